Background: an optimization exercise with open tools, aiming at small area, a short achievable clock period and few clock cycles. Do not read the settings as production practice.
Function was checked by simulation only, so behaviour that the tests miss may differ from the original.
The runs stand in the order in which they began. Some may have run side by side, so a run need not build on the results above it, and the first need not be the original design.
Some runs may be left out. An edit can pass the tests and still lose a function that they never use.
Power and IR drop assume default switching activity.

==> design/flow/design.v <==
module tumbler_sel (
    input  wire               clk,
    input  wire               rst,
    input  wire               wr_en,
    input  wire [4:0]         wr_pos,
    input  wire signed [23:0] wr_key,
    input  wire signed [7:0]  wr_temp,
    input  wire               wr_elig,
    input  wire               wr_fb,
    input  wire               wr_activate,
    input  wire               start,
    input  wire signed [15:0] lvl_n,
    input  wire [11:0]        lvl_f,
    input  wire signed [31:0] iarm,
    input  wire [7:0]         max_swap,
    input  wire [10:0]        f_dead,
    input  wire               therm_en,
    input  wire               frac_rotate,
    input  wire [15:0]        hyst,
    input  wire [7:0]         depth,
    input  wire               rate_en,
    input  wire [23:0]        credit_add,
    input  wire signed [7:0]  t0,
    input  wire [15:0]        gain,
    input  wire [15:0]        i_db,
    output wire               ready,
    output reg                done,
    output reg  [95:0]        cmd,
    output reg                out_pol,
    output reg  [5:0]         out_m,
    output reg  [11:0]        out_f,
    output reg                dir,
    output reg                pos_clamp,
    output reg                neg_clamp,
    output reg                frac_drop,
    output reg                frac_valid,
    output reg  [4:0]         frac_pos,
    output reg  [7:0]         swaps,
    output reg  [5:0]         healthy
);
    localparam NC = 32;
    localparam [2:0] C_BLOCK    = 3'd0,
                     C_BYPASS   = 3'd1,
                     C_INS_POS  = 3'd2,
                     C_INS_NEG  = 3'd3,
                     C_FRAC_POS = 3'd4,
                     C_FRAC_NEG = 3'd5;
    localparam [2:0] S_IDLE   = 3'd0,
                     S_PREP   = 3'd1,
                     S_LOAD   = 3'd2,
                     S_ADJ    = 3'd3,
                     S_SWAP   = 3'd4,
                     S_FRAC   = 3'd5,
                     S_COMMIT = 3'd6;
    reg signed [23:0] key      [0:NC-1];
    reg signed [7:0]  temp     [0:NC-1];
    reg        [2:0]  cmd_last [0:NC-1];
    reg        [23:0] credit   [0:NC-1];
    reg [NC-1:0]      elig;
    reg [NC-1:0]      fb;
    reg signed [27:0] rk [0:NC-1];    
    reg [NC-1:0]      ins;
    reg [NC-1:0]      out;
    reg [2:0]         state;
    reg [4:0]         idx;
    reg [5:0]         ins_cnt;
    reg [7:0]         swap_cnt;
    reg               frac_sel;
    reg [4:0]         frac_sel_pos;
    reg               prev_frac_valid;
    reg [4:0]         prev_frac_pos;
    reg signed [15:0] s_n;
    reg [11:0]        s_f;
    reg signed [31:0] s_iarm;
    reg [7:0]         s_max_swap;
    reg [10:0]        s_f_dead;
    reg               s_therm_en;
    reg               s_rotate;
    reg [15:0]        s_hyst;
    reg [7:0]         s_depth;
    reg               s_rate_en;
    reg [23:0]        s_credit_add;
    reg signed [7:0]  s_t0;
    reg [15:0]        s_gain;
    reg [15:0]        s_i_db;
    reg               pos;       
    reg               low;       
    reg [5:0]         m;
    reg [11:0]        fp;
    assign ready = (state == S_IDLE);
    integer i;
    reg               p_pos;
    reg [16:0]        p_m;
    reg [11:0]        p_fp;
    reg               p_dir;
    reg               p_low;
    reg [5:0]         p_avail_cnt;
    reg [5:0]         p_healthy;
    reg [5:0]         p_ins_cnt;
    reg               p_any_fb;
    reg               p_pos_clamp;
    reg               p_neg_clamp;
    reg               p_frac_drop;
    reg [NC-1:0]      p_avail;
    reg [NC-1:0]      p_ins;
    always @* begin
        if (s_n >= 0) begin
            p_pos = 1'b1;
            p_m   = {1'b0, s_n};
            p_fp  = s_f;
        end else if (s_f == 12'd0) begin
            p_pos = 1'b0;
            p_m   = -{s_n[15], s_n};
            p_fp  = 12'd0;
        end else begin
            p_pos = 1'b0;
            p_m   = -{s_n[15], s_n} - 17'd1;
            p_fp  = 12'd0 - s_f;
        end
        if (s_f_dead != 11'd0 && p_fp != 12'd0) begin
            if (p_fp < {1'b0, s_f_dead}) begin
                p_fp = 12'd0;
            end else if ({1'b0, p_fp} >= 13'd4096 - {2'b00, s_f_dead}) begin
                p_m  = p_m + 17'd1;
                p_fp = 12'd0;
            end
        end
        p_dir = dir;
        if (s_iarm > $signed({16'd0, s_i_db}))
            p_dir = 1'b0;
        else if (s_iarm < -$signed({16'd0, s_i_db}))
            p_dir = 1'b1;
        p_low = (p_dir == 1'b0) == p_pos;
        p_healthy   = 6'd0;
        p_avail_cnt = 6'd0;
        p_ins_cnt   = 6'd0;
        p_any_fb    = 1'b0;
        for (i = 0; i < NC; i = i + 1) begin
            p_avail[i] = elig[i] & (p_pos | fb[i]);
            p_ins[i]   = p_avail[i] & (cmd_last[i] == (p_pos ? C_INS_POS : C_INS_NEG));
            p_healthy   = p_healthy + {5'd0, elig[i]};
            p_avail_cnt = p_avail_cnt + {5'd0, p_avail[i]};
            p_ins_cnt   = p_ins_cnt + {5'd0, p_ins[i]};
            p_any_fb    = p_any_fb | fb[i];
        end
        p_pos_clamp = 1'b0;
        p_neg_clamp = 1'b0;
        if (!p_pos && !p_any_fb) begin
            p_m  = 17'd0;
            p_fp = 12'd0;
            p_neg_clamp = 1'b1;
        end else if (p_m > {11'd0, p_avail_cnt}) begin
            p_m  = {11'd0, p_avail_cnt};
            p_fp = 12'd0;
            if (p_pos) p_pos_clamp = 1'b1;
            else       p_neg_clamp = 1'b1;
        end
        p_frac_drop = 1'b0;
        if (p_fp != 12'd0 && p_m == {11'd0, p_avail_cnt}) begin
            p_fp = 12'd0;
            p_frac_drop = 1'b1;
        end
    end
    reg signed [8:0]  l_dt;
    reg [24:0]        l_pen;
    reg signed [27:0] l_ek;
    reg signed [27:0] l_rk;
    always @* begin
        l_dt  = $signed({temp[idx][7], temp[idx]}) - $signed({s_t0[7], s_t0});
        l_pen = 25'd0;
        if (s_therm_en && l_dt > 0)
            l_pen = s_gain * l_dt[7:0];
        if (low)
            l_ek = $signed({{4{key[idx][23]}}, key[idx]}) + $signed({3'd0, l_pen});
        else
            l_ek = $signed({{4{key[idx][23]}}, key[idx]}) - $signed({3'd0, l_pen});
        l_rk = low ? l_ek : -l_ek;
    end
    reg               b_found;
    reg [4:0]         b_pos;
    reg               b_cr;
    reg signed [27:0] b_rk;
    reg               w_found;
    reg [4:0]         w_pos;
    reg               w_cr;
    reg signed [27:0] w_rk;
    reg               f_found;
    reg [4:0]         f_pos;
    reg               f_rich;
    reg signed [27:0] f_rk;
    reg [NC-1:0]      has_cr;
    reg [NC-1:0]      has_cr2;
    reg [NC-1:0]      f_pool;
    reg               f_excl;
    always @* begin
        for (i = 0; i < NC; i = i + 1) begin
            has_cr[i]  = !s_rate_en || (credit[i] >= 24'h010000);
            has_cr2[i] = !s_rate_en || (credit[i] >= 24'h020000);
        end
        b_found = 1'b0; b_pos = 5'd0; b_cr = 1'b0; b_rk = 28'sd0;
        w_found = 1'b0; w_pos = 5'd0; w_cr = 1'b0; w_rk = 28'sd0;
        for (i = 0; i < NC; i = i + 1) begin
            if (out[i]) begin
                if (!b_found || (has_cr[i] && !b_cr) ||
                    (has_cr[i] == b_cr && rk[i] < b_rk)) begin
                    b_found = 1'b1;
                    b_pos   = i[4:0];
                    b_cr    = has_cr[i];
                    b_rk    = rk[i];
                end
            end
            if (ins[i]) begin
                if (!w_found || (has_cr[i] && !w_cr) ||
                    (has_cr[i] == w_cr && rk[i] >= w_rk)) begin
                    w_found = 1'b1;
                    w_pos   = i[4:0];
                    w_cr    = has_cr[i];
                    w_rk    = rk[i];
                end
            end
        end
        f_excl = s_rotate && prev_frac_valid && (out & ~({{(NC-1){1'b0}}, 1'b1} << prev_frac_pos)) != 0;
        for (i = 0; i < NC; i = i + 1)
            f_pool[i] = out[i] && !(f_excl && prev_frac_pos == i[4:0]);
        f_found = 1'b0; f_pos = 5'd0; f_rich = 1'b0; f_rk = 28'sd0;
        for (i = 0; i < NC; i = i + 1) begin
            if (f_pool[i]) begin
                if (!f_found || (has_cr2[i] && !f_rich) ||
                    (has_cr2[i] == f_rich && rk[i] < f_rk)) begin
                    f_found = 1'b1;
                    f_pos   = i[4:0];
                    f_rich  = has_cr2[i];
                    f_rk    = rk[i];
                end
            end
        end
    end
    wire signed [28:0] margin = $signed({w_rk[27], w_rk}) - $signed({b_rk[27], b_rk});
    wire               swap_ok = b_found && w_found && b_cr && w_cr &&
                                 (margin > $signed({13'd0, s_hyst}));
    reg [2:0]   c_new  [0:NC-1];
    reg [1:0]   c_cost [0:NC-1];
    reg [23:0]  c_cred [0:NC-1];
    reg [24:0]  c_sum;
    reg [24:0]  c_lim;
    reg [25:0]  c_left;
    reg [7:0]   c_depth;
    always @* begin
        c_depth = (s_depth == 8'd0) ? 8'd1 : s_depth;
        c_lim   = {1'b0, c_depth, 16'd0};
        for (i = 0; i < NC; i = i + 1) begin
            if (!elig[i])
                c_new[i] = C_BLOCK;
            else if (ins[i])
                c_new[i] = pos ? C_INS_POS : C_INS_NEG;
            else if (frac_sel && frac_sel_pos == i[4:0])
                c_new[i] = pos ? C_FRAC_POS : C_FRAC_NEG;
            else
                c_new[i] = C_BYPASS;
            if (c_new[i] == C_BLOCK || cmd_last[i] == C_BLOCK)
                c_cost[i] = 2'd0;
            else if (c_new[i] == C_FRAC_POS || c_new[i] == C_FRAC_NEG)
                c_cost[i] = 2'd2;
            else if (cmd_last[i] == C_FRAC_POS || cmd_last[i] == C_FRAC_NEG)
                c_cost[i] = (c_new[i] == C_BYPASS) ? 2'd0 : 2'd1;
            else
                c_cost[i] = (c_new[i] == cmd_last[i]) ? 2'd0 : 2'd1;
            c_sum = {1'b0, credit[i]} + {1'b0, s_credit_add};
            if (c_sum > c_lim)
                c_sum = c_lim;
            c_left = {1'b0, c_sum} - {8'd0, c_cost[i], 16'd0};
            if (c_left[25])
                c_cred[i] = 24'd0;
            else
                c_cred[i] = c_left[23:0];
        end
    end
    always @(posedge clk) begin
        if (rst) begin
            state           <= S_IDLE;
            idx             <= 5'd0;
            ins_cnt         <= 6'd0;
            swap_cnt        <= 8'd0;
            frac_sel        <= 1'b0;
            frac_sel_pos    <= 5'd0;
            prev_frac_valid <= 1'b0;
            prev_frac_pos   <= 5'd0;
            elig            <= {NC{1'b0}};
            fb              <= {NC{1'b0}};
            ins             <= {NC{1'b0}};
            out             <= {NC{1'b0}};
            for (i = 0; i < NC; i = i + 1) begin
                key[i]      <= 24'sd0;
                temp[i]     <= 8'sd0;
                cmd_last[i] <= C_BLOCK;
                credit[i]   <= 24'd0;
                rk[i]       <= 28'sd0;
            end
            s_n <= 16'sd0; s_f <= 12'd0; s_iarm <= 32'sd0;
            s_max_swap <= 8'd0; s_f_dead <= 11'd0; s_therm_en <= 1'b0;
            s_rotate <= 1'b0; s_hyst <= 16'd0; s_depth <= 8'd0;
            s_rate_en <= 1'b0; s_credit_add <= 24'd0; s_t0 <= 8'sd0;
            s_gain <= 16'd0; s_i_db <= 16'd0;
            pos <= 1'b1; low <= 1'b1; m <= 6'd0; fp <= 12'd0;
            done       <= 1'b0;
            cmd        <= 96'd0;
            out_pol    <= 1'b0;
            out_m      <= 6'd0;
            out_f      <= 12'd0;
            dir        <= 1'b0;
            pos_clamp  <= 1'b0;
            neg_clamp  <= 1'b0;
            frac_drop  <= 1'b0;
            frac_valid <= 1'b0;
            frac_pos   <= 5'd0;
            swaps      <= 8'd0;
            healthy    <= 6'd0;
        end else begin
            done <= 1'b0;
            case (state)
            S_IDLE: begin
                if (start) begin
                    s_n          <= lvl_n;
                    s_f          <= lvl_f;
                    s_iarm       <= iarm;
                    s_max_swap   <= max_swap;
                    s_f_dead     <= f_dead;
                    s_therm_en   <= therm_en;
                    s_rotate     <= frac_rotate;
                    s_hyst       <= hyst;
                    s_depth      <= depth;
                    s_rate_en    <= rate_en;
                    s_credit_add <= credit_add;
                    s_t0         <= t0;
                    s_gain       <= gain;
                    s_i_db       <= i_db;
                    state        <= S_PREP;
                end else if (wr_en) begin
                    key[wr_pos]  <= wr_key;
                    temp[wr_pos] <= wr_temp;
                    elig[wr_pos] <= wr_elig;
                    fb[wr_pos]   <= wr_fb;
                    if (wr_activate)
                        credit[wr_pos] <= {((depth == 8'd0) ? 8'd1 : depth), 16'd0};
                end
            end
            S_PREP: begin
                pos       <= p_pos;
                low       <= p_low;
                dir       <= p_dir;
                m         <= p_m[5:0];
                fp        <= p_fp;
                ins       <= p_ins;
                out       <= p_avail & ~p_ins;
                ins_cnt   <= p_ins_cnt;
                healthy   <= p_healthy;
                pos_clamp <= p_pos_clamp;
                neg_clamp <= p_neg_clamp;
                frac_drop <= p_frac_drop;
                idx       <= 5'd0;
                state     <= S_LOAD;
            end
            S_LOAD: begin
                rk[idx] <= l_rk;
                idx     <= idx + 5'd1;
                if (idx == 5'd31)
                    state <= S_ADJ;
            end
            S_ADJ: begin
                if (ins_cnt < m) begin
                    ins[b_pos] <= 1'b1;
                    out[b_pos] <= 1'b0;
                    ins_cnt    <= ins_cnt + 6'd1;
                end else if (ins_cnt > m) begin
                    ins[w_pos] <= 1'b0;
                    out[w_pos] <= 1'b1;
                    ins_cnt    <= ins_cnt - 6'd1;
                end else begin
                    swap_cnt <= 8'd0;
                    state    <= S_SWAP;
                end
            end
            S_SWAP: begin
                if (swap_cnt < s_max_swap && swap_ok) begin
                    ins[b_pos] <= 1'b1;
                    out[b_pos] <= 1'b0;
                    ins[w_pos] <= 1'b0;
                    out[w_pos] <= 1'b1;
                    swap_cnt   <= swap_cnt + 8'd1;
                end else begin
                    state <= S_FRAC;
                end
            end
            S_FRAC: begin
                frac_sel     <= (fp != 12'd0) && f_found;
                frac_sel_pos <= f_pos;
                state        <= S_COMMIT;
            end
            S_COMMIT: begin
                for (i = 0; i < NC; i = i + 1) begin
                    cmd[3*i +: 3] <= c_new[i];
                    cmd_last[i]   <= c_new[i];
                    if (elig[i] && s_rate_en)
                        credit[i] <= c_cred[i];
                end
                prev_frac_valid <= frac_sel;
                prev_frac_pos   <= frac_sel_pos;
                out_pol    <= !pos;
                out_m      <= m;
                out_f      <= fp;
                frac_valid <= frac_sel;
                frac_pos   <= frac_sel ? frac_sel_pos : 5'd0;
                swaps      <= swap_cnt;
                done       <= 1'b1;
                state      <= S_IDLE;
            end
            default: state <= S_IDLE;
            endcase
        end
    end
endmodule
==> design/flow/config.mk <==
export PLATFORM = sky130hd
export DESIGN_NAME = tumbler_sel
export DESIGN_NICKNAME = tumbler_sel
export VERILOG_FILES = /design/flow/design.v
export SDC_FILE = /design/flow/constraint.sdc
export NUM_CORES = 8
export LEC_CHECK = 0
export CAP_MARGIN = 20
export CORE_MARGIN = 2
export CORE_UTILIZATION = 40
export PLACE_DENSITY = 0.6
export SLEW_MARGIN = 20
==> design/flow/run.sh <==
#!/bin/bash
# synth_recipe.tcl (not shown) runs the flow's synth.tcl, then flattens the netlist and writes it again
# the make line also repeats each setting of config.mk as NAME=value (left out here)
make -C /OpenROAD-flow-scripts/flow DESIGN_CONFIG=/design/flow/config.mk WORK_HOME=/design/flow/orfs CLKGATE_MAP_FILE= SYNTH_SCRIPT=/design/flow/synth_recipe.tcl finish
==> design/flow/constraint.sdc <==
create_clock -name core_clock -period 110.0 [get_ports {clk}]
set_input_delay 22.0000 -clock core_clock [delete_from_list [all_inputs] [get_ports {clk}]]
set_output_delay 22.0000 -clock core_clock [all_outputs]
set_load 0.01 [all_outputs]
==> results of run 1 <==
-- routing by layer --
layer | up-vias | global-route usage | wire length [um] | part of all wire
met5 | - | 0 | 320 | 0.00025
met4 | 48 | 0.194 | 90200 | 0.069
met3 | 2834 | 0.0842 | 137000 | 0.11
met2 | 13000 | 0.520 | 548000 | 0.42
met1 | 126000 | 0.452 | 525000 | 0.40
li1 | 116000 | - | - | -
-- sequential cells by signal, summed over array words and instances, names as in the netlist, 32 cells and up, named ones only --
| register | count |
|---|---|
| cmd | 41 |
| s_iarm | 32 |
| temp | 256 |
| credit | 768 |
| ins | 32 |
| cmd_last | 55 |
| fb | 32 |
| rk | 896 |
| key | 768 |
| out | 32 |
| elig | 32 |
-- layout make-up --
cell class / instances / area share
clock inverters: 216 / 0.00769
multi-input cells: 23700 / 0.557
flip-flops and latches: 3184 / 0.256
inverters: 2938 / 0.0330
diodes: 58 / 0.000434
clock buffers: 527 / 0.0327
repair buffers: 3230 / 0.0781
well taps: 9516 / 0.0356
-- through the flow --
step           setup TNS [ns]  hold WS (ns)  std cells
4_1_cts                     0         0.453      43200
6_report                    0         0.451      43300
3_5_place_dp          -132.68         0.442      42400
5_1_grt                 -8.62         0.465      43300
3_3_place_gp          -236.07         0.434      42400
2_1_floorplan               0         0.424      31200
-- worst max-delay path by stage --
stage              start     end  slack, ns  depth (start not counted)
global placement  ins[0]  out[0]      -3.24                        539
floorplan         out[0]  fp[10]       8.81                        581
-- synthesized netlist by cell type (all sizes together), types with 95 or more instances --
cell	instances	area [sq um]
a211oi	117	893
a21o	632	4740
a21oi	2370	11900
a22o	486	4260
a31oi	95	594
and2	1157	7240
and3	101	632
buf	181	743
clkbuf	1228	4610
dfxtp	1008	20200
edfxtp	2176	65300
fa	224	4480
ha	3982	49800
inv	2932	11000
mux2	1419	16000
mux2i	781	7830
mux4	320	7210
nand2	2315	8690
nand2b	502	3140
nand3	278	1400
nand4	614	3840
nor2	2099	7880
nor2b	584	3650
nor3	306	1550
nor4	181	1140
o21a	360	2700
o21ai	1556	7790
o21bai	682	5120
o22ai	112	701
o31ai	109	837
or4	117	890
xnor2	965	8450
xor2	207	1810
-- repair_timing --
item / 4_1_cts / 5_1_grt
setup buffers: 3 / 94
cloned: 1 / 3
pin swaps: 4 / 46
gates resized for setup: 7 / 238
setup endpoints to repair: 112 / 113
-- cells by family after synthesis --
family | Yosys count
and+or+nand+nor | 8701
AOI/OAI and AO/OA | 7077
buffers and inverters | 4347
adders and majority gates | 4206
DFF | 3184
muxes | 2520
xor gates and xnor gates | 1172
==> results.tsv, run 1 <==
stage	metric	value	unit
route	routed len/inst	30.0	um
timing	final hold violation count	0	
die	chip height	849	um
synth	dominant synthesized flop cell	edfxtp_1	
timing	final worst-path cycle share	0.943	
critical_path	CP peak stage delay	0.65	ns
critical_path	critical path launch point	out[0]	
timing	Worst Max-Slew Pin Slew	1.28	ns
final_layout	footprint of the multi-input gates	186000	sq um
die	FP Rows	310	
synth	number of synthesized flops with an enable pin	2176	
synth	Async SR Flop Fraction	0	
die	Initial Util	0.401	
critical_path	WS Path Type	register to register	
synth	Yosys reg bits	3184	
die	Die Wd	849	um
grt	first-pass GRT wire length	1820000	um
final_layout	register area	85600	sq um
critical_path	slowest CP cell	or4b_2	
synth	adder-cell area share of the yosys netlist	0.190	
timing	# setup viols final	0	
placed_design	Post-DP HPWL	989000	um
job	MaxCap Viol Count	0	
final_layout	Finished Core Util	0.470	
timing	final worst slack	6.24	ns
critical_path	Worst EP arrival	104.63	ns
clock_tree	clock net sink count	3184	
synth	post-synthesis sequential area ratio	0.300	
synth	Yosys cell types	122	
critical_path	worst r2r dst	out[0]	
die	die area	721000	sq um
timing	clk_skew	0.108	ns
synth	proportion of synthesized area in mux cells	0.109	
timing	Max-Slew Margin vs Limit	0.141	
final_layout	Fillers	67400	
hold_path	Hold Startpoint	s_hyst[11]	
synth	Compound-Gate Fraction of Synth Area	0.156	
final_layout	nets@finish	37900	
critical_path	Worst Setup EP	out[0]	
placed_design	Place WS	-1.77	ns
synth	post-synthesis simple-gate area fraction	0.152	
final_layout	most frequent cells in the layout	ha_1, inv_1, buf_4	
route	DRT iter0 DRCs	29800	
critical_path	kind of start point of the critical path	register	
synth	largest family of logic cells by synthesized area	adder cells	
clock_tree	clk latency of the worst-skew pair	1.14	ns
hold_path	worst hold path depth	2	
clock_tree	CTS buffer count	397	
clock_tree	clock tree buffer depth	4	
grt	initial antenna violation count	114	
placed_design	I/O Buffers	354	
route	residual DRC count	0	
route	routed via count	259000	
critical_path	reg-to-reg startpoint	out[0]	
grt	vias in the first global route	248000	
grt	global-route usage over all layers	0.345	
timing	final slew viol count	0	
critical_path	crit-path max FO	38	
critical_path	Top delay family on crit path	compound AO/OA/AOI/OAI gates	
route	drt total wl	1300000	um
clock_tree	clk root buf	clkbuf_16	
critical_path	reg2reg setup slack	6.24	ns
hold_path	Hold Path End	s_hyst[11]	
final_layout	layout cell share with drive strength beyond 1	0.172	
critical_path	WP buf/inv	96	
synth	Post-Syn Area	285000	sq um
critical_path	crit end category	register	
die	total core area	712000	sq um
clock_tree	Hold Buf Count CTS	0	
grt	grt total ovfl	0	
final_layout	Design Area, Final	335000	sq um
route	vias per cell	5.96	
route	router iterations before antenna repair	11	
synth	syn_area_per_cell	9.15	sq um
die	IO Count	355	
synth	Cells after Synth	31200	
critical_path	Worst path depth	581	
clock_tree	CTS tree	done	
timing	FMAX	9.64	MHz
grt	pin count of the biggest net entering global routing	101	
critical_path	worst reg-to-reg path cell count	581	
timing	fin crit period	103.76	ns
final_layout	most common cell after layout, fill and taps aside	ha_1	
status	status	complete, no violations	
synth	YS warnings	5	
hold_path	HP Class	register to register	
synth	post-synthesis xor/xnor area fraction	0.0360	
placed_design	gpl congestion	1.04	
clock_tree	htree depth	5	
clock_tree	Clock transition at path regs	0.06	ns
final_layout	Area Growth Syn to Fin	17.2	%
placed_design	DP Area	319000	sq um
route	Post-DRT Antenna Nets	0	
critical_path	CP required	110.86	ns
Testbench counts, summed over its fixed seeds: cycles 51,899.
Power of run 1 is not shown: the default activity estimate is doubtful for this run.
==> run 2: changes to the inputs <==
==> design/flow/design.v (replaced) <==
module tumbler_sel (
    input  wire               clk,
    input  wire               rst,
    input  wire               wr_en,
    input  wire [4:0]         wr_pos,
    input  wire signed [23:0] wr_key,
    input  wire signed [7:0]  wr_temp,
    input  wire               wr_elig,
    input  wire               wr_fb,
    input  wire               wr_activate,
    input  wire               start,
    input  wire signed [15:0] lvl_n,
    input  wire [11:0]        lvl_f,
    input  wire signed [31:0] iarm,
    input  wire [7:0]         max_swap,
    input  wire [10:0]        f_dead,
    input  wire               therm_en,
    input  wire               frac_rotate,
    input  wire [15:0]        hyst,
    input  wire [7:0]         depth,
    input  wire               rate_en,
    input  wire [23:0]        credit_add,
    input  wire signed [7:0]  t0,
    input  wire [15:0]        gain,
    input  wire [15:0]        i_db,
    output wire               ready,
    output reg                done,
    output reg  [95:0]        cmd,
    output reg                out_pol,
    output reg  [5:0]         out_m,
    output reg  [11:0]        out_f,
    output reg                dir,
    output reg                pos_clamp,
    output reg                neg_clamp,
    output reg                frac_drop,
    output reg                frac_valid,
    output reg  [4:0]         frac_pos,
    output reg  [7:0]         swaps,
    output reg  [5:0]         healthy
);
    localparam NC = 32;
    localparam RW = 26;              
    localparam [2:0] C_BLOCK    = 3'd0,
                     C_BYPASS   = 3'd1,
                     C_INS_POS  = 3'd2,
                     C_INS_NEG  = 3'd3,
                     C_FRAC_POS = 3'd4,
                     C_FRAC_NEG = 3'd5;
    integer i;
    reg signed [23:0] key    [0:NC-1];
    reg signed [7:0]  temp   [0:NC-1];
    reg        [23:0] credit [0:NC-1];
    reg [NC-1:0]      elig;
    reg [NC-1:0]      fb;
    reg               busy;
    reg [NC-1:0]      ins;
    reg [5:0]         ins_cnt;
    reg               pos;           
    reg               low;           
    reg               s_therm_en;
    reg               s_rotate;
    reg [15:0]        s_hyst;
    reg [7:0]         s_max_swap;
    reg [7:0]         s_depth;
    reg               s_rate_en;
    reg [23:0]        s_credit_add;
    reg signed [7:0]  s_t0;
    reg [15:0]        s_gain;
    assign ready = !busy;
    reg               p_pos;
    reg [16:0]        p_m;
    reg [11:0]        p_fp;
    reg               p_dir;
    reg [5:0]         p_avail_cnt;
    reg [5:0]         p_healthy;
    reg [5:0]         p_ins_cnt;
    reg               p_pos_clamp;
    reg               p_neg_clamp;
    reg               p_frac_drop;
    reg [NC-1:0]      p_ins;
    reg [5:0]         cnt_pos, cnt_neg, ins_pos_cnt, ins_neg_cnt;
    reg [NC-1:0]      ins_pos0, ins_neg0;
    always @* begin
        cnt_pos = 6'd0; cnt_neg = 6'd0; ins_pos_cnt = 6'd0; ins_neg_cnt = 6'd0;
        for (i = 0; i < NC; i = i + 1) begin
            ins_pos0[i] = elig[i] & (cmd[3*i +: 3] == C_INS_POS);
            ins_neg0[i] = elig[i] & fb[i] & (cmd[3*i +: 3] == C_INS_NEG);
            cnt_pos     = cnt_pos + {5'd0, elig[i]};
            cnt_neg     = cnt_neg + {5'd0, elig[i] & fb[i]};
            ins_pos_cnt = ins_pos_cnt + {5'd0, ins_pos0[i]};
            ins_neg_cnt = ins_neg_cnt + {5'd0, ins_neg0[i]};
        end
        p_healthy = cnt_pos;
        if (lvl_n >= 0) begin
            p_pos = 1'b1;
            p_m   = {1'b0, lvl_n};
            p_fp  = lvl_f;
        end else if (lvl_f == 12'd0) begin
            p_pos = 1'b0;
            p_m   = -{lvl_n[15], lvl_n};
            p_fp  = 12'd0;
        end else begin
            p_pos = 1'b0;
            p_m   = -{lvl_n[15], lvl_n} - 17'd1;
            p_fp  = 12'd0 - lvl_f;
        end
        if (f_dead != 11'd0 && p_fp != 12'd0) begin
            if (p_fp < {1'b0, f_dead}) begin
                p_fp = 12'd0;
            end else if ({1'b0, p_fp} >= 13'd4096 - {2'b00, f_dead}) begin
                p_m  = p_m + 17'd1;
                p_fp = 12'd0;
            end
        end
        p_dir = dir;
        if (iarm > $signed({16'd0, i_db}))
            p_dir = 1'b0;
        else if (iarm < -$signed({16'd0, i_db}))
            p_dir = 1'b1;
        p_avail_cnt = p_pos ? cnt_pos : cnt_neg;
        p_ins       = p_pos ? ins_pos0 : ins_neg0;
        p_ins_cnt   = p_pos ? ins_pos_cnt : ins_neg_cnt;
        p_pos_clamp = 1'b0;
        p_neg_clamp = 1'b0;
        if (!p_pos && fb == {NC{1'b0}}) begin
            p_m  = 17'd0;
            p_fp = 12'd0;
            p_neg_clamp = 1'b1;
        end else if (p_m > {11'd0, p_avail_cnt}) begin
            p_m  = {11'd0, p_avail_cnt};
            p_fp = 12'd0;
            if (p_pos) p_pos_clamp = 1'b1;
            else       p_neg_clamp = 1'b1;
        end
        p_frac_drop = 1'b0;
        if (p_fp != 12'd0 && p_m == {11'd0, p_avail_cnt}) begin
            p_fp = 12'd0;
            p_frac_drop = 1'b1;
        end
    end
    reg [NC-1:0]      avail, outs, has_cr, has_cr2;
    reg [RW-1:0]      rku [0:NC-1];      
    reg signed [8:0]  dt;
    reg [23:0]        pen;
    reg signed [RW-1:0] rks;
    always @* begin
        for (i = 0; i < NC; i = i + 1) begin
            avail[i]   = elig[i] & (pos | fb[i]);
            outs[i]    = avail[i] & ~ins[i];
            has_cr[i]  = !s_rate_en || (credit[i][23:16] != 8'd0);
            has_cr2[i] = !s_rate_en || (credit[i][23:17] != 7'd0);
            dt  = $signed({temp[i][7], temp[i]}) - $signed({s_t0[7], s_t0});
            pen = 24'd0;
            if (s_therm_en && dt > 0)
                pen = s_gain * dt[7:0];
            if (low)
                rks = $signed({{(RW-24){key[i][23]}}, key[i]}) + $signed({2'b00, pen});
            else
                rks = $signed({2'b00, pen}) - $signed({{(RW-24){key[i][23]}}, key[i]});
            rku[i] = {~rks[RW-1], rks[RW-2:0]};
        end
    end
    reg [NC-1:0] f_pool;
    reg          f_excl;
    always @* begin
        f_excl = s_rotate && frac_valid &&
                 ((outs & ~({{(NC-1){1'b0}}, 1'b1} << frac_pos)) != {NC{1'b0}});
        for (i = 0; i < NC; i = i + 1)
            f_pool[i] = outs[i] && !(f_excl && frac_pos == i[4:0]);
    end
    wire [NC*(RW+2)-1:0] bflat, wflat, fflat;
    genvar g;
    generate
        for (g = 0; g < NC; g = g + 1) begin : g_keys
            assign bflat[g*(RW+2) +: RW+2] = {~outs[g],   ~has_cr[g],  rku[g]};
            assign wflat[g*(RW+2) +: RW+2] = {~ins[g],    ~has_cr[g], ~rku[g]};
            assign fflat[g*(RW+2) +: RW+2] = {~f_pool[g], ~has_cr2[g], rku[g]};
        end
    endgenerate
    wire [RW+1:0] b_k, w_k, f_k;
    wire [4:0]    b_pos, w_pos, f_pos;
    tsel_min #(.W(RW+2), .TIE_HI(0)) u_b (.keys_flat(bflat), .k(b_k), .idx(b_pos));
    tsel_min #(.W(RW+2), .TIE_HI(1)) u_w (.keys_flat(wflat), .k(w_k), .idx(w_pos));
    tsel_min #(.W(RW+2), .TIE_HI(0)) u_f (.keys_flat(fflat), .k(f_k), .idx(f_pos));
    wire b_found = !b_k[RW+1];
    wire b_cr    = !b_k[RW];
    wire w_found = !w_k[RW+1];
    wire w_cr    = !w_k[RW];
    wire f_found = !f_k[RW+1];
    wire [RW:0]   margin  = {1'b0, ~w_k[RW-1:0]} - {1'b0, b_k[RW-1:0]};
    wire          swap_ok = b_found && w_found && b_cr && w_cr &&
                            !margin[RW] && (margin[RW-1:0] > {{(RW-16){1'b0}}, s_hyst});
    wire         frac_sel = (out_f != 12'd0) && f_found;
    reg [2:0]    c_new  [0:NC-1];
    reg [1:0]    c_cost [0:NC-1];
    reg [23:0]   c_cred [0:NC-1];
    reg [2:0]    c_last;
    reg [24:0]   c_sum;
    reg [24:0]   c_lim;
    reg [25:0]   c_left;
    reg [7:0]    c_depth;
    always @* begin
        c_depth = (s_depth == 8'd0) ? 8'd1 : s_depth;
        c_lim   = {1'b0, c_depth, 16'd0};
        for (i = 0; i < NC; i = i + 1) begin
            c_last = cmd[3*i +: 3];
            if (!elig[i])
                c_new[i] = C_BLOCK;
            else if (ins[i])
                c_new[i] = pos ? C_INS_POS : C_INS_NEG;
            else if (frac_sel && f_pos == i[4:0])
                c_new[i] = pos ? C_FRAC_POS : C_FRAC_NEG;
            else
                c_new[i] = C_BYPASS;
            if (c_new[i] == C_BLOCK || c_last == C_BLOCK)
                c_cost[i] = 2'd0;
            else if (c_new[i] == C_FRAC_POS || c_new[i] == C_FRAC_NEG)
                c_cost[i] = 2'd2;
            else if (c_last == C_FRAC_POS || c_last == C_FRAC_NEG)
                c_cost[i] = (c_new[i] == C_BYPASS) ? 2'd0 : 2'd1;
            else
                c_cost[i] = (c_new[i] == c_last) ? 2'd0 : 2'd1;
            c_sum = {1'b0, credit[i]} + {1'b0, s_credit_add};
            if (c_sum > c_lim)
                c_sum = c_lim;
            c_left = {1'b0, c_sum} - {8'd0, c_cost[i], 16'd0};
            if (c_left[25])
                c_cred[i] = 24'd0;
            else
                c_cred[i] = c_left[23:0];
        end
    end
    always @(posedge clk) begin
        if (rst) begin
            busy         <= 1'b0;
            ins          <= {NC{1'b0}};
            ins_cnt      <= 6'd0;
            pos          <= 1'b1;
            low          <= 1'b1;
            s_therm_en   <= 1'b0;
            s_rotate     <= 1'b0;
            s_hyst       <= 16'd0;
            s_max_swap   <= 8'd0;
            s_depth      <= 8'd0;
            s_rate_en    <= 1'b0;
            s_credit_add <= 24'd0;
            s_t0         <= 8'sd0;
            s_gain       <= 16'd0;
            elig         <= {NC{1'b0}};
            fb           <= {NC{1'b0}};
            for (i = 0; i < NC; i = i + 1) begin
                key[i]    <= 24'sd0;
                temp[i]   <= 8'sd0;
                credit[i] <= 24'd0;
            end
            done       <= 1'b0;
            cmd        <= 96'd0;
            out_pol    <= 1'b0;
            out_m      <= 6'd0;
            out_f      <= 12'd0;
            dir        <= 1'b0;
            pos_clamp  <= 1'b0;
            neg_clamp  <= 1'b0;
            frac_drop  <= 1'b0;
            frac_valid <= 1'b0;
            frac_pos   <= 5'd0;
            swaps      <= 8'd0;
            healthy    <= 6'd0;
        end else begin
            done <= 1'b0;
            if (!busy) begin
                if (start) begin
                    busy         <= 1'b1;
                    s_therm_en   <= therm_en;
                    s_rotate     <= frac_rotate;
                    s_hyst       <= hyst;
                    s_max_swap   <= max_swap;
                    s_depth      <= depth;
                    s_rate_en    <= rate_en;
                    s_credit_add <= credit_add;
                    s_t0         <= t0;
                    s_gain       <= gain;
                    pos          <= p_pos;
                    low          <= (p_dir == 1'b0) == p_pos;
                    ins          <= p_ins;
                    ins_cnt      <= p_ins_cnt;
                    out_pol      <= !p_pos;
                    out_m        <= p_m[5:0];
                    out_f        <= p_fp;
                    dir          <= p_dir;
                    pos_clamp    <= p_pos_clamp;
                    neg_clamp    <= p_neg_clamp;
                    frac_drop    <= p_frac_drop;
                    healthy      <= p_healthy;
                    swaps        <= 8'd0;
                end else if (wr_en) begin
                    key[wr_pos]  <= wr_key;
                    temp[wr_pos] <= wr_temp;
                    elig[wr_pos] <= wr_elig;
                    fb[wr_pos]   <= wr_fb;
                    if (wr_activate)
                        credit[wr_pos] <= {((depth == 8'd0) ? 8'd1 : depth), 16'd0};
                end
            end else begin
                if (ins_cnt < out_m) begin
                    ins[b_pos] <= 1'b1;
                    ins_cnt    <= ins_cnt + 6'd1;
                end else if (ins_cnt > out_m) begin
                    ins[w_pos] <= 1'b0;
                    ins_cnt    <= ins_cnt - 6'd1;
                end else if (swaps < s_max_swap && swap_ok) begin
                    ins[b_pos] <= 1'b1;
                    ins[w_pos] <= 1'b0;
                    swaps      <= swaps + 8'd1;
                end else begin
                    for (i = 0; i < NC; i = i + 1) begin
                        cmd[3*i +: 3] <= c_new[i];
                        if (elig[i] && s_rate_en)
                            credit[i] <= c_cred[i];
                    end
                    frac_valid <= frac_sel;
                    frac_pos   <= frac_sel ? f_pos : 5'd0;
                    done       <= 1'b1;
                    busy       <= 1'b0;
                end
            end
        end
    end
endmodule
module tsel_min #(parameter W = 8, parameter TIE_HI = 0) (
    input  wire [32*W-1:0] keys_flat,
    output wire [W-1:0]    k,
    output wire [4:0]      idx
);
    genvar l, n;
    generate
        for (l = 0; l <= 5; l = l + 1) begin : lv
            localparam NN = 32 >> l;
            wire [W-1:0] kk [0:NN-1];
            wire [4:0]   ii [0:NN-1];
            for (n = 0; n < NN; n = n + 1) begin : nd
                if (l == 0) begin : leaf
                    assign kk[n] = keys_flat[n*W +: W];
                    assign ii[n] = n;
                end else begin : node
                    wire [W-1:0] ka = lv[l-1].kk[2*n];
                    wire [W-1:0] kb = lv[l-1].kk[2*n+1];
                    wire         pick_b = TIE_HI ? (kb <= ka) : (kb < ka);
                    assign kk[n] = pick_b ? kb : ka;
                    assign ii[n] = pick_b ? lv[l-1].ii[2*n+1] : lv[l-1].ii[2*n];
                end
            end
        end
    endgenerate
    assign k   = lv[5].kk[0];
    assign idx = lv[5].ii[0];
endmodule
==> results.tsv, run 2 <==
stage	metric	value	unit	change
timing	Max-Slew Margin vs Limit	0.0494		-0.0912
critical_path	crit end category	register		
die	Initial Util	0.401		about the same
final_layout	Design Area, Final	448000	sq um	+34%
clock_tree	number of gates resized after CTS	0		-7
grt	pin count of the biggest net entering global routing	120		+19%
timing	final worst slack	74.87	ns	+68.63 ns
clock_tree	Hold Buf Count CTS	0		unchanged
placed_design	Place WS	75.82	ns	+77.59 ns
final_layout	Area Growth Syn to Fin	8.49	%	
synth	syn_area_per_cell	8.12	sq um	-11%
final_layout	top flop regs	credit: 768 flops, key: 768 flops, temp: 256 flops		
placed_design	gpl congestion	1.06		+2.4%
clock_tree	clock net sink count	2120		-33%
clock_tree	CTS buffer count	321		-19%
clock_tree	clock tree buffer depth	5		+1
placed_design	DP Area	436000	sq um	+37%
die	total core area	1030000	sq um	+45%
final_layout	layout cell share with drive strength beyond 1	0.0519		-0.120
route	Post-DRT Antenna Nets	1		+1
clock_tree	CTS tree	done		
clock_tree	Clock transition at path regs	0.06	ns	about the same
clock_tree	Setup Buffers After CTS	0		-3
critical_path	slowest CP cell	and2_1		
die	IO Count	355		unchanged
timing	final worst-path cycle share	0.319		-0.624
timing	final slew viol count	0		unchanged
synth	area leader, netlist	ha_1		
timing	setup TNS	0	ns	unchanged
job	MaxCap Viol Count	0		unchanged
critical_path	CP required	110.76	ns	-0.10 ns
synth	post-synthesis sequential area ratio	0.134		-0.166
die	die area	1040000	sq um	+44%
clock_tree	clk latency of the worst-skew pair	1.12	ns	-0.02 ns
route	vias per cell	5.86		-1.8%
die	Die Wd	1020	um	+20%
synth	Post-Syn Area	413000	sq um	+45%
synth	top cells by count, synth	ha_1, inv_1, a21oi_1		
timing	final hold violation count	0		unchanged
timing	clk_skew	0.188	ns	+0.0803 ns
synth	Yosys reg bits	2120		-33%
critical_path	worst reg-to-reg path cell count	126		-78%
route	routed len/inst	27.7	um	-7.7%
critical_path	Worst EP arrival	35.89	ns	-68.74 ns
clock_tree	clk root buf	clkbuf_16		
synth	Async SR Flop Fraction	0		unchanged
grt	vias in the first global route	355000		+43%
grt	global-route usage over all layers	0.334		-0.0112
grt	first-pass GRT wire length	2550000	um	+40%
clock_tree	htree depth	5		unchanged
synth	post-synth top area share	0.176		-0.0529
route	routed via count	381000		+47%
status	status	complete, but fails checks		
die	FP Rows	373		+20%
placed_design	Post-DP HPWL	1440000	um	+45%
hold_path	HP Class	register to register		
final_layout	most frequent cells in the layout	ha_1, inv_1, a21oi_1		
placed_design	I/O Buffers	354		unchanged
hold_path	worst hold path depth	2		unchanged
final_layout	nets@finish	59500		+57%
critical_path	kind of start point of the critical path	register		
critical_path	CP peak stage delay	0.94	ns	+0.29 ns
grt	initial antenna violation count	222		+95%
synth	Yosys cell types	133		+9.0%
route	residual DRC count	0		unchanged
route	router iterations before antenna repair	8		-3
synth	YS warnings	7		+2
die	chip height	1020	um	+20%
timing	fin crit period	35.13	ns	-68.63 ns
synth	most frequent cell after synthesis	ha_1		
status	Failing Checks	antenna violations		
synth	dominant cells by area after synthesis	ha_1, fa_1, edfxtp_1, and2_1, inv_1		
critical_path	WS Path Type	register to register		
route	drt total wl	1800000	um	+38%
timing	# setup viols final	0		unchanged
timing	FMAX	28.5	MHz	+200%
timing	Worst Max-Slew Pin Slew	1.41	ns	+0.135 ns
timing	RSZ-0062 raised after global routing	no		
critical_path	crit-path max FO	72		+89%
critical_path	crit-path most repeated cell	a21o_1		
grt	grt total ovfl	0		unchanged
synth	Cells after Synth	50900		+63%
synth	number of synthesized flops with an enable pin	1280		-41%
synth	dominant synthesized flop cell	edfxtp_1		
final_layout	most common cell after layout, fill and taps aside	ha_1		
route	DRT iter0 DRCs	43300		+45%
-- run 2: cell count changes after synthesis, sizes merged, moves of 1305 or more --
cell	previous run	this run
ha	3982	5810
nor2	2099	3404
inv	2932	5795
fa	224	2914
and2	1157	3960
nand2	2315	3882
a21oi	2370	4059
-- run 2: through the flow --
stage	instances	hold slack (ns)	utilization
6_report	65000	0.454	0.435
5_1_grt	64600	0.469	0.434
4_1_cts	64500	0.456	0.433
3_5_place_dp	63900	0.448	0.423
3_3_place_gp	63900	0.445	0.423
2_1_floorplan	50900	0.432	-
-- run 2: worst paths after layout --
kind / from / slack, ns / end
max reg2reg: s_t0[1] / 74.87 / credit[21][18]
min reg2reg: credit[25][15] / 0.45 / credit[25][15]
max: s_t0[1] / 74.87 / credit[21][18]
min: credit[25][15] / 0.45 / credit[25][15]
-- run 2: cell families after synthesis --
family          synth area share
simple gates               0.199
compound gates             0.182
fa+ha+maj                  0.318
buf+inv                   0.0720
xor+xnor                  0.0672
flops                      0.134
mux                       0.0287
-- run 2: area by class of cell --
class | count | area, sq um
well taps | 13700 | 17100
diodes | 474 | 1190
multi-input cells | 40900 | 330000
inverters | 5803 | 21800
fillers | 104000 | 582000
clock buffers | 391 | 8660
repair buffers | 1440 | 12100
flip-flops and latches | 2120 | 55400
clock inverters | 168 | 1640
-- run 2: critical path, delay by kind of cell (launching register included) --
family | cells | cell delay [ns]
xor+xnor | 4 | 0.77
mux | 1 | 0.35
flops | 1 | 0.36
buf+inv | 12 | 4.20
compound gates | 76 | 18.25
fa+ha+maj | 15 | 5.87
simple gates | 18 | 4.57
-- run 2: per-layer routing --
layer	up-vias	wire, um	global-route usage
li1	174000	-	-
met1	184000	724000	0.434
met2	18500	766000	0.507
met3	3858	181000	0.0721
met4	68	129000	0.203
met5	-	483	0
Testbench counts for the RTL of run 2, summed over its fixed seeds: cycles 8,699.
Power of run 2 is left out: the tool's default activity adds up to more than one toggle a clock period on the data nets, which glitch-free logic cannot reach.
==> run 3: changes to the inputs <==
==> design/flow/design.v (replaced) <==
module tumbler_sel (
    input  wire               clk,
    input  wire               rst,
    input  wire               wr_en,
    input  wire [4:0]         wr_pos,
    input  wire signed [23:0] wr_key,
    input  wire signed [7:0]  wr_temp,
    input  wire               wr_elig,
    input  wire               wr_fb,
    input  wire               wr_activate,
    input  wire               start,
    input  wire signed [15:0] lvl_n,
    input  wire [11:0]        lvl_f,
    input  wire signed [31:0] iarm,
    input  wire [7:0]         max_swap,
    input  wire [10:0]        f_dead,
    input  wire               therm_en,
    input  wire               frac_rotate,
    input  wire [15:0]        hyst,
    input  wire [7:0]         depth,
    input  wire               rate_en,
    input  wire [23:0]        credit_add,
    input  wire signed [7:0]  t0,
    input  wire [15:0]        gain,
    input  wire [15:0]        i_db,
    output wire               ready,
    output reg                done,
    output reg  [95:0]        cmd,
    output reg                out_pol,
    output reg  [5:0]         out_m,
    output reg  [11:0]        out_f,
    output reg                dir,
    output reg                pos_clamp,
    output reg                neg_clamp,
    output reg                frac_drop,
    output reg                frac_valid,
    output reg  [4:0]         frac_pos,
    output reg  [7:0]         swaps,
    output reg  [5:0]         healthy
);
    localparam NC = 32;
    localparam RW = 26;              
    localparam [2:0] C_BLOCK    = 3'd0,
                     C_BYPASS   = 3'd1,
                     C_INS_POS  = 3'd2,
                     C_INS_NEG  = 3'd3,
                     C_FRAC_POS = 3'd4,
                     C_FRAC_NEG = 3'd5;
    integer i;
    function automatic lt28(input [27:0] x, input [27:0] y);
        reg l;
        integer k;
        begin
            l = 1'b0;
            for (k = 0; k < 28; k = k + 1)
                l = (~x[k] & y[k]) | ((~x[k] | y[k]) & l);
            lt28 = l;
        end
    endfunction
    function automatic [24:0] add24(input [23:0] x, input [23:0] y);
        reg c;
        integer k;
        begin
            c = 1'b0;
            for (k = 0; k < 24; k = k + 1) begin
                add24[k] = x[k] ^ y[k] ^ c;
                c = (x[k] & y[k]) | ((x[k] | y[k]) & c);
            end
            add24[24] = c;
        end
    endfunction
    reg signed [23:0] key    [0:NC-1];
    reg signed [7:0]  temp   [0:NC-1];
    reg        [23:0] credit [0:NC-1];
    reg [NC-1:0]      elig;
    reg [NC-1:0]      fb;
    reg [23:0]        pen_t [0:NC-1];
    reg [NC-1:0]      pen_ok;
    reg [15:0]        pen_gain;
    reg signed [7:0]  pen_t0;
    reg               busy;
    reg [NC-1:0]      ins;
    reg [5:0]         ins_cnt;
    reg               pos;           
    reg               low;           
    reg signed [15:0] s_n;
    reg [11:0]        s_f;
    reg [10:0]        s_f_dead;
    reg               s_therm_en;
    reg               s_rotate;
    reg [15:0]        s_hyst;
    reg [7:0]         s_max_swap;
    reg [7:0]         s_depth;
    reg               s_rate_en;
    reg [23:0]        s_credit_add;
    reg signed [7:0]  s_t0;
    reg [15:0]        s_gain;
    assign ready = !busy;
    reg [5:0]         cnt_pos, cnt_neg, ins_pos_cnt, ins_neg_cnt;
    reg [NC-1:0]      ins_pos0, ins_neg0;
    always @* begin
        cnt_pos = 6'd0; cnt_neg = 6'd0; ins_pos_cnt = 6'd0; ins_neg_cnt = 6'd0;
        for (i = 0; i < NC; i = i + 1) begin
            ins_pos0[i] = elig[i] & (cmd[3*i +: 3] == C_INS_POS);
            ins_neg0[i] = elig[i] & fb[i] & (cmd[3*i +: 3] == C_INS_NEG);
            cnt_pos     = cnt_pos + {5'd0, elig[i]};
            cnt_neg     = cnt_neg + {5'd0, elig[i] & fb[i]};
            ins_pos_cnt = ins_pos_cnt + {5'd0, ins_pos0[i]};
            ins_neg_cnt = ins_neg_cnt + {5'd0, ins_neg0[i]};
        end
    end
    reg st_dir;
    always @* begin
        st_dir = dir;
        if (iarm > $signed({16'd0, i_db}))
            st_dir = 1'b0;
        else if (iarm < -$signed({16'd0, i_db}))
            st_dir = 1'b1;
    end
    reg [16:0]        p_m;
    reg [11:0]        p_fp;
    reg [5:0]         p_avail_cnt;
    reg               p_pos_clamp;
    reg               p_neg_clamp;
    reg               p_frac_drop;
    always @* begin
        if (!s_n[15]) begin
            p_m   = {1'b0, s_n};
            p_fp  = s_f;
        end else if (s_f == 12'd0) begin
            p_m   = -{s_n[15], s_n};
            p_fp  = 12'd0;
        end else begin
            p_m   = ~{s_n[15], s_n};
            p_fp  = 12'd0 - s_f;
        end
        if (s_f_dead != 11'd0 && p_fp != 12'd0) begin
            if (p_fp < {1'b0, s_f_dead}) begin
                p_fp = 12'd0;
            end else if ({1'b0, p_fp} >= 13'd4096 - {2'b00, s_f_dead}) begin
                p_m  = p_m + 17'd1;
                p_fp = 12'd0;
            end
        end
        p_avail_cnt = pos ? cnt_pos : cnt_neg;
        p_pos_clamp = 1'b0;
        p_neg_clamp = 1'b0;
        if (!pos && fb == {NC{1'b0}}) begin
            p_m  = 17'd0;
            p_fp = 12'd0;
            p_neg_clamp = 1'b1;
        end else if (p_m > {11'd0, p_avail_cnt}) begin
            p_m  = {11'd0, p_avail_cnt};
            p_fp = 12'd0;
            if (pos) p_pos_clamp = 1'b1;
            else     p_neg_clamp = 1'b1;
        end
        p_frac_drop = 1'b0;
        if (p_fp != 12'd0 && p_m[5:0] == p_avail_cnt) begin
            p_fp = 12'd0;
            p_frac_drop = 1'b1;
        end
    end
    wire [5:0] m = p_m[5:0];
    reg [NC-1:0]      avail, outs, has_cr, has_cr2;
    reg [RW-1:0]      rku [0:NC-1];      
    reg [23:0]        pen;
    reg [23:0]        kx;
    reg signed [RW-1:0] rks;
    always @* begin
        for (i = 0; i < NC; i = i + 1) begin
            avail[i]   = elig[i] & (pos | fb[i]);
            outs[i]    = avail[i] & ~ins[i];
            has_cr[i]  = !s_rate_en || (credit[i][23:16] != 8'd0);
            has_cr2[i] = !s_rate_en || (credit[i][23:17] != 7'd0);
            pen = s_therm_en ? pen_t[i] : 24'd0;
            kx  = key[i] ^ {24{~low}};
            rks = $signed({2'b00, pen}) + $signed({{(RW-24){kx[23]}}, kx});
            rku[i] = {~rks[RW-1], rks[RW-2:0]};
        end
    end
    reg [4:0]         e_pos;
    reg               e_any;
    reg signed [8:0]  e_dt;
    reg [23:0]        e_pen;
    always @* begin
        e_pos = 5'd0;
        e_any = 1'b0;
        for (i = NC - 1; i >= 0; i = i - 1)
            if (!pen_ok[i]) begin
                e_pos = i[4:0];
                e_any = 1'b1;
            end
        e_dt  = $signed({temp[e_pos][7], temp[e_pos]}) - $signed({pen_t0[7], pen_t0});
        e_pen = (e_dt > 0) ? pen_gain * e_dt[7:0] : 24'd0;
    end
    wire pen_new = s_therm_en && (s_gain != pen_gain || s_t0 != pen_t0);
    wire hold    = s_therm_en && (pen_new || pen_ok != {NC{1'b1}});
    reg [NC-1:0] f_pool;
    reg          f_excl;
    always @* begin
        f_excl = s_rotate && frac_valid &&
                 ((outs & ~({{(NC-1){1'b0}}, 1'b1} << frac_pos)) != {NC{1'b0}});
        for (i = 0; i < NC; i = i + 1)
            f_pool[i] = outs[i] && !(f_excl && frac_pos == i[4:0]);
    end
    wire [NC*RW-1:0] rk_flat;
    genvar g;
    generate
        for (g = 0; g < NC; g = g + 1) begin : g_keys
            assign rk_flat[g*RW +: RW] = rku[g];
        end
    endgenerate
    wire [RW+1:0] b_k, w_k, f_k;
    wire [4:0]    b_pos, w_pos, f_pos;
    tsel_search #(.W(RW)) u_s (
        .rk(rk_flat),
        .b_mem(outs),   .b_tier(has_cr),
        .w_mem(ins),    .w_tier(has_cr),
        .f_mem(f_pool), .f_tier(has_cr2),
        .b_k(b_k), .b_idx(b_pos),
        .w_k(w_k), .w_idx(w_pos),
        .f_k(f_k), .f_idx(f_pos));
    wire b_found = !b_k[RW+1];
    wire b_cr    = !b_k[RW];
    wire w_found = !w_k[RW+1];
    wire w_cr    = !w_k[RW];
    wire f_found = !f_k[RW+1];
    wire [RW:0]   margin  = {1'b0, ~w_k[RW-1:0]} - {1'b0, b_k[RW-1:0]};
    wire          swap_ok = b_found && w_found && b_cr && w_cr && !margin[RW] &&
                            lt28({{(28-16){1'b0}}, s_hyst}, {{(28-RW){1'b0}}, margin[RW-1:0]});
    wire         frac_sel = (p_fp != 12'd0) && f_found;
    reg [2:0]    c_new  [0:NC-1];
    reg [1:0]    c_cost [0:NC-1];
    reg [23:0]   c_cred [0:NC-1];
    reg [2:0]    c_last;
    reg [24:0]   c_sum;
    reg [23:0]   c_base;
    reg [7:0]    c_depth;
    always @* begin
        c_depth = (s_depth == 8'd0) ? 8'd1 : s_depth;
        for (i = 0; i < NC; i = i + 1) begin
            c_last = cmd[3*i +: 3];
            if (!elig[i])
                c_new[i] = C_BLOCK;
            else if (ins[i])
                c_new[i] = pos ? C_INS_POS : C_INS_NEG;
            else if (frac_sel && f_pos == i[4:0])
                c_new[i] = pos ? C_FRAC_POS : C_FRAC_NEG;
            else
                c_new[i] = C_BYPASS;
            if (c_new[i] == C_BLOCK || c_last == C_BLOCK)
                c_cost[i] = 2'd0;
            else if (c_new[i] == C_FRAC_POS || c_new[i] == C_FRAC_NEG)
                c_cost[i] = 2'd2;
            else if (c_last == C_FRAC_POS || c_last == C_FRAC_NEG)
                c_cost[i] = (c_new[i] == C_BYPASS) ? 2'd0 : 2'd1;
            else
                c_cost[i] = (c_new[i] == c_last) ? 2'd0 : 2'd1;
            c_sum = add24(credit[i], s_credit_add);
            if (lt28({3'd0, c_depth, 16'd0}, {3'd0, c_sum}))
                c_base = {c_depth, 16'd0};
            else
                c_base = c_sum[23:0];
            if (c_base[23:16] < {6'd0, c_cost[i]})
                c_cred[i] = 24'd0;
            else
                c_cred[i] = {c_base[23:16] - {6'd0, c_cost[i]}, c_base[15:0]};
        end
    end
    always @(posedge clk) begin
        if (rst) begin
            busy         <= 1'b0;
            ins          <= {NC{1'b0}};
            ins_cnt      <= 6'd0;
            pos          <= 1'b1;
            low          <= 1'b1;
            s_n          <= 16'sd0;
            s_f          <= 12'd0;
            s_f_dead     <= 11'd0;
            s_therm_en   <= 1'b0;
            s_rotate     <= 1'b0;
            s_hyst       <= 16'd0;
            s_max_swap   <= 8'd0;
            s_depth      <= 8'd0;
            s_rate_en    <= 1'b0;
            s_credit_add <= 24'd0;
            s_t0         <= 8'sd0;
            s_gain       <= 16'd0;
            elig         <= {NC{1'b0}};
            fb           <= {NC{1'b0}};
            pen_ok       <= {NC{1'b0}};
            pen_gain     <= 16'd0;
            pen_t0       <= 8'sd0;
            for (i = 0; i < NC; i = i + 1) begin
                pen_t[i]  <= 24'd0;
                key[i]    <= 24'sd0;
                temp[i]   <= 8'sd0;
                credit[i] <= 24'd0;
            end
            done       <= 1'b0;
            cmd        <= 96'd0;
            out_pol    <= 1'b0;
            out_m      <= 6'd0;
            out_f      <= 12'd0;
            dir        <= 1'b0;
            pos_clamp  <= 1'b0;
            neg_clamp  <= 1'b0;
            frac_drop  <= 1'b0;
            frac_valid <= 1'b0;
            frac_pos   <= 5'd0;
            swaps      <= 8'd0;
            healthy    <= 6'd0;
        end else begin
            done <= 1'b0;
            if (e_any) begin
                pen_t[e_pos]  <= e_pen;
                pen_ok[e_pos] <= 1'b1;
            end
            if (!busy) begin
                if (start) begin
                    busy         <= 1'b1;
                    pos          <= !lvl_n[15];
                    low          <= (st_dir == 1'b0) == !lvl_n[15];
                    dir          <= st_dir;
                    ins          <= lvl_n[15] ? ins_neg0 : ins_pos0;
                    ins_cnt      <= lvl_n[15] ? ins_neg_cnt : ins_pos_cnt;
                    s_n          <= lvl_n;
                    s_f          <= lvl_f;
                    s_f_dead     <= f_dead;
                    s_therm_en   <= therm_en;
                    s_rotate     <= frac_rotate;
                    s_hyst       <= hyst;
                    s_max_swap   <= max_swap;
                    s_depth      <= depth;
                    s_rate_en    <= rate_en;
                    s_credit_add <= credit_add;
                    s_t0         <= t0;
                    s_gain       <= gain;
                    swaps        <= 8'd0;
                end else if (wr_en) begin
                    key[wr_pos]    <= wr_key;
                    temp[wr_pos]   <= wr_temp;
                    elig[wr_pos]   <= wr_elig;
                    fb[wr_pos]     <= wr_fb;
                    pen_ok[wr_pos] <= 1'b0;
                    if (wr_activate)
                        credit[wr_pos] <= {((depth == 8'd0) ? 8'd1 : depth), 16'd0};
                end
            end else if (hold) begin
                if (pen_new) begin
                    pen_gain <= s_gain;
                    pen_t0   <= s_t0;
                    pen_ok   <= {NC{1'b0}};
                end
            end else if (ins_cnt < m) begin
                ins[b_pos] <= 1'b1;
                ins_cnt    <= ins_cnt + 6'd1;
            end else if (ins_cnt > m) begin
                ins[w_pos] <= 1'b0;
                ins_cnt    <= ins_cnt - 6'd1;
            end else if (swaps < s_max_swap && swap_ok) begin
                ins[b_pos] <= 1'b1;
                ins[w_pos] <= 1'b0;
                swaps      <= swaps + 8'd1;
            end else begin
                for (i = 0; i < NC; i = i + 1) begin
                    cmd[3*i +: 3] <= c_new[i];
                    if (elig[i] && s_rate_en)
                        credit[i] <= c_cred[i];
                end
                out_pol    <= !pos;
                out_m      <= m;
                out_f      <= p_fp;
                pos_clamp  <= p_pos_clamp;
                neg_clamp  <= p_neg_clamp;
                frac_drop  <= p_frac_drop;
                healthy    <= cnt_pos;
                frac_valid <= frac_sel;
                frac_pos   <= frac_sel ? f_pos : 5'd0;
                done       <= 1'b1;
                busy       <= 1'b0;
            end
        end
    end
endmodule
module tsel_search #(parameter W = 26) (
    input  wire [32*W-1:0] rk,
    input  wire [31:0]     b_mem, b_tier,
    input  wire [31:0]     w_mem, w_tier,
    input  wire [31:0]     f_mem, f_tier,
    output wire [W+1:0]    b_k, w_k, f_k,
    output wire [4:0]      b_idx, w_idx, f_idx
);
    function automatic lt28(input [27:0] x, input [27:0] y);
        reg l;
        integer k;
        begin
            l = 1'b0;
            for (k = 0; k < 28; k = k + 1)
                l = (~x[k] & y[k]) | ((~x[k] | y[k]) & l);
            lt28 = l;
        end
    endfunction
    genvar n;
    wire [15:0] lt;      
    wire [16*(W+2)-1:0] b1, w1, f1;
    wire [16*5-1:0]     bi1, wi1, fi1;
    generate
        for (n = 0; n < 16; n = n + 1) begin : l1
            wire [W-1:0] ra = rk[(2*n)*W +: W];
            wire [W-1:0] rb = rk[(2*n+1)*W +: W];
            assign lt[n] = lt28({{(28-W){1'b0}}, rb}, {{(28-W){1'b0}}, ra});
            wire [1:0] bta = {~b_mem[2*n],   ~b_tier[2*n]};
            wire [1:0] btb = {~b_mem[2*n+1], ~b_tier[2*n+1]};
            wire [1:0] wta = {~w_mem[2*n],   ~w_tier[2*n]};
            wire [1:0] wtb = {~w_mem[2*n+1], ~w_tier[2*n+1]};
            wire [1:0] fta = {~f_mem[2*n],   ~f_tier[2*n]};
            wire [1:0] ftb = {~f_mem[2*n+1], ~f_tier[2*n+1]};
            wire pb = (btb < bta) || (btb == bta && lt[n]);
            wire pw = (wtb < wta) || (wtb == wta && !lt[n]);
            wire pf = (ftb < fta) || (ftb == fta && lt[n]);
            assign b1[n*(W+2) +: W+2] = pb ? {btb, rb} : {bta, ra};
            assign w1[n*(W+2) +: W+2] = pw ? {wtb, ~rb} : {wta, ~ra};
            assign f1[n*(W+2) +: W+2] = pf ? {ftb, rb} : {fta, ra};
            assign bi1[n*5 +: 5] = {n[3:0], pb};
            assign wi1[n*5 +: 5] = {n[3:0], pw};
            assign fi1[n*5 +: 5] = {n[3:0], pf};
        end
    endgenerate
    tsel_min16 #(.W(W+2), .TIE_HI(0)) u_b (.keys_flat(b1), .idx_flat(bi1), .k(b_k), .idx(b_idx));
    tsel_min16 #(.W(W+2), .TIE_HI(1)) u_w (.keys_flat(w1), .idx_flat(wi1), .k(w_k), .idx(w_idx));
    tsel_min16 #(.W(W+2), .TIE_HI(0)) u_f (.keys_flat(f1), .idx_flat(fi1), .k(f_k), .idx(f_idx));
endmodule
module tsel_min16 #(parameter W = 8, parameter TIE_HI = 0) (
    input  wire [16*W-1:0] keys_flat,
    input  wire [16*5-1:0] idx_flat,
    output wire [W-1:0]    k,
    output wire [4:0]      idx
);
    function automatic lt28(input [27:0] x, input [27:0] y);
        reg l;
        integer j;
        begin
            l = 1'b0;
            for (j = 0; j < 28; j = j + 1)
                l = (~x[j] & y[j]) | ((~x[j] | y[j]) & l);
            lt28 = l;
        end
    endfunction
    genvar l, n;
    generate
        for (l = 0; l <= 4; l = l + 1) begin : lv
            localparam NN = 16 >> l;
            wire [W-1:0] kk [0:NN-1];
            wire [4:0]   ii [0:NN-1];
            for (n = 0; n < NN; n = n + 1) begin : nd
                if (l == 0) begin : leaf
                    assign kk[n] = keys_flat[n*W +: W];
                    assign ii[n] = idx_flat[n*5 +: 5];
                end else begin : node
                    wire [W-1:0] ka = lv[l-1].kk[2*n];
                    wire [W-1:0] kb = lv[l-1].kk[2*n+1];
                    wire         pick_b = TIE_HI ? !lt28({{(28-W){1'b0}}, ka}, {{(28-W){1'b0}}, kb})
                                                 :  lt28({{(28-W){1'b0}}, kb}, {{(28-W){1'b0}}, ka});
                    assign kk[n] = pick_b ? kb : ka;
                    assign ii[n] = pick_b ? lv[l-1].ii[2*n+1] : lv[l-1].ii[2*n];
                end
            end
        end
    endgenerate
    assign k   = lv[4].kk[0];
    assign idx = lv[4].ii[0];
endmodule
==> results.tsv, run 3 <==
stage	metric	value	unit	change
timing	FMAX	32.8	MHz	+15%
die	Initial Util	0.401		+0.000488
route	router iterations before antenna repair	10		+2
timing	hold_ws	0.455	ns	+0.000289 ns
clock_tree	clock tree buffer depth	4		-1
clock_tree	Setup Buffers After CTS	0		unchanged
placed_design	I/O Buffers	354		unchanged
clock_tree	CTS buffer count	362		+13%
die	Die Wd	844	um	-17%
timing	Worst Max-Slew Pin Slew	1.38	ns	-0.0321 ns
synth	dominant cells by area after synthesis	edfxtp_1, fa_1, dfxtp_1, ha_1, and2_1		
grt	first-pass GRT wire length	2090000	um	-18%
timing	Max-Slew Margin vs Limit	0.0710		+0.0216
synth	post-synthesis sequential area ratio	0.284		+0.150
clock_tree	htree depth	5		unchanged
clock_tree	CTS tree	done		
placed_design	Post-DP HPWL	1230000	um	-15%
synth	Yosys cell types	162		+22%
clock_tree	clk root buf	clkbuf_16		
final_layout	most common cell after layout, fill and taps aside	nor2_1		
job	MaxCap Viol Count	0		unchanged
final_layout	Design Area, Final	311000	sq um	-31%
route	routed via count	276000		-27%
route	drt total wl	1560000	um	-14%
hold_path	HP Class	register to register		
clock_tree	number of gates resized after CTS	0		unchanged
final_layout	layout cell share with drive strength beyond 1	0.0829		+0.0310
synth	top cells by count, synth	nor2_1, nand2_1, inv_1		
synth	Cells after Synth	32700		-36%
final_layout	nets@finish	35000		-41%
timing	final worst-path cycle share	0.277		-0.0421
final_layout	most frequent cells in the layout	nor2_1, nand2_1, inv_1		
clock_tree	clk latency of the worst-skew pair	1.14	ns	+0.02 ns
die	die area	713000	sq um	-32%
critical_path	WS Path Type	register to register		
placed_design	DP Area	298000	sq um	-32%
grt	grt total ovfl	0		unchanged
route	routed len/inst	36.5	um	+32%
die	FP Rows	308		-17%
critical_path	CP peak stage delay	0.92	ns	-0.02 ns
die	total core area	704000	sq um	-32%
status	Failing Checks	antenna violations		
grt	GRT busiest layer	met2		
synth	Async SR Flop Fraction	0		unchanged
grt	initial antenna violation count	178		-20%
grt	pin count of the biggest net entering global routing	152		+27%
placed_design	Place WS	80.58	ns	+4.76 ns
status	status	complete, but fails checks		
critical_path	crit end category	register		
timing	# setup viols final	0		unchanged
final_layout	Area Growth Syn to Fin	10.2	%	
critical_path	Worst EP arrival	31.48	ns	-4.41 ns
synth	syn_area_per_cell	8.64	sq um	+6.5%
timing	final worst slack	79.50	ns	+4.63 ns
grt	grt met3 use	0.113		+0.0411
timing	fin crit period	30.50	ns	-4.63 ns
clock_tree	Hold Buf Count CTS	0		unchanged
synth	Post-Syn Area	282000	sq um	-32%
timing	clk_skew	0.114	ns	-0.0744 ns
critical_path	slowest CP cell	a21boi_1		
critical_path	kind of start point of the critical path	register		
critical_path	crit-path max FO	92		+28%
grt	vias in the first global route	252000		-29%
critical_path	crit-path most repeated cell	maj3_1		
synth	area leader, netlist	edfxtp_1		
timing	final slew viol count	0		unchanged
synth	YS warnings	8		+1
route	vias per cell	6.49		+11%
grt	GRT met1 Usage	0.541		+0.107
synth	Yosys reg bits	2983		+41%
timing	RSZ-0062 raised after global routing	no		
final_layout	top flop regs	credit: 768 flops, key: 768 flops, pen_t: 768 flops		
die	chip height	844	um	-17%
route	Post-DRT Antenna Nets	1		unchanged
route	DRT iter0 DRCs	40500		-6.5%
timing	final hold violation count	0		unchanged
clock_tree	Clock transition at path regs	0.06	ns	about the same
synth	dominant synthesized flop cell	edfxtp_1		
synth	number of synthesized flops with an enable pin	2048		+60%
critical_path	CP required	110.97	ns	+0.21 ns
timing	setup TNS	0	ns	unchanged
route	residual DRC count	0		unchanged
grt	global-route usage over all layers	0.416		+0.0824
clock_tree	clock net sink count	2983		+41%
die	IO Count	355		unchanged
synth	post-synth top area share	0.218		+0.0418
grt	M2 GR Usage	0.599		+0.0925
synth	most frequent cell after synthesis	nor2_1		
placed_design	gpl congestion	1.09		+2.7%
==> run 3: changes by cell type after synthesis, sizes merged, moves of 768 or more <==
cell	before	now
nand2	3882	2519
and2	3960	2103
a21oi	4059	2139
edfxtp	1280	2048
ha	5810	1260
inv	5795	2181
fa	2914	951
a21o	1315	493
==> run 3: path summary, 6_finish.rpt <==
check | start | to | slack [ns] | depth (start not counted)
max | low | credit[24][4] | 79.50 | 79
min | s_max_swap[2] | s_max_swap[2] | 0.45 | 2
max reg2reg | low | credit[24][4] | 79.50 | 79
min reg2reg | s_max_swap[2] | s_max_swap[2] | 0.45 | 2
==> run 3: layout make-up <==
| cell class | count | area (sq um) |
|---|---|---|
| fillers | 69100 | 392000 |
| multi-input cells | 25800 | 188000 |
| flip-flops and latches | 2983 | 80300 |
| well taps | 9300 | 11600 |
| repair buffers | 1230 | 10100 |
| clock buffers | 485 | 9900 |
| inverters | 2185 | 8230 |
| clock inverters | 179 | 2060 |
| diodes | 380 | 951 |
==> run 3: cells by family (layout without fill, tap and decap cells) <==
| logic type | Yosys count | in the layout | share of synthesized area |
|---|---|---|---|
| AND/OR/NAND/NOR | 10900 | 10900 | 0.191 |
| AO/OA/AOI/OAI | 8533 | 8533 | 0.202 |
| buffers and inverters | 3881 | 4079 | 0.0551 |
| flip-flops | 2983 | 2983 | 0.284 |
| adder cells (fa/ha/maj) | 2758 | 2758 | 0.143 |
| XOR/XNOR | 1953 | 1953 | 0.0611 |
| multiplexers | 1676 | 1676 | 0.0636 |
| other | 0 | 380 | 0 |
==> run 3: critical path: cells and delay by family (launching register included) <==
kind | cells | cell delay, ns
flops | 1 | 0.72
mux | 2 | 0.86
simple gates | 17 | 4.87
xor+xnor | 2 | 0.40
buf+inv | 12 | 5.97
fa+ha+maj | 19 | 7.05
compound gates | 27 | 9.91
==> run 3: stage by stage <==
stage,std cells,utilization
after floorplan,32700,-
after global placement,41500,0.424
after detailed placement,41500,0.424
after CTS,42200,0.441
after global routing,42200,0.441
final,42600,0.443
==> run 3: per-layer routing <==
metal	vias to the layer above	wire [um]
li1	118000	-
met1	136000	612000
met2	17900	643000
met3	3599	176000
met4	62	125000
met5	-	405
Testbench counts for the RTL of run 3, summed over its fixed seeds: cycles 8,831.
Power of run 3 is left out for the same reason.
==> run 4: changes to the inputs <==
--- a/design/flow/design.v
+++ b/design/flow/design.v
@@ -70,13 +70,30 @@
         end
     endfunction
-    reg signed [23:0] key    [0:NC-1];
+    function automatic [7:0] dec8(input [7:0] x, input [1:0] c);
+        reg b;
+        integer k;
+        begin
+            dec8[0] = x[0] ^ c[0];
+            b       = ~x[0] & c[0];
+            dec8[1] = x[1] ^ c[1] ^ b;
+            b       = (~x[1] & (c[1] | b)) | (c[1] & b);
+            for (k = 2; k < 8; k = k + 1) begin
+                dec8[k] = x[k] ^ b;
+                b       = ~x[k] & b;
+            end
+        end
+    endfunction
+    reg [RW-1:0]      ek_lo  [0:NC-1];
+    reg [RW-1:0]      ek_hi  [0:NC-1];
     reg signed [7:0]  temp   [0:NC-1];
     reg        [23:0] credit [0:NC-1];
     reg [NC-1:0]      elig;
     reg [NC-1:0]      fb;
-    reg [23:0]        pen_t [0:NC-1];
     reg [NC-1:0]      pen_ok;
     reg [15:0]        pen_gain;
     reg signed [7:0]  pen_t0;
+    reg               wp_v;
+    reg [4:0]         wp_pos;
+    reg [23:0]        wp_key;
     reg               busy;
     reg [NC-1:0]      ins;
@@ -110,4 +127,37 @@
         end
     end
+    reg [NC-1:0] crr, av_p, av_n, cr_p, cr_n, st_ins;
+    reg [5:0]    ncr_pos, ncr_neg, st_cnt, st_n, st_nc;
+    reg [15:0]   st_mag;
+    reg          st_empty;
+    always @* begin
+        ncr_pos = 6'd0; ncr_neg = 6'd0;
+        for (i = 0; i < NC; i = i + 1) begin
+            crr[i]  = credit[i][23:16] != 8'd0;
+            av_p[i] = elig[i];
+            av_n[i] = elig[i] & fb[i];
+            cr_p[i] = av_p[i] & crr[i];
+            cr_n[i] = av_n[i] & crr[i];
+            ncr_pos = ncr_pos + {5'd0, cr_p[i]};
+            ncr_neg = ncr_neg + {5'd0, cr_n[i]};
+        end
+        st_mag   = lvl_n[15] ? ~lvl_n : lvl_n;
+        st_empty = lvl_n[15] ? (ins_neg_cnt == 6'd0) : (ins_pos_cnt == 6'd0);
+        st_n     = lvl_n[15] ? cnt_neg : cnt_pos;
+        st_nc    = !rate_en ? st_n : lvl_n[15] ? ncr_neg : ncr_pos;
+        st_ins   = lvl_n[15] ? ins_neg0 : ins_pos0;
+        st_cnt   = lvl_n[15] ? ins_neg_cnt : ins_pos_cnt;
+        if (st_empty) begin
+            if (st_nc == 6'd0) begin
+                if (st_mag[15:6] != 10'd0 || st_mag[5:0] > {1'b0, st_n[5:1]}) begin
+                    st_ins = lvl_n[15] ? av_n : av_p;
+                    st_cnt = st_n;
+                end
+            end else if (st_mag[15:6] != 10'd0 || st_mag[5:0] >= {1'b0, st_nc[5:1]}) begin
+                st_ins = !rate_en ? (lvl_n[15] ? av_n : av_p) : (lvl_n[15] ? cr_n : cr_p);
+                st_cnt = st_nc;
+            end
+        end
+    end
     reg st_dir;
     always @* begin
@@ -165,7 +215,4 @@
     reg [NC-1:0]      avail, outs, has_cr, has_cr2;
     reg [RW-1:0]      rku [0:NC-1];      
-    reg [23:0]        pen;
-    reg [23:0]        kx;
-    reg signed [RW-1:0] rks;
     always @* begin
         for (i = 0; i < NC; i = i + 1) begin
@@ -174,14 +221,16 @@
             has_cr[i]  = !s_rate_en || (credit[i][23:16] != 8'd0);
             has_cr2[i] = !s_rate_en || (credit[i][23:17] != 7'd0);
-            pen = s_therm_en ? pen_t[i] : 24'd0;
-            kx  = key[i] ^ {24{~low}};
-            rks = $signed({2'b00, pen}) + $signed({{(RW-24){kx[23]}}, kx});
-            rku[i] = {~rks[RW-1], rks[RW-2:0]};
+            rku[i]     = low ? {~ek_lo[i][RW-1], ek_lo[i][RW-2:0]}
+                             : {~ek_hi[i][RW-1], ek_hi[i][RW-2:0]};
         end
     end
     reg [4:0]         e_pos;
     reg               e_any;
+    reg [RW:0]        e_k2;
+    reg [23:0]        e_key;
+    reg signed [7:0]  e_temp;
     reg signed [8:0]  e_dt;
     reg [23:0]        e_pen;
+    reg [RW-1:0]      e_lo, e_hi;
     always @* begin
         e_pos = 5'd0;
@@ -192,9 +241,21 @@
                 e_any = 1'b1;
             end
-        e_dt  = $signed({temp[e_pos][7], temp[e_pos]}) - $signed({pen_t0[7], pen_t0});
-        e_pen = (e_dt > 0) ? pen_gain * e_dt[7:0] : 24'd0;
+        if (wp_v) begin
+            e_pos = wp_pos;
+            e_key = wp_key;
+        end else begin
+            e_k2  = {ek_lo[e_pos][RW-1], ek_lo[e_pos]} + {~ek_hi[e_pos][RW-1], ~ek_hi[e_pos]};
+            e_key = e_k2[24:1];
+        end
+        e_temp = temp[e_pos];
+        e_dt   = $signed({e_temp[7], e_temp}) - $signed({pen_t0[7], pen_t0});
+        e_pen  = (e_dt > 0) ? pen_gain * e_dt[7:0] : 24'd0;
+        e_lo   = {2'b00, e_pen} + {{(RW-24){e_key[23]}}, e_key};
+        e_hi   = {2'b00, e_pen} + {{(RW-24){~e_key[23]}}, ~e_key};
     end
-    wire pen_new = s_therm_en && (s_gain != pen_gain || s_t0 != pen_t0);
-    wire hold    = s_therm_en && (pen_new || pen_ok != {NC{1'b1}});
+    wire [15:0] eff_gain = s_therm_en ? s_gain : 16'd0;
+    wire [7:0]  eff_t0   = (s_therm_en && s_gain != 16'd0) ? s_t0 : 8'sd0;
+    wire pen_new = (eff_gain != pen_gain || eff_t0 != pen_t0);
+    wire hold    = pen_new || pen_ok != {NC{1'b1}} || wp_v;
     reg [NC-1:0] f_pool;
     reg          f_excl;
@@ -263,40 +324,28 @@
             else
                 c_base = c_sum[23:0];
-            if (c_base[23:16] < {6'd0, c_cost[i]})
+            if (c_base[23:17] == 7'd0 && (c_cost[i][1] || (c_cost[i][0] && !c_base[16])))
                 c_cred[i] = 24'd0;
             else
-                c_cred[i] = {c_base[23:16] - {6'd0, c_cost[i]}, c_base[15:0]};
+                c_cred[i] = {dec8(c_base[23:16], c_cost[i]), c_base[15:0]};
         end
     end
+    wire st_go    = !busy && start;
+    wire st_wr    = !busy && !start && wr_en;
+    wire go       = busy && !hold;
+    wire do_add   = go && (ins_cnt < m);
+    wire do_rem   = go && !(ins_cnt < m) && (ins_cnt > m);
+    wire do_swap  = go && (ins_cnt == m) && (swaps < s_max_swap) && swap_ok;
+    wire do_commit = go && (ins_cnt == m) && !((swaps < s_max_swap) && swap_ok);
     always @(posedge clk) begin
         if (rst) begin
-            busy         <= 1'b0;
-            ins          <= {NC{1'b0}};
-            ins_cnt      <= 6'd0;
-            pos          <= 1'b1;
-            low          <= 1'b1;
-            s_n          <= 16'sd0;
-            s_f          <= 12'd0;
-            s_f_dead     <= 11'd0;
-            s_therm_en   <= 1'b0;
-            s_rotate     <= 1'b0;
-            s_hyst       <= 16'd0;
-            s_max_swap   <= 8'd0;
-            s_depth      <= 8'd0;
-            s_rate_en    <= 1'b0;
-            s_credit_add <= 24'd0;
-            s_t0         <= 8'sd0;
-            s_gain       <= 16'd0;
-            elig         <= {NC{1'b0}};
-            fb           <= {NC{1'b0}};
-            pen_ok       <= {NC{1'b0}};
-            pen_gain     <= 16'd0;
-            pen_t0       <= 8'sd0;
-            for (i = 0; i < NC; i = i + 1) begin
-                pen_t[i]  <= 24'd0;
-                key[i]    <= 24'sd0;
-                temp[i]   <= 8'sd0;
+            busy       <= 1'b0;
+            elig       <= {NC{1'b0}};
+            fb         <= {NC{1'b0}};
+            pen_ok     <= {NC{1'b1}};
+            pen_gain   <= 16'd0;
+            pen_t0     <= 8'sd0;
+            wp_v       <= 1'b0;
+            for (i = 0; i < NC; i = i + 1)
                 credit[i] <= 24'd0;
-            end
             done       <= 1'b0;
             cmd        <= 96'd0;
@@ -313,56 +362,28 @@
             healthy    <= 6'd0;
         end else begin
-            done <= 1'b0;
-            if (e_any) begin
-                pen_t[e_pos]  <= e_pen;
+            done <= do_commit;
+            wp_v <= st_wr;
+            if (wp_v || e_any)
                 pen_ok[e_pos] <= 1'b1;
+            if (st_go) begin
+                busy  <= 1'b1;
+                dir   <= st_dir;
+                swaps <= 8'd0;
             end
-            if (!busy) begin
-                if (start) begin
-                    busy         <= 1'b1;
-                    pos          <= !lvl_n[15];
-                    low          <= (st_dir == 1'b0) == !lvl_n[15];
-                    dir          <= st_dir;
-                    ins          <= lvl_n[15] ? ins_neg0 : ins_pos0;
-                    ins_cnt      <= lvl_n[15] ? ins_neg_cnt : ins_pos_cnt;
-                    s_n          <= lvl_n;
-                    s_f          <= lvl_f;
-                    s_f_dead     <= f_dead;
-                    s_therm_en   <= therm_en;
-                    s_rotate     <= frac_rotate;
-                    s_hyst       <= hyst;
-                    s_max_swap   <= max_swap;
-                    s_depth      <= depth;
-                    s_rate_en    <= rate_en;
-                    s_credit_add <= credit_add;
-                    s_t0         <= t0;
-                    s_gain       <= gain;
-                    swaps        <= 8'd0;
-                end else if (wr_en) begin
-                    key[wr_pos]    <= wr_key;
-                    temp[wr_pos]   <= wr_temp;
-                    elig[wr_pos]   <= wr_elig;
-                    fb[wr_pos]     <= wr_fb;
-                    pen_ok[wr_pos] <= 1'b0;
-                    if (wr_activate)
-                        credit[wr_pos] <= {((depth == 8'd0) ? 8'd1 : depth), 16'd0};
-                end
-            end else if (hold) begin
-                if (pen_new) begin
-                    pen_gain <= s_gain;
-                    pen_t0   <= s_t0;
-                    pen_ok   <= {NC{1'b0}};
-                end
-            end else if (ins_cnt < m) begin
-                ins[b_pos] <= 1'b1;
-                ins_cnt    <= ins_cnt + 6'd1;
-            end else if (ins_cnt > m) begin
-                ins[w_pos] <= 1'b0;
-                ins_cnt    <= ins_cnt - 6'd1;
-            end else if (swaps < s_max_swap && swap_ok) begin
-                ins[b_pos] <= 1'b1;
-                ins[w_pos] <= 1'b0;
-                swaps      <= swaps + 8'd1;
-            end else begin
+            if (st_wr) begin
+                elig[wr_pos]   <= wr_elig;
+                fb[wr_pos]     <= wr_fb;
+                pen_ok[wr_pos] <= 1'b0;
+                if (wr_activate)
+                    credit[wr_pos] <= {((depth == 8'd0) ? 8'd1 : depth), 16'd0};
+            end
+            if (busy && hold && pen_new) begin
+                pen_gain <= eff_gain;
+                pen_t0   <= eff_t0;
+                pen_ok   <= {NC{1'b0}};
+            end
+            if (do_swap)
+                swaps <= swaps + 8'd1;
+            if (do_commit) begin
                 for (i = 0; i < NC; i = i + 1) begin
                     cmd[3*i +: 3] <= c_new[i];
@@ -379,9 +400,44 @@
                 frac_valid <= frac_sel;
                 frac_pos   <= frac_sel ? f_pos : 5'd0;
-                done       <= 1'b1;
                 busy       <= 1'b0;
             end
         end
     end
+    always @(posedge clk) begin
+        if (wp_v || e_any) begin
+            ek_lo[e_pos] <= e_lo;
+            ek_hi[e_pos] <= e_hi;
+        end
+        if (st_wr)
+            temp[wr_pos] <= wr_temp;
+        wp_pos <= wr_pos;
+        wp_key <= wr_key;
+        if (!busy) begin
+            pos          <= !lvl_n[15];
+            low          <= (st_dir == 1'b0) == !lvl_n[15];
+            ins          <= st_ins;
+            ins_cnt      <= st_cnt;
+            s_n          <= lvl_n;
+            s_f          <= lvl_f;
+            s_f_dead     <= f_dead;
+            s_therm_en   <= therm_en;
+            s_rotate     <= frac_rotate;
+            s_hyst       <= hyst;
+            s_max_swap   <= max_swap;
+            s_depth      <= depth;
+            s_rate_en    <= rate_en;
+            s_credit_add <= credit_add;
+            s_t0         <= t0;
+            s_gain       <= gain;
+        end
+        if (do_add || do_swap)
+            ins[b_pos] <= 1'b1;
+        if (do_rem || do_swap)
+            ins[w_pos] <= 1'b0;
+        if (do_add)
+            ins_cnt <= ins_cnt + 6'd1;
+        if (do_rem)
+            ins_cnt <= ins_cnt - 6'd1;
+    end
 endmodule
 module tsel_search #(parameter W = 26) (
--- a/design/flow/config.mk
+++ b/design/flow/config.mk
@@ -8,5 +8,5 @@
 export CAP_MARGIN = 20
 export CORE_MARGIN = 2
-export CORE_UTILIZATION = 40
-export PLACE_DENSITY = 0.6
+export CORE_UTILIZATION = 50
+export PLACE_DENSITY = 0.65
 export SLEW_MARGIN = 20
==> results.tsv, run 4 <==
stage	metric	value	unit	change
placed_design	Placed Cells incl. Taps	33400		-20%
timing	final hold violation count	0		unchanged
clock_tree	htree depth	5		unchanged
synth	post-synth top area share	0.268		+0.0507
final_layout	most common cell after layout, fill and taps aside	nand2_1		
clock_tree	Setup Buffers After CTS	0		unchanged
die	die area	522000	sq um	-27%
route	residual DRC count	0		unchanged
timing	RSZ-0062 raised after global routing	no		
final_layout	top flop regs	ek_hi: 832 flops, ek_lo: 832 flops, credit: 768 flops		
clock_tree	Clock transition at path regs	0.06	ns	about the same
hold_path	HP Class	register to register		
synth	post-synthesis sequential area ratio	0.333		+0.0492
route	routed len/inst	39.6	um	+8.2%
die	IO Count	355		unchanged
job	MaxCap Viol Count	0		unchanged
critical_path	Worst EP arrival	30.64	ns	-0.84 ns
placed_design	I/O Buffers	354		unchanged
synth	Post-Syn Area	258000	sq um	-8.7%
timing	final slew viol count	0		unchanged
timing	# setup viols final	0		unchanged
clock_tree	number of gates resized after CTS	0		unchanged
timing	final worst-path cycle share	0.271		-0.00644
clock_tree	clock net sink count	3141		+5.3%
timing	Worst Max-Slew Pin Slew	1.43	ns	+0.0464 ns
synth	dominant synthesized flop cell	edfxtp_1		
synth	top cells by count, synth	nand2_1, inv_1, edfxtp_1		
timing	Max-Slew Margin vs Limit	0.0463		-0.0247
synth	most frequent cell after synthesis	nand2_1		
placed_design	Post-DP HPWL	1070000	um	-13%
die	total core area	513000	sq um	-27%
route	DRT iter0 DRCs	41400		+2.3%
die	chip height	722	um	-14%
critical_path	slowest CP cell	mux2i_1		
route	routed via count	245000		-11%
grt	grt total ovfl	0		unchanged
timing	setup TNS	0	ns	unchanged
clock_tree	clock tree buffer depth	4		unchanged
synth	Yosys cell types	140		-14%
final_layout	Area Growth Syn to Fin	10.1	%	about the same
synth	dominant cells by area after synthesis	edfxtp_1, fa_1, dfxtp_1, mux2i_1, mux4_2		
die	Initial Util	0.503		+0.101
critical_path	crit-path most repeated cell	buf_4		
final_layout	nets@finish	28900		-17%
final_layout	layout cell share with drive strength beyond 1	0.121		+0.0383
die	Die Wd	722	um	-14%
timing	fin crit period	29.80	ns	-0.708 ns
clock_tree	CTS buffer count	359		-0.83%
clock_tree	clk root buf	clkbuf_16		
synth	Cells after Synth	26900		-18%
placed_design	gpl congestion	1.14		+3.9%
synth	number of synthesized flops with an enable pin	2306		+13%
timing	FMAX	33.6	MHz	+2.4%
clock_tree	clk latency of the worst-skew pair	1.13	ns	about the same
synth	Yosys reg bits	3141		+5.3%
timing	clk_skew	0.147	ns	+0.0335 ns
synth	Async SR Flop Fraction	0		unchanged
clock_tree	CTS tree	done		
route	drt total wl	1350000	um	-13%
synth	YS warnings	8		unchanged
grt	initial antenna violation count	181		+1.7%
grt	first-pass GRT wire length	1830000	um	-13%
route	Post-DRT Antenna Nets	0		-1
die	FP Rows	263		-15%
critical_path	crit end category	register		
critical_path	WS Path Type	register to register		
final_layout	Non-Filler Instances	34200		-20%
grt	global-route usage over all layers	0.501		+0.0844
critical_path	crit-path max FO	63		-32%
grt	vias in the first global route	228000		-9.7%
status	status	complete, no violations		
critical_path	kind of start point of the critical path	register		
synth	syn_area_per_cell	9.61	sq um	+11%
final_layout	most frequent cells in the layout	nand2_1, inv_1, edfxtp_1		
grt	pin count of the biggest net entering global routing	125		-18%
clock_tree	Hold Buf Count CTS	0		unchanged
critical_path	CP required	110.84	ns	-0.13 ns
route	vias per cell	7.16		+10%
route	router iterations before antenna repair	10		unchanged
critical_path	CP peak stage delay	0.84	ns	-0.08 ns
synth	area leader, netlist	edfxtp_1		
==> run 4: cell types whose count changed after synthesis, sizes merged, moves of 440 or more <==
cell and change:
and2 -1874, xnor2 -1298, mux2i +457, mux4 +541, ha -593, clkbuf -440
nor2 -1285, a21oi -704
==> run 4: worst max-delay path, delay by kind of cell (launching register included) <==
kind            cells  cell delay (ns)
compound gates     26             9.05
buf+inv            15             7.17
fa+ha+maj          16             5.61
simple gates       14             4.78
mux                 3             2.01
flops               1             0.33
xor+xnor            1             0.16
==> run 4: kinds of logic after synthesis <==
kind of cell / share of synthesized area
adders and majority gates: 0.129
buffers and inverters: 0.0625
AOI/OAI and AO/OA: 0.178
muxes: 0.149
and+or+nand+nor: 0.139
DFF: 0.333
xor gates and xnor gates: 0.00831
==> run 4: cell type report <==
class	count	area [sq um]
multi-input combinational	19800	158000
clock inverter	207	2510
fill	45200	229000
inverter	2499	9420
sequential	3141	86000
clock buffer	458	9740
tap	6757	8450
timing repair buffer	1174	9840
antenna	112	280
==> run 4: worst paths after layout <==
kind	start	end	slack, ns	depth (start not counted)
worst max-delay path	low	credit[4][23]	80.20	75
worst min-delay path	credit[16][12]	credit[16][12]	0.45	2
worst max register to register	low	credit[4][23]	80.20	75
worst min register to register	credit[16][12]	credit[16][12]	0.45	2
==> run 4: layer usage <==
metal | share of wire | track usage
met2 | 0.41 | 0.714
met1 | 0.35 | 0.612
met4 | 0.094 | 0.368
met5 | 0.00054 | 0.00527
met3 | 0.15 | 0.197
==> run 4: per-stage QoR <==
stage,setup slack (ns),hold slack [ns],area (sq um),util
2_1_floorplan,83.91,0.420,258000,-
3_3_place_gp,80.34,0.432,271000,0.528
3_5_place_dp,81.23,0.434,271000,0.529
4_1_cts,81.29,0.448,284000,0.553
5_1_grt,79.82,0.462,284000,0.553
6_report,80.20,0.452,284000,0.554
Testbench counts for the RTL of run 4, summed over its fixed seeds: cycles 7,878.
Power of run 4 is left out for the same reason.
==> run 5: changes to the inputs <==
--- a/design/flow/design.v
+++ b/design/flow/design.v
@@ -58,4 +58,44 @@
         end
     endfunction
+    function automatic margin_gt(input [27:0] x, input [27:0] y, input [27:0] h);
+        reg [27:0] a, b, sm, cy;
+        reg [31:0] g, p;
+        integer k, w;
+        begin
+            a  = ~y;
+            b  = ~h;
+            sm = x ^ a ^ b;
+            cy = {(x[26:0] & a[26:0]) | (x[26:0] & b[26:0]) | (a[26:0] & b[26:0]), 1'b0};
+            g = 32'd0;
+            p = {32{1'b1}};
+            for (k = 0; k < 27; k = k + 1) begin
+                g[k] = sm[k] & cy[k];
+                p[k] = sm[k] ^ cy[k];
+            end
+            g[0] = g[0] | p[0];
+            for (w = 1; w < 32; w = w * 2)
+                for (k = 0; k + w < 32; k = k + 2 * w) begin
+                    g[k] = g[k+w] | (p[k+w] & g[k]);
+                    p[k] = p[k+w] & p[k];
+                end
+            margin_gt = ~(sm[27] ^ cy[27] ^ g[0]);
+        end
+    endfunction
+    function automatic ltt16(input [15:0] x, input [15:0] y);
+        reg [15:0] l, e;
+        integer k, w;
+        begin
+            for (k = 0; k < 16; k = k + 1) begin
+                l[k] = ~x[k] & y[k];
+                e[k] = ~(x[k] ^ y[k]);
+            end
+            for (w = 1; w < 16; w = w * 2)
+                for (k = 0; k + w < 16; k = k + 2 * w) begin
+                    l[k] = l[k+w] | (e[k+w] & l[k]);
+                    e[k] = e[k+w] & e[k];
+                end
+            ltt16 = l[0];
+        end
+    endfunction
     function automatic [24:0] add24(input [23:0] x, input [23:0] y);
         reg c;
@@ -94,4 +134,7 @@
     reg signed [7:0]  pen_t0;
     reg               wp_v;
+    reg               rc_ph;         
+    reg [4:0]         rc_e;
+    reg [RW-1:0]      rc_s;
     reg [4:0]         wp_pos;
     reg [23:0]        wp_key;
@@ -127,8 +170,7 @@
         end
     end
-    reg [NC-1:0] crr, av_p, av_n, cr_p, cr_n, st_ins;
-    reg [5:0]    ncr_pos, ncr_neg, st_cnt, st_n, st_nc;
-    reg [15:0]   st_mag;
-    reg          st_empty;
+    reg [NC-1:0] crr, av_p, av_n, cr_p, cr_n, al_p1, al_n1;
+    reg [5:0]    ncr_pos, ncr_neg, ac_p1, ac_n1;
+    reg [6:0]    th_p0, th_p1, th_n0, th_n1;
     always @* begin
         ncr_pos = 6'd0; ncr_neg = 6'd0;
@@ -142,30 +184,43 @@
             ncr_neg = ncr_neg + {5'd0, cr_n[i]};
         end
-        st_mag   = lvl_n[15] ? ~lvl_n : lvl_n;
-        st_empty = lvl_n[15] ? (ins_neg_cnt == 6'd0) : (ins_pos_cnt == 6'd0);
-        st_n     = lvl_n[15] ? cnt_neg : cnt_pos;
-        st_nc    = !rate_en ? st_n : lvl_n[15] ? ncr_neg : ncr_pos;
-        st_ins   = lvl_n[15] ? ins_neg0 : ins_pos0;
-        st_cnt   = lvl_n[15] ? ins_neg_cnt : ins_pos_cnt;
-        if (st_empty) begin
-            if (st_nc == 6'd0) begin
-                if (st_mag[15:6] != 10'd0 || st_mag[5:0] > {1'b0, st_n[5:1]}) begin
-                    st_ins = lvl_n[15] ? av_n : av_p;
-                    st_cnt = st_n;
-                end
-            end else if (st_mag[15:6] != 10'd0 || st_mag[5:0] >= {1'b0, st_nc[5:1]}) begin
-                st_ins = !rate_en ? (lvl_n[15] ? av_n : av_p) : (lvl_n[15] ? cr_n : cr_p);
-                st_cnt = st_nc;
-            end
+        th_p0 = (ins_pos_cnt != 6'd0) ? 7'd64 : {2'b00, cnt_pos[5:1]};
+        th_n0 = (ins_neg_cnt != 6'd0) ? 7'd64 : {2'b00, cnt_neg[5:1]};
+        if (ncr_pos == 6'd0) begin
+            al_p1 = av_p; ac_p1 = cnt_pos; th_p1 = {2'b00, cnt_pos[5:1]} + 7'd1;
+        end else begin
+            al_p1 = cr_p; ac_p1 = ncr_pos; th_p1 = {2'b00, ncr_pos[5:1]};
+        end
+        if (ncr_neg == 6'd0) begin
+            al_n1 = av_n; ac_n1 = cnt_neg; th_n1 = {2'b00, cnt_neg[5:1]} + 7'd1;
+        end else begin
+            al_n1 = cr_n; ac_n1 = ncr_neg; th_n1 = {2'b00, ncr_neg[5:1]};
         end
+        if (ins_pos_cnt != 6'd0) th_p1 = 7'd64;
+        if (ins_neg_cnt != 6'd0) th_n1 = 7'd64;
     end
-    reg st_dir;
+    wire [5:0] mg_p  = (lvl_n[14:6] != 9'd0)    ? 6'd63 : lvl_n[5:0];
+    wire [5:0] mg_n  = (lvl_n[14:6] != 9'h1ff)  ? 6'd63 : ~lvl_n[5:0];
+    wire       fl_p0 = {1'b0, mg_p} >= th_p0;
+    wire       fl_p1 = {1'b0, mg_p} >= th_p1;
+    wire       fl_n0 = {1'b0, mg_n} >= th_n0;
+    wire       fl_n1 = {1'b0, mg_n} >= th_n1;
+    reg [NC-1:0] st_ins;
+    reg [5:0]    st_cnt;
     always @* begin
-        st_dir = dir;
-        if (iarm > $signed({16'd0, i_db}))
-            st_dir = 1'b0;
-        else if (iarm < -$signed({16'd0, i_db}))
-            st_dir = 1'b1;
+        if (!lvl_n[15]) begin
+            if (!rate_en)
+                {st_ins, st_cnt} = fl_p0 ? {av_p, cnt_pos} : {ins_pos0, ins_pos_cnt};
+            else
+                {st_ins, st_cnt} = fl_p1 ? {al_p1, ac_p1} : {ins_pos0, ins_pos_cnt};
+        end else begin
+            if (!rate_en)
+                {st_ins, st_cnt} = fl_n0 ? {av_n, cnt_neg} : {ins_neg0, ins_neg_cnt};
+            else
+                {st_ins, st_cnt} = fl_n1 ? {al_n1, ac_n1} : {ins_neg0, ins_neg_cnt};
+        end
     end
+    wire dir_chg = !iarm[31] ? ((iarm[30:16] != 15'd0) || ltt16(i_db, iarm[15:0]))
+                             : ((iarm[30:16] != 15'h7fff) || !ltt16(~iarm[15:0], i_db));
+    wire st_dir  = dir_chg ? iarm[31] : dir;
     reg [16:0]        p_m;
     reg [11:0]        p_fp;
@@ -221,5 +276,5 @@
             has_cr[i]  = !s_rate_en || (credit[i][23:16] != 8'd0);
             has_cr2[i] = !s_rate_en || (credit[i][23:17] != 7'd0);
-            rku[i]     = low ? {~ek_lo[i][RW-1], ek_lo[i][RW-2:0]}
+            rku[i]     = (low_sel & elig[i]) ? {~ek_lo[i][RW-1], ek_lo[i][RW-2:0]}
                              : {~ek_hi[i][RW-1], ek_hi[i][RW-2:0]};
         end
@@ -227,10 +282,13 @@
     reg [4:0]         e_pos;
     reg               e_any;
+    reg [NC-1:0]      e_oh;
     reg [RW:0]        e_k2;
     reg [23:0]        e_key;
+    reg [4:0]         c_pos;
     reg signed [7:0]  e_temp;
     reg signed [8:0]  e_dt;
     reg [23:0]        e_pen;
     reg [RW-1:0]      e_lo, e_hi;
+    wire [RW+1:0]     f_k;
     always @* begin
         e_pos = 5'd0;
@@ -241,12 +299,16 @@
                 e_any = 1'b1;
             end
+        for (i = 0; i < NC; i = i + 1)
+            e_oh[i] = (rc_ph ? rc_e : e_pos) == i[4:0];
+        e_k2 = {rc_s[RW-1], ~rc_s[RW-1], rc_s[RW-2:0]} +
+               {f_k[RW-1], f_k[RW-1], ~f_k[RW-2:0]};
         if (wp_v) begin
-            e_pos = wp_pos;
+            c_pos = wp_pos;
             e_key = wp_key;
         end else begin
-            e_k2  = {ek_lo[e_pos][RW-1], ek_lo[e_pos]} + {~ek_hi[e_pos][RW-1], ~ek_hi[e_pos]};
+            c_pos = rc_e;
             e_key = e_k2[24:1];
         end
-        e_temp = temp[e_pos];
+        e_temp = temp[c_pos];
         e_dt   = $signed({e_temp[7], e_temp}) - $signed({pen_t0[7], pen_t0});
         e_pen  = (e_dt > 0) ? pen_gain * e_dt[7:0] : 24'd0;
@@ -254,4 +316,7 @@
         e_hi   = {2'b00, e_pen} + {{(RW-24){~e_key[23]}}, ~e_key};
     end
+    wire rc_act  = e_any && !wp_v;
+    wire low_sel = rc_act ? !rc_ph : low;
+    wire cook    = wp_v || (rc_act && rc_ph);
     wire [15:0] eff_gain = s_therm_en ? s_gain : 16'd0;
     wire [7:0]  eff_t0   = (s_therm_en && s_gain != 16'd0) ? s_t0 : 8'sd0;
@@ -273,5 +338,5 @@
         end
     endgenerate
-    wire [RW+1:0] b_k, w_k, f_k;
+    wire [RW+1:0] b_k, w_k;
     wire [4:0]    b_pos, w_pos, f_pos;
     tsel_search #(.W(RW)) u_s (
@@ -279,5 +344,5 @@
         .b_mem(outs),   .b_tier(has_cr),
         .w_mem(ins),    .w_tier(has_cr),
-        .f_mem(f_pool), .f_tier(has_cr2),
+        .f_mem(rc_act ? e_oh : f_pool), .f_tier(has_cr2),
         .b_k(b_k), .b_idx(b_pos),
         .w_k(w_k), .w_idx(w_pos),
@@ -288,7 +353,6 @@
     wire w_cr    = !w_k[RW];
     wire f_found = !f_k[RW+1];
-    wire [RW:0]   margin  = {1'b0, ~w_k[RW-1:0]} - {1'b0, b_k[RW-1:0]};
-    wire          swap_ok = b_found && w_found && b_cr && w_cr && !margin[RW] &&
-                            lt28({{(28-16){1'b0}}, s_hyst}, {{(28-RW){1'b0}}, margin[RW-1:0]});
+    wire          swap_ok = b_found && w_found && b_cr && w_cr &&
+                            margin_gt({2'b00, ~w_k[RW-1:0]}, {2'b00, b_k[RW-1:0]}, {12'd0, s_hyst});
     wire         frac_sel = (p_fp != 12'd0) && f_found;
     reg [2:0]    c_new  [0:NC-1];
@@ -346,4 +410,5 @@
             pen_t0     <= 8'sd0;
             wp_v       <= 1'b0;
+            rc_ph      <= 1'b0;
             for (i = 0; i < NC; i = i + 1)
                 credit[i] <= 24'd0;
@@ -364,6 +429,7 @@
             done <= do_commit;
             wp_v <= st_wr;
-            if (wp_v || e_any)
-                pen_ok[e_pos] <= 1'b1;
+            if (cook)
+                pen_ok[c_pos] <= 1'b1;
+            rc_ph <= rc_act && !rc_ph;
             if (st_go) begin
                 busy  <= 1'b1;
@@ -382,4 +448,5 @@
                 pen_t0   <= eff_t0;
                 pen_ok   <= {NC{1'b0}};
+                rc_ph    <= 1'b0;
             end
             if (do_swap)
@@ -405,7 +472,11 @@
     end
     always @(posedge clk) begin
-        if (wp_v || e_any) begin
-            ek_lo[e_pos] <= e_lo;
-            ek_hi[e_pos] <= e_hi;
+        if (cook) begin
+            ek_lo[c_pos] <= e_lo;
+            ek_hi[c_pos] <= e_hi;
+        end
+        if (!rc_ph) begin
+            rc_e <= e_pos;
+            rc_s <= f_k[RW-1:0];
         end
         if (st_wr)
==> results.tsv, run 5 <==
stage	metric	value	unit	change
status	status	complete, no violations		
route	router iterations before antenna repair	13		+3
timing	fin crit period	28.23	ns	-1.56 ns
clock_tree	Clock transition at path regs	0.06	ns	about the same
grt	initial antenna violation count	147		-19%
critical_path	worst reg-to-reg path cell count	73		-2.7%
critical_path	CP required	110.65	ns	-0.19 ns
job	MaxCap Viol Count	0		unchanged
synth	Cells after Synth	26200		-2.5%
clock_tree	clock net sink count	3172		+0.99%
die	IO Count	355		unchanged
timing	final hold violation count	0		unchanged
synth	most frequent cell after synthesis	nand2_1		
placed_design	I/O Buffers	354		unchanged
final_layout	most common cell after layout, fill and taps aside	nand2_1		
critical_path	crit-path most repeated cell	a21oi_1		
die	die area	501000	sq um	-4.0%
placed_design	DP Area	261000	sq um	-4.0%
die	FP Rows	258		-1.9%
timing	RSZ-0062 raised after global routing	no		
timing	clk_skew	0.114	ns	-0.0337 ns
clock_tree	clock tree buffer depth	4		unchanged
die	Initial Util	0.502		-0.000824
grt	global-route usage over all layers	0.490		-0.0112
final_layout	most frequent cells in the layout	nand2_1, edfxtp_1, inv_1		
synth	Yosys reg bits	3172		+0.99%
synth	Async SR Flop Fraction	0		unchanged
grt	grt total ovfl	0		unchanged
die	Die Wd	708	um	-2.0%
timing	Worst Max-Slew Pin Slew	1.34	ns	-0.0831 ns
critical_path	slowest CP cell	a21oi_1		
synth	post-synth top area share	0.283		+0.0142
synth	top cells by count, synth	nand2_1, edfxtp_1, inv_1		
grt	pin count of the biggest net entering global routing	100		-20%
clock_tree	clk latency of the worst-skew pair	1.07	ns	-0.06 ns
critical_path	CP peak stage delay	0.88	ns	+0.04 ns
critical_path	WS Path Type	register to register		
hold_path	worst hold path depth	1		-1
timing	final slew viol count	0		unchanged
clock_tree	number of gates resized after CTS	0		unchanged
final_layout	top flop regs	ek_hi: 832 flops, ek_lo: 832 flops, credit: 768 flops		
critical_path	crit end category	register		
synth	YS warnings	8		unchanged
placed_design	Place WS	82.73	ns	+1.50 ns
critical_path	Top delay family on crit path	compound AO/OA/AOI/OAI gates		
final_layout	Area Growth Syn to Fin	10.5	%	
timing	final worst-path cycle share	0.257		-0.0142
timing	final worst slack	81.77	ns	+1.56 ns
grt	first-pass GRT wire length	1720000	um	-5.9%
route	residual DRC count	0		unchanged
route	vias per cell	7.05		-1.6%
placed_design	gpl congestion	1.14		+0.62%
clock_tree	Setup Buffers After CTS	0		unchanged
clock_tree	CTS tree	done		
synth	Post-Syn Area	248000	sq um	-4.0%
route	routed via count	235000		-4.1%
grt	vias in the first global route	215000		-5.7%
final_layout	nets@finish	28200		-2.4%
critical_path	kind of start point of the critical path	register		
synth	number of synthesized flops with an enable pin	2331		+1.1%
die	chip height	708	um	-2.0%
critical_path	Worst path depth	73		-2.7%
synth	area leader, netlist	edfxtp_1		
critical_path	crit-path max FO	42		-33%
final_layout	Design Area, Final	274000	sq um	-3.7%
clock_tree	CTS buffer count	359		unchanged
clock_tree	htree depth	5		unchanged
final_layout	layout cell share with drive strength beyond 1	0.110		-0.0116
synth	post-synthesis sequential area ratio	0.351		+0.0174
critical_path	WP buf/inv	5		-10
timing	Max-Slew Margin vs Limit	0.0796		+0.0333
timing	FMAX	35.4	MHz	+5.5%
hold_path	HP Class	register to register		
die	total core area	494000	sq um	-3.9%
synth	Yosys cell types	156		+11%
route	DRT iter0 DRCs	40000		-3.4%
timing	# setup viols final	0		unchanged
route	routed len/inst	38.2	um	-3.5%
clock_tree	clk root buf	clkbuf_16		
synth	dominant cells by area after synthesis	edfxtp_1, fa_1, dfxtp_1, mux2i_1, nand2_1		
route	Post-DRT Antenna Nets	0		unchanged
synth	dominant synthesized flop cell	edfxtp_1		
critical_path	Worst EP arrival	28.88	ns	-1.76 ns
route	drt total wl	1270000	um	-5.9%
synth	syn_area_per_cell	9.46	sq um	-1.5%
clock_tree	Hold Buf Count CTS	0		unchanged
placed_design	Post-DP HPWL	986000	um	-8.0%
timing	setup TNS	0	ns	unchanged
-- run 5: changes by cell type in the layout (fill, tap and decap cells not counted), moves of 185 or more --
cell / change
o2bb2ai_1: +401
nand3_1: -185
a21oi_1: +241
o22ai_1: -388
nor2_1: +252
inv_1: -615
mux4_2: -583
-- run 5: layout make-up --
cell class / instances / area [sq um]
fill: 44000 / 220000
multi-input combinational: 19700 / 149000
sequential: 3172 / 86800
timing repair buffer: 1158 / 9810
clock buffer: 456 / 9660
tap: 6500 / 8130
inverter: 1895 / 7160
clock inverter: 208 / 2510
antenna: 218 / 546
-- run 5: layer usage --
| layer | share of wire | wire [um] | global-route usage |
|---|---|---|---|
| met5 | 0.00042 | 535 | 0 |
| met4 | 0.085 | 109000 | 0.338 |
| met2 | 0.38 | 489000 | 0.653 |
| met3 | 0.15 | 197000 | 0.206 |
| met1 | 0.38 | 478000 | 0.636 |
-- run 5: per-stage QoR --
stage / hold WS, ns / utilization / instances
final: 0.451 / 0.555 / 33300
after global routing: 0.465 / 0.554 / 33100
after CTS: 0.452 / 0.553 / 33100
after detailed placement: 0.439 / 0.528 / 32400
after global placement: 0.433 / 0.528 / 32400
after floorplan: 0.426 / - / 26200
-- run 5: final timing paths --
kind                  startpoint  slack [ns]              to
hold / removal    credit[15][13]        0.45  credit[15][13]
hold reg to reg   credit[15][13]        0.45  credit[15][13]
setup / recovery       pen_ok[9]       81.77   ek_lo[10][22]
setup reg to reg       pen_ok[9]       81.77   ek_lo[10][22]
-- run 5: logic make-up after synthesis --
group / count (synthesis) / synth area share
AOI/OAI and AO/OA: 7337 / 0.201
xor gates and xnor gates: 255 / 0.00902
adders and majority gates: 2127 / 0.134
buffers and inverters: 3278 / 0.0563
DFF: 3172 / 0.351
muxes: 2405 / 0.102
other: 1 / 0.0000151
and+or+nand+nor: 7607 / 0.148
Testbench counts for the RTL of run 5, summed over its fixed seeds: cycles 8,006.
Power of run 5 is left out for the same reason.
==> run 6: changes to the inputs <==
--- a/design/flow/design.v
+++ b/design/flow/design.v
@@ -135,11 +135,17 @@
     reg               wp_v;
     reg               rc_ph;         
+    reg               wp_w;          
+    reg               rc_arm;        
     reg [4:0]         rc_e;
     reg [RW-1:0]      rc_s;
     reg [4:0]         wp_pos;
     reg [23:0]        wp_key;
+    reg signed [7:0]  wp_temp;
+    reg               wp_elig, wp_fb, wp_act;
+    reg [7:0]         wp_dep;
     reg               busy;
     reg [NC-1:0]      ins;
     reg [5:0]         ins_cnt;
+    reg               fresh;         
     reg               pos;           
     reg               low;           
@@ -170,6 +176,6 @@
         end
     end
-    reg [NC-1:0] crr, av_p, av_n, cr_p, cr_n, al_p1, al_n1;
-    reg [5:0]    ncr_pos, ncr_neg, ac_p1, ac_n1;
+    reg [NC-1:0] crr, av_p, av_n, cr_p, cr_n;
+    reg [5:0]    ncr_pos, ncr_neg;
     reg [6:0]    th_p0, th_p1, th_n0, th_n1;
     always @* begin
@@ -184,40 +190,27 @@
             ncr_neg = ncr_neg + {5'd0, cr_n[i]};
         end
-        th_p0 = (ins_pos_cnt != 6'd0) ? 7'd64 : {2'b00, cnt_pos[5:1]};
-        th_n0 = (ins_neg_cnt != 6'd0) ? 7'd64 : {2'b00, cnt_neg[5:1]};
-        if (ncr_pos == 6'd0) begin
-            al_p1 = av_p; ac_p1 = cnt_pos; th_p1 = {2'b00, cnt_pos[5:1]} + 7'd1;
-        end else begin
-            al_p1 = cr_p; ac_p1 = ncr_pos; th_p1 = {2'b00, ncr_pos[5:1]};
-        end
-        if (ncr_neg == 6'd0) begin
-            al_n1 = av_n; ac_n1 = cnt_neg; th_n1 = {2'b00, cnt_neg[5:1]} + 7'd1;
-        end else begin
-            al_n1 = cr_n; ac_n1 = ncr_neg; th_n1 = {2'b00, ncr_neg[5:1]};
-        end
-        if (ins_pos_cnt != 6'd0) th_p1 = 7'd64;
-        if (ins_neg_cnt != 6'd0) th_n1 = 7'd64;
+        th_p0 = {2'b00, cnt_pos[5:1]};
+        th_n0 = {2'b00, cnt_neg[5:1]};
+        th_p1 = (ncr_pos == 6'd0) ? {2'b00, cnt_pos[5:1]} + 7'd1 : {2'b00, ncr_pos[5:1]};
+        th_n1 = (ncr_neg == 6'd0) ? {2'b00, cnt_neg[5:1]} + 7'd1 : {2'b00, ncr_neg[5:1]};
     end
     wire [5:0] mg_p  = (lvl_n[14:6] != 9'd0)    ? 6'd63 : lvl_n[5:0];
     wire [5:0] mg_n  = (lvl_n[14:6] != 9'h1ff)  ? 6'd63 : ~lvl_n[5:0];
-    wire       fl_p0 = {1'b0, mg_p} >= th_p0;
-    wire       fl_p1 = {1'b0, mg_p} >= th_p1;
-    wire       fl_n0 = {1'b0, mg_n} >= th_n0;
-    wire       fl_n1 = {1'b0, mg_n} >= th_n1;
-    reg [NC-1:0] st_ins;
-    reg [5:0]    st_cnt;
+    wire       st_flip = lvl_n[15] ? ({1'b0, mg_n} >= (rate_en ? th_n1 : th_n0))
+                                   : ({1'b0, mg_p} >= (rate_en ? th_p1 : th_p0));
+    reg          flip;           
+    wire [NC-1:0] ins0   = pos ? ins_pos0 : ins_neg0;
+    wire [NC-1:0] av_s   = pos ? av_p : av_n;
+    wire [NC-1:0] cr_s   = pos ? cr_p : cr_n;
+    wire [NC-1:0] alt_s  = (!s_rate_en || cr_s == {NC{1'b0}}) ? av_s : cr_s;
+    wire [NC-1:0] st_ins = (flip && ins0 == {NC{1'b0}}) ? alt_s : ins0;
+    reg  [5:0]    st_cnt;
     always @* begin
-        if (!lvl_n[15]) begin
-            if (!rate_en)
-                {st_ins, st_cnt} = fl_p0 ? {av_p, cnt_pos} : {ins_pos0, ins_pos_cnt};
-            else
-                {st_ins, st_cnt} = fl_p1 ? {al_p1, ac_p1} : {ins_pos0, ins_pos_cnt};
-        end else begin
-            if (!rate_en)
-                {st_ins, st_cnt} = fl_n0 ? {av_n, cnt_neg} : {ins_neg0, ins_neg_cnt};
-            else
-                {st_ins, st_cnt} = fl_n1 ? {al_n1, ac_n1} : {ins_neg0, ins_neg_cnt};
-        end
+        st_cnt = 6'd0;
+        for (i = 0; i < NC; i = i + 1)
+            st_cnt = st_cnt + {5'd0, st_ins[i]};
     end
+    wire [NC-1:0] ins_e = fresh ? st_ins : ins;
+    wire [5:0]    cnt_e = fresh ? st_cnt : ins_cnt;
     wire dir_chg = !iarm[31] ? ((iarm[30:16] != 15'd0) || ltt16(i_db, iarm[15:0]))
                              : ((iarm[30:16] != 15'h7fff) || !ltt16(~iarm[15:0], i_db));
@@ -273,5 +266,5 @@
         for (i = 0; i < NC; i = i + 1) begin
             avail[i]   = elig[i] & (pos | fb[i]);
-            outs[i]    = avail[i] & ~ins[i];
+            outs[i]    = avail[i] & ~ins_e[i];
             has_cr[i]  = !s_rate_en || (credit[i][23:16] != 8'd0);
             has_cr2[i] = !s_rate_en || (credit[i][23:17] != 7'd0);
@@ -284,6 +277,4 @@
     reg [NC-1:0]      e_oh;
     reg [RW:0]        e_k2;
-    reg [23:0]        e_key;
-    reg [4:0]         c_pos;
     reg signed [7:0]  e_temp;
     reg signed [8:0]  e_dt;
@@ -301,22 +292,16 @@
         for (i = 0; i < NC; i = i + 1)
             e_oh[i] = (rc_ph ? rc_e : e_pos) == i[4:0];
-        e_k2 = {rc_s[RW-1], ~rc_s[RW-1], rc_s[RW-2:0]} +
-               {f_k[RW-1], f_k[RW-1], ~f_k[RW-2:0]};
-        if (wp_v) begin
-            c_pos = wp_pos;
-            e_key = wp_key;
-        end else begin
-            c_pos = rc_e;
-            e_key = e_k2[24:1];
-        end
-        e_temp = temp[c_pos];
+        e_k2   = {rc_s[RW-1], ~rc_s[RW-1], rc_s[RW-2:0]} +
+                 {f_k[RW-1], f_k[RW-1], ~f_k[RW-2:0]};
+        e_temp = wp_w ? wp_temp : temp[wp_pos];
         e_dt   = $signed({e_temp[7], e_temp}) - $signed({pen_t0[7], pen_t0});
         e_pen  = (e_dt > 0) ? pen_gain * e_dt[7:0] : 24'd0;
-        e_lo   = {2'b00, e_pen} + {{(RW-24){e_key[23]}}, e_key};
-        e_hi   = {2'b00, e_pen} + {{(RW-24){~e_key[23]}}, ~e_key};
+        e_lo   = {2'b00, e_pen} + {{(RW-24){wp_key[23]}}, wp_key};
+        e_hi   = {2'b00, e_pen} + {{(RW-24){~wp_key[23]}}, ~wp_key};
     end
-    wire rc_act  = e_any && !wp_v;
-    wire low_sel = rc_act ? !rc_ph : low;
-    wire cook    = wp_v || (rc_act && rc_ph);
+    wire wp_wr   = wp_v && wp_w;
+    wire rc_p0   = !rc_ph && rc_arm && e_any && !wp_wr;
+    wire rc_load = rc_ph && !wp_wr && !st_wr;
+    wire low_sel = rc_ph ? 1'b0 : (rc_arm ? 1'b1 : low);
     wire [15:0] eff_gain = s_therm_en ? s_gain : 16'd0;
     wire [7:0]  eff_t0   = (s_therm_en && s_gain != 16'd0) ? s_t0 : 8'sd0;
@@ -343,6 +328,6 @@
         .rk(rk_flat),
         .b_mem(outs),   .b_tier(has_cr),
-        .w_mem(ins),    .w_tier(has_cr),
-        .f_mem(rc_act ? e_oh : f_pool), .f_tier(has_cr2),
+        .w_mem(ins_e),    .w_tier(has_cr),
+        .f_mem((rc_ph || rc_arm) ? e_oh : f_pool), .f_tier(has_cr2),
         .b_k(b_k), .b_idx(b_pos),
         .w_k(w_k), .w_idx(w_pos),
@@ -369,5 +354,5 @@
             if (!elig[i])
                 c_new[i] = C_BLOCK;
-            else if (ins[i])
+            else if (ins_e[i])
                 c_new[i] = pos ? C_INS_POS : C_INS_NEG;
             else if (frac_sel && f_pos == i[4:0])
@@ -397,8 +382,8 @@
     wire st_wr    = !busy && !start && wr_en;
     wire go       = busy && !hold;
-    wire do_add   = go && (ins_cnt < m);
-    wire do_rem   = go && !(ins_cnt < m) && (ins_cnt > m);
-    wire do_swap  = go && (ins_cnt == m) && (swaps < s_max_swap) && swap_ok;
-    wire do_commit = go && (ins_cnt == m) && !((swaps < s_max_swap) && swap_ok);
+    wire do_add   = go && (cnt_e < m);
+    wire do_rem   = go && !(cnt_e < m) && (cnt_e > m);
+    wire do_swap  = go && (cnt_e == m) && (swaps < s_max_swap) && swap_ok;
+    wire do_commit = go && (cnt_e == m) && !((swaps < s_max_swap) && swap_ok);
     always @(posedge clk) begin
         if (rst) begin
@@ -410,5 +395,7 @@
             pen_t0     <= 8'sd0;
             wp_v       <= 1'b0;
+            wp_w       <= 1'b0;
             rc_ph      <= 1'b0;
+            rc_arm     <= 1'b0;
             for (i = 0; i < NC; i = i + 1)
                 credit[i] <= 24'd0;
@@ -428,8 +415,12 @@
         end else begin
             done <= do_commit;
-            wp_v <= st_wr;
-            if (cook)
-                pen_ok[c_pos] <= 1'b1;
-            rc_ph <= rc_act && !rc_ph;
+            wp_v <= st_wr || rc_load;
+            wp_w <= st_wr;
+            if (wp_v)
+                pen_ok[wp_pos] <= 1'b1;
+            if (rc_load)
+                pen_ok[rc_e] <= 1'b1;
+            rc_ph  <= rc_p0;
+            rc_arm <= e_any;
             if (st_go) begin
                 busy  <= 1'b1;
@@ -437,10 +428,9 @@
                 swaps <= 8'd0;
             end
-            if (st_wr) begin
-                elig[wr_pos]   <= wr_elig;
-                fb[wr_pos]     <= wr_fb;
-                pen_ok[wr_pos] <= 1'b0;
-                if (wr_activate)
-                    credit[wr_pos] <= {((depth == 8'd0) ? 8'd1 : depth), 16'd0};
+            if (wp_wr) begin
+                elig[wp_pos]   <= wp_elig;
+                fb[wp_pos]     <= wp_fb;
+                if (wp_act)
+                    credit[wp_pos] <= {((wp_dep == 8'd0) ? 8'd1 : wp_dep), 16'd0};
             end
             if (busy && hold && pen_new) begin
@@ -472,7 +462,7 @@
     end
     always @(posedge clk) begin
-        if (cook) begin
-            ek_lo[c_pos] <= e_lo;
-            ek_hi[c_pos] <= e_hi;
+        if (wp_v) begin
+            ek_lo[wp_pos] <= e_lo;
+            ek_hi[wp_pos] <= e_hi;
         end
         if (!rc_ph) begin
@@ -480,13 +470,22 @@
             rc_s <= f_k[RW-1:0];
         end
-        if (st_wr)
-            temp[wr_pos] <= wr_temp;
-        wp_pos <= wr_pos;
-        wp_key <= wr_key;
+        if (wp_wr)
+            temp[wp_pos] <= wp_temp;
+        wp_temp <= wr_temp;
+        wp_elig <= wr_elig;
+        wp_fb   <= wr_fb;
+        wp_act  <= wr_activate;
+        wp_dep  <= depth;
+        if (rc_load) begin
+            wp_pos <= rc_e;
+            wp_key <= e_k2[24:1];
+        end else begin
+            wp_pos <= wr_pos;
+            wp_key <= wr_key;
+        end
         if (!busy) begin
+            flip         <= st_flip;
             pos          <= !lvl_n[15];
             low          <= (st_dir == 1'b0) == !lvl_n[15];
-            ins          <= st_ins;
-            ins_cnt      <= st_cnt;
             s_n          <= lvl_n;
             s_f          <= lvl_f;
@@ -502,12 +501,14 @@
             s_gain       <= gain;
         end
-        if (do_add || do_swap)
-            ins[b_pos] <= 1'b1;
-        if (do_rem || do_swap)
-            ins[w_pos] <= 1'b0;
-        if (do_add)
-            ins_cnt <= ins_cnt + 6'd1;
-        if (do_rem)
-            ins_cnt <= ins_cnt - 6'd1;
+        if (!busy)
+            fresh <= 1'b1;
+        else if (go)
+            fresh <= 1'b0;
+        if (go) begin
+            for (i = 0; i < NC; i = i + 1)
+                ins[i] <= (ins_e[i] || ((do_add || do_swap) && b_pos == i[4:0])) &&
+                          !((do_rem || do_swap) && w_pos == i[4:0]);
+            ins_cnt <= cnt_e + {5'd0, do_add} - {5'd0, do_rem};
+        end
     end
 endmodule
@@ -530,39 +531,71 @@
         end
     endfunction
-    genvar n;
-    wire [15:0] lt;      
-    wire [16*(W+2)-1:0] b1, w1, f1;
-    wire [16*5-1:0]     bi1, wi1, fi1;
+    wire [8*(W+2)-1:0] bq, wq, fq;
+    wire [8*5-1:0]     biq, wiq, fiq;
+    genvar q;
     generate
-        for (n = 0; n < 16; n = n + 1) begin : l1
-            wire [W-1:0] ra = rk[(2*n)*W +: W];
-            wire [W-1:0] rb = rk[(2*n+1)*W +: W];
-            assign lt[n] = lt28({{(28-W){1'b0}}, rb}, {{(28-W){1'b0}}, ra});
-            wire [1:0] bta = {~b_mem[2*n],   ~b_tier[2*n]};
-            wire [1:0] btb = {~b_mem[2*n+1], ~b_tier[2*n+1]};
-            wire [1:0] wta = {~w_mem[2*n],   ~w_tier[2*n]};
-            wire [1:0] wtb = {~w_mem[2*n+1], ~w_tier[2*n+1]};
-            wire [1:0] fta = {~f_mem[2*n],   ~f_tier[2*n]};
-            wire [1:0] ftb = {~f_mem[2*n+1], ~f_tier[2*n+1]};
-            wire pb = (btb < bta) || (btb == bta && lt[n]);
-            wire pw = (wtb < wta) || (wtb == wta && !lt[n]);
-            wire pf = (ftb < fta) || (ftb == fta && lt[n]);
-            assign b1[n*(W+2) +: W+2] = pb ? {btb, rb} : {bta, ra};
-            assign w1[n*(W+2) +: W+2] = pw ? {wtb, ~rb} : {wta, ~ra};
-            assign f1[n*(W+2) +: W+2] = pf ? {ftb, rb} : {fta, ra};
-            assign bi1[n*5 +: 5] = {n[3:0], pb};
-            assign wi1[n*5 +: 5] = {n[3:0], pw};
-            assign fi1[n*5 +: 5] = {n[3:0], pf};
+        for (q = 0; q < 8; q = q + 1) begin : gq
+            wire [W-1:0] r0 = rk[(4*q+0)*W +: W];
+            wire [W-1:0] r1 = rk[(4*q+1)*W +: W];
+            wire [W-1:0] r2 = rk[(4*q+2)*W +: W];
+            wire [W-1:0] r3 = rk[(4*q+3)*W +: W];
+            wire c01 = lt28({{(28-W){1'b0}}, r1}, {{(28-W){1'b0}}, r0});
+            wire c23 = lt28({{(28-W){1'b0}}, r3}, {{(28-W){1'b0}}, r2});
+            wire c02 = lt28({{(28-W){1'b0}}, r2}, {{(28-W){1'b0}}, r0});
+            wire c03 = lt28({{(28-W){1'b0}}, r3}, {{(28-W){1'b0}}, r0});
+            wire c12 = lt28({{(28-W){1'b0}}, r2}, {{(28-W){1'b0}}, r1});
+            wire c13 = lt28({{(28-W){1'b0}}, r3}, {{(28-W){1'b0}}, r1});
+            tsel_quad #(.W(W), .TIE_HI(0)) u_qb (
+                .r0(r0), .r1(r1), .r2(r2), .r3(r3),
+                .c01(c01), .c23(c23), .c02(c02), .c03(c03), .c12(c12), .c13(c13),
+                .mem(b_mem[4*q +: 4]), .tier(b_tier[4*q +: 4]), .q(q[2:0]),
+                .k(bq[q*(W+2) +: W+2]), .idx(biq[q*5 +: 5]));
+            tsel_quad #(.W(W), .TIE_HI(1)) u_qw (
+                .r0(r0), .r1(r1), .r2(r2), .r3(r3),
+                .c01(c01), .c23(c23), .c02(c02), .c03(c03), .c12(c12), .c13(c13),
+                .mem(w_mem[4*q +: 4]), .tier(w_tier[4*q +: 4]), .q(q[2:0]),
+                .k(wq[q*(W+2) +: W+2]), .idx(wiq[q*5 +: 5]));
+            tsel_quad #(.W(W), .TIE_HI(0)) u_qf (
+                .r0(r0), .r1(r1), .r2(r2), .r3(r3),
+                .c01(c01), .c23(c23), .c02(c02), .c03(c03), .c12(c12), .c13(c13),
+                .mem(f_mem[4*q +: 4]), .tier(f_tier[4*q +: 4]), .q(q[2:0]),
+                .k(fq[q*(W+2) +: W+2]), .idx(fiq[q*5 +: 5]));
         end
     endgenerate
-    tsel_min16 #(.W(W+2), .TIE_HI(0)) u_b (.keys_flat(b1), .idx_flat(bi1), .k(b_k), .idx(b_idx));
-    tsel_min16 #(.W(W+2), .TIE_HI(1)) u_w (.keys_flat(w1), .idx_flat(wi1), .k(w_k), .idx(w_idx));
-    tsel_min16 #(.W(W+2), .TIE_HI(0)) u_f (.keys_flat(f1), .idx_flat(fi1), .k(f_k), .idx(f_idx));
+    tsel_min8 #(.W(W+2), .TIE_HI(0)) u_b (.keys_flat(bq), .idx_flat(biq), .k(b_k), .idx(b_idx));
+    tsel_min8 #(.W(W+2), .TIE_HI(1)) u_w (.keys_flat(wq), .idx_flat(wiq), .k(w_k), .idx(w_idx));
+    tsel_min8 #(.W(W+2), .TIE_HI(0)) u_f (.keys_flat(fq), .idx_flat(fiq), .k(f_k), .idx(f_idx));
+endmodule
+module tsel_quad #(parameter W = 26, parameter TIE_HI = 0) (
+    input  wire [W-1:0] r0, r1, r2, r3,
+    input  wire         c01, c23, c02, c03, c12, c13,
+    input  wire [3:0]   mem, tier,
+    input  wire [2:0]   q,
+    output wire [W+1:0] k,
+    output wire [4:0]   idx
+);
+    wire [1:0] t0 = {~mem[0], ~tier[0]};
+    wire [1:0] t1 = {~mem[1], ~tier[1]};
+    wire [1:0] t2 = {~mem[2], ~tier[2]};
+    wire [1:0] t3 = {~mem[3], ~tier[3]};
+    wire pa  = (t1 < t0) || (t1 == t0 && (TIE_HI ? !c01 : c01));
+    wire pb  = (t3 < t2) || (t3 == t2 && (TIE_HI ? !c23 : c23));
+    wire [1:0] ta = pa ? t1 : t0;
+    wire [1:0] tb = pb ? t3 : t2;
+    wire cab = pa ? (pb ? c13 : c12) : (pb ? c03 : c02);
+    wire ph  = (tb < ta) || (tb == ta && (TIE_HI ? !cab : cab));
+    wire s0  = !ph && !pa;
+    wire s1  = !ph &&  pa;
+    wire s2  =  ph && !pb;
+    wire s3  =  ph &&  pb;
+    wire [W-1:0] rr = ({W{s0}} & r0) | ({W{s1}} & r1) | ({W{s2}} & r2) | ({W{s3}} & r3);
+    assign k   = {ph ? tb : ta, TIE_HI ? ~rr : rr};
+    assign idx = {q, ph, ph ? pb : pa};
 endmodule
-module tsel_min16 #(parameter W = 8, parameter TIE_HI = 0) (
-    input  wire [16*W-1:0] keys_flat,
-    input  wire [16*5-1:0] idx_flat,
-    output wire [W-1:0]    k,
-    output wire [4:0]      idx
+module tsel_min8 #(parameter W = 8, parameter TIE_HI = 0) (
+    input  wire [8*W-1:0] keys_flat,
+    input  wire [8*5-1:0] idx_flat,
+    output wire [W-1:0]   k,
+    output wire [4:0]     idx
 );
     function automatic lt28(input [27:0] x, input [27:0] y);
@@ -578,6 +611,6 @@
     genvar l, n;
     generate
-        for (l = 0; l <= 4; l = l + 1) begin : lv
-            localparam NN = 16 >> l;
+        for (l = 0; l <= 3; l = l + 1) begin : lv
+            localparam NN = 8 >> l;
             wire [W-1:0] kk [0:NN-1];
             wire [4:0]   ii [0:NN-1];
@@ -597,5 +630,5 @@
         end
     endgenerate
-    assign k   = lv[4].kk[0];
-    assign idx = lv[4].ii[0];
+    assign k   = lv[3].kk[0];
+    assign idx = lv[3].ii[0];
 endmodule
==> results.tsv, run 6 <==
stage	metric	value	unit	change
grt	pin count of the biggest net entering global routing	180		+80%
clock_tree	Clock transition at path regs	0.06	ns	about the same
power_and_ir_drop	peak supply drop	0.000120	V	
grt	global-route usage over all layers	0.506		+0.0165
critical_path	WS Path Type	register to register		
die	Die Wd	688	um	-2.8%
final_layout	most common cell after layout, fill and taps aside	edfxtp_1		
clock_tree	number of gates resized after CTS	0		unchanged
status	status	complete, no violations		
die	die area	473000	sq um	-5.6%
timing	final hold violation count	0		unchanged
grt	first-pass GRT wire length	1670000	um	-2.6%
route	DRT iter0 DRCs	42800		+7.1%
clock_tree	clock tree buffer depth	4		unchanged
power_and_ir_drop	cell-internal power	0.00292	W	
final_layout	layout cell share with drive strength beyond 1	0.100		-0.00967
power_and_ir_drop	Sequential Power Share	0.284		
critical_path	crit-path most repeated cell	a21oi_1		
power_and_ir_drop	Lkg Pwr	96.6	nW	
critical_path	crit-path max FO	41		-2.4%
hold_path	Hold Path End	credit[14][0]		
hold_path	Hold Startpoint	credit[14][0]		
critical_path	CP peak stage delay	1.01	ns	+0.13 ns
clock_tree	Setup Buffers After CTS	0		unchanged
critical_path	Top delay family on crit path	compound AO/OA/AOI/OAI gates		
synth	Post-Syn Area	234000	sq um	-5.6%
critical_path	kind of start point of the critical path	register		
synth	post-synthesis sequential area ratio	0.375		+0.0241
critical_path	WP buf/inv	10		+5
timing	setup TNS	0	ns	unchanged
synth	Cells after Synth	24700		-5.7%
grt	initial antenna violation count	154		+4.8%
critical_path	crit end category	register		
critical_path	reg2reg setup slack	82.54	ns	+0.78 ns
final_layout	Fillers	40800		-7.3%
route	Post-DRT Antenna Nets	0		unchanged
timing	Worst Max-Slew Pin Slew	1.37	ns	+0.0259 ns
power_and_ir_drop	Sw Share	0.478		
clock_tree	clock net sink count	3195		+0.73%
clock_tree	clk latency of the worst-skew pair	1.10	ns	+0.03 ns
critical_path	reg-to-reg startpoint	credit[19][19]		
die	FP Rows	251		-2.7%
critical_path	slowest CP cell	mux2i_1		
synth	number of synthesized flops with an enable pin	2364		+1.4%
clock_tree	clk root buf	clkbuf_16		
power_and_ir_drop	Net Switching	0.00268	W	
clock_tree	CTS buffer count	363		+1.1%
power_and_ir_drop	Overall Power	0.00560	W	
clock_tree	Hold Buf Count CTS	0		unchanged
synth	dominant cells by area after synthesis	edfxtp_1, fa_1, dfxtp_1, ha_1, nand2_1		
grt	grt total ovfl	0		unchanged
critical_path	worst r2r dst	wp_key[23]		
die	Initial Util	0.501		about the same
synth	most frequent cell after synthesis	edfxtp_1		
timing	RSZ-0062 raised after global routing	no		
synth	dominant synthesized flop cell	edfxtp_1		
die	IO Count	355		unchanged
power_and_ir_drop	clock network power share	0.235		
grt	vias in the first global route	207000		-3.5%
timing	final worst-path cycle share	0.250		-0.00705
power_and_ir_drop	pwr/cell area	21.5	nW/um^2	
synth	Async SR Flop Fraction	0		unchanged
critical_path	Worst EP arrival	28.34	ns	-0.54 ns
job	MaxCap Viol Count	0		unchanged
placed_design	gpl congestion	1.15		+0.62%
final_layout	most frequent cells in the layout	edfxtp_1, nand2_1, inv_1		
final_layout	top flop regs	ek_hi: 832 flops, ek_lo: 832 flops, credit: 768 flops		
timing	# setup viols final	0		unchanged
clock_tree	CTS tree	done		
synth	Yosys cell types	137		-12%
route	routed len/inst	39.2	um	+2.8%
critical_path	worst reg-to-reg path cell count	89		+22%
synth	YS warnings	8		unchanged
route	router iterations before antenna repair	13		unchanged
power_and_ir_drop	Gate power share	0.481		
route	routed via count	228000		-2.9%
route	drt total wl	1240000	um	-2.6%
route	residual DRC count	0		unchanged
synth	area leader, netlist	edfxtp_1		
timing	FMAX	36.4	MHz	+2.8%
hold_path	worst hold path depth	2		+1
timing	final slew viol count	0		unchanged
hold_path	HP Class	register to register		
timing	Max-Slew Margin vs Limit	0.0783		-0.00133
die	total core area	466000	sq um	-5.5%
final_layout	Area Growth Syn to Fin	11.4	%	
synth	Yosys reg bits	3195		+0.73%
critical_path	CP required	110.88	ns	+0.23 ns
final_layout	nets@finish	26800		-5.0%
critical_path	critical path launch point	credit[19][19]		
synth	syn_area_per_cell	9.47	sq um	+0.12%
route	vias per cell	7.22		+2.4%
timing	fin crit period	27.46	ns	-0.775 ns
synth	post-synth top area share	0.304		+0.0210
synth	top cells by count, synth	edfxtp_1, nand2_1, inv_1		
die	chip height	688	um	-2.8%
timing	clk_skew	0.147	ns	+0.0337 ns
placed_design	I/O Buffers	354		unchanged
placed_design	Post-DP HPWL	935000	um	-5.2%
clock_tree	htree depth	5		unchanged
## run 6: cell count changes in the layout (fill, tap and decap cells not counted), moves of 197 or more
cell       previous run  this run
mux2i_1            1551       642
nand2_1            2442      2138
mux2_2              804       413
o2bb2ai_1           445        52
and3_1              155       352
o22ai_1             331      1025
nand2b_1            528       236
## run 6: routing by layer
layer  up-vias  track usage  wire, um
met5         -      0.00347      1560
met4        72        0.351    106000
met3      4050        0.231    206000
met2     19500        0.679    481000
met1    111000        0.641    446000
li1      93000            -         -
## run 6: layout make-up
class | count | area (sq um) | area share
well taps | 6198 | 7750 | 0.0298
clock inverters | 211 | 2660 | 0.0102
clock buffers | 465 | 10100 | 0.0387
multi-input cells | 18300 | 135000 | 0.519
inverters | 1934 | 7290 | 0.0280
flip-flops and latches | 3195 | 87700 | 0.337
repair buffers | 1111 | 9250 | 0.0355
diodes | 217 | 543 | 0.00209
## run 6: power groups by stage
| stage | Combinational (W) | Sequential [W] | Clock (W) |
|---|---|---|---|
| 2_1_floorplan | 0.00113 | 0.00161 | 0 |
| 3_3_place_gp | 0.00246 | 0.00161 | 0 |
| 3_5_place_dp | 0.00247 | 0.00161 | 0 |
| 4_1_cts | 0.00248 | 0.00159 | 0.00131 |
| 5_1_grt | 0.00268 | 0.00159 | 0.00135 |
| 6_report | 0.00269 | 0.00159 | 0.00132 |
## run 6: worst reg2reg max path: cells and delay by family, from the launching register on
family / cells / cell delay, ns
compound gates: 48 / 13.83
buf+inv: 10 / 2.72
xor+xnor: 2 / 0.29
fa+ha+maj: 4 / 1.39
mux: 3 / 1.76
simple gates: 22 / 6.84
flops: 1 / 0.39
## run 6: cell families after synthesis
family                   synth area share
other                           0.0000160
AND/OR/NAND/NOR                     0.141
flip-flops                          0.375
buffers and inverters              0.0548
multiplexers                       0.0552
adder cells (fa/ha/maj)             0.148
XOR/XNOR                          0.00914
AO/OA/AOI/OAI                       0.218
## run 6: how the worst max path moves through the flow
stage	end	slack, ns	cells after the start
floorplan	ready	85.14	1
global placement	credit[26][19]	83.44	94
detailed placement	credit[26][15]	83.85	99
CTS	credit[18][4]	83.72	99
global route	credit[26][0]	81.83	99
finish	wp_key[23]	82.54	89
## run 6: metrics by stage
step                hold WS, ns  setup slack, ns  utilization  std cells  instance area [sq um]
global route              0.486            81.83        0.557      31400                 260000
floorplan                 0.429            85.14            -      24700                 234000
detailed placement        0.449            83.85        0.530      30700                 247000
CTS                       0.462            83.72        0.557      31400                 260000
global placement          0.437            83.44        0.529      30700                 247000
finish                    0.462            82.54        0.558      31600                 260000
Testbench counts for the RTL of run 6, summed over its fixed seeds: cycles 8,016.
==> run 7: changes to the inputs <==
--- a/design/flow/design.v
+++ b/design/flow/design.v
@@ -344,4 +344,6 @@
     reg [1:0]    c_cost [0:NC-1];
     reg [23:0]   c_cred [0:NC-1];
+    reg          cu;
+    reg [1:0]    cu_cost [0:NC-1];
     reg [2:0]    c_last;
     reg [24:0]   c_sum;
@@ -373,8 +375,8 @@
             else
                 c_base = c_sum[23:0];
-            if (c_base[23:17] == 7'd0 && (c_cost[i][1] || (c_cost[i][0] && !c_base[16])))
+            if (c_base[23:17] == 7'd0 && (cu_cost[i][1] || (cu_cost[i][0] && !c_base[16])))
                 c_cred[i] = 24'd0;
             else
-                c_cred[i] = {dec8(c_base[23:16], c_cost[i]), c_base[15:0]};
+                c_cred[i] = {dec8(c_base[23:16], cu_cost[i]), c_base[15:0]};
         end
     end
@@ -396,4 +398,5 @@
             wp_v       <= 1'b0;
             wp_w       <= 1'b0;
+            cu         <= 1'b0;
             rc_ph      <= 1'b0;
             rc_arm     <= 1'b0;
@@ -442,10 +445,13 @@
             if (do_swap)
                 swaps <= swaps + 8'd1;
+            cu <= do_commit && s_rate_en;
+            if (cu) begin
+                for (i = 0; i < NC; i = i + 1)
+                    if (elig[i])
+                        credit[i] <= c_cred[i];
+            end
             if (do_commit) begin
-                for (i = 0; i < NC; i = i + 1) begin
+                for (i = 0; i < NC; i = i + 1)
                     cmd[3*i +: 3] <= c_new[i];
-                    if (elig[i] && s_rate_en)
-                        credit[i] <= c_cred[i];
-                end
                 out_pol    <= !pos;
                 out_m      <= m;
@@ -472,4 +478,7 @@
         if (wp_wr)
             temp[wp_pos] <= wp_temp;
+        if (do_commit)
+            for (i = 0; i < NC; i = i + 1)
+                cu_cost[i] <= c_cost[i];
         wp_temp <= wr_temp;
         wp_elig <= wr_elig;
--- a/design/flow/config.mk
+++ b/design/flow/config.mk
@@ -6,7 +6,7 @@
 export NUM_CORES = 8
 export LEC_CHECK = 0
-export CAP_MARGIN = 20
+export CAP_MARGIN = 30
 export CORE_MARGIN = 2
 export CORE_UTILIZATION = 50
 export PLACE_DENSITY = 0.65
-export SLEW_MARGIN = 20
+export SLEW_MARGIN = 30
==> results.tsv, run 7 <==
stage	metric	value	unit	change
status	status	complete, no violations		
synth	syn_area_per_cell	9.62	sq um	+1.6%
timing	final worst-path cycle share	0.242		-0.00739
final_layout	most common cell after layout, fill and taps aside	edfxtp_1		
timing	hold_ws	0.451	ns	-0.0110 ns
critical_path	crit end category	register		
timing	Worst Max-Slew Pin Slew	1.29	ns	-0.0828 ns
route	router iterations before antenna repair	13		unchanged
grt	first-pass GRT wire length	1670000	um	about the same
power_and_ir_drop	Lkg Pwr	98.0	nW	+1.5%
placed_design	DP Area	250000	sq um	+1.4%
route	Post-DRT Antenna Nets	0		unchanged
power_and_ir_drop	peak supply drop	0.0000746	V	-38%
critical_path	CP peak stage delay	1.00	ns	about the same
clock_tree	CTS tree	done		
timing	# setup viols final	0		unchanged
power_and_ir_drop	Gate power share	0.496		+0.015
critical_path	worst r2r dst	wp_key[23]		
synth	dominant synthesized flop cell	edfxtp_1		
critical_path	Worst EP arrival	27.58	ns	-0.76 ns
timing	RSZ-0062 raised after global routing	no		
final_layout	top flop regs	ek_hi: 832 flops, ek_lo: 832 flops, credit: 768 flops		
die	IO Count	355		unchanged
power_and_ir_drop	cell-internal power	0.00295	W	+1.2%
critical_path	crit-path max FO	45		+9.8%
final_layout	most frequent cells in the layout	edfxtp_1, nand2_1, inv_1		
power_and_ir_drop	Net Switching	0.00281	W	+5.2%
timing	fin crit period	26.64	ns	-0.813 ns
synth	Async SR Flop Fraction	0		unchanged
clock_tree	Clock transition at path regs	0.06	ns	about the same
final_layout	Finished Core Util	0.557		-0.00179
clock_tree	clk root buf	clkbuf_16		
final_layout	layout cell share with drive strength beyond 1	0.106		+0.00632
route	residual DRC count	0		unchanged
die	Die Wd	693	um	+0.75%
synth	Yosys reg bits	3260		+2.0%
critical_path	critical path launch point	credit[12][19]		
clock_tree	clock net sink count	3260		+2.0%
power_and_ir_drop	Sw Share	0.488		+0.00970
synth	post-synthesis sequential area ratio	0.377		+0.00262
placed_design	gpl congestion	1.14		-0.62%
critical_path	WS Path Type	register to register		
critical_path	reg2reg setup slack	83.36	ns	+0.81 ns
die	total core area	474000	sq um	+1.6%
grt	global-route usage over all layers	0.496		-0.00963
timing	final hold violation count	0		unchanged
die	chip height	693	um	+0.75%
critical_path	worst reg-to-reg path cell count	86		-3.4%
critical_path	reg-to-reg startpoint	credit[12][19]		
power_and_ir_drop	Sequential Power Share	0.279		-0.005
grt	grt total ovfl	0		unchanged
die	Initial Util	0.501		-0.000516
clock_tree	Setup Buffers After CTS	0		unchanged
synth	Cells after Synth	24700		-0.085%
critical_path	Worst Setup EP	wp_key[23]		
grt	initial antenna violation count	150		-2.6%
final_layout	Area Growth Syn to Fin	11.1	%	
synth	dominant cells by area after synthesis	edfxtp_1, fa_1, dfxtp_1, ha_1, nand2_1		
timing	clk_skew	0.108	ns	-0.0392 ns
timing	setup TNS	0	ns	unchanged
power_and_ir_drop	clock network power share	0.225		-0.010
clock_tree	CTS buffer count	367		+1.1%
placed_design	Post-DP HPWL	937000	um	+0.20%
route	drt total wl	1240000	um	-0.13%
clock_tree	Hold Buf Count CTS	0		unchanged
route	routed via count	229000		+0.40%
die	FP Rows	253		+0.80%
synth	post-synth top area share	0.307		+0.00359
critical_path	crit-path most repeated cell	a21oi_1		
synth	Post-Syn Area	237000	sq um	+1.5%
clock_tree	number of gates resized after CTS	0		unchanged
timing	final slew viol count	0		unchanged
route	DRT iter0 DRCs	41800		-2.4%
hold_path	HP Class	register to register		
critical_path	kind of start point of the critical path	register		
critical_path	CP required	110.94	ns	+0.06 ns
die	die area	480000	sq um	+1.5%
synth	number of synthesized flops with an enable pin	2428		+2.7%
placed_design	I/O Buffers	354		unchanged
synth	top cells by count, synth	edfxtp_1, nand2_1, inv_1		
power_and_ir_drop	pwr/cell area	21.9	nW/um^2	+1.8%
critical_path	slowest CP cell	a211oi_2		
synth	Yosys cell types	158		+15%
final_layout	Design Area, Final	264000	sq um	+1.3%
final_layout	nets@finish	26800		+0.12%
job	MaxCap Viol Count	0		unchanged
route	vias per cell	7.23		+0.15%
synth	YS warnings	9		+1
grt	vias in the first global route	207000		-0.14%
synth	area leader, netlist	edfxtp_1		
clock_tree	clock tree buffer depth	4		unchanged
timing	FMAX	37.5	MHz	+3.1%
route	routed len/inst	39.1	um	-0.38%
grt	pin count of the biggest net entering global routing	165		-8.3%
synth	most frequent cell after synthesis	edfxtp_1		
clock_tree	clk latency of the worst-skew pair	1.09	ns	about the same
timing	Max-Slew Margin vs Limit	0.143		+0.0649
clock_tree	htree depth	5		unchanged
==> run 7: per-layer routing <==
layer,global-route usage,up-vias,routed length (um)
met5,0.00360,-,825
met4,0.362,50,108000
met3,0.199,4059,190000
met2,0.680,19500,492000
met1,0.629,112000,448000
li1,-,93500,-
==> run 7: worst min path at each step <==
stage	startpoint	end	slack (ns)	depth (start not counted)
CTS	out_f[2]	out_f[2]	0.45	2
detailed placement	out_f[2]	out_f[2]	0.44	2
floorplan	credit[0][0]	credit[0][0]	0.43	2
finish	out_f[2]	out_f[2]	0.45	2
global placement	credit[11][0]	credit[11][0]	0.44	2
global route	out_f[9]	out_f[9]	0.47	2
==> run 7: cells by family (layout without fill, tap and decap cells) <==
group | Yosys count | after routing | share of synthesized area
AOI/OAI and AO/OA | 7555 | 7555 | 0.217
xor gates and xnor gates | 265 | 265 | 0.00978
adders and majority gates | 2297 | 2297 | 0.146
buffers and inverters | 3273 | 3817 | 0.0573
DFF | 3260 | 3260 | 0.377
muxes | 1161 | 1161 | 0.0549
other | 1 | 224 | 0.0000158
and+or+nand+nor | 6856 | 6856 | 0.137
==> run 7: layout make-up <==
cell class                      instances  area (sq um)
Antenna cell                          222           556
Clock buffer                          461          9970
Clock inverter                        216          2470
Fill cell                           41900        210000
Inverter                             1980          7480
Multi-Input combinational cell      18100        136000
Sequential cell                      3260         89600
Tap cell                             6247          7820
Timing Repair Buffer                 1160          9760
==> run 7: power by group through the flow <==
stage          Sequential, W  Clock, W  Combinational [W]
6_report             0.00161   0.00130            0.00286
5_1_grt              0.00161   0.00134            0.00283
4_1_cts              0.00161   0.00129            0.00264
3_5_place_dp         0.00163         0            0.00263
3_3_place_gp         0.00163         0            0.00261
2_1_floorplan        0.00163         0            0.00114
==> run 7: metrics by stage <==
stage	std cells	setup WS (ns)	power, W
6_report	31700	83.36	0.00577
5_1_grt	31500	83.35	0.00578
4_1_cts	31400	85.03	0.00554
3_5_place_dp	30800	83.99	0.00426
3_3_place_gp	30700	83.93	0.00424
2_1_floorplan	24700	83.94	0.00277
==> run 7: worst max-delay path, delay by kind of cell, from the launching register on <==
family                     cells  cell delay (ns)
DFF                            1             0.39
and+or+nand+nor               21             7.08
buffers and inverters          6             2.22
AOI/OAI and AO/OA             49            12.87
adders and majority gates      4             1.44
muxes                          4             2.06
xor gates and xnor gates       2             0.29
Testbench counts for the RTL of run 7, summed over its fixed seeds: cycles 8,015.
==> run 8: changes to the inputs <==
--- a/design/flow/design.v
+++ b/design/flow/design.v
@@ -24,5 +24,5 @@
     input  wire [15:0]        gain,
     input  wire [15:0]        i_db,
-    output wire               ready,
+    output reg                ready,
     output reg                done,
     output reg  [95:0]        cmd,
@@ -162,5 +162,7 @@
     reg signed [7:0]  s_t0;
     reg [15:0]        s_gain;
-    assign ready = !busy;
+    reg [7:0]         sw_cnt;
+    reg               pf_v;
+    reg [4:0]         pf_p;
     reg [5:0]         cnt_pos, cnt_neg, ins_pos_cnt, ins_neg_cnt;
     reg [NC-1:0]      ins_pos0, ins_neg0;
@@ -311,8 +313,8 @@
     reg          f_excl;
     always @* begin
-        f_excl = s_rotate && frac_valid &&
-                 ((outs & ~({{(NC-1){1'b0}}, 1'b1} << frac_pos)) != {NC{1'b0}});
+        f_excl = s_rotate && pf_v &&
+                 ((outs & ~({{(NC-1){1'b0}}, 1'b1} << pf_p)) != {NC{1'b0}});
         for (i = 0; i < NC; i = i + 1)
-            f_pool[i] = outs[i] && !(f_excl && frac_pos == i[4:0]);
+            f_pool[i] = outs[i] && !(f_excl && pf_p == i[4:0]);
     end
     wire [NC*RW-1:0] rk_flat;
@@ -386,9 +388,11 @@
     wire do_add   = go && (cnt_e < m);
     wire do_rem   = go && !(cnt_e < m) && (cnt_e > m);
-    wire do_swap  = go && (cnt_e == m) && (swaps < s_max_swap) && swap_ok;
-    wire do_commit = go && (cnt_e == m) && !((swaps < s_max_swap) && swap_ok);
+    wire do_swap  = go && (cnt_e == m) && (sw_cnt < s_max_swap) && swap_ok;
+    wire do_commit = go && (cnt_e == m) && !((sw_cnt < s_max_swap) && swap_ok);
     always @(posedge clk) begin
         if (rst) begin
             busy       <= 1'b0;
+            ready      <= 1'b1;
+            pf_v       <= 1'b0;
             elig       <= {NC{1'b0}};
             fb         <= {NC{1'b0}};
@@ -428,6 +432,7 @@
             if (st_go) begin
                 busy  <= 1'b1;
+                ready <= 1'b0;
                 dir   <= st_dir;
-                swaps <= 8'd0;
+                sw_cnt <= 8'd0;
             end
             if (wp_wr) begin
@@ -444,5 +449,5 @@
             end
             if (do_swap)
-                swaps <= swaps + 8'd1;
+                sw_cnt <= sw_cnt + 8'd1;
             cu <= do_commit && s_rate_en;
             if (cu) begin
@@ -463,5 +468,9 @@
                 frac_valid <= frac_sel;
                 frac_pos   <= frac_sel ? f_pos : 5'd0;
+                pf_v       <= frac_sel;
+                pf_p       <= f_pos;
+                swaps      <= sw_cnt;
                 busy       <= 1'b0;
+                ready      <= 1'b1;
             end
         end
==> results.tsv, run 8 <==
stage	metric	value	unit	change
status	status	complete, no violations		
synth	top cells by count, synth	edfxtp_1, nand2_1, inv_1		
timing	setup TNS	0	ns	unchanged
synth	most frequent cell after synthesis	edfxtp_1		
power_and_ir_drop	Sw Share	0.487		-0.000730
synth	Yosys reg bits	3274		+0.43%
route	Post-DRT Antenna Nets	0		unchanged
clock_tree	Hold Buf Count CTS	0		unchanged
grt	global-route usage over all layers	0.517		+0.0202
timing	hold_ws	0.454	ns	+0.00311 ns
power_and_ir_drop	Overall Power	0.00576	W	-0.17%
synth	Post-Syn Area	237000	sq um	about the same
final_layout	Finished Core Util	0.557		+0.000676
synth	syn_area_per_cell	9.58	sq um	-0.39%
power_and_ir_drop	Lkg Pwr	97.9	nW	-0.10%
clock_tree	clk latency of the worst-skew pair	1.08	ns	about the same
clock_tree	clock net sink count	3274		+0.43%
synth	Yosys cell types	143		-9.5%
die	IO Count	355		unchanged
timing	RSZ-0062 raised after global routing	no		
placed_design	I/O Buffers	354		unchanged
synth	post-synth top area share	0.309		+0.00147
synth	post-synthesis sequential area ratio	0.379		+0.00151
clock_tree	htree depth	5		unchanged
synth	dominant cells by area after synthesis	edfxtp_1, fa_1, dfxtp_1, ha_1, nand2_1		
final_layout	top flop regs	ek_hi: 832 flops, ek_lo: 832 flops, credit: 768 flops		
power_and_ir_drop	Sequential Power Share	0.282		+0.003
timing	final hold violation count	0		unchanged
route	residual DRC count	0		unchanged
timing	# setup viols final	0		unchanged
placed_design	gpl congestion	1.15		+0.67%
critical_path	WS Path Type	register to register		
timing	final worst-path cycle share	0.251		+0.00837
placed_design	Place WS	83.28	ns	-0.707 ns
die	Initial Util	0.501		about the same
final_layout	Area Growth Syn to Fin	11.2	%	about the same
synth	dominant synthesized flop cell	edfxtp_1		
die	FP Rows	253		unchanged
final_layout	most frequent cells in the layout	edfxtp_1, nand2_1, inv_1		
power_and_ir_drop	pwr/cell area	21.8	nW/um^2	-0.30%
grt	vias in the first global route	212000		+2.3%
clock_tree	Setup Buffers After CTS	0		unchanged
critical_path	kind of start point of the critical path	register		
critical_path	CP peak stage delay	0.99	ns	about the same
job	MaxCap Viol Count	0		unchanged
grt	first-pass GRT wire length	1740000	um	+3.9%
power_and_ir_drop	cell-internal power	0.00295	W	about the same
die	Die Wd	693	um	about the same
synth	Cells after Synth	24800		+0.45%
hold_path	HP Class	register to register		
die	total core area	474000	sq um	unchanged
power_and_ir_drop	Gate power share	0.495		about the same
route	router iterations before antenna repair	17		+4
clock_tree	CTS buffer count	360		-1.9%
clock_tree	Clock transition at path regs	0.07	ns	about the same
critical_path	slowest CP cell	mux2i_1		
timing	FMAX	36.3	MHz	-3.3%
clock_tree	CTS tree	done		
clock_tree	number of gates resized after CTS	0		unchanged
timing	Worst Max-Slew Pin Slew	1.22	ns	-0.0616 ns
clock_tree	clock tree buffer depth	4		unchanged
power_and_ir_drop	Net Switching	0.00280	W	-0.32%
final_layout	layout cell share with drive strength beyond 1	0.104		-0.00180
route	routed via count	233000		+1.7%
route	drt total wl	1290000	um	+4.3%
critical_path	Worst EP arrival	28.54	ns	+0.96 ns
die	die area	480000	sq um	about the same
grt	pin count of the biggest net entering global routing	139		-16%
clock_tree	clk root buf	clkbuf_16		
critical_path	crit end category	register		
grt	initial antenna violation count	139		-7.3%
synth	YS warnings	9		unchanged
critical_path	crit-path most repeated cell	o21ai_0		
timing	final slew viol count	0		unchanged
synth	area leader, netlist	edfxtp_1		
final_layout	most common cell after layout, fill and taps aside	edfxtp_1		
synth	number of synthesized flops with an enable pin	2441		+0.54%
timing	fin crit period	27.56	ns	+0.920 ns
timing	final worst slack	82.44	ns	-0.920 ns
power_and_ir_drop	clock network power share	0.223		-0.002
synth	Async SR Flop Fraction	0		unchanged
timing	Max-Slew Margin vs Limit	0.184		+0.0411
route	DRT iter0 DRCs	43900		+5.0%
grt	grt total ovfl	0		unchanged
timing	clk_skew	0.121	ns	+0.0127 ns
route	routed len/inst	40.7	um	+4.1%
placed_design	Post-DP HPWL	990000	um	+5.7%
power_and_ir_drop	peak supply drop	0.000148	V	+98%
route	vias per cell	7.34		+1.5%
final_layout	nets@finish	26900		+0.23%
critical_path	crit-path max FO	125		+180%
die	chip height	693	um	about the same
critical_path	CP required	110.97	ns	+0.03 ns
run 8: stage by stage:
step / area [sq um] / std cells
2_1_floorplan: 237000 / 24800
3_3_place_gp: 250000 / 30800
3_5_place_dp: 251000 / 30800
4_1_cts: 263000 / 31500
5_1_grt: 264000 / 31500
6_report: 264000 / 31700
run 8: power groups by stage:
stage | combinational, W | clock, W | sequential (W)
CTS | 0.00262 | 0.00128 | 0.00162
detailed placement | 0.00260 | 0 | 0.00165
global placement | 0.00257 | 0 | 0.00165
finish | 0.00285 | 0.00128 | 0.00163
floorplan | 0.00115 | 0 | 0.00164
global route | 0.00282 | 0.00132 | 0.00162
run 8: kinds of logic (layout without fill, tap and decap cells):
family	count (synthesis)	in the layout	share of synthesized area
buffers and inverters	3228	3724	0.0551
multiplexers	1182	1182	0.0559
XOR/XNOR	267	267	0.00985
AND/OR/NAND/NOR	6994	6994	0.139
flip-flops	3274	3274	0.379
other	1	212	0.0000158
AO/OA/AOI/OAI	7560	7560	0.216
adder cells (fa/ha/maj)	2272	2272	0.145
run 8: path summary, 6_finish.rpt:
| kind | from | slack, ns | cells past startpoint | to |
|---|---|---|---|---|
| hold / removal | pos_clamp | 0.45 | 2 | pos_clamp |
| hold reg to reg | pos_clamp | 0.45 | 2 | pos_clamp |
| setup reg to reg | credit[2][22] | 82.44 | 104 | cmd[38] |
| setup / recovery | credit[2][22] | 82.44 | 104 | cmd[38] |
run 8: worst max-delay path, delay by kind of cell, from the launching register on:
| kind | cells | cell delay, ns |
|---|---|---|
| AND/OR/NAND/NOR | 39 | 7.45 |
| adder cells (fa/ha/maj) | 6 | 2.13 |
| buffers and inverters | 10 | 3.91 |
| AO/OA/AOI/OAI | 44 | 9.82 |
| flip-flops | 1 | 0.41 |
| multiplexers | 5 | 3.32 |
run 8: metal layers:
metal,wire length [um],GRT usage
met1,453000,0.639
met2,519000,0.721
met3,191000,0.190
met4,129000,0.412
met5,1070,0.0108
run 8: area by class of cell:
class                           count  area [sq um]
Antenna cell                      210           526
Inverter                         1931          7290
Fill cell                       40900        210000
Clock buffer                      472          9960
Clock inverter                    198          2360
Sequential cell                  3274         90000
Timing Repair Buffer             1123          9400
Tap cell                         6247          7820
Multi-Input combinational cell  18300        137000
Testbench counts for the RTL of run 8, summed over its fixed seeds: cycles 8,015.
==> run 9: changes to the inputs <==
--- a/design/flow/design.v
+++ b/design/flow/design.v
@@ -98,4 +98,15 @@
         end
     endfunction
+    function automatic [26:0] add27(input [26:0] x, input [26:0] y);
+        reg c;
+        integer k;
+        begin
+            c = 1'b0;
+            for (k = 0; k < 27; k = k + 1) begin
+                add27[k] = x[k] ^ y[k] ^ c;
+                c = (x[k] & y[k]) | ((x[k] | y[k]) & c);
+            end
+        end
+    endfunction
     function automatic [24:0] add24(input [23:0] x, input [23:0] y);
         reg c;
@@ -129,4 +140,6 @@
     reg        [23:0] credit [0:NC-1];
     reg [NC-1:0]      elig;
+    reg [3*NC-1:0]    hist;
+    reg               cm;            
     reg [NC-1:0]      fb;
     reg [NC-1:0]      pen_ok;
@@ -138,5 +151,5 @@
     reg               rc_arm;        
     reg [4:0]         rc_e;
-    reg [RW-1:0]      rc_s;
+    reg [RW-1:0]      rc_s, rc_d;
     reg [4:0]         wp_pos;
     reg [23:0]        wp_key;
@@ -145,4 +158,6 @@
     reg [7:0]         wp_dep;
     reg               busy;
+    reg               rst_r;
+    reg [31:0]        lsn;           
     reg [NC-1:0]      ins;
     reg [5:0]         ins_cnt;
@@ -170,6 +185,6 @@
         cnt_pos = 6'd0; cnt_neg = 6'd0; ins_pos_cnt = 6'd0; ins_neg_cnt = 6'd0;
         for (i = 0; i < NC; i = i + 1) begin
-            ins_pos0[i] = elig[i] & (cmd[3*i +: 3] == C_INS_POS);
-            ins_neg0[i] = elig[i] & fb[i] & (cmd[3*i +: 3] == C_INS_NEG);
+            ins_pos0[i] = elig[i] & (hist[3*i +: 3] == C_INS_POS);
+            ins_neg0[i] = elig[i] & fb[i] & (hist[3*i +: 3] == C_INS_NEG);
             cnt_pos     = cnt_pos + {5'd0, elig[i]};
             cnt_neg     = cnt_neg + {5'd0, elig[i] & fb[i]};
@@ -179,8 +194,6 @@
     end
     reg [NC-1:0] crr, av_p, av_n, cr_p, cr_n;
-    reg [5:0]    ncr_pos, ncr_neg;
     reg [6:0]    th_p0, th_p1, th_n0, th_n1;
     always @* begin
-        ncr_pos = 6'd0; ncr_neg = 6'd0;
         for (i = 0; i < NC; i = i + 1) begin
             crr[i]  = credit[i][23:16] != 8'd0;
@@ -189,11 +202,9 @@
             cr_p[i] = av_p[i] & crr[i];
             cr_n[i] = av_n[i] & crr[i];
-            ncr_pos = ncr_pos + {5'd0, cr_p[i]};
-            ncr_neg = ncr_neg + {5'd0, cr_n[i]};
         end
         th_p0 = {2'b00, cnt_pos[5:1]};
         th_n0 = {2'b00, cnt_neg[5:1]};
-        th_p1 = (ncr_pos == 6'd0) ? {2'b00, cnt_pos[5:1]} + 7'd1 : {2'b00, ncr_pos[5:1]};
-        th_n1 = (ncr_neg == 6'd0) ? {2'b00, cnt_neg[5:1]} + 7'd1 : {2'b00, ncr_neg[5:1]};
+        th_p1 = {2'b00, cnt_pos[5:1]};
+        th_n1 = {2'b00, cnt_neg[5:1]};
     end
     wire [5:0] mg_p  = (lvl_n[14:6] != 9'd0)    ? 6'd63 : lvl_n[5:0];
@@ -271,5 +282,5 @@
             has_cr[i]  = !s_rate_en || (credit[i][23:16] != 8'd0);
             has_cr2[i] = !s_rate_en || (credit[i][23:17] != 7'd0);
-            rku[i]     = (low_sel & elig[i]) ? {~ek_lo[i][RW-1], ek_lo[i][RW-2:0]}
+            rku[i]     = lsn[i] ? {~ek_lo[i][RW-1], ek_lo[i][RW-2:0]}
                              : {~ek_hi[i][RW-1], ek_hi[i][RW-2:0]};
         end
@@ -279,4 +290,5 @@
     reg [NC-1:0]      e_oh;
     reg [RW:0]        e_k2;
+    reg [23:0]        e_key;
     reg signed [7:0]  e_temp;
     reg signed [8:0]  e_dt;
@@ -294,16 +306,24 @@
         for (i = 0; i < NC; i = i + 1)
             e_oh[i] = (rc_ph ? rc_e : e_pos) == i[4:0];
-        e_k2   = {rc_s[RW-1], ~rc_s[RW-1], rc_s[RW-2:0]} +
-                 {f_k[RW-1], f_k[RW-1], ~f_k[RW-2:0]};
+        e_k2   = add27({rc_s[RW-1], ~rc_s[RW-1], rc_s[RW-2:0]},
+                       {rc_d[RW-1], rc_d[RW-1], ~rc_d[RW-2:0]});
+        e_key  = wp_w ? wp_key : e_k2[24:1];
         e_temp = wp_w ? wp_temp : temp[wp_pos];
         e_dt   = $signed({e_temp[7], e_temp}) - $signed({pen_t0[7], pen_t0});
         e_pen  = (e_dt > 0) ? pen_gain * e_dt[7:0] : 24'd0;
-        e_lo   = {2'b00, e_pen} + {{(RW-24){wp_key[23]}}, wp_key};
-        e_hi   = {2'b00, e_pen} + {{(RW-24){~wp_key[23]}}, ~wp_key};
+        e_lo   = add27({3'b000, e_pen}, {{(27-24){e_key[23]}}, e_key});
+        e_hi   = add27({3'b000, e_pen}, {{(27-24){~e_key[23]}}, ~e_key});
     end
     wire wp_wr   = wp_v && wp_w;
     wire rc_p0   = !rc_ph && rc_arm && e_any && !wp_wr;
     wire rc_load = rc_ph && !wp_wr && !st_wr;
-    wire low_sel = rc_ph ? 1'b0 : (rc_arm ? 1'b1 : low);
+    wire st_low  = (st_dir == 1'b0) == !lvl_n[15];
+    wire ph_nx   = !(busy && hold && pen_new) && rc_p0;
+    wire sel_nx  = ph_nx ? 1'b0 : (e_any ? 1'b1 : low);
+    reg [NC-1:0] elig_nx;
+    always @* begin
+        for (i = 0; i < NC; i = i + 1)
+            elig_nx[i] = rst_r ? 1'b0 : (wp_wr && wp_pos == i[4:0]) ? wp_elig : elig[i];
+    end
     wire [15:0] eff_gain = s_therm_en ? s_gain : 16'd0;
     wire [7:0]  eff_t0   = (s_therm_en && s_gain != 16'd0) ? s_t0 : 8'sd0;
@@ -346,7 +366,6 @@
     reg [1:0]    c_cost [0:NC-1];
     reg [23:0]   c_cred [0:NC-1];
-    reg          cu;
-    reg [1:0]    cu_cost [0:NC-1];
-    reg [2:0]    c_last;
+    wire         cu = cm && s_rate_en;
+    reg [2:0]    c_last, c_nw;
     reg [24:0]   c_sum;
     reg [23:0]   c_base;
@@ -355,5 +374,6 @@
         c_depth = (s_depth == 8'd0) ? 8'd1 : s_depth;
         for (i = 0; i < NC; i = i + 1) begin
-            c_last = cmd[3*i +: 3];
+            c_last = hist[3*i +: 3];
+            c_nw   = cmd[3*i +: 3];
             if (!elig[i])
                 c_new[i] = C_BLOCK;
@@ -364,12 +384,12 @@
             else
                 c_new[i] = C_BYPASS;
-            if (c_new[i] == C_BLOCK || c_last == C_BLOCK)
+            if (c_nw == C_BLOCK || c_last == C_BLOCK)
                 c_cost[i] = 2'd0;
-            else if (c_new[i] == C_FRAC_POS || c_new[i] == C_FRAC_NEG)
+            else if (c_nw == C_FRAC_POS || c_nw == C_FRAC_NEG)
                 c_cost[i] = 2'd2;
             else if (c_last == C_FRAC_POS || c_last == C_FRAC_NEG)
-                c_cost[i] = (c_new[i] == C_BYPASS) ? 2'd0 : 2'd1;
+                c_cost[i] = (c_nw == C_BYPASS) ? 2'd0 : 2'd1;
             else
-                c_cost[i] = (c_new[i] == c_last) ? 2'd0 : 2'd1;
+                c_cost[i] = (c_nw == c_last) ? 2'd0 : 2'd1;
             c_sum = add24(credit[i], s_credit_add);
             if (lt28({3'd0, c_depth, 16'd0}, {3'd0, c_sum}))
@@ -377,8 +397,8 @@
             else
                 c_base = c_sum[23:0];
-            if (c_base[23:17] == 7'd0 && (cu_cost[i][1] || (cu_cost[i][0] && !c_base[16])))
+            if (c_base[23:17] == 7'd0 && (c_cost[i][1] || (c_cost[i][0] && !c_base[16])))
                 c_cred[i] = 24'd0;
             else
-                c_cred[i] = {dec8(c_base[23:16], cu_cost[i]), c_base[15:0]};
+                c_cred[i] = {dec8(c_base[23:16], c_cost[i]), c_base[15:0]};
         end
     end
@@ -395,6 +415,4 @@
             ready      <= 1'b1;
             pf_v       <= 1'b0;
-            elig       <= {NC{1'b0}};
-            fb         <= {NC{1'b0}};
             pen_ok     <= {NC{1'b1}};
             pen_gain   <= 16'd0;
@@ -402,9 +420,7 @@
             wp_v       <= 1'b0;
             wp_w       <= 1'b0;
-            cu         <= 1'b0;
+            cm         <= 1'b0;
             rc_ph      <= 1'b0;
             rc_arm     <= 1'b0;
-            for (i = 0; i < NC; i = i + 1)
-                credit[i] <= 24'd0;
             done       <= 1'b0;
             cmd        <= 96'd0;
@@ -436,10 +452,4 @@
                 sw_cnt <= 8'd0;
             end
-            if (wp_wr) begin
-                elig[wp_pos]   <= wp_elig;
-                fb[wp_pos]     <= wp_fb;
-                if (wp_act)
-                    credit[wp_pos] <= {((wp_dep == 8'd0) ? 8'd1 : wp_dep), 16'd0};
-            end
             if (busy && hold && pen_new) begin
                 pen_gain <= eff_gain;
@@ -450,11 +460,10 @@
             if (do_swap)
                 sw_cnt <= sw_cnt + 8'd1;
-            cu <= do_commit && s_rate_en;
-            if (cu) begin
-                for (i = 0; i < NC; i = i + 1)
-                    if (elig[i])
-                        credit[i] <= c_cred[i];
+            cm <= do_commit;
+            if (cm) begin
+                pf_v <= frac_valid;
+                pf_p <= frac_pos;
             end
-            if (do_commit) begin
+            if (go) begin
                 for (i = 0; i < NC; i = i + 1)
                     cmd[3*i +: 3] <= c_new[i];
@@ -468,7 +477,7 @@
                 frac_valid <= frac_sel;
                 frac_pos   <= frac_sel ? f_pos : 5'd0;
-                pf_v       <= frac_sel;
-                pf_p       <= f_pos;
                 swaps      <= sw_cnt;
+            end
+            if (do_commit) begin
                 busy       <= 1'b0;
                 ready      <= 1'b1;
@@ -477,4 +486,34 @@
     end
     always @(posedge clk) begin
+        rst_r <= rst;
+        if (rst_r) begin
+            hist <= {3*NC{1'b0}};
+            elig <= {NC{1'b0}};
+            fb   <= {NC{1'b0}};
+            for (i = 0; i < NC; i = i + 1)
+                credit[i] <= 24'd0;
+        end else begin
+            if (cm)
+                hist <= cmd;
+            if (cu) begin
+                for (i = 0; i < NC; i = i + 1)
+                    if (elig[i])
+                        credit[i] <= c_cred[i];
+            end
+            if (wp_wr) begin
+                elig[wp_pos] <= wp_elig;
+                fb[wp_pos]   <= wp_fb;
+                if (wp_act)
+                    credit[wp_pos] <= {((wp_dep == 8'd0) ? 8'd1 : wp_dep), 16'd0};
+            end
+        end
+    end
+    always @(posedge clk) begin
+        if (!busy)
+            lsn <= {NC{st_low}} & elig_nx;
+        else
+            lsn <= {NC{sel_nx}} & elig;
+    end
+    always @(posedge clk) begin
         if (wp_v) begin
             ek_lo[wp_pos] <= e_lo;
@@ -487,7 +526,4 @@
         if (wp_wr)
             temp[wp_pos] <= wp_temp;
-        if (do_commit)
-            for (i = 0; i < NC; i = i + 1)
-                cu_cost[i] <= c_cost[i];
         wp_temp <= wr_temp;
         wp_elig <= wr_elig;
@@ -495,7 +531,8 @@
         wp_act  <= wr_activate;
         wp_dep  <= depth;
+        if (rc_ph)
+            rc_d <= f_k[RW-1:0];
         if (rc_load) begin
             wp_pos <= rc_e;
-            wp_key <= e_k2[24:1];
         end else begin
             wp_pos <= wr_pos;
@@ -505,5 +542,5 @@
             flip         <= st_flip;
             pos          <= !lvl_n[15];
-            low          <= (st_dir == 1'b0) == !lvl_n[15];
+            low          <= st_low;
             s_n          <= lvl_n;
             s_f          <= lvl_f;
==> results.tsv, run 9 <==
stage	metric	value	unit	change
die	FP Rows	252		-0.40%
route	vias per cell	7.22		-1.6%
critical_path	crit-path most repeated cell	nor2_1		
status	status	complete, no violations		
synth	Cells after Synth	23700		-4.5%
power_and_ir_drop	pwr/cell area	27.5	nW/um^2	+26%
route	drt total wl	1240000	um	-3.9%
synth	proportion of synthesized area in mux cells	0.101		+0.0449
final_layout	Fillers	41300		+1.0%
critical_path	WS Path Type	input pin to register		
grt	vias in the first global route	204000		-3.4%
final_layout	Design Area, Final	264000	sq um	about the same
critical_path	Worst EP arrival	28.47	ns	-0.07 ns
clock_tree	Setup Buffers After CTS	0		unchanged
timing	final hold violation count	0		unchanged
synth	Compound-Gate Fraction of Synth Area	0.200		-0.0156
timing	setup TNS	0	ns	unchanged
timing	fin crit period	27.50	ns	-0.0621 ns
synth	YS warnings	8		-1
critical_path	reg2reg setup slack	84.96	ns	+2.52 ns
synth	syn_area_per_cell	10.0	sq um	+4.5%
route	routed len/inst	40.4	um	-0.65%
timing	FMAX	36.4	MHz	+0.23%
synth	area leader, netlist	edfxtp_1		
die	Initial Util	0.503		+0.00137
synth	Yosys reg bits	3364		+2.7%
critical_path	slowest CP cell	xnor2_2		
route	Post-DRT Antenna Nets	0		unchanged
grt	pin count of the biggest net entering global routing	113		-19%
grt	global-route usage over all layers	0.501		-0.0161
critical_path	WP buf/inv	5		-5
synth	dominant cells by area after synthesis	edfxtp_1, fa_1, dfxtp_1, mux2i_1, mux2_2		
clock_tree	number of gates resized after CTS	0		unchanged
grt	first-pass GRT wire length	1670000	um	-3.7%
critical_path	crit-path max FO	22		-82%
clock_tree	clock net sink count	3364		+2.7%
power_and_ir_drop	peak supply drop	0.000146	V	-1.3%
placed_design	Place WS	81.22	ns	-2.06 ns
timing	final slew viol count	0		unchanged
final_layout	layout cell share with drive strength beyond 1	0.128		+0.0235
die	chip height	692	um	-0.13%
synth	adder-cell area share of the yosys netlist	0.139		-0.00671
synth	post-synth top area share	0.308		-0.00111
die	IO Count	355		unchanged
clock_tree	clock tree buffer depth	4		unchanged
placed_design	I/O Buffers	354		unchanged
clock_tree	clk root buf	clkbuf_16		
synth	post-synthesis simple-gate area fraction	0.116		-0.0225
synth	dominant synthesized flop cell	edfxtp_1		
final_layout	nets@finish	25900		-3.7%
job	MaxCap Viol Count	0		unchanged
critical_path	CP peak stage delay	0.75	ns	-0.24 ns
route	router iterations before antenna repair	15		-2
synth	post-synthesis xor/xnor area fraction	0.00477		-0.00508
synth	most frequent cell after synthesis	edfxtp_1		
final_layout	top flop regs	ek_hi: 832 flops, ek_lo: 832 flops, credit: 768 flops		
clock_tree	CTS buffer count	376		+4.4%
synth	Yosys cell types	148		+3.5%
clock_tree	clk latency of the worst-skew pair	1.12	ns	+0.04 ns
timing	# setup viols final	0		unchanged
synth	largest family of logic cells by synthesized area	compound AO/OA/AOI/OAI gates		
synth	Post-Syn Area	237000	sq um	-0.26%
final_layout	most common cell after layout, fill and taps aside	edfxtp_1		
critical_path	CP required	110.97	ns	about the same
final_layout	most frequent cells in the layout	edfxtp_1, nand2_1, inv_1		
route	DRT iter0 DRCs	39000		-11%
timing	final worst-path cycle share	0.250		-0.000565
power_and_ir_drop	Overall Power	0.00725	W	+26%
route	residual DRC count	0		unchanged
timing	clk_skew	0.100	ns	-0.0204 ns
timing	Max-Slew Margin vs Limit	0.173		-0.0117
clock_tree	Hold Buf Count CTS	0		unchanged
die	Die Wd	692	um	-0.13%
final_layout	Area Growth Syn to Fin	11.4	%	
critical_path	Top delay family on crit path	simple AND/OR/NAND/NOR gates		
grt	grt total ovfl	0		unchanged
die	die area	479000	sq um	-0.26%
clock_tree	CTS tree	done		
placed_design	DP Area	250000	sq um	-0.19%
timing	Worst Max-Slew Pin Slew	1.24	ns	+0.0175 ns
clock_tree	Clock transition at path regs	0.06	ns	about the same
timing	RSZ-0062 raised after global routing	no		
hold_path	HP Class	register to register		
critical_path	kind of start point of the critical path	input pin		
timing	final worst slack	82.50	ns	+0.0621 ns
synth	post-synthesis sequential area ratio	0.387		+0.00794
placed_design	Post-DP HPWL	942000	um	-4.8%
clock_tree	htree depth	5		unchanged
synth	top cells by count, synth	edfxtp_1, nand2_1, inv_1		
power_and_ir_drop	Lkg Pwr	90.3	nW	-7.8%
route	routed via count	222000		-4.8%
die	total core area	471000	sq um	-0.53%
critical_path	crit end category	register		
grt	initial antenna violation count	133		-4.3%
placed_design	gpl congestion	1.14		-0.58%
synth	number of synthesized flops with an enable pin	2426		-0.61%
synth	Async SR Flop Fraction	0		unchanged
run 9: logic make-up after synthesis:
family | count (synthesis)
compound gates | 6885
simple gates | 6007
flops | 3364
buf+inv | 2994
mux | 2170
fa+ha+maj | 2109
xor+xnor | 129
run 9: where the power goes:
group	internal [W]	switching, W
Sequential	0.00201	0.0000224
Combinational	0.000719	0.00319
Clock	0.000735	0.000575
Total	0.00347	0.00378
run 9: metrics by stage:
step / utilization / cells / hold slack (ns)
finish: 0.560 / 30700 / 0.450
detailed placement: 0.531 / 29900 / 0.444
CTS: 0.558 / 30600 / 0.452
global route: 0.560 / 30600 / 0.458
global placement: 0.530 / 29800 / 0.437
floorplan: - / 23700 / 0.429
run 9: layout make-up:
| type | count | area (sq um) | share of cell area |
|---|---|---|---|
| antenna | 116 | 290 | 0.00110 |
| clock buffer | 498 | 10400 | 0.0394 |
| clock inverter | 195 | 2200 | 0.00834 |
| inverter | 1840 | 6970 | 0.0264 |
| multi-input combinational | 17300 | 135000 | 0.511 |
| sequential | 3364 | 91700 | 0.347 |
| tap | 6223 | 7790 | 0.0295 |
| timing repair buffer | 1173 | 9850 | 0.0373 |
run 9: tightest hold or removal path, delay by kind of cell, from the launching register on:
family	cells	cell delay, ns
AND/OR/NAND/NOR	1	0.05
flip-flops	1	0.31
AO/OA/AOI/OAI	1	0.05
run 9: worst paths after layout:
check | start | endpoint | cells past startpoint
setup / recovery | i_db[1] | lsn[12] | 40
setup reg to reg | pos | ins[18] | 81
hold reg to reg | out_f[0] | out_f[0] | 2
hold / removal | out_f[0] | out_f[0] | 2
run 9: routing by layer:
metal | part of all wire | wire, um | track usage | up-vias
met4 | 0.12 | 145000 | 0.458 | 42
li1 | - | - | - | 90500
met3 | 0.13 | 166000 | 0.171 | 4565
met2 | 0.40 | 499000 | 0.704 | 17600
met1 | 0.35 | 431000 | 0.602 | 109000
met5 | 0.00051 | 637 | 0.00560 | -
Testbench counts for the RTL of run 9, summed over its fixed seeds: cycles 8,016.
==> run 10: changes to the inputs <==
==> design/flow/flow/run.sh (new file) <==
#!/bin/bash
# The standard layout (standard synthesis, floorplan, placement, clock
# tree, routing), with the timing repair asked to leave 85 ns of setup slack
# at the design's 110 ns clock, that is to reach a 25 ns period where it
# can. All output goes to standard.log here; ORFS keeps its per-step logs
# under orfs/logs.
set -euo pipefail
export SETUP_SLACK_MARGIN=85
bash standard.sh > standard.log 2>&1
==> design/flow/standard.sh (new file) <==
#!/bin/bash
# synth_recipe.tcl (not shown) runs the flow's synth.tcl, then flattens the netlist and writes it again
# the make line also repeats each setting of config.mk as NAME=value (left out here)
make -C /OpenROAD-flow-scripts/flow DESIGN_CONFIG=/design/flow/config.mk WORK_HOME=/design/flow/orfs CLKGATE_MAP_FILE= SYNTH_SCRIPT=/design/flow/synth_recipe.tcl "${@:-finish}"
removed: design/flow/run.sh
==> results.tsv, run 10 <==
stage	metric	value	unit	change
power_and_ir_drop	cell-internal power	0.00349	W	+0.64%
critical_path	crit end category	register		
power_and_ir_drop	Sw Share	0.521		-0.000780
power_and_ir_drop	Sequential Power Share	0.280		about the same
timing	setup TNS	0	ns	unchanged
synth	Yosys reg bits	3364		unchanged
critical_path	Worst EP arrival	26.53	ns	-1.94 ns
clock_tree	clk latency of the worst-skew pair	1.10	ns	-0.02 ns
status	status	complete, no violations		
synth	area leader, netlist	edfxtp_1		
die	chip height	692	um	unchanged
placed_design	Placed Cells incl. Taps	29900		+0.090%
final_layout	Finished Core Util	0.562		+0.00195
timing	# setup viols final	0		unchanged
placed_design	Post-DP HPWL	938000	um	-0.45%
placed_design	Place WS	81.14	ns	-0.0841 ns
route	Post-DRT Antenna Nets	0		unchanged
critical_path	slowest CP cell	nor2_4		
die	total core area	471000	sq um	unchanged
power_and_ir_drop	Gate power share	0.537		about the same
timing	RSZ-0062 raised after global routing	yes		
power_and_ir_drop	peak supply drop	0.000244	V	+67%
power_and_ir_drop	Net Switching	0.00380	W	+0.32%
grt	vias in the first global route	206000		+0.78%
grt	grt total ovfl	0		unchanged
critical_path	crit-path most repeated cell	nor2_1		
clock_tree	clk root buf	clkbuf_16		
final_layout	layout cell share with drive strength beyond 1	0.132		+0.00371
timing	Max-Slew Margin vs Limit	0.136		-0.0362
clock_tree	clock tree buffer depth	4		unchanged
critical_path	worst reg-to-reg path cell count	83		+2.5%
synth	dominant cells by area after synthesis	edfxtp_1, fa_1, dfxtp_1, mux2i_1, mux2_2		
critical_path	WS Path Type	input pin to register		
clock_tree	CTS buffer count	374		-0.53%
synth	top cells by count, synth	edfxtp_1, nand2_1, inv_1		
synth	Yosys cell types	148		unchanged
grt	pin count of the biggest net entering global routing	87		-23%
route	routed len/inst	40.1	um	-0.86%
grt	global-route usage over all layers	0.496		-0.00450
route	routed via count	222000		+0.026%
clock_tree	CTS tree	done		
power_and_ir_drop	Lkg Pwr	90.7	nW	+0.46%
die	IO Count	355		unchanged
timing	FMAX	39.1	MHz	+7.7%
final_layout	Area Growth Syn to Fin	11.8	%	
synth	Post-Syn Area	237000	sq um	unchanged
synth	Async SR Flop Fraction	0		unchanged
critical_path	CP required	110.99	ns	+0.02 ns
timing	fin crit period	25.54	ns	-1.96 ns
route	vias per cell	7.22		about the same
timing	final worst-path cycle share	0.232		-0.0178
die	Die Wd	692	um	unchanged
hold_path	worst hold path depth	2		unchanged
job	MaxCap Viol Count	0		unchanged
die	FP Rows	252		unchanged
grt	first-pass GRT wire length	1670000	um	-0.26%
route	residual DRC count	0		unchanged
grt	initial antenna violation count	111		-17%
route	drt total wl	1230000	um	-0.85%
power_and_ir_drop	clock network power share	0.184		+0.003
synth	dominant synthesized flop cell	edfxtp_1		
timing	clk_skew	0.149	ns	+0.0491 ns
timing	final hold violation count	0		unchanged
critical_path	crit-path max FO	8		-64%
timing	Worst Max-Slew Pin Slew	1.30	ns	+0.0543 ns
route	DRT iter0 DRCs	38500		-1.2%
final_layout	most common cell after layout, fill and taps aside	edfxtp_1		
critical_path	CP peak stage delay	0.32	ns	-0.43 ns
synth	number of synthesized flops with an enable pin	2426		unchanged
power_and_ir_drop	pwr/cell area	27.5	nW/um^2	+0.13%
synth	Cells after Synth	23700		unchanged
clock_tree	Clock transition at path regs	0.06	ns	about the same
synth	YS warnings	8		unchanged
final_layout	most frequent cells in the layout	edfxtp_1, nand2_1, inv_1		
final_layout	nets@finish	26000		+0.15%
clock_tree	clock net sink count	3364		unchanged
route	router iterations before antenna repair	15		unchanged
power_and_ir_drop	Overall Power	0.00729	W	+0.47%
hold_path	HP Class	register to register		
die	Initial Util	0.503		unchanged
timing	final worst slack	84.46	ns	+1.96 ns
die	die area	479000	sq um	unchanged
clock_tree	htree depth	5		unchanged
final_layout	Non-Filler Instances	30700		+0.0033%
final_layout	top flop regs	ek_hi: 832 flops, ek_lo: 832 flops, credit: 768 flops		
critical_path	kind of start point of the critical path	input pin		
placed_design	gpl congestion	1.10		-3.9%
synth	syn_area_per_cell	10.0	sq um	unchanged
placed_design	I/O Buffers	354		unchanged
timing	final slew viol count	0		unchanged
synth	post-synthesis sequential area ratio	0.387		unchanged
synth	most frequent cell after synthesis	edfxtp_1		
synth	post-synth top area share	0.308		unchanged
[run 10: area by class of cell]
class,instances,area (sq um)
Inverter,1840,7010
Fill cell,40800,206000
Timing Repair inverter,1,16.3
Antenna cell,75,188
Sequential cell,3364,91700
Tap cell,6223,7790
Clock buffer,486,10300
Timing Repair Buffer,1209,10200
Clock inverter,209,2630
Multi-Input combinational cell,17300,135000
[run 10: per-layer routing]
metal	GRT usage	wire [um]	up-vias	share of wire
met1	0.598	430000	109000	0.35
met2	0.718	508000	17500	0.41
met5	0.00450	711	-	0.00058
met4	0.436	138000	44	0.11
met3	0.151	156000	4583	0.13
li1	-	-	90500	-
[run 10: worst paths after layout]
path / from / to / slack (ns)
max: iarm[2] / lsn[27] / 84.46
min: out_f[4] / out_f[4] / 0.46
max reg2reg: credit[20][19] / ins[19] / 85.54
min reg2reg: out_f[4] / out_f[4] / 0.46
[run 10: through the flow]
| stage | hold WS (ns) | area (sq um) |
|---|---|---|
| after floorplan | 0.429 | 237000 |
| after global placement | 0.438 | 250000 |
| after CTS | 0.458 | 264000 |
| after global routing | 0.469 | 265000 |
| final | 0.456 | 265000 |
| after detailed placement | 0.445 | 251000 |
[run 10: power groups by stage]
stage | logic, W | clock network (W) | registers, W
global placement | 0.00358 | 0 | 0.00206
global route | 0.00384 | 0.00138 | 0.00204
detailed placement | 0.00362 | 0 | 0.00206
CTS | 0.00363 | 0.00133 | 0.00203
finish | 0.00391 | 0.00134 | 0.00204
floorplan | 0.00138 | 0 | 0.00205
[run 10: critical path, delay by kind of cell]
kind | cells | cell delay [ns]
and+or+nand+nor | 29 | 2.57
AOI/OAI and AO/OA | 3 | 0.57
buffers and inverters | 5 | 0.80
xor gates and xnor gates | 1 | 0.19
adders and majority gates | 1 | 0.31
[run 10: cell families (layout without fill, tap and decap cells)]
kind of cell	Yosys count	after routing	synth area share
other	0	75	0
adders and majority gates	2109	2109	0.139
AOI/OAI and AO/OA	6885	6885	0.200
and+or+nand+nor	6007	6010	0.116
xor gates and xnor gates	129	129	0.00477
buffers and inverters	2994	3745	0.0523
DFF	3364	3364	0.387
muxes	2170	2170	0.101
[run 10: timing repair]
| action | in CTS | in global routing |
|---|---|---|
| cloned | 5 | 1 |
| hold buffers | 0 | 0 |
| gates resized for setup | 84 | 46 |
| pin swaps | 14 | 17 |
| setup buffers | 8 | 1 |
| setup endpoints to repair | 34 | 66 |
==> run 11: changes to the inputs <==
--- a/design/flow/design.v
+++ b/design/flow/design.v
@@ -159,5 +159,5 @@
     reg               busy;
     reg               rst_r;
-    reg [31:0]        lsn;           
+    reg [15:0]        lsn;           
     reg [NC-1:0]      ins;
     reg [5:0]         ins_cnt;
@@ -282,5 +282,5 @@
             has_cr[i]  = !s_rate_en || (credit[i][23:16] != 8'd0);
             has_cr2[i] = !s_rate_en || (credit[i][23:17] != 7'd0);
-            rku[i]     = lsn[i] ? {~ek_lo[i][RW-1], ek_lo[i][RW-2:0]}
+            rku[i]     = lsn[i/2] ? {~ek_lo[i][RW-1], ek_lo[i][RW-2:0]}
                              : {~ek_hi[i][RW-1], ek_hi[i][RW-2:0]};
         end
@@ -510,8 +510,9 @@
     end
     always @(posedge clk) begin
-        if (!busy)
-            lsn <= {NC{st_low}} & elig_nx;
-        else
-            lsn <= {NC{sel_nx}} & elig;
+        for (i = 0; i < NC / 2; i = i + 1)
+            if (!busy)
+                lsn[i] <= st_low & (elig_nx[2*i] | elig_nx[2*i+1]);
+            else
+                lsn[i] <= sel_nx & (elig[2*i] | elig[2*i+1]);
     end
     always @(posedge clk) begin
==> design/flow/flow/run.sh (replaced) <==
#!/bin/bash
# The standard layout (standard synthesis, floorplan, placement, clock
# tree, routing), with the timing repair asked to leave 86 ns of setup slack
# at the design's 110 ns clock, that is to reach a 24 ns period where it
# can. All output goes to standard.log here; ORFS keeps its per-step logs
# under orfs/logs.
set -euo pipefail
export SETUP_SLACK_MARGIN=86
bash standard.sh > standard.log 2>&1
==> results.tsv, run 11 <==
stage	metric	value	unit	change
final_layout	layout cell share with drive strength beyond 1	0.122		-0.00986
final_layout	nets@finish	27100		+4.2%
timing	fin crit period	24.70	ns	-0.844 ns
status	Failing Checks	antenna violations		
critical_path	WS Path Type	input pin to register		
timing	RSZ-0062 raised after global routing	yes		
synth	post-synthesis sequential area ratio	0.376		-0.0105
status	status	complete, but fails checks		
grt	global-route usage over all layers	0.485		-0.0108
clock_tree	clock tree buffer depth	4		unchanged
timing	final worst-path cycle share	0.225		-0.00767
final_layout	Fillers	42300		+3.5%
route	router iterations before antenna repair	13		-2
synth	Yosys reg bits	3348		-0.48%
synth	YS warnings	8		unchanged
timing	Worst Max-Slew Pin Slew	1.32	ns	+0.0261 ns
critical_path	crit-path max FO	5		-3
timing	final worst slack	85.30	ns	+0.844 ns
job	MaxCap Viol Count	0		unchanged
placed_design	Place WS	82.97	ns	+1.83 ns
synth	number of synthesized flops with an enable pin	2426		unchanged
placed_design	gpl congestion	1.13		+2.9%
final_layout	most common cell after layout, fill and taps aside	edfxtp_1		
grt	initial antenna violation count	109		-1.8%
route	residual DRC count	0		unchanged
grt	grt total ovfl	0		unchanged
clock_tree	Hold Buf Count CTS	0		unchanged
critical_path	WP buf/inv	4		-1
critical_path	crit end category	register		
route	routed via count	228000		+2.7%
die	FP Rows	255		+1.2%
route	Post-DRT Antenna Nets	1		+1
critical_path	slowest CP cell	and2_4		
power_and_ir_drop	Lkg Pwr	94.7	nW	+4.5%
final_layout	Area Growth Syn to Fin	11.1	%	
clock_tree	clk latency of the worst-skew pair	1.11	ns	about the same
synth	dominant cells by area after synthesis	edfxtp_1, fa_1, dfxtp_1, mux2i_1, mux2_2		
grt	first-pass GRT wire length	1680000	um	+0.39%
critical_path	Worst EP arrival	25.65	ns	-0.88 ns
final_layout	top flop regs	ek_hi: 832 flops, ek_lo: 832 flops, credit: 768 flops		
critical_path	Top delay family on crit path	simple AND/OR/NAND/NOR gates		
placed_design	I/O Buffers	354		unchanged
die	chip height	701	um	+1.2%
critical_path	CP required	110.95	ns	-0.04 ns
timing	Max-Slew Margin vs Limit	0.110		-0.0267
power_and_ir_drop	peak supply drop	0.000165	V	-32%
route	drt total wl	1230000	um	+0.28%
die	die area	491000	sq um	+2.4%
placed_design	Post-DP HPWL	942000	um	+0.42%
critical_path	crit-path most repeated cell	nor2_1		
grt	pin count of the biggest net entering global routing	163		+87%
synth	post-synth top area share	0.300		-0.00733
die	Die Wd	701	um	+1.2%
clock_tree	CTS tree	done		
clock_tree	CTS buffer count	372		-0.53%
synth	dominant synthesized flop cell	edfxtp_1		
grt	vias in the first global route	210000		+1.8%
hold_path	HP Class	register to register		
timing	clk_skew	0.110	ns	-0.0393 ns
clock_tree	clk root buf	clkbuf_16		
clock_tree	htree depth	5		unchanged
synth	area leader, netlist	edfxtp_1		
route	DRT iter0 DRCs	38900		+0.85%
synth	Post-Syn Area	243000	sq um	+2.4%
timing	# setup viols final	0		unchanged
route	vias per cell	7.11		-1.5%
clock_tree	Clock transition at path regs	0.06	ns	about the same
synth	Async SR Flop Fraction	0		unchanged
power_and_ir_drop	pwr/cell area	27.1	nW/um^2	-1.4%
timing	final slew viol count	0		unchanged
synth	Cells after Synth	24800		+5.0%
synth	syn_area_per_cell	9.77	sq um	-2.4%
timing	FMAX	40.5	MHz	+3.4%
critical_path	kind of start point of the critical path	input pin		
clock_tree	clock net sink count	3348		-0.48%
synth	top cells by count, synth	edfxtp_1, inv_1, nand2_1		
route	routed len/inst	38.6	um	-3.8%
final_layout	most frequent cells in the layout	edfxtp_1, inv_1, nand2_1		
die	IO Count	355		unchanged
die	total core area	483000	sq um	+2.4%
synth	Yosys cell types	141		-4.7%
timing	setup TNS	0	ns	unchanged
die	Initial Util	0.503		about the same
synth	most frequent cell after synthesis	edfxtp_1		
critical_path	reg2reg setup slack	86.42	ns	+0.88 ns
critical_path	CP peak stage delay	0.27	ns	-0.05 ns
timing	final hold violation count	0		unchanged
## run 11: cell count changes in the layout (fill, tap and decap cells not counted), sizes merged, moves of 65 or more
cell / change
inv: +469
nand2b: +128
nand3: +75
clkdlybuf4s50: -137
o21ai: +107
nor2b: +124
nor2: +73
nor3: +69
a32oi: +65
dlygate4sd2: +84
mux2: -89
## run 11: stage by stage
stage / power (W) / instances / hold slack, ns / area, sq um / util
after floorplan: 0.00332 / 24800 / 0.429 / 243000 / -
after global placement: 0.00567 / 31200 / 0.436 / 255000 / 0.529
after detailed placement: 0.00574 / 31200 / 0.447 / 256000 / 0.531
after CTS: 0.00703 / 31900 / 0.453 / 269000 / 0.557
after global routing: 0.00725 / 31900 / 0.472 / 269000 / 0.558
final: 0.00731 / 32000 / 0.451 / 270000 / 0.558
## run 11: worst register-to-register path, delay by kind of cell (launching register included)
kind	cells	cell delay (ns)
AOI/OAI and AO/OA	47	11.90
muxes	2	0.78
adders and majority gates	6	2.27
DFF	1	0.39
buffers and inverters	4	1.15
and+or+nand+nor	29	6.83
## run 11: final timing paths
path / from / to / cells past startpoint
min reg2reg: healthy[3] / healthy[3] / 2
max: i_db[1] / lsn[11] / 39
min: healthy[3] / healthy[3] / 2
max reg2reg: credit[6][19] / ins[7] / 88
## run 11: cell type report
| cell class | count | area, sq um | share of cell area |
|---|---|---|---|
| Multi-Input combinational cell | 18000 | 139000 | 0.516 |
| Inverter | 2306 | 8730 | 0.0324 |
| Sequential cell | 3348 | 91500 | 0.339 |
| Clock buffer | 476 | 10100 | 0.0374 |
| Timing Repair Buffer | 1146 | 9540 | 0.0354 |
| Clock inverter | 214 | 2440 | 0.00906 |
| Tap cell | 6425 | 8040 | 0.0298 |
| Antenna cell | 85 | 213 | 0.000789 |
## run 11: where the power goes
group / switching (W) / internal [W]
Sequential: 0.0000273 / 0.00200
Combinational: 0.00328 / 0.000708
Clock: 0.000572 / 0.000734
## run 11: cell families after synthesis
group	Yosys count	synth area share
buf+inv	3468	0.0582
fa+ha+maj	2155	0.137
flops	3348	0.376
simple gates	6572	0.128
mux	2037	0.0928
xor+xnor	135	0.00487
compound gates	7117	0.203
## run 11: per-layer routing
metal,up-vias,wire length (um),global-route usage
li1,94200,-,-
met1,112000,438000,0.597
met2,17300,501000,0.689
met3,4290,166000,0.159
met4,46,131000,0.408
met5,-,436,0.00176
## run 11: repair_timing
action,in CTS,in global routing
gates resized for setup,316,65
endpoints found under the setup margin,216,100
setup buffers,8,12
cloned,1,2
pin swaps,20,27
Testbench counts for the RTL of run 11, summed over its fixed seeds: cycles 8,016.
==> run 12: changes to the inputs <==
--- a/design/flow/design.v
+++ b/design/flow/design.v
@@ -159,5 +159,5 @@
     reg               busy;
     reg               rst_r;
-    reg [15:0]        lsn;           
+    reg [31:0]        lsn;           
     reg [NC-1:0]      ins;
     reg [5:0]         ins_cnt;
@@ -282,5 +282,5 @@
             has_cr[i]  = !s_rate_en || (credit[i][23:16] != 8'd0);
             has_cr2[i] = !s_rate_en || (credit[i][23:17] != 7'd0);
-            rku[i]     = lsn[i/2] ? {~ek_lo[i][RW-1], ek_lo[i][RW-2:0]}
+            rku[i]     = lsn[i] ? {~ek_lo[i][RW-1], ek_lo[i][RW-2:0]}
                              : {~ek_hi[i][RW-1], ek_hi[i][RW-2:0]};
         end
@@ -510,9 +510,8 @@
     end
     always @(posedge clk) begin
-        for (i = 0; i < NC / 2; i = i + 1)
-            if (!busy)
-                lsn[i] <= st_low & (elig_nx[2*i] | elig_nx[2*i+1]);
-            else
-                lsn[i] <= sel_nx & (elig[2*i] | elig[2*i+1]);
+        if (!busy)
+            lsn <= {NC{st_low}} & elig_nx;
+        else
+            lsn <= {NC{sel_nx}} & elig;
     end
     always @(posedge clk) begin
==> results.tsv, run 12 <==
stage	metric	value	unit	change
status	status	complete, no violations		
synth	number of synthesized flops with an enable pin	2426		unchanged
synth	dominant cells by area after synthesis	edfxtp_1, fa_1, dfxtp_1, mux2i_1, mux2_2		
final_layout	layout cell share with drive strength beyond 1	0.136		+0.0141
critical_path	reg-to-reg startpoint	pos		
final_layout	most frequent cells in the layout	edfxtp_1, nand2_1, inv_1		
synth	Yosys reg bits	3364		+0.48%
critical_path	Worst EP arrival	26.37	ns	+0.72 ns
placed_design	Post-DP HPWL	953000	um	+1.2%
grt	vias in the first global route	207000		-1.1%
critical_path	worst reg-to-reg path cell count	60		-32%
route	router iterations before antenna repair	14		+1
clock_tree	clk root buf	clkbuf_16		
timing	RSZ-0062 raised after global routing	yes		
power_and_ir_drop	peak supply drop	0.000443	V	+170%
synth	Async SR Flop Fraction	0		unchanged
clock_tree	clock net sink count	3364		+0.48%
clock_tree	clk latency of the worst-skew pair	1.11	ns	about the same
final_layout	Fillers	40500		-4.1%
critical_path	reg2reg setup slack	85.97	ns	-0.45 ns
timing	hold_ws	0.455	ns	+0.00388 ns
route	DRT iter0 DRCs	39300		+1.0%
power_and_ir_drop	cell-internal power	0.00347	W	+0.83%
die	total core area	471000	sq um	-2.4%
final_layout	footprint of the multi-input gates	135000	sq um	-2.7%
grt	grt total ovfl	0		unchanged
final_layout	most common cell after layout, fill and taps aside	edfxtp_1		
die	FP Rows	252		-1.2%
grt	pin count of the biggest net entering global routing	89		-45%
power_and_ir_drop	Net Switching	0.00391	W	+0.88%
route	routed via count	223000		-2.1%
critical_path	WS Path Type	input pin to register		
final_layout	register area	91800	sq um	+0.37%
hold_path	Hold Path End	swaps[3]		
critical_path	critical path launch point	i_db[1]		
power_and_ir_drop	Sw Share	0.530		about the same
power_and_ir_drop	Overall Power	0.00737	W	+0.85%
synth	post-synth top area share	0.308		+0.00733
route	drt total wl	1250000	um	+1.3%
route	routed len/inst	40.7	um	+5.6%
final_layout	nets@finish	25900		-4.2%
synth	dominant synthesized flop cell	edfxtp_1		
grt	global-route usage over all layers	0.503		+0.0179
synth	post-synthesis sequential area ratio	0.387		+0.0105
clock_tree	CTS tree	done		
timing	setup TNS	0	ns	unchanged
route	vias per cell	7.26		+2.0%
placed_design	gpl congestion	1.13		-0.33%
critical_path	kind of start point of the critical path	input pin		
clock_tree	clock tree buffer depth	4		unchanged
die	Initial Util	0.503		about the same
route	residual DRC count	0		unchanged
hold_path	worst hold path depth	2		unchanged
synth	syn_area_per_cell	10.0	sq um	+2.5%
final_layout	Area Growth Syn to Fin	11.8	%	
grt	first-pass GRT wire length	1690000	um	+0.66%
route	Post-DRT Antenna Nets	0		-1
critical_path	crit end category	register		
synth	most frequent cell after synthesis	edfxtp_1		
synth	area leader, netlist	edfxtp_1		
timing	fin crit period	25.43	ns	+0.731 ns
critical_path	crit-path max FO	4		-1
synth	YS warnings	8		unchanged
critical_path	slowest CP cell	nor2_4		
clock_tree	Clock transition at path regs	0.07	ns	about the same
hold_path	Hold Startpoint	swaps[3]		
timing	clk_skew	0.119	ns	+0.00866 ns
timing	final hold violation count	0		unchanged
power_and_ir_drop	Lkg Pwr	91.1	nW	-3.8%
clock_tree	CTS buffer count	364		-2.2%
timing	FMAX	39.3	MHz	-2.9%
placed_design	I/O Buffers	354		unchanged
power_and_ir_drop	pwr/cell area	27.8	nW/um^2	+2.6%
power_and_ir_drop	Gate power share	0.547		+0.002
synth	Post-Syn Area	237000	sq um	-2.4%
power_and_ir_drop	Sequential Power Share	0.276		about the same
die	die area	479000	sq um	-2.4%
die	IO Count	355		unchanged
timing	final slew viol count	0		unchanged
final_layout	top flop regs	ek_hi: 832 flops, ek_lo: 832 flops, credit: 768 flops		
hold_path	HP Class	register to register		
job	MaxCap Viol Count	0		unchanged
timing	final worst-path cycle share	0.231		+0.00665
critical_path	worst r2r dst	rc_s[24]		
synth	top cells by count, synth	edfxtp_1, nand2_1, inv_1		
critical_path	CP peak stage delay	0.34	ns	+0.07 ns
clock_tree	htree depth	5		unchanged
critical_path	crit-path most repeated cell	nor2_1		
timing	Worst Max-Slew Pin Slew	1.25	ns	-0.0746 ns
timing	# setup viols final	0		unchanged
timing	Max-Slew Margin vs Limit	0.169		+0.0591
grt	initial antenna violation count	116		+6.4%
die	Die Wd	692	um	-1.2%
critical_path	CP required	110.94	ns	about the same
power_and_ir_drop	clock network power share	0.177		-0.002
die	chip height	692	um	-1.2%
synth	Cells after Synth	23700		-4.7%
synth	Yosys cell types	148		+5.0%
-- run 12: cell count changes in the layout (fill, tap and decap cells not counted), sizes merged, moves of 69 or more --
| cell | change |
|---|---|
| mux2 | +89 |
| nand3 | -75 |
| nor3 | -69 |
| inv | -484 |
| nor2b | -124 |
| nand2b | -128 |
| o21ai | -107 |
| nor2 | -73 |
-- run 12: worst max-delay path: cells and delay by family --
kind / cells / cell delay, ns
buffers and inverters: 7 / 0.77
AO/OA/AOI/OAI: 5 / 0.71
adder cells (fa/ha/maj): 1 / 0.25
XOR/XNOR: 1 / 0.19
AND/OR/NAND/NOR: 29 / 2.42
-- run 12: logic make-up (layout without fill, tap and decap cells) --
family / after synthesis / after routing / share of synthesized area
and+or+nand+nor: 6007 / 6010 / 0.116
AOI/OAI and AO/OA: 6885 / 6886 / 0.200
buffers and inverters: 2994 / 3705 / 0.0523
muxes: 2170 / 2170 / 0.101
adders and majority gates: 2109 / 2109 / 0.139
xor gates and xnor gates: 129 / 129 / 0.00477
other: 0 / 120 / 0
DFF: 3364 / 3364 / 0.387
-- run 12: stage by stage --
step	worst slack, ns	util	instances	instance area (sq um)
after floorplan	84.95	-	23700	237000
final	84.57	0.562	30700	265000
after detailed placement	81.58	0.532	29900	251000
after global routing	84.29	0.561	30600	265000
after CTS	84.39	0.559	30600	264000
after global placement	81.30	0.530	29900	250000
-- run 12: power by group through the flow --
| stage | Combinational, W | Clock (W) | Sequential, W |
|---|---|---|---|
| final | 0.00403 | 0.00131 | 0.00204 |
| after global routing | 0.00394 | 0.00135 | 0.00204 |
| after CTS | 0.00374 | 0.00130 | 0.00203 |
| after detailed placement | 0.00372 | 0 | 0.00206 |
| after global placement | 0.00366 | 0 | 0.00206 |
| after floorplan | 0.00138 | 0 | 0.00205 |
-- run 12: final cells by class --
| cell class | count | area share |
|---|---|---|
| multi-input cells | 17300 | 0.511 |
| inverters | 1840 | 0.0265 |
| diodes | 120 | 0.00113 |
| repair buffers | 1189 | 0.0380 |
| well taps | 6223 | 0.0294 |
| clock inverters | 201 | 0.00911 |
| clock buffers | 475 | 0.0381 |
| flip-flops and latches | 3364 | 0.347 |
-- run 12: worst max-delay path by stage --
stage,to,cells after the start
global route,lsn[28],43
floorplan,lsn[27],39
finish,lsn[28],43
detailed placement,lsn[28],40
CTS,lsn[2],41
global placement,lsn[12],40
-- run 12: repair_timing --
action | 4_1_cts | 5_1_grt
hold buffers | 0 | 0
hold endpoints to repair | 0 | 0
gates cloned | 4 | 3
setup buffers | 11 | 2
endpoints found under the setup margin | 189 | 100
pin swaps | 36 | 36
resized for setup | 313 | 128
-- run 12: metal layers --
| metal | track usage | vias up | wire [um] |
|---|---|---|---|
| li1 | - | 90500 | - |
| met1 | 0.603 | 109000 | 435000 |
| met2 | 0.718 | 18000 | 512000 |
| met3 | 0.165 | 4904 | 162000 |
| met4 | 0.454 | 45 | 142000 |
| met5 | 0.00270 | - | 558 |
Testbench counts for the RTL of run 12, summed over its fixed seeds: cycles 8,016.
==> run 13: changes to the inputs <==
--- a/design/flow/design.v
+++ b/design/flow/design.v
@@ -159,5 +159,5 @@
     reg               busy;
     reg               rst_r;
-    reg [31:0]        lsn;           
+    reg [15:0]        lsn;           
     reg [NC-1:0]      ins;
     reg [5:0]         ins_cnt;
@@ -282,5 +282,5 @@
             has_cr[i]  = !s_rate_en || (credit[i][23:16] != 8'd0);
             has_cr2[i] = !s_rate_en || (credit[i][23:17] != 7'd0);
-            rku[i]     = lsn[i] ? {~ek_lo[i][RW-1], ek_lo[i][RW-2:0]}
+            rku[i]     = lsn[i/2] ? {~ek_lo[i][RW-1], ek_lo[i][RW-2:0]}
                              : {~ek_hi[i][RW-1], ek_hi[i][RW-2:0]};
         end
@@ -455,5 +455,5 @@
                 pen_gain <= eff_gain;
                 pen_t0   <= eff_t0;
-                pen_ok   <= {NC{1'b0}};
+                pen_ok   <= ~elig;
                 rc_ph    <= 1'b0;
             end
@@ -510,8 +510,9 @@
     end
     always @(posedge clk) begin
-        if (!busy)
-            lsn <= {NC{st_low}} & elig_nx;
-        else
-            lsn <= {NC{sel_nx}} & elig;
+        for (i = 0; i < NC / 2; i = i + 1)
+            if (!busy)
+                lsn[i] <= st_low & (elig_nx[2*i] | elig_nx[2*i+1]);
+            else
+                lsn[i] <= sel_nx & (elig[2*i] | elig[2*i+1]);
     end
     always @(posedge clk) begin
==> design/flow/flow/run.sh (replaced) <==
#!/bin/bash
set -euo pipefail
export SETUP_SLACK_MARGIN=86
export MAX_REPAIR_ANTENNAS_ITER_DRT=20
bash standard.sh > standard.log 2>&1
==> results.tsv, run 13 <==
stage	metric	value	unit	change
critical_path	crit-path most repeated cell	nor2_1		
critical_path	reg-to-reg startpoint	credit[8][19]		
critical_path	kind of start point of the critical path	input pin		
status	status	complete, no violations		
grt	first-pass GRT wire length	1660000	um	-1.3%
final_layout	top flop regs	ek_hi: 832 flops, ek_lo: 832 flops, credit: 768 flops		
clock_tree	clock net sink count	3348		-0.48%
synth	Yosys reg bits	3348		-0.48%
route	residual DRC count	0		unchanged
final_layout	layout cell share with drive strength beyond 1	0.123		-0.0128
grt	initial antenna violation count	117		+0.86%
hold_path	HP Class	register to register		
die	Die Wd	699	um	+0.97%
route	router iterations before antenna repair	14		unchanged
hold_path	worst hold path depth	2		unchanged
synth	Yosys cell types	141		-4.7%
clock_tree	clk latency of the worst-skew pair	1.11	ns	about the same
hold_path	Hold Startpoint	swaps[0]		
timing	hold_ws	0.456	ns	+0.00156 ns
die	chip height	699	um	+0.97%
die	IO Count	355		unchanged
synth	dominant cells by area after synthesis	edfxtp_1, fa_1, dfxtp_1, mux2i_1, mux2_2		
timing	final hold violation count	0		unchanged
critical_path	worst r2r dst	ins[8]		
route	routed len/inst	38.8	um	-4.8%
route	DRT iter0 DRCs	38300		-2.6%
grt	vias in the first global route	208000		+0.37%
route	Post-DRT Antenna Nets	0		unchanged
timing	setup TNS	0	ns	unchanged
final_layout	most frequent cells in the layout	edfxtp_1, inv_1, nand2_1		
clock_tree	Clock transition at path regs	0.06	ns	about the same
final_layout	Finished Core Util	0.556		-0.00617
critical_path	CP peak stage delay	0.26	ns	-0.08 ns
grt	pin count of the biggest net entering global routing	86		-3.4%
timing	fin crit period	24.82	ns	-0.612 ns
placed_design	gpl congestion	1.14		+0.73%
timing	Worst Max-Slew Pin Slew	1.32	ns	+0.0758 ns
final_layout	Fillers	42600		+5.1%
final_layout	Area Growth Syn to Fin	10.9	%	
synth	area leader, netlist	edfxtp_1		
timing	final slew viol count	0		unchanged
die	Initial Util	0.501		-0.00124
timing	final worst-path cycle share	0.226		-0.00557
synth	number of synthesized flops with an enable pin	2426		unchanged
timing	FMAX	40.3	MHz	+2.5%
critical_path	worst reg-to-reg path cell count	89		+48%
clock_tree	CTS buffer count	375		+3.0%
power_and_ir_drop	Lkg Pwr	93.2	nW	+2.3%
clock_tree	Hold Buf Count CTS	0		unchanged
critical_path	crit-path max FO	5		+1
timing	Max-Slew Margin vs Limit	0.115		-0.0538
die	FP Rows	255		+1.2%
final_layout	nets@finish	26600		+2.7%
route	drt total wl	1220000	um	-2.1%
synth	Async SR Flop Fraction	0		unchanged
job	MaxCap Viol Count	0		unchanged
hold_path	Hold Path End	swaps[0]		
critical_path	reg2reg setup slack	86.58	ns	+0.61 ns
synth	Cells after Synth	24500		+3.4%
synth	Post-Syn Area	242000	sq um	+2.0%
timing	# setup viols final	0		unchanged
die	total core area	482000	sq um	+2.2%
route	vias per cell	7.12		-1.9%
placed_design	Placed Cells incl. Taps	30800		+3.1%
synth	post-synthesis sequential area ratio	0.378		-0.00874
synth	most frequent cell after synthesis	edfxtp_1		
placed_design	I/O Buffers	354		unchanged
critical_path	crit end category	register		
power_and_ir_drop	pwr/cell area	19.6	nW/um^2	-30%
clock_tree	clk root buf	clkbuf_16		
clock_tree	CTS tree	done		
grt	global-route usage over all layers	0.484		-0.0195
synth	YS warnings	8		unchanged
synth	syn_area_per_cell	9.87	sq um	-1.4%
critical_path	CP required	110.96	ns	+0.02 ns
final_layout	Non-Filler Instances	31600		+2.9%
clock_tree	htree depth	5		unchanged
grt	grt total ovfl	0		unchanged
synth	post-synth top area share	0.302		-0.00589
clock_tree	clock tree buffer depth	4		unchanged
timing	RSZ-0062 raised after global routing	yes		
die	die area	489000	sq um	+1.9%
critical_path	Worst EP arrival	25.78	ns	-0.59 ns
power_and_ir_drop	peak supply drop	0.0000685	V	-85%
critical_path	WS Path Type	input pin to register		
critical_path	slowest CP cell	ha_4		
placed_design	Post-DP HPWL	942000	um	-1.1%
route	routed via count	225000		+0.92%
final_layout	most common cell after layout, fill and taps aside	edfxtp_1		
power_and_ir_drop	Overall Power	0.00525	W	-29%
timing	clk_skew	0.115	ns	-0.00389 ns
synth	top cells by count, synth	edfxtp_1, inv_1, nand2_1		
synth	dominant synthesized flop cell	edfxtp_1		
run 13: changes by cell type after synthesis, moves of 63 or more:
cell / delta
nand2_1: -75
mux2i_1: -63
inv_1: +422
nand2b_1: +126
nor3_1: +82
mux2_2: -83
nor2_1: -103
nor2b_1: +116
run 13: what timing repair did:
action                     in CTS  in global routing
gates cloned                    2                  0
gates resized for setup       417                 55
setup endpoints to repair     206                 81
setup buffers                   7                  1
pin swaps                      12                  5
run 13: per-layer routing:
layer | up-vias | GRT usage | wire, um
li1 | 93000 | - | -
met1 | 111000 | 0.597 | 437000
met2 | 16900 | 0.692 | 498000
met3 | 4310 | 0.151 | 162000
met4 | 50 | 0.400 | 128000
met5 | - | 0.000784 | 385
run 13: worst max path at each step:
stage | start | end | slack (ns)
2_1_floorplan | i_db[1] | lsn[3] | 85.22
3_3_place_gp | i_db[1] | lsn[10] | 82.62
3_5_place_dp | i_db[1] | lsn[12] | 83.04
4_1_cts | i_db[1] | lsn[2] | 85.20
5_1_grt | i_db[1] | lsn[6] | 84.87
6_report | i_db[1] | lsn[6] | 85.18
run 13: power breakdown:
group          total (W)  internal [W]  switching (W)
Combinational    0.00223      0.000395        0.00183
Sequential       0.00173       0.00171      0.0000179
Clock            0.00129      0.000723       0.000568
run 13: cells by family after synthesis:
kind of cell | synth area share
multiplexers | 0.0917
buffers and inverters | 0.0583
XOR/XNOR | 0.00497
flip-flops | 0.378
adder cells (fa/ha/maj) | 0.138
AND/OR/NAND/NOR | 0.124
AO/OA/AOI/OAI | 0.205
run 13: worst max-delay path: cells and delay by family:
family | cells | cell delay, ns
AND/OR/NAND/NOR | 29 | 2.50
AO/OA/AOI/OAI | 4 | 0.48
buffers and inverters | 4 | 0.35
adder cells (fa/ha/maj) | 1 | 0.26
XOR/XNOR | 1 | 0.16
run 13: metrics by stage:
step | area, sq um | setup WS (ns)
after detailed placement | 254000 | 83.04
after global placement | 254000 | 82.62
after floorplan | 242000 | 85.22
after CTS | 267000 | 85.20
final | 268000 | 85.18
after global routing | 268000 | 84.87
run 13: final cells by class:
cell class / count / area, sq um / area share
antenna: 84 / 210 / 0.000785
tap: 6425 / 8040 / 0.0300
sequential: 3348 / 91500 / 0.342
clock buffer: 518 / 10700 / 0.0399
inverter: 2267 / 8570 / 0.0320
multi-input combinational: 17700 / 138000 / 0.515
clock inverter: 173 / 1760 / 0.00657
timing repair buffer: 1095 / 9040 / 0.0338
Testbench counts for the RTL of run 13, summed over its fixed seeds: cycles 7,998.
==> run 14: changes to the inputs <==
--- a/design/flow/config.mk
+++ b/design/flow/config.mk
@@ -8,5 +8,5 @@
 export CAP_MARGIN = 30
 export CORE_MARGIN = 2
-export CORE_UTILIZATION = 50
-export PLACE_DENSITY = 0.65
+export CORE_UTILIZATION = 55
+export PLACE_DENSITY = 0.7
 export SLEW_MARGIN = 30
==> results.tsv, run 14 <==
stage	metric	value	unit	change
route	residual DRC count	0		unchanged
power_and_ir_drop	Lkg Pwr	93.1	nW	about the same
synth	Yosys reg bits	3348		unchanged
synth	syn_area_per_cell	9.87	sq um	unchanged
clock_tree	clk root buf	clkbuf_16		
hold_path	HP Class	register to register		
grt	grt total ovfl	0		unchanged
die	chip height	667	um	-4.6%
placed_design	gpl congestion	1.14		+0.17%
timing	Worst Max-Slew Pin Slew	1.32	ns	-0.00481 ns
critical_path	Top delay family on crit path	simple AND/OR/NAND/NOR gates		
power_and_ir_drop	Overall Power	0.00526	W	+0.24%
critical_path	crit-path most repeated cell	nor2_1		
synth	most frequent cell after synthesis	edfxtp_1		
critical_path	slowest CP cell	and2_4		
synth	Post-Syn Area	242000	sq um	unchanged
placed_design	Place WS	82.99	ns	-0.0471 ns
placed_design	I/O Buffers	354		unchanged
timing	FMAX	40.3	MHz	about the same
timing	setup TNS	0	ns	unchanged
grt	initial antenna violation count	131		+12%
grt	vias in the first global route	217000		+4.4%
synth	largest family of logic cells by synthesized area	compound AO/OA/AOI/OAI gates		
clock_tree	CTS tree	done		
synth	Async SR Flop Fraction	0		unchanged
final_layout	layout cell share with drive strength beyond 1	0.127		+0.00389
power_and_ir_drop	peak supply drop	0.0000794	V	+16%
timing	fin crit period	24.83	ns	+0.00610 ns
synth	dominant cells by area after synthesis	edfxtp_1, fa_1, dfxtp_1, mux2i_1, mux2_2		
die	Initial Util	0.552		+0.0507
final_layout	top flop regs	ek_hi: 832 flops, ek_lo: 832 flops, credit: 768 flops		
grt	first-pass GRT wire length	1710000	um	+2.5%
route	Post-DRT Antenna Nets	0		unchanged
synth	YS warnings	8		unchanged
synth	Cells after Synth	24500		unchanged
route	routed len/inst	40.6	um	+4.7%
timing	final slew viol count	0		unchanged
clock_tree	Clock transition at path regs	0.06	ns	about the same
timing	final worst-path cycle share	0.226		about the same
critical_path	crit end category	register		
synth	Yosys cell types	141		unchanged
critical_path	CP peak stage delay	0.28	ns	+0.02 ns
synth	proportion of synthesized area in mux cells	0.0917		unchanged
clock_tree	clock tree buffer depth	4		unchanged
synth	adder-cell area share of the yosys netlist	0.138		unchanged
route	drt total wl	1260000	um	+2.7%
die	IO Count	355		unchanged
synth	top cells by count, synth	edfxtp_1, inv_1, nand2_1		
die	Die Wd	667	um	-4.6%
synth	post-synthesis simple-gate area fraction	0.124		unchanged
synth	Compound-Gate Fraction of Synth Area	0.205		unchanged
timing	clk_skew	0.134	ns	+0.0186 ns
critical_path	WS Path Type	input pin to register		
timing	# setup viols final	0		unchanged
critical_path	crit-path max FO	5		unchanged
final_layout	most frequent cells in the layout	edfxtp_1, inv_1, nand2_1		
synth	post-synthesis sequential area ratio	0.378		unchanged
final_layout	most common cell after layout, fill and taps aside	edfxtp_1		
clock_tree	CTS buffer count	365		-2.7%
synth	area leader, netlist	edfxtp_1		
critical_path	CP required	110.96	ns	about the same
die	total core area	438000	sq um	-9.2%
route	DRT iter0 DRCs	43500		+14%
route	vias per cell	7.54		+5.9%
clock_tree	Hold Buf Count CTS	0		unchanged
route	routed via count	234000		+3.9%
timing	final worst slack	85.17	ns	-0.00610 ns
route	router iterations before antenna repair	17		+3
die	FP Rows	243		-4.7%
synth	post-synthesis xor/xnor area fraction	0.00497		unchanged
placed_design	Post-DP HPWL	948000	um	+0.60%
timing	RSZ-0062 raised after global routing	yes		
synth	post-synth top area share	0.302		unchanged
timing	final hold violation count	0		unchanged
critical_path	Worst EP arrival	25.79	ns	about the same
final_layout	nets@finish	26700		+0.10%
grt	pin count of the biggest net entering global routing	89		+3.5%
synth	dominant synthesized flop cell	edfxtp_1		
clock_tree	clock net sink count	3348		unchanged
final_layout	Area Growth Syn to Fin	10.8	%	about the same
clock_tree	clk latency of the worst-skew pair	1.13	ns	+0.02 ns
grt	global-route usage over all layers	0.546		+0.0623
synth	number of synthesized flops with an enable pin	2426		unchanged
timing	Max-Slew Margin vs Limit	0.0962		-0.0187
clock_tree	htree depth	5		unchanged
die	die area	444000	sq um	-9.0%
critical_path	kind of start point of the critical path	input pin		
status	status	complete, no violations		
critical_path	WP buf/inv	4		unchanged
job	MaxCap Viol Count	0		unchanged
power_and_ir_drop	pwr/cell area	19.7	nW/um^2	+0.32%
run 14: cell count changes in the layout (fill, tap and decap cells not counted), moves of 11 or more:
cell / delta
diode_2: +51
clkdlybuf4s15_2: +38
dlygate4sd2_1: -32
clkinv_2: +27
clkbuf_1: -24
buf_4: +23
clkbuf_8: -17
nor2_1: -17
clkbuf_16: -16
dfxtp_4: -16
dfxtp_1: +14
nor2_2: +11
run 14: metrics by stage:
step	hold WS (ns)	cells	instance area [sq um]	util
after CTS	0.458	30800	266000	0.608
after global routing	0.493	30900	267000	0.611
after global placement	0.438	30100	253000	0.579
after floorplan	0.429	24500	242000	-
after detailed placement	0.448	30200	254000	0.580
final	0.469	31000	268000	0.611
run 14: final timing paths:
kind	from	to	slack, ns	depth (start not counted)
worst max-delay path	i_db[1]	lsn[3]	85.17	39
worst min register to register	credit[15][0]	credit[15][0]	0.47	2
worst min-delay path	credit[15][0]	credit[15][0]	0.47	2
worst max register to register	credit[14][19]	ins[20]	86.02	91
run 14: area by class of cell:
| class | instances | area (sq um) |
|---|---|---|
| Antenna cell | 135 | 338 |
| Inverter | 2267 | 8590 |
| Fill cell | 34600 | 170000 |
| Timing Repair Buffer | 1130 | 9600 |
| Sequential cell | 3348 | 91500 |
| Clock inverter | 209 | 2080 |
| Multi-Input combinational cell | 17700 | 138000 |
| Tap cell | 5757 | 7200 |
| Clock buffer | 464 | 10000 |
run 14: cells by family after synthesis:
| family | count (synthesis) |
|---|---|
| mux | 2006 |
| compound gates | 7102 |
| simple gates | 6273 |
| xor+xnor | 137 |
| buf+inv | 3433 |
| flops | 3348 |
| fa+ha+maj | 2166 |
run 14: metal layers:
layer / wire length (um) / vias to the layer above / part of all wire / global-route usage
li1: - / 93200 / - / -
met1: 417000 / 112000 / 0.33 / 0.638
met2: 500000 / 21600 / 0.40 / 0.760
met3: 187000 / 6376 / 0.15 / 0.212
met4: 153000 / 68 / 0.12 / 0.520
met5: 782 / - / 0.00062 / 0.00857
run 14: worst min-delay path, cell delays in order (launching register included):
cell and delay [ns]:
dfxtp_1 0.33, nand2_1 0.05, o21ai_0 0.06
run 14: power by group:
part           total [W]  leakage (nW)  internal [W]  switching [W]
combinational    0.00226          57.4      0.000424        0.00184
clock            0.00127          5.89      0.000699       0.000573
sequential       0.00173          29.8       0.00171      0.0000163
run 14: repair_timing:
action | CTS | global route
setup endpoints to repair | 235 | 92
pin swaps | 13 | 23
cloned | 1 | 3
setup buffers | 2 | 11
gates resized for setup | 429 | 74
==> run 15: changes to the inputs <==
--- a/design/flow/design.v
+++ b/design/flow/design.v
@@ -159,5 +159,5 @@
     reg               busy;
     reg               rst_r;
-    reg [15:0]        lsn;           
+    reg [7:0]         lsn;           
     reg [NC-1:0]      ins;
     reg [5:0]         ins_cnt;
@@ -282,5 +282,5 @@
             has_cr[i]  = !s_rate_en || (credit[i][23:16] != 8'd0);
             has_cr2[i] = !s_rate_en || (credit[i][23:17] != 7'd0);
-            rku[i]     = lsn[i/2] ? {~ek_lo[i][RW-1], ek_lo[i][RW-2:0]}
+            rku[i]     = lsn[i/4] ? {~ek_lo[i][RW-1], ek_lo[i][RW-2:0]}
                              : {~ek_hi[i][RW-1], ek_hi[i][RW-2:0]};
         end
@@ -510,9 +510,9 @@
     end
     always @(posedge clk) begin
-        for (i = 0; i < NC / 2; i = i + 1)
+        for (i = 0; i < NC / 4; i = i + 1)
             if (!busy)
-                lsn[i] <= st_low & (elig_nx[2*i] | elig_nx[2*i+1]);
+                lsn[i] <= st_low & (|elig_nx[4*i +: 4]);
             else
-                lsn[i] <= sel_nx & (elig[2*i] | elig[2*i+1]);
+                lsn[i] <= sel_nx & (|elig[4*i +: 4]);
     end
     always @(posedge clk) begin
--- a/design/flow/config.mk
+++ b/design/flow/config.mk
@@ -8,5 +8,5 @@
 export CAP_MARGIN = 30
 export CORE_MARGIN = 2
-export CORE_UTILIZATION = 55
-export PLACE_DENSITY = 0.7
+export CORE_UTILIZATION = 50
+export PLACE_DENSITY = 0.65
 export SLEW_MARGIN = 30
==> results.tsv, run 15 <==
stage	metric	value	unit	change
grt	GRT busiest layer	met2		
grt	grt met3 use	0.196		-0.0161
clock_tree	Hold Buf Count CTS	0		unchanged
critical_path	CP peak stage delay	0.28	ns	about the same
critical_path	crit-path most repeated cell	nor2_1		
critical_path	reg-to-reg startpoint	credit[22][19]		
timing	# setup viols final	0		unchanged
route	vias per cell	7.21		-4.3%
clock_tree	CTS buffer count	370		+1.4%
clock_tree	clock tree buffer depth	4		unchanged
synth	post-synth top area share	0.292		-0.00958
grt	pin count of the biggest net entering global routing	177		+99%
synth	most frequent cell after synthesis	inv_1		
clock_tree	Clock transition at path regs	0.06	ns	about the same
placed_design	gpl congestion	1.17		+2.5%
synth	dominant synthesized flop cell	edfxtp_1		
timing	RSZ-0062 raised after global routing	yes		
timing	clk_skew	0.110	ns	-0.0230 ns
synth	Yosys cell types	145		+2.8%
clock_tree	CTS tree	done		
placed_design	DP Area	264000	sq um	+4.0%
final_layout	nets@finish	28400		+6.4%
die	die area	505000	sq um	+14%
hold_path	Hold Startpoint	out_f[3]		
route	routed len/inst	40.3	um	-0.70%
grt	grt total ovfl	0		unchanged
synth	top cells by count, synth	inv_1, edfxtp_1, nand2_1		
critical_path	reg2reg setup slack	86.34	ns	+0.32 ns
final_layout	Area Growth Syn to Fin	11.5	%	
job	MaxCap Viol Count	0		unchanged
clock_tree	htree depth	5		unchanged
die	IO Count	355		unchanged
synth	Post-Syn Area	249000	sq um	+3.3%
route	Post-DRT Antenna Nets	0		unchanged
die	chip height	710	um	+6.5%
synth	post-synthesis sequential area ratio	0.365		-0.0127
placed_design	I/O Buffers	354		unchanged
synth	syn_area_per_cell	9.57	sq um	-3.1%
timing	FMAX	40.6	MHz	+0.71%
critical_path	crit end category	register		
route	routed via count	243000		+3.8%
clock_tree	clk latency of the worst-skew pair	1.11	ns	-0.02 ns
timing	Worst Max-Slew Pin Slew	1.27	ns	-0.0444 ns
route	drt total wl	1360000	um	+7.7%
final_layout	Design Area, Final	278000	sq um	+3.9%
synth	Yosys reg bits	3340		-0.24%
timing	Max-Slew Margin vs Limit	0.145		+0.0490
grt	M2 GR Usage	0.726		-0.0341
route	residual DRC count	0		unchanged
critical_path	Worst EP arrival	25.61	ns	-0.18 ns
final_layout	top flop regs	ek_hi: 832 flops, ek_lo: 832 flops, credit: 768 flops		
synth	dominant cells by area after synthesis	edfxtp_1, fa_1, dfxtp_1, mux2i_1, inv_1		
synth	area leader, netlist	edfxtp_1		
grt	global-route usage over all layers	0.518		-0.0276
critical_path	slowest CP cell	ha_4		
status	status	complete, no violations		
synth	Async SR Flop Fraction	0		unchanged
power_and_ir_drop	pwr/cell area	19.0	nW/um^2	-3.5%
critical_path	WS Path Type	input pin to register		
final_layout	most common cell after layout, fill and taps aside	inv_1		
final_layout	layout cell share with drive strength beyond 1	0.117		-0.0102
clock_tree	clk root buf	clkbuf_16		
synth	number of synthesized flops with an enable pin	2426		unchanged
final_layout	most frequent cells in the layout	inv_1, edfxtp_1, nand2_1		
synth	Cells after Synth	26100		+6.6%
grt	vias in the first global route	224000		+3.0%
timing	setup TNS	0	ns	unchanged
hold_path	HP Class	register to register		
timing	final worst-path cycle share	0.224		-0.00158
critical_path	crit-path max FO	8		+3
critical_path	CP required	110.96	ns	about the same
route	DRT iter0 DRCs	42800		-1.6%
timing	final hold violation count	0		unchanged
placed_design	Post-DP HPWL	1050000	um	+11%
hold_path	Hold Path End	out_f[3]		
grt	initial antenna violation count	141		+7.6%
timing	final slew viol count	0		unchanged
grt	first-pass GRT wire length	1820000	um	+6.8%
hold_path	worst hold path depth	2		unchanged
clock_tree	clock net sink count	3340		-0.24%
timing	fin crit period	24.65	ns	-0.174 ns
critical_path	worst reg-to-reg path cell count	84		-7.7%
die	FP Rows	259		+6.6%
die	total core area	497000	sq um	+14%
synth	YS warnings	8		unchanged
die	Die Wd	710	um	+6.5%
route	router iterations before antenna repair	29		+12
power_and_ir_drop	Lkg Pwr	98.8	nW	+6.1%
grt	GRT met1 Usage	0.606		-0.0315
die	Initial Util	0.502		-0.0502
power_and_ir_drop	peak supply drop	0.0000620	V	-22%
critical_path	kind of start point of the critical path	input pin		
critical_path	worst r2r dst	ins[13]		
-- run 15: cell types whose count changed after synthesis, sizes merged, moves of 59 or more --
cell	change
a222oi	-67
a21oi	+122
mux2	-202
a32oi	+59
o21ai	+65
buf	+62
nand2b	+259
inv	+355
o211ai	-63
nand3	+133
mux2i	-112
o221ai	+93
nor2b	+197
nand2	+214
-- run 15: metal layers --
layer,wire length (um),part of all wire
met2,542000,0.40
met5,661,0.00049
met4,163000,0.12
met3,191000,0.14
met1,459000,0.34
-- run 15: worst max-delay path by stage --
| stage | startpoint | endpoint | slack [ns] | cells past startpoint |
|---|---|---|---|---|
| floorplan | i_db[1] | lsn[0] | 85.40 | 35 |
| global placement | i_db[1] | lsn[0] | 82.22 | 36 |
| detailed placement | i_db[1] | lsn[0] | 83.20 | 36 |
| CTS | i_db[1] | lsn[6] | 85.32 | 38 |
| global route | i_db[1] | lsn[6] | 85.06 | 38 |
| finish | i_db[1] | lsn[6] | 85.35 | 38 |
-- run 15: logic make-up after synthesis --
kind of cell | Yosys count | synth area share
buf+inv | 3803 | 0.0616
flops | 3340 | 0.365
simple gates | 7309 | 0.143
fa+ha+maj | 2198 | 0.135
compound gates | 7550 | 0.211
mux | 1731 | 0.0785
xor+xnor | 142 | 0.00499
-- run 15: where the power goes --
group	leakage (nW)	switching [W]	internal (W)	total [W]
Sequential	29.7	0.0000174	0.00171	0.00173
Clock	6.18	0.000580	0.000742	0.00132
Combinational	62.9	0.00183	0.000392	0.00222
-- run 15: area by class of cell --
| type | count | area (sq um) |
|---|---|---|
| Antenna cell | 158 | 395 |
| Sequential cell | 3340 | 91300 |
| Multi-Input combinational cell | 18900 | 145000 |
| Clock inverter | 190 | 2200 |
| Clock buffer | 496 | 10500 |
| Tap cell | 6655 | 8330 |
| Fill cell | 43600 | 219000 |
| Inverter | 2620 | 9890 |
| Timing Repair Buffer | 1245 | 10200 |
-- run 15: worst max-delay path: cells and delay by family --
family                   cells  cell delay, ns
AO/OA/AOI/OAI                4            0.55
buffers and inverters        5            0.46
XOR/XNOR                     1            0.12
adder cells (fa/ha/maj)      1            0.28
AND/OR/NAND/NOR             27            2.19
-- run 15: repair_timing --
| action | CTS | global route |
|---|---|---|
| setup endpoints to repair | 145 | 75 |
| cloned | 0 | 0 |
| pin swaps | 8 | 8 |
| gates resized for setup | 296 | 58 |
| setup buffers | 5 | 4 |
-- run 15: metrics by stage --
step                utilization  power, W  setup slack (ns)  instances  hold slack, ns
CTS                       0.557   0.00508             85.32      33500           0.458
finish                    0.559   0.00528             85.35      33600           0.457
floorplan                     -   0.00248             85.40      26100           0.429
detailed placement        0.531   0.00379             83.20      32800           0.448
global route              0.559   0.00525             85.06      33500           0.469
global placement          0.529   0.00376             82.22      32700           0.437
Testbench counts for the RTL of run 15, summed over its fixed seeds: cycles 7,998.
==> run 16: changes to the inputs <==
--- a/design/flow/design.v
+++ b/design/flow/design.v
@@ -159,8 +159,9 @@
     reg               busy;
     reg               rst_r;
-    reg [7:0]         lsn;           
+    reg [15:0]        lsn;           
     reg [NC-1:0]      ins;
     reg [5:0]         ins_cnt;
     reg               fresh;         
+    reg               mp;            
     reg               pos;           
     reg               low;           
@@ -282,5 +283,5 @@
             has_cr[i]  = !s_rate_en || (credit[i][23:16] != 8'd0);
             has_cr2[i] = !s_rate_en || (credit[i][23:17] != 7'd0);
-            rku[i]     = lsn[i/4] ? {~ek_lo[i][RW-1], ek_lo[i][RW-2:0]}
+            rku[i]     = lsn[i/2] ? {~ek_lo[i][RW-1], ek_lo[i][RW-2:0]}
                              : {~ek_hi[i][RW-1], ek_hi[i][RW-2:0]};
         end
@@ -319,4 +320,5 @@
     wire rc_load = rc_ph && !wp_wr && !st_wr;
     wire st_low  = (st_dir == 1'b0) == !lvl_n[15];
+    wire st_lowp = (iarm[31] == 1'b0) == !lvl_n[15];
     wire ph_nx   = !(busy && hold && pen_new) && rc_p0;
     wire sel_nx  = ph_nx ? 1'b0 : (e_any ? 1'b1 : low);
@@ -329,5 +331,5 @@
     wire [7:0]  eff_t0   = (s_therm_en && s_gain != 16'd0) ? s_t0 : 8'sd0;
     wire pen_new = (eff_gain != pen_gain || eff_t0 != pen_t0);
-    wire hold    = pen_new || pen_ok != {NC{1'b1}} || wp_v;
+    wire hold    = pen_new || pen_ok != {NC{1'b1}} || wp_v || mp;
     reg [NC-1:0] f_pool;
     reg          f_excl;
@@ -510,9 +512,9 @@
     end
     always @(posedge clk) begin
-        for (i = 0; i < NC / 4; i = i + 1)
+        for (i = 0; i < NC / 2; i = i + 1)
             if (!busy)
-                lsn[i] <= st_low & (|elig_nx[4*i +: 4]);
+                lsn[i] <= st_lowp & (elig_nx[2*i] | elig_nx[2*i+1]);
             else
-                lsn[i] <= sel_nx & (|elig[4*i +: 4]);
+                lsn[i] <= sel_nx & (elig[2*i] | elig[2*i+1]);
     end
     always @(posedge clk) begin
@@ -544,4 +546,5 @@
             pos          <= !lvl_n[15];
             low          <= st_low;
+            mp           <= st_lowp != st_low;
             s_n          <= lvl_n;
             s_f          <= lvl_f;
@@ -557,4 +560,6 @@
             s_gain       <= gain;
         end
+        if (busy)
+            mp <= 1'b0;
         if (!busy)
             fresh <= 1'b1;
==> results.tsv, run 16 <==
stage	metric	value	unit	change
critical_path	CP required	110.80	ns	-0.16 ns
critical_path	crit-path most repeated cell	nor2_1		
synth	YS warnings	8		unchanged
synth	top cells by count, synth	edfxtp_1, inv_1, nand2_1		
timing	final slew viol count	0		unchanged
final_layout	Fillers	42100		-3.5%
clock_tree	clk latency of the worst-skew pair	1.13	ns	+0.02 ns
critical_path	critical path launch point	i_db[1]		
timing	final worst slack	85.94	ns	+0.592 ns
route	vias per cell	7.15		-0.80%
timing	final hold violation count	0		unchanged
grt	grt total ovfl	0		unchanged
clock_tree	clk root buf	clkbuf_16		
critical_path	Top delay family on crit path	simple AND/OR/NAND/NOR gates		
critical_path	kind of start point of the critical path	input pin		
synth	Cells after Synth	24500		-5.9%
critical_path	Worst path depth	35		-7.9%
placed_design	I/O Buffers	354		unchanged
synth	dominant cells by area after synthesis	edfxtp_1, fa_1, dfxtp_1, mux2i_1, mux2_2		
route	drt total wl	1250000	um	-7.4%
critical_path	worst reg-to-reg path cell count	80		-4.8%
timing	setup TNS	0	ns	unchanged
die	chip height	699	um	-1.6%
synth	Yosys cell types	132		-9.0%
clock_tree	CTS tree	done		
die	total core area	482000	sq um	-3.1%
synth	dominant synthesized flop cell	edfxtp_1		
power_and_ir_drop	Gate power share	0.436		+0.014
placed_design	Place WS	84.32	ns	+1.13 ns
route	DRT iter0 DRCs	40200		-6.0%
final_layout	Area Growth Syn to Fin	11.3	%	
timing	FMAX	41.6	MHz	+2.5%
grt	initial antenna violation count	119		-16%
route	routed len/inst	39.5	um	-2.0%
synth	Yosys reg bits	3349		+0.27%
critical_path	crit-path max FO	2		-6
hold_path	HP Class	register to register		
synth	area leader, netlist	edfxtp_1		
timing	Worst Max-Slew Pin Slew	1.25	ns	-0.0221 ns
timing	hold_ws	0.454	ns	-0.00238 ns
power_and_ir_drop	cell-internal power	0.00287	W	+0.78%
critical_path	reg-to-reg startpoint	pos		
critical_path	Worst Setup EP	low		
die	FP Rows	255		-1.5%
final_layout	top flop regs	ek_hi: 832 flops, ek_lo: 832 flops, credit: 768 flops		
timing	clk_skew	0.126	ns	+0.0151 ns
clock_tree	Clock transition at path regs	0.07	ns	about the same
critical_path	worst r2r dst	ins[3]		
critical_path	Worst EP arrival	24.86	ns	-0.75 ns
critical_path	WP buf/inv	3		-2
power_and_ir_drop	peak supply drop	0.0000716	V	+15%
synth	number of synthesized flops with an enable pin	2426		unchanged
die	die area	489000	sq um	-3.1%
synth	Async SR Flop Fraction	0		unchanged
power_and_ir_drop	Lkg Pwr	94.4	nW	-4.4%
placed_design	Post-DP HPWL	959000	um	-9.1%
clock_tree	clock net sink count	3349		+0.27%
clock_tree	Hold Buf Count CTS	0		unchanged
job	MaxCap Viol Count	0		unchanged
synth	most frequent cell after synthesis	edfxtp_1		
grt	vias in the first global route	208000		-6.9%
grt	pin count of the biggest net entering global routing	121		-32%
placed_design	gpl congestion	1.13		-2.8%
synth	Post-Syn Area	242000	sq um	-3.2%
power_and_ir_drop	Net Switching	0.00255	W	+5.0%
power_and_ir_drop	Sw Share	0.471		+0.0102
timing	final worst-path cycle share	0.219		-0.00538
grt	first-pass GRT wire length	1700000	um	-7.0%
timing	RSZ-0062 raised after global routing	yes		
grt	global-route usage over all layers	0.495		-0.0233
clock_tree	CTS buffer count	373		+0.81%
route	routed via count	227000		-6.3%
critical_path	WS Path Type	input pin to register		
final_layout	most frequent cells in the layout	edfxtp_1, inv_1, nand2_1		
power_and_ir_drop	Sequential Power Share	0.319		-0.009
critical_path	reg2reg setup slack	86.21	ns	-0.13 ns
synth	syn_area_per_cell	9.84	sq um	+2.9%
route	residual DRC count	0		unchanged
critical_path	slowest CP cell	ha_4		
timing	Max-Slew Margin vs Limit	0.163		+0.0174
status	status	complete, no violations		
timing	# setup viols final	0		unchanged
critical_path	CP peak stage delay	0.25	ns	-0.03 ns
die	IO Count	355		unchanged
die	Initial Util	0.501		about the same
route	router iterations before antenna repair	13		-55%
power_and_ir_drop	pwr/cell area	20.1	nW/um^2	+6.2%
critical_path	crit end category	register		
final_layout	nets@finish	26800		-5.6%
final_layout	layout cell share with drive strength beyond 1	0.123		+0.00600
clock_tree	clock tree buffer depth	4		unchanged
power_and_ir_drop	clock network power share	0.245		-0.006
synth	post-synthesis sequential area ratio	0.378		+0.0127
clock_tree	htree depth	5		unchanged
die	Die Wd	699	um	-1.6%
final_layout	most common cell after layout, fill and taps aside	edfxtp_1		
synth	post-synth top area share	0.302		+0.00952
timing	fin crit period	24.06	ns	-0.592 ns
route	Post-DRT Antenna Nets	0		unchanged
-- run 16: changes by cell type after synthesis, sizes merged, moves of 75 or more --
| cell | change |
|---|---|
| mux2i | +207 |
| inv | -394 |
| o221ai | -94 |
| nand2 | -85 |
| a32oi | -75 |
| nand2b | -288 |
| mux2 | +218 |
| maj3 | -83 |
| nor2b | -201 |
| a21oi | -128 |
-- run 16: worst min path at each step --
stage	depth (start not counted)	endpoint	slack (ns)	from
after floorplan	2	credit[0][0]	0.43	credit[0][0]
after global placement	2	credit[21][0]	0.44	credit[21][0]
after detailed placement	2	swaps[3]	0.45	swaps[3]
after CTS	2	out_m[5]	0.46	out_m[5]
after global routing	2	out_m[5]	0.48	out_m[5]
final	2	out_m[5]	0.45	out_m[5]
-- run 16: cell families after synthesis --
kind of cell | synth area share
AO/OA/AOI/OAI | 0.200
XOR/XNOR | 0.00489
adder cells (fa/ha/maj) | 0.136
buffers and inverters | 0.0570
flip-flops | 0.378
multiplexers | 0.0966
AND/OR/NAND/NOR | 0.127
-- run 16: worst min-delay path: cells and delay by family, from the launching register on --
family	cells	cell delay (ns)
compound gates	1	0.05
flops	1	0.31
simple gates	1	0.05
-- run 16: layer usage --
layer / wire length (um) / vias up / part of all wire / track usage
met1: 457000 / 112000 / 0.36 / 0.630
met3: 180000 / 3842 / 0.14 / 0.177
met4: 119000 / 46 / 0.095 / 0.380
li1: - / 93300 / - / -
met5: 640 / - / 0.00051 / 0.00451
met2: 498000 / 17800 / 0.40 / 0.682
-- run 16: repair_timing --
action,4_1_cts,5_1_grt
setup buffers,7,2
resized for setup,315,21
endpoints found under the setup margin,131,52
pin swaps,12,14
endpoints found under the hold margin,0,0
-- run 16: area by class of cell --
type / instances / area (sq um) / share of cell area
antenna: 102 / 255 / 0.000949
inverter: 2226 / 8420 / 0.0313
tap: 6425 / 8040 / 0.0299
multi-input combinational: 17800 / 138000 / 0.514
timing repair buffer: 1146 / 9590 / 0.0357
clock inverter: 214 / 2530 / 0.00940
sequential: 3349 / 91500 / 0.340
clock buffer: 487 / 10400 / 0.0386
-- run 16: power by group through the flow --
| stage | Sequential [W] | Combinational, W | Clock [W] |
|---|---|---|---|
| after floorplan | 0.00174 | 0.000760 | 0 |
| after global placement | 0.00175 | 0.00214 | 0 |
| after detailed placement | 0.00175 | 0.00219 | 0 |
| after CTS | 0.00172 | 0.00220 | 0.00133 |
| after global routing | 0.00173 | 0.00231 | 0.00137 |
| final | 0.00173 | 0.00236 | 0.00133 |
-- run 16: stage by stage --
stage                     area, sq um   util  instances  power (W)
after detailed placement       255000  0.530      31000    0.00394
final                          269000  0.558      31800    0.00542
after global placement         254000  0.528      30900    0.00390
after CTS                      268000  0.557      31700    0.00526
after floorplan                242000      -      24500    0.00250
after global routing           269000  0.558      31700    0.00541
Testbench counts for the RTL of run 16, summed over its fixed seeds: cycles 8,000.
==> run 17: changes to the inputs <==
==> design/flow/flow/run.sh (replaced) <==
#!/bin/bash
set -euo pipefail
export SETUP_SLACK_MARGIN=87
export MAX_REPAIR_ANTENNAS_ITER_DRT=20
bash standard.sh > standard.log 2>&1
==> results.tsv, run 17 <==
stage	metric	value	unit	change
status	status	complete, no violations		
final_layout	most frequent cells in the layout	edfxtp_1, inv_1, nand2_1		
synth	top cells by count, synth	edfxtp_1, inv_1, nand2_1		
power_and_ir_drop	peak supply drop	0.0000697	V	-2.6%
route	vias per cell	7.14		-0.14%
clock_tree	clk latency of the worst-skew pair	1.15	ns	+0.02 ns
route	router iterations before antenna repair	13		unchanged
final_layout	most common cell after layout, fill and taps aside	edfxtp_1		
die	total core area	482000	sq um	unchanged
die	IO Count	355		unchanged
clock_tree	CTS buffer count	369		-1.1%
hold_path	worst hold path depth	2		unchanged
power_and_ir_drop	Sequential Power Share	0.322		+0.003
die	Die Wd	699	um	unchanged
power_and_ir_drop	Sw Share	0.467		-0.00427
critical_path	CP required	110.78	ns	-0.02 ns
clock_tree	CTS tree	done		
synth	Async SR Flop Fraction	0		unchanged
critical_path	slowest CP cell	ha_4		
timing	RSZ-0062 raised after global routing	yes		
grt	grt total ovfl	0		unchanged
clock_tree	Clock transition at path regs	0.06	ns	about the same
route	Post-DRT Antenna Nets	0		unchanged
power_and_ir_drop	cell-internal power	0.00285	W	-0.52%
timing	final hold violation count	0		unchanged
synth	Yosys reg bits	3349		unchanged
placed_design	Post-DP HPWL	963000	um	+0.42%
clock_tree	htree depth	5		unchanged
timing	fin crit period	24.18	ns	+0.121 ns
final_layout	nets@finish	26900		+0.43%
die	die area	489000	sq um	unchanged
grt	global-route usage over all layers	0.496		+0.000786
critical_path	Worst Setup EP	low		
synth	most frequent cell after synthesis	edfxtp_1		
route	DRT iter0 DRCs	38600		-4.1%
critical_path	reg-to-reg startpoint	s_rate_en		
synth	syn_area_per_cell	9.84	sq um	unchanged
synth	area leader, netlist	edfxtp_1		
critical_path	WS Path Type	input pin to register		
power_and_ir_drop	pwr/cell area	19.7	nW/um^2	-2.0%
synth	Post-Syn Area	242000	sq um	unchanged
die	Initial Util	0.501		unchanged
synth	Cells after Synth	24500		unchanged
critical_path	kind of start point of the critical path	input pin		
power_and_ir_drop	Lkg Pwr	95.2	nW	+0.80%
hold_path	HP Class	register to register		
route	routed via count	228000		+0.19%
power_and_ir_drop	clock network power share	0.245		about the same
synth	post-synthesis sequential area ratio	0.378		unchanged
synth	dominant synthesized flop cell	edfxtp_1		
power_and_ir_drop	Net Switching	0.00250	W	-2.2%
route	routed len/inst	39.4	um	-0.22%
critical_path	reg2reg setup slack	87.15	ns	+0.94 ns
grt	pin count of the biggest net entering global routing	118		-2.5%
final_layout	Area Growth Syn to Fin	12.1	%	
die	chip height	699	um	unchanged
synth	dominant cells by area after synthesis	edfxtp_1, fa_1, dfxtp_1, mux2i_1, mux2_2		
critical_path	crit-path most repeated cell	nor2_1		
timing	FMAX	41.4	MHz	-0.50%
timing	# setup viols final	0		unchanged
critical_path	critical path launch point	i_db[1]		
timing	final slew viol count	0		unchanged
timing	Max-Slew Margin vs Limit	0.132		-0.0303
placed_design	gpl congestion	1.12		-1.3%
clock_tree	Hold Buf Count CTS	0		unchanged
job	MaxCap Viol Count	0		unchanged
final_layout	layout cell share with drive strength beyond 1	0.136		+0.0131
route	drt total wl	1260000	um	+0.10%
die	FP Rows	255		unchanged
power_and_ir_drop	Gate power share	0.433		-0.003
synth	Yosys cell types	132		unchanged
critical_path	worst reg-to-reg path cell count	74		-7.5%
placed_design	I/O Buffers	354		unchanged
clock_tree	clock net sink count	3349		unchanged
critical_path	worst r2r dst	ins[28]		
timing	final worst-path cycle share	0.220		+0.00110
grt	vias in the first global route	211000		+1.2%
final_layout	top flop regs	ek_hi: 832 flops, ek_lo: 832 flops, credit: 768 flops		
timing	clk_skew	0.144	ns	+0.0188 ns
route	residual DRC count	0		unchanged
clock_tree	clock tree buffer depth	4		unchanged
grt	first-pass GRT wire length	1700000	um	+0.28%
synth	post-synth top area share	0.302		unchanged
critical_path	crit-path max FO	2		unchanged
timing	setup TNS	0	ns	unchanged
critical_path	CP peak stage delay	0.25	ns	about the same
critical_path	crit end category	register		
synth	number of synthesized flops with an enable pin	2426		unchanged
critical_path	Worst EP arrival	24.96	ns	+0.10 ns
timing	hold_ws	0.457	ns	+0.00321 ns
synth	YS warnings	8		unchanged
timing	Worst Max-Slew Pin Slew	1.30	ns	+0.0501 ns
grt	initial antenna violation count	133		+12%
clock_tree	clk root buf	clkbuf_16		
[run 17: routing by layer]
layer  vias up  part of all wire  global-route usage
met5         -           0.00031                   0
met3      4320              0.14               0.169
met4        60              0.11               0.413
li1      93600                 -                   -
met1    112000              0.35               0.611
met2     17300              0.40               0.699
[run 17: power by group through the flow]
stage	sequential [W]	clock, W	combinational [W]
2_1_floorplan	0.00174	0	0.000761
3_3_place_gp	0.00175	0	0.00210
3_5_place_dp	0.00175	0	0.00214
4_1_cts	0.00172	0.00131	0.00215
5_1_grt	0.00172	0.00135	0.00226
6_report	0.00172	0.00131	0.00231
[run 17: worst max-delay path: cells and delay by family]
| family | cells | cell delay, ns |
|---|---|---|
| simple gates | 27 | 2.00 |
| fa+ha+maj | 1 | 0.25 |
| buf+inv | 3 | 0.15 |
| compound gates | 3 | 0.48 |
| xor+xnor | 1 | 0.08 |
[run 17: cell type report]
cell class	count	area (sq um)
Antenna cell	101	253
Clock buffer	480	10000
Inverter	2226	8440
Timing Repair Buffer	1265	11100
Tap cell	6425	8040
Fill cell	41700	211000
Clock inverter	206	2550
Sequential cell	3349	91800
Multi-Input combinational cell	17800	139000
[run 17: timing repair]
action                                  in CTS  in global routing
pin swaps                                    6                 17
gates resized for setup                   1247                 58
endpoints found under the setup margin     215                216
gates cloned                                 0                  0
setup buffers                              112                 26
[run 17: logic make-up after synthesis]
kind of cell	count (synthesis)	share of synthesized area
AO/OA/AOI/OAI	6994	0.200
XOR/XNOR	135	0.00489
adder cells (fa/ha/maj)	2115	0.136
buffers and inverters	3359	0.0570
flip-flops	3349	0.378
multiplexers	2119	0.0966
AND/OR/NAND/NOR	6467	0.127
[run 17: worst min-delay path by stage]
stage / from / to / slack (ns)
2_1_floorplan: credit[0][0] / credit[0][0] / 0.43
3_3_place_gp: credit[21][0] / credit[21][0] / 0.44
3_5_place_dp: out_f[1] / out_f[1] / 0.45
4_1_cts: swaps[6] / swaps[6] / 0.46
5_1_grt: swaps[5] / swaps[5] / 0.47
6_report: swaps[5] / swaps[5] / 0.46
[run 17: through the flow]
stage / area (sq um) / utilization / cells / setup slack [ns] / total power [W]
finish: 271000 / 0.562 / 31900 / 85.82 / 0.00535
global route: 271000 / 0.562 / 31800 / 85.39 / 0.00534
CTS: 270000 / 0.560 / 31700 / 85.80 / 0.00518
detailed placement: 255000 / 0.530 / 30900 / 84.20 / 0.00389
global placement: 255000 / 0.528 / 30900 / 84.04 / 0.00385
floorplan: 242000 / - / 24500 / 85.53 / 0.00250
==> run 18: changes to the inputs <==
==> design/flow/run.sh (new file) <==
#!/bin/bash
# synth_recipe.tcl (not shown) runs the flow's synth.tcl, then flattens the netlist and writes it again
# the make line also repeats each setting of config.mk as NAME=value (left out here)
make -C /OpenROAD-flow-scripts/flow DESIGN_CONFIG=/design/flow/config.mk WORK_HOME=/design/flow/orfs CLKGATE_MAP_FILE= SYNTH_SCRIPT=/design/flow/synth_recipe.tcl finish
removed: design/flow/flow/run.sh
removed: design/flow/standard.sh
==> results.tsv, run 18 <==
stage	metric	value	unit	change
status	status	complete, no violations		
clock_tree	clk root buf	clkbuf_16		
critical_path	CP peak stage delay	1.15	ns	+0.90 ns
grt	vias in the first global route	210000		-0.51%
grt	grt total ovfl	0		unchanged
route	met3 wire length	173000	um	+1.1%
route	Top Layer Used	met5		
synth	Async SR Flop Fraction	0		unchanged
timing	FMAX	40.4	MHz	-2.3%
final_layout	layout cell share with drive strength beyond 1	0.118		-0.0179
route	Post-DRT Antenna Nets	0		unchanged
synth	YS warnings	8		unchanged
placed_design	Post-DP HPWL	970000	um	+0.80%
clock_tree	clock tree buffer depth	4		unchanged
timing	Worst Max-Slew Pin Slew	1.23	ns	-0.0727 ns
critical_path	crit-path max FO	6		+4
synth	post-synthesis sequential area ratio	0.378		unchanged
synth	most frequent cell after synthesis	edfxtp_1		
critical_path	Worst EP arrival	2.74	ns	-22.22 ns
final_layout	Fillers	42000		+0.76%
synth	top cells by count, synth	edfxtp_1, inv_1, nand2_1		
die	Initial Util	0.501		unchanged
critical_path	crit end category	output port		
final_layout	Area Growth Syn to Fin	11.1	%	
die	Die Wd	699	um	unchanged
route	WL met2	518000	um	+2.4%
clock_tree	Hold Buf Count CTS	0		unchanged
job	MaxCap Viol Count	0		unchanged
placed_design	gpl congestion	1.11		-0.63%
synth	dominant synthesized flop cell	edfxtp_1		
die	IO Count	355		unchanged
route	drt total wl	1270000	um	+0.80%
final_layout	nets@finish	26800		-0.47%
route	met1 WL	446000	um	+0.10%
grt	first-pass GRT wire length	1710000	um	+0.37%
critical_path	CP required	88.00	ns	-22.78 ns
grt	pin count of the biggest net entering global routing	81		-31%
placed_design	Place WS	84.47	ns	+0.266 ns
timing	Max-Slew Margin vs Limit	0.157		+0.0250
clock_tree	CTS buffer count	371		+0.54%
die	chip height	699	um	unchanged
route	routed len/inst	39.8	um	+1.1%
timing	fin crit period	24.74	ns	+0.559 ns
timing	hold_ws	0.458	ns	+0.000428 ns
synth	Yosys reg bits	3349		unchanged
clock_tree	clk latency of the worst-skew pair	1.14	ns	about the same
grt	global-route usage over all layers	0.499		+0.00324
clock_tree	CTS tree	done		
critical_path	slowest CP cell	clkdlybuf4s50_1		
final_layout	top flop regs	ek_hi: 832 flops, ek_lo: 832 flops, credit: 768 flops		
power_and_ir_drop	pwr/cell area	19.8	nW/um^2	+0.24%
timing	RSZ-0062 raised after global routing	no		
synth	Cells after Synth	24500		unchanged
critical_path	kind of start point of the critical path	register		
synth	dominant cells by area after synthesis	edfxtp_1, fa_1, dfxtp_1, mux2i_1, mux2_2		
clock_tree	clock net sink count	3349		unchanged
power_and_ir_drop	Lkg Pwr	93.7	nW	-1.5%
hold_path	HP Class	register to register		
clock_tree	number of gates resized after CTS	0		-100%
power_and_ir_drop	Overall Power	0.00531	W	-0.65%
die	FP Rows	255		unchanged
critical_path	Top delay family on crit path	buffers and inverters		
grt	initial antenna violation count	127		-4.5%
power_and_ir_drop	peak supply drop	0.000108	V	+55%
timing	final hold violation count	0		unchanged
synth	post-synth top area share	0.302		unchanged
timing	setup TNS	0	ns	unchanged
timing	final worst slack	85.26	ns	-0.559 ns
synth	syn_area_per_cell	9.84	sq um	unchanged
route	DRT iter0 DRCs	39100		+1.2%
critical_path	WS Path Type	register to output port		
clock_tree	htree depth	5		unchanged
synth	Yosys cell types	132		unchanged
die	die area	489000	sq um	unchanged
die	total core area	482000	sq um	unchanged
timing	# setup viols final	0		unchanged
synth	area leader, netlist	edfxtp_1		
timing	final worst-path cycle share	0.225		+0.00508
clock_tree	Setup Buffers After CTS	0		-100%
critical_path	CP cell instances	clkdlybuf4s50_1		
route	vias per cell	7.16		+0.28%
placed_design	I/O Buffers	354		unchanged
final_layout	register area	91400	sq um	-0.44%
route	residual DRC count	0		unchanged
final_layout	most frequent cells in the layout	edfxtp_1, inv_1, nand2_1		
route	routed via count	228000		-0.050%
synth	Post-Syn Area	242000	sq um	unchanged
final_layout	most common cell after layout, fill and taps aside	edfxtp_1		
route	router iterations before antenna repair	13		unchanged
timing	final slew viol count	0		unchanged
clock_tree	Clock transition at path regs	0.06	ns	about the same
critical_path	WP buf/inv	1		-2
final_layout	footprint of the multi-input gates	138000	sq um	-0.24%
synth	number of synthesized flops with an enable pin	2426		unchanged
timing	clk_skew	0.160	ns	+0.0159 ns
[run 18: through the flow]
| step | area (sq um) | util | std cells |
|---|---|---|---|
| 6_report | 268000 | 0.557 | 31800 |
| 5_1_grt | 268000 | 0.557 | 31700 |
| 4_1_cts | 268000 | 0.556 | 31600 |
| 3_5_place_dp | 255000 | 0.530 | 31000 |
| 3_3_place_gp | 255000 | 0.529 | 30900 |
| 2_1_floorplan | 242000 | - | 24500 |
[run 18: layout make-up]
type,instances,share of cell area
multi-input cells,17800,0.515
flip-flops and latches,3349,0.341
clock buffers,499,0.0386
repair buffers,1136,0.0350
inverters,2226,0.0314
well taps,6425,0.0299
clock inverters,186,0.00807
diodes,125,0.00117
[run 18: kinds of logic after synthesis]
kind of cell,share of synthesized area
compound gates,0.200
xor+xnor,0.00489
buf+inv,0.0570
mux,0.0966
fa+ha+maj,0.136
flops,0.378
simple gates,0.127
[run 18: worst paths after layout]
| path | end | slack (ns) | startpoint | cells past startpoint |
|---|---|---|---|---|
| max | cmd[83] | 85.26 | cmd[83] | 1 |
| max reg2reg | ins[22] | 86.09 | credit[16][22] | 77 |
| min | out_f[4] | 0.46 | out_f[4] | 2 |
| min reg2reg | out_f[4] | 0.46 | out_f[4] | 2 |
[run 18: power by group]
part | switching [W] | internal, W
Sequential | 0.0000169 | 0.00171
Combinational | 0.00189 | 0.000396
Clock | 0.000580 | 0.000723
[run 18: worst register-to-register path: cells and delay by family, from the launching register on]
| family | cells | cell delay, ns |
|---|---|---|
| AO/OA/AOI/OAI | 38 | 11.12 |
| multiplexers | 3 | 1.88 |
| flip-flops | 1 | 0.39 |
| AND/OR/NAND/NOR | 24 | 5.85 |
| adder cells (fa/ha/maj) | 4 | 1.68 |
| buffers and inverters | 8 | 2.60 |
[run 18: layer usage]
metal | vias to the layer above | GRT usage
met5 | - | 0.00206
met4 | 54 | 0.405
met3 | 4422 | 0.171
met2 | 17700 | 0.713
met1 | 112000 | 0.610
li1 | 93400 | -

==> afterwards: timing with drivers on the ports <==
No port has a modelled driver above. Below, the same layouts with a new extraction and two added sets of constraints. Step 1 sets driving cells, clkbuf_16 on the clock port and buf_2 on the other inputs (assumed; they add their load-dependent delay and slew). Step 2 also shifts input and output timing later by t, the mid clock arrival at the registers, as if the neighbouring blocks saw the same clock. Three values: ideal, step 1, step 2; two values: the first two.
run | t (ns) | setup slack, ns | worst setup path at the end | clock arrival spread, ns | worst slew at a driven data input, ns
run 1 | 1.236 | 6.235 / 6.235 / 6.235 | register to register | 0.112 / 0.112 | 0.31
run 2 | 1.227 | 74.867 / 74.867 / 74.867 | register to register | 0.188 / 0.188 | 0.25
run 3 | 1.227 | 79.496 / 79.496 / 79.496 | register to register | 0.114 / 0.114 | 0.31
run 4 | 1.210 | 80.204 / 80.204 / 80.204 | register to register | 0.148 / 0.148 | 0.28
run 5 | 1.160 | 81.767 / 81.767 / 81.767 | register to register | 0.114 / 0.114 | 0.25
run 6 | 1.167 | 82.542 / 82.542 / 82.542 | register to register | 0.147 / 0.147 | 0.34
run 7 | 1.188 | 83.355 / 83.355 / 83.355 | register to register | 0.110 / 0.110 | 0.42
run 8 | 1.163 | 82.435 / 82.435 / 82.435 | register to register | 0.121 / 0.121 | 0.12
run 9 | 1.206 | 82.497 / 82.608 / 81.402 | input to register | 0.104 / 0.104 | 0.20
run 10 | 1.171 | 84.455 / 84.557 / 83.386 | input to register | 0.161 / 0.161 | 0.12
run 11 | 1.190 | 85.300 / 85.366 / 84.176 | input to register | 0.117 / 0.117 | 0.13
run 12 | 1.192 | 84.568 / 84.648 / 83.456 | input to register | 0.124 / 0.123 | 0.11
run 13 | 1.193 | 85.180 / 85.264 / 84.071 | input to register | 0.120 / 0.120 | 0.12
run 14 | 1.202 | 85.174 / 85.262 / 84.060 | input to register | 0.134 / 0.134 | 0.29
run 15 | 1.193 | 85.349 / 85.413 / 84.220 | input to register | 0.118 / 0.118 | 0.13
run 16 | 1.210 | 85.940 / 85.817 / 84.816 | input to register | 0.126 / 0.125 | 0.25
run 17 | 1.230 | 85.819 / 85.917 / 84.688 | input to register | 0.146 / 0.145 | 0.20
run 18 | 1.202 | 85.260 / 85.119 / 84.458 | input to register | 0.160 / 0.160 | 0.20
The setup slack of run 17, which loses most, moves by +0.098 ns with the drivers and by -1.131 ns with both steps.
